This is an optimization exercise on Yosys and OpenROAD, whose aim is small area and a short achievable clock period, not a production implementation. At most, simulation tests tie the RTL to the original design; equivalence was not proved. Order is by start time. A run may have started before the one above it ended, and the first run may already hold edits. Not every run is shown, and edits may drop behaviour that the tests do not exercise. For runs 2 to 6, 11, 12, 14 and 19 to 21, only the layout was checked, not whether the RTL still works. The clock cells of runs 15 to 21 come from the design's own scripts or RTL, not from TritonCTS. The flow treats the clock pin as an ideal source. Dropping or thinning the clock tree relies on that and would not hold on a real chip. Power figures rest on the tool's default switching activity, not on a simulated workload.

<file path="constraint.sdc">
create_clock -name core_clock -period 25.0 [get_ports {clk}]
set_input_delay 5.0000 -clock core_clock [delete_from_list [all_inputs] [get_ports {clk}]]
set_output_delay 5.0000 -clock core_clock [all_outputs]
set_load 0.01 [all_outputs]
</file>
<file path="config.mk">
export PLATFORM = sky130hd
export DESIGN_NAME = elem_combine
export DESIGN_NICKNAME = elem_combine
export VERILOG_FILES = /design/flow/design.v
export SDC_FILE = /design/flow/constraint.sdc
export NUM_CORES = 4
export LEC_CHECK = 0
export CAP_MARGIN = 20
export CORE_MARGIN = 2
export CORE_UTILIZATION = 35
export PLACE_DENSITY = 0.5
export SLEW_MARGIN = 20
</file>
<file path="design.v">
module elem_combine (
    input  wire        clk,
    input  wire        rst,         
    input  wire        in_valid,
    input  wire [1:0]  in_op,       
    input  wire [2:0]  in_type,     
    input  wire [31:0] in_a,        
    input  wire [31:0] in_x,        
    output reg         out_valid,
    output reg  [31:0] out_res,
    output reg         out_nan,     
    output reg         out_ovf,     
    output reg         out_bad      
);
    localparam OP_WRITE = 2'd1, OP_ADD = 2'd2, OP_MAX = 2'd3;
    localparam T_RAW = 3'd0, T_FP32 = 3'd1, T_BF16 = 3'd2, T_FP16 = 3'd3,
               T_INT8 = 3'd4, T_INT32 = 3'd5;
    reg        v1;
    reg [1:0]  op1;
    reg [2:0]  t1;
    reg [31:0] a1, x1;
    always @(posedge clk) begin
        if (rst) begin
            v1 <= 1'b0;
        end else begin
            v1 <= in_valid;
        end
        op1 <= in_op;
        t1  <= in_type;
        a1  <= in_a;
        x1  <= in_x;
    end
    wire is_fp32 = (t1 == T_FP32);
    wire is_bf16 = (t1 == T_BF16);
    wire is_fp16 = (t1 == T_FP16);
    wire is_fp   = is_fp32 | is_bf16 | is_fp16;
    wire is_16   = is_bf16 | is_fp16;
    reg allowed;
    always @(*) begin
        case (op1)
            OP_WRITE: allowed = (t1 <= T_INT32);
            OP_ADD:   allowed = is_fp | (t1 == T_INT32);
            OP_MAX:   allowed = is_fp | (t1 == T_INT8) | (t1 == T_INT32);
            default:  allowed = 1'b0;
        endcase
    end
    reg [31:0] tmask;
    always @(*) begin
        case (t1)
            T_RAW, T_INT8:  tmask = 32'h0000_00FF;
            T_BF16, T_FP16: tmask = 32'h0000_FFFF;
            default:        tmask = 32'hFFFF_FFFF;
        endcase
    end
    wire [31:0] am = a1 & tmask;
    wire [31:0] xm = x1 & tmask;
    function automatic [1:0] fp_class;    
        input [31:0] v;
        input [2:0]  t;
        reg   [7:0]  e;
        reg          fz;
        begin
            case (t)
                T_FP16:  begin e = {3'b000, v[14:10]}; fz = (v[9:0] == 0);
                               fp_class = (e == 8'd31) ? (fz ? 2'd1 : 2'd2) : 2'd0; end
                T_BF16:  begin e = v[14:7]; fz = (v[6:0] == 0);
                               fp_class = (e == 8'hFF) ? (fz ? 2'd1 : 2'd2) : 2'd0; end
                default: begin e = v[30:23]; fz = (v[22:0] == 0);
                               fp_class = (e == 8'hFF) ? (fz ? 2'd1 : 2'd2) : 2'd0; end
            endcase
        end
    endfunction
    function automatic [31:0] to_fp32;
        input [31:0] v;
        input [2:0]  t;
        reg   [4:0]  p;
        reg   [9:0]  m;
        integer      i;
        begin
            case (t)
                T_BF16: to_fp32 = {v[15:0], 16'h0000};
                T_FP16: begin
                    m = v[9:0];
                    if (v[14:10] == 5'd31)
                        to_fp32 = {v[15], 8'hFF, m, 13'h0};
                    else if (v[14:10] != 5'd0)
                        to_fp32 = {v[15], {3'b000, v[14:10]} + 8'd112, m, 13'h0};
                    else if (m == 10'd0)
                        to_fp32 = {v[15], 31'h0};
                    else begin
                        p = 5'd0;
                        for (i = 0; i < 10; i = i + 1)
                            if (m[i]) p = i[4:0];
                        to_fp32 = {v[15], 8'd103 + {3'b000, p}, ({m, 13'h0} << (5'd10 - p)) & 23'h7F_FFFF};
                    end
                end
                default: to_fp32 = v;
            endcase
        end
    endfunction
    wire [1:0] ca = fp_class(am, t1);
    wire [1:0] cx = fp_class(xm, t1);
    wire [31:0] a32 = to_fp32(am, t1);
    wire [31:0] x32 = to_fp32(xm, t1);
    reg [31:0] qnan_t;
    always @(*) begin
        case (t1)
            T_BF16:  qnan_t = 32'h0000_7FC0;
            T_FP16:  qnan_t = 32'h0000_7E00;
            default: qnan_t = 32'h7FC0_0000;
        endcase
    end
    wire        sa = a32[31];
    wire        sx = x32[31];
    wire [7:0]  ea = a32[30:23];
    wire [7:0]  ex = x32[30:23];
    wire [23:0] ma = {ea != 8'd0, a32[22:0]};
    wire [23:0] mx = {ex != 8'd0, x32[22:0]};
    wire [7:0]  ea_eff = (ea == 8'd0) ? 8'd1 : ea;
    wire [7:0]  ex_eff = (ex == 8'd0) ? 8'd1 : ex;
    wire        a_ge = (a32[30:0] >= x32[30:0]);
    wire        s_l  = a_ge ? sa : sx;
    wire [7:0]  e_l  = a_ge ? ea_eff : ex_eff;
    wire [7:0]  e_s  = a_ge ? ex_eff : ea_eff;
    wire [23:0] m_l  = a_ge ? ma : mx;
    wire [23:0] m_s  = a_ge ? mx : ma;
    wire        eff_sub = sa ^ sx;
    wire [7:0]  d    = e_l - e_s;
    wire [4:0]  dc   = (d > 8'd31) ? 5'd31 : d[4:0];
    wire [57:0] wide = {m_s, 34'h0} >> dc;
    wire        stk  = |wide[30:0];
    wire [26:0] al_s = {wide[57:32], wide[31] | stk};
    wire [26:0] al_l = {m_l, 3'b000};
    wire [27:0] sum  = eff_sub ? ({1'b0, al_l} - {1'b0, al_s})
                               : ({1'b0, al_l} + {1'b0, al_s});
    reg [4:0] lz;
    integer k;
    always @(*) begin
        lz = 5'd27;
        for (k = 0; k < 27; k = k + 1)
            if (sum[k]) lz = 5'd26 - k[4:0];
    end
    reg [26:0] nrm;
    reg [8:0]  e_n;
    reg [4:0]  sh;
    always @(*) begin
        if (sum[27]) begin
            nrm = {sum[27:2], sum[1] | sum[0]};
            e_n = {1'b0, e_l} + 9'd1;
            sh  = 5'd0;
        end else begin
            sh  = ({3'b000, lz} < e_l) ? lz : (e_l[4:0] - 5'd1);
            nrm = sum[26:0] << sh;
            e_n = {1'b0, e_l} - {4'b0000, sh};
        end
    end
    wire [23:0] man   = nrm[26:3];
    wire        rnd   = nrm[2] & (nrm[1] | nrm[0] | man[0]);
    wire [24:0] man_r = {1'b0, man} + {24'h0, rnd};
    wire [8:0]  e_r   = man_r[24] ? e_n + 9'd1 : e_n;
    wire [22:0] f_r   = man_r[24] ? man_r[23:1] : man_r[22:0];
    wire        nrm_r = man_r[24] | man_r[23];
    wire        ovf32 = nrm_r & (e_r >= 9'd255);
    wire        zero_sum = (sum == 28'd0);
    reg [31:0] r32;
    always @(*) begin
        if (zero_sum)
            r32 = {(ma == 24'd0) & (mx == 24'd0) & sa & sx, 31'h0};
        else if (ovf32)
            r32 = {s_l, 8'hFF, 23'h0};
        else
            r32 = {s_l, nrm_r ? e_r[7:0] : 8'h00, f_r};
    end
    wire        rs  = r32[31];
    wire [7:0]  re  = r32[30:23];
    wire [23:0] rsg = {re != 8'd0, r32[22:0]};
    wire [7:0]  bf_kept = rsg[23:16];
    wire        bf_rnd  = rsg[15] & ((|rsg[14:0]) | bf_kept[0]);
    wire [8:0]  bf_r    = {1'b0, bf_kept} + {8'h00, bf_rnd};
    wire [7:0]  bf_base = (re == 8'd0) ? 8'd0 : re - 8'd1;
    wire [16:0] bf_bits = {2'b00, bf_base, 7'h00} + {8'h00, bf_r};
    wire        bf_ovf  = (bf_bits >= 17'h7F80);
    wire [15:0] bf_res  = bf_ovf ? {rs, 15'h7F80} : {rs, bf_bits[14:0]};
    wire        h_norm  = (re >= 8'd113);
    wire [7:0]  h_extra = h_norm ? 8'd0 : (8'd113 - re);
    wire [5:0]  h_sh    = (h_extra > 8'd13) ? 6'd26 : (6'd13 + h_extra[5:0]);
    wire [49:0] h_wide  = {rsg, 26'h0} >> h_sh;
    wire [10:0] h_kept  = h_wide[36:26];
    wire        h_g     = h_wide[25];
    wire        h_st    = |h_wide[24:0];
    wire        h_rnd   = h_g & (h_st | h_kept[0]);
    wire [11:0] h_r     = {1'b0, h_kept} + {11'h000, h_rnd};
    wire [7:0]  h_base  = h_norm ? (re - 8'd113) : 8'd0;
    wire [18:0] h_bits  = {1'b0, h_base, 10'h000} + {7'h00, h_r};
    wire        h_ovf   = (h_bits >= 19'h7C00);
    wire [15:0] h_res   = h_ovf ? {rs, 15'h7C00} : {rs, h_bits[14:0]};
    reg [31:0] fadd_res;
    reg        fadd_nan, fadd_ovf;
    always @(*) begin
        fadd_nan = 1'b0;
        fadd_ovf = 1'b0;
        if (ca == 2'd2 || cx == 2'd2) begin
            fadd_res = qnan_t;
            fadd_nan = 1'b1;
        end else if (ca == 2'd1 && cx == 2'd1) begin
            if (sa != sx) begin
                fadd_res = qnan_t;
                fadd_nan = 1'b1;
            end else
                fadd_res = am;
        end else if (ca == 2'd1)
            fadd_res = am;
        else if (cx == 2'd1)
            fadd_res = xm;
        else if (is_fp32) begin
            fadd_res = r32;
            fadd_ovf = ovf32;
        end else if (is_bf16) begin
            fadd_res = {16'h0000, bf_res};
            fadd_ovf = ovf32 | bf_ovf;
        end else begin
            fadd_res = {16'h0000, h_res};
            fadd_ovf = ovf32 | h_ovf;
        end
    end
    wire [31:0] a_al = is_16 ? {am[15:0], 16'h0} : am;    
    wire [31:0] x_al = is_16 ? {xm[15:0], 16'h0} : xm;
    wire [31:0] ka   = a_al[31] ? ~a_al : {1'b1, a_al[30:0]};
    wire [31:0] kx   = x_al[31] ? ~x_al : {1'b1, x_al[30:0]};
    reg [31:0] max_res;
    reg        max_nan;
    always @(*) begin
        max_nan = 1'b0;
        if (is_fp) begin
            if (ca == 2'd2 || cx == 2'd2) begin
                max_res = qnan_t;
                max_nan = 1'b1;
            end else
                max_res = (ka >= kx) ? am : xm;
        end else if (t1 == T_INT8)
            max_res = ($signed(am[7:0]) >= $signed(xm[7:0])) ? am : xm;
        else
            max_res = ($signed(am) >= $signed(xm)) ? am : xm;
    end
    reg [31:0] res;
    reg        res_nan, res_ovf;
    always @(*) begin
        res     = 32'h0;
        res_nan = 1'b0;
        res_ovf = 1'b0;
        if (allowed) begin
            case (op1)
                OP_WRITE: res = xm;
                OP_ADD: begin
                    if (is_fp) begin
                        res     = fadd_res;
                        res_nan = fadd_nan;
                        res_ovf = fadd_ovf;
                    end else
                        res = am + xm;
                end
                default: begin
                    res     = max_res;
                    res_nan = max_nan;
                end
            endcase
        end
    end
    always @(posedge clk) begin
        if (rst) begin
            out_valid <= 1'b0;
        end else begin
            out_valid <= v1;
        end
        out_res <= res;
        out_nan <= res_nan;
        out_ovf <= res_ovf;
        out_bad <= ~allowed;
    end
endmodule
</file>
<file path="run.sh">
#!/bin/bash
# synth_recipe.tcl (not shown) runs the flow's synth.tcl, then flattens the netlist and writes it again
# the make line also repeats each setting of config.mk as NAME=value (left out here)
make -C /OpenROAD-flow-scripts/flow DESIGN_CONFIG=/design/flow/config.mk WORK_HOME=/design/flow/orfs CLKGATE_MAP_FILE= SYNTH_SCRIPT=/design/flow/synth_recipe.tcl finish
</file>
==> flow_summary.json, run 1 <==
{
  "min_period_over_period_pct": 94.3,
  "crit_path_frequent_cell": "buf_4",
  "drt_iter0_drc": 4238,
  "crit_buf_inv": 12,
  "max_freq_mhz": 42.4,
  "finalHoldViolCount": 0,
  "cts_buffers": 9,
  "finClkSkew_ns": 0.0215,
  "stdcell_count": 5412,
  "pin_count": 108,
  "synthArstFlopShare_pct": 0,
  "placed_area_sq_mm": 0.0313,
  "grt_antenna_before_repair": 1,
  "synth_edf_count": 0,
  "dieHeight_um": 289,
  "antennaDiodeCount": 0,
  "hold_class": "reg -> reg",
  "place_ws_ns": 0.00848,
  "fin_crit_ns": 23.57,
  "ys_seq_area_share_pct": 7.48,
  "gr-usage-all-layers_pct": 34.3,
  "worst_pin_slew_ns": 1.23,
  "viasPerCell": 6.50,
  "worstSetupPathType": "reg -> reg",
  "synth_fp_nets": 4584,
  "synth_cells": 4298,
  "ys_ff_latch": 106,
  "cp.arrival_ns": 23.90,
  "grt_pass1_vias": 32900,
  "setup_viol": 0,
  "h-tree-depth": 3,
  "avgRoutedWirePerCell_um": 27.4,
  "worst_skew_pair.late_latency_ns": 0.40,
  "clk_pin_slew_ns": 0.09,
  "cpMaxStageDelayCell": "a211oi_1",
  "grt_max_degree": 65,
  "crit_path_max_incr_delay_ns": 0.78,
  "run_status": "finished clean",
  "syn-cell-area_sq_mm": 0.0284,
  "gp_congestion": 0.985,
  "die_w_um": 289,
  "initial_core_util_pct": 35.3,
  "fin_nets": 4633,
  "antenna_violating_nets_post_route": 0,
  "cp_max_fo": 22,
  "dieArea_sq_mm": 0.0833,
  "numPortBuffers": 107,
  "synthTopCellsByArea": "ha_1 (9.4%), dfxtp_1 (7.5%), a21oi_1 (7.1%)",
  "timing.critical_path.max_delay_family": "compound AO/OA/AOI/OAI gates",
  "synthFlopType": "dfxtp_1",
  "coreArea_sq_mm": 0.0804,
  "postSynthAreaPerCell_sq_um": 6.60,
  "drv_cap": 0,
  "cp-start-kind": "flip-flop",
  "finalWirelength_um": 148000,
  "finalMaxSlewViolations": 0,
  "design_area_sq_mm": 0.0319,
  "yosys_warnings": 1,
  "drtPass1Iterations": 6,
  "place_inst": 5384,
  "hpwlAfterDp_um": 118000,
  "root_buffer": "clkbuf_16",
  "cts_tree": "done",
  "area_delta_synth_final_pct": 12.5,
  "clockBufferDepth": 2,
  "layout_commonest_cell": "nand2_1",
  "grt_first_pass_wirelength_um": 218000,
  "grt_overflow_total": 0,
  "met3_length_um": 12300,
  "crit_required_ns": 25.32,
  "cts.sinks": 106,
  "dr_wl_met2_um": 64500,
  "synth_top_area_share_pct": 9.35,
  "final_cell_mix": "nand2_1 (464), a21oi_1 (398), nor2_1 (397)",
  "maxUsedRoutingLayer": "met5",
  "drive_above_1_share_pct": 11.4,
  "yosysTopAreaCell": "ha_1",
  "finalWorstSetupSlack_ns": 1.43,
  "end_kind": "flip-flop",
  "num_vias": 35200,
  "wirelength_met1_um": 64600,
  "rows": 104,
  "drcViolationCount": 0,
  "relSlewSlack_pct": 15.8,
  "synth.distinct_cells": 139
}
-- synthesized netlist by cell type (all sizes together), types with 82 or more instances --
| cell | n |
|---|---|
| nand2 | 469 |
| dfxtp | 106 |
| inv | 208 |
| clkbuf | 228 |
| nor3 | 124 |
| buf | 82 |
| a21oi | 408 |
| nor2 | 406 |
| o21ai | 364 |
| ha | 212 |
| nand3 | 120 |
| mux2i | 83 |
| xnor2 | 129 |
-- worst reg2reg max path: cells and delay by family (launching register included) --
family | cells | cell delay (ns)
AOI/OAI and AO/OA | 39 | 9.71
xor gates and xnor gates | 2 | 0.36
adders and majority gates | 9 | 2.46
buffers and inverters | 12 | 2.38
DFF | 1 | 0.49
muxes | 2 | 0.82
and+or+nand+nor | 30 | 7.30
-- metrics by stage --
stage / TNS [ns] / util, % / hold WS (ns)
after CTS: 0 / 39.3 / 0.443
final: 0 / 39.7 / 0.441
after global routing: -0.0991 / 39.7 / 0.451
after detailed placement: 0 / 38.9 / 0.425
after global placement: 0 / 38.9 / 0.418
after floorplan: 0 / - / 0.414
-- area by class of cell --
cell class                      count  area, sq um
Multi-Input combinational cell   3671        24500
Inverter                          212          801
Clock buffer                       10          239
Timing Repair Buffer              347         2900
Fill cell                        8789        48500
Tap cell                         1060         1330
Clock inverter                      6         71.3
Sequential cell                   106         2140
-- worst paths after layout --
| check | start | end | slack (ns) | cells after the start |
|---|---|---|---|---|
| setup / recovery | t1[1] | out_res[9] | 1.43 | 94 |
| setup reg to reg | t1[1] | out_res[9] | 1.43 | 94 |
| hold reg to reg | v1 | out_valid | 0.44 | 1 |
| hold / removal | v1 | out_valid | 0.44 | 1 |
-- per-layer routing --
metal  GRT usage [%]  vias up
li1                -    16200
met1            46.6    16800
met2            53.5     1833
met3            5.71      303
met4            14.0        4
met5            1.19        -
-- repair_timing --
action	in CTS	in global routing
setup buffers	3	8
endpoints found under the setup margin	3	16
gates resized for setup	1	53
hold buffers	0	0
gates cloned	0	1
pin swaps	1	4
-- registers in the layout, indices dropped and copies added, names as in the netlist, 2 cells and up --
| signal | count |
|---|---|
| a1 | 32 |
| out_res | 32 |
| x1 | 32 |
| t1 | 3 |
| op1 | 2 |
-- kinds of logic after synthesis --
kind of cell,count (synthesis),synth area share [%]
compound gates,1594,37.9
simple gates,1569,27.3
buf+inv,522,7.38
fa+ha+maj,214,9.49
xor+xnor,158,4.96
mux,135,5.56
flops,106,7.48
Power of run 1 is not shown: default switching activity piles up to over one toggle a cycle in this logic, so the estimate is an artifact.
==> run 2: changes to the inputs <==
==> design.v (replaced) <==
module elem_combine (
    input  wire        clk,
    input  wire        rst,         
    input  wire        in_valid,
    input  wire [1:0]  in_op,       
    input  wire [2:0]  in_type,     
    input  wire [31:0] in_a,        
    input  wire [31:0] in_x,        
    output reg         out_valid,
    output reg  [31:0] out_res,
    output reg         out_nan,     
    output reg         out_ovf,     
    output reg         out_bad      
);
    reg        v0;
    reg [1:0]  op0;
    reg [2:0]  t0;
    reg [31:0] a0, x0;
    always @(posedge clk) begin
        if (rst) v0 <= 1'b0;
        else     v0 <= in_valid;
        op0 <= in_op;
        t0  <= in_type;
        a0  <= in_a;
        x0  <= in_x;
    end
    wire t_raw  = (t0 == 3'd0);
    wire t_fp32 = (t0 == 3'd1);
    wire t_bf16 = (t0 == 3'd2);
    wire t_fp16 = (t0 == 3'd3);
    wire t_int8 = (t0 == 3'd4);
    wire t_i32  = (t0 == 3'd5);
    wire t_fp   = t_fp32 | t_bf16 | t_fp16;
    wire t_8    = t_raw | t_int8;
    wire t_16   = t_bf16 | t_fp16;
    wire o_wr  = (op0 == 2'd1);
    wire o_add = (op0 == 2'd2);
    wire o_max = (op0 == 2'd3);
    wire allowed = (o_wr & ~t0[2]) | (o_wr & t0[2] & ~t0[1]) |
                   (o_add & (t_fp | t_i32)) | (o_max & (t_fp | t_int8 | t_i32));
    wire [31:0] aa = t_8 ? {a0[7:0], 24'h0} : t_16 ? {a0[15:0], 16'h0} : a0;
    wire [31:0] xa = t_8 ? {x0[7:0], 24'h0} : t_16 ? {x0[15:0], 16'h0} : x0;
    wire sa = aa[31];
    wire sx = xa[31];
    wire ge;
    ec_add #(31) u_cmp (.a(aa[30:0]), .b(~xa[30:0]), .ci(1'b1), .s(), .co(ge));
    wire max_a = (sa ^ sx) ? sx : ((t_fp & sa) ? ~ge : ge);
    wire sel_a = o_add ? ge : (o_max & max_a);
    wire [31:0] L = sel_a ? aa : xa;
    wire [31:0] S = sel_a ? xa : aa;
    wire a_emax = t_fp16 ? (&aa[30:26]) : (&aa[30:23]);
    wire x_emax = t_fp16 ? (&xa[30:26]) : (&xa[30:23]);
    wire a_fnz  = (|aa[22:0]) | (t_fp16 & (|aa[25:23]));
    wire x_fnz  = (|xa[22:0]) | (t_fp16 & (|xa[25:23]));
    wire a_nan  = a_emax & a_fnz;
    wire x_nan  = x_emax & x_fnz;
    wire any_inf = (a_emax & ~a_fnz) | (x_emax & ~x_fnz);
    wire add_nan = a_nan | x_nan | (a_emax & x_emax & (sa ^ sx));
    wire r_nan = allowed & t_fp & ((o_add & add_nan) | (o_max & (a_nan | x_nan)));
    wire r_fadd = allowed & t_fp & o_add & ~add_nan & ~any_inf;
    wire [31:0] isum;
    ec_add #(32) u_iadd (.a(a0), .b(x0), .ci(1'b0), .s(isum), .co());
    wire [31:0] Lr = (o_add & t_i32) ? isum : L;
    wire [7:0]  ea_raw = t_fp16 ? {3'b000, aa[30:26]} : aa[30:23];
    wire [7:0]  ex_raw = t_fp16 ? {3'b000, xa[30:26]} : xa[30:23];
    wire        ha = (ea_raw != 8'd0);
    wire        hx = (ex_raw != 8'd0);
    wire [7:0]  ea = {ea_raw[7:1], ea_raw[0] | ~ha};
    wire [7:0]  ex = {ex_raw[7:1], ex_raw[0] | ~hx};
    wire [7:0]  d_ax, d_xa;
    ec_add #(8) u_dax (.a(ea), .b(~ex), .ci(1'b1), .s(d_ax), .co());
    ec_add #(8) u_dxa (.a(ex), .b(~ea), .ci(1'b1), .s(d_xa), .co());
    wire [7:0]  d  = sel_a ? d_ax : d_xa;
    wire        hs = sel_a ? hx : ha;
    wire [23:0] ms = {hs, t_fp16 ? S[25:3] : S[22:0]};
    wire        zsign = ~ha & ~hx & ~(|aa[25:0]) & ~(|xa[25:0]) & sa & sx;
    wire [26:0] sh0 = {ms, 3'b000};
    wire        big = |d[7:5];
    wire [26:0] sh1 = d[0] ? {1'b0,  sh0[26:1]} : sh0;
    wire        st1 = d[0] & sh0[0];
    wire [26:0] sh2 = d[1] ? {2'b0,  sh1[26:2]} : sh1;
    wire        st2 = st1 | (d[1] & (|sh1[1:0]));
    wire [26:0] sh3 = d[2] ? {4'b0,  sh2[26:4]} : sh2;
    wire        st3 = st2 | (d[2] & (|sh2[3:0]));
    wire [26:0] sh4 = d[3] ? {8'b0,  sh3[26:8]} : sh3;
    wire        st4 = st3 | (d[3] & (|sh3[7:0]));
    wire [26:0] sh5 = d[4] ? {16'b0, sh4[26:16]} : sh4;
    wire        st5 = st4 | (d[4] & (|sh4[15:0]));
    wire [26:0] als = big ? {26'b0, |ms} : {sh5[26:1], sh5[0] | st5};
    reg        v1;
    reg [31:0] L1;
    reg [26:0] als1;
    reg        sub1, nan1, bad1, fadd1, zs1, h16_1, bf_1, t8_1, t16_1;
    always @(posedge clk) begin
        if (rst) v1 <= 1'b0;
        else     v1 <= v0;
        L1    <= Lr;
        als1  <= als;
        sub1  <= sa ^ sx;
        nan1  <= r_nan;
        bad1  <= ~allowed;
        fadd1 <= r_fadd;
        zs1   <= zsign;
        h16_1 <= t_fp16;
        bf_1  <= t_bf16;
        t8_1  <= t_8;
        t16_1 <= t_16;
    end
    wire [7:0]  el_raw = h16_1 ? {3'b000, L1[30:26]} : L1[30:23];
    wire        hl = (el_raw != 8'd0);
    wire [7:0]  el = {el_raw[7:1], el_raw[0] | ~hl};
    wire [23:0] ml = {hl, h16_1 ? L1[25:3] : L1[22:0]};
    wire [27:0] sum;
    ec_add #(27) u_add (.a({ml, 3'b000}), .b(als1 ^ {27{sub1}}), .ci(sub1),
                        .s(sum[26:0]), .co(sum[27]));
    wire        cy = sum[27] & ~sub1;
    wire [26:0] lim_bit = (el < 8'd28) ? (27'h400_0000 >> (el - 8'd1)) : 27'h0;
    wire [26:0] lzin = sum[26:0] | lim_bit;
    reg  [4:0]  lz;
    integer k;
    always @(*) begin
        lz = 5'd0;
        for (k = 0; k < 27; k = k + 1)
            if (lzin[k]) lz = 5'd26 - k[4:0];
    end
    reg        v2;
    reg [31:0] L2;
    reg [27:0] sum2;
    reg [4:0]  lz2;
    reg        nan2, bad2, fadd2, zs2, h16_2, bf_2, t8_2, t16_2;
    always @(posedge clk) begin
        if (rst) v2 <= 1'b0;
        else     v2 <= v1;
        L2    <= L1;
        sum2  <= {cy, sum[26:0]};
        lz2   <= lz;
        nan2  <= nan1;
        bad2  <= bad1;
        fadd2 <= fadd1;
        zs2   <= zs1;
        h16_2 <= h16_1;
        bf_2  <= bf_1;
        t8_2  <= t8_1;
        t16_2 <= t16_1;
    end
    wire [7:0]  e2_raw = h16_2 ? {3'b000, L2[30:26]} : L2[30:23];
    wire [7:0]  e2 = {e2_raw[7:1], e2_raw[0] | (e2_raw == 8'd0)};
    wire        sl = L2[31];
    wire [26:0] nrm = sum2[27] ? {sum2[27:2], sum2[1] | sum2[0]} : (sum2[26:0] << lz2);
    wire [8:0]  e_n = sum2[27] ? {1'b0, e2} + 9'd1 : {1'b0, e2} - {4'b0, lz2};
    wire        hid = nrm[26];
    wire        zero_sum = ~(|sum2);
    wire        g_32 = nrm[2],  st_32 = |nrm[1:0],  l_32 = nrm[3];
    wire        g_16 = nrm[15], st_16 = |nrm[14:0], l_16 = nrm[16];
    wire        g_bf = nrm[18], st_bf = |nrm[17:0], l_bf = nrm[19];
    wire        rnd = h16_2 ? (g_16 & (st_16 | l_16)) :
                      bf_2  ? (g_bf & (st_bf | l_bf)) :
                              (g_32 & (st_32 | l_32));
    wire [22:0] frac_t = h16_2 ? {nrm[25:16], 13'h0} :
                         bf_2  ? {nrm[25:19], 16'h0} : nrm[25:3];
    wire [22:0] inc = h16_2 ? {9'h0, rnd, 13'h0} :
                      bf_2  ? {6'h0, rnd, 16'h0} : {22'h0, rnd};
    wire [31:0] pk;
    ec_add #(32) u_rnd (.a({hid ? e_n : 9'd0, frac_t}), .b({9'd0, inc}), .ci(1'b0), .s(pk), .co());
    wire [8:0]  e_r = pk[31:23];
    wire        ovf = h16_2 ? (e_r >= 9'd31) : (e_r >= 9'd255);
    reg [31:0] fsum;
    always @(*) begin
        if (zero_sum)
            fsum = {zs2, 31'h0};
        else if (ovf)
            fsum = h16_2 ? {sl, 5'h1F, 26'h0} : {sl, 8'hFF, 23'h0};
        else
            fsum = h16_2 ? {sl, e_r[4:0], pk[22:13], 16'h0} : {sl, e_r[7:0], pk[22:0]};
    end
    reg [31:0] ral;
    always @(*) begin
        if (bad2)
            ral = 32'h0;
        else if (nan2)
            ral = h16_2 ? 32'h7E00_0000 : 32'h7FC0_0000;
        else if (fadd2)
            ral = fsum;
        else
            ral = L2;
    end
    wire [31:0] res = t8_2 ? {24'h0, ral[31:24]} : t16_2 ? {16'h0, ral[31:16]} : ral;
    wire        r_ovf = fadd2 & ~zero_sum & ovf;
    always @(posedge clk) begin
        if (rst) out_valid <= 1'b0;
        else     out_valid <= v2;
        out_res <= res;
        out_nan <= nan2;
        out_ovf <= r_ovf;
        out_bad <= bad2;
    end
endmodule
module ec_add #(parameter W = 8) (
    input  wire [W-1:0] a,
    input  wire [W-1:0] b,
    input  wire         ci,
    output wire [W-1:0] s,
    output wire         co
);
    reg [W:0] G, P, Gn, Pn;
    integer lv, i, j;
    always @(*) begin
        G = {a & b, ci};
        P = {a ^ b, 1'b0};
        for (lv = 0; (1 << lv) < W + 1; lv = lv + 1) begin
            Gn = G;
            Pn = P;
            for (i = 0; i < W + 1; i = i + 1)
                if ((i >> lv) & 1) begin
                    j = ((i >> lv) << lv) - 1;
                    Gn[i] = G[i] | (P[i] & G[j]);
                    Pn[i] = P[i] & P[j];
                end
            G = Gn;
            P = Pn;
        end
    end
    assign s  = a ^ b ^ G[W-1:0];
    assign co = G[W];
endmodule
==> run 2 against run 1 <==
Net effect: still clean on timing, DRC and antenna; worst hold slack got worse by 0.12 ns; area after synthesis decreased by 36%; via count decreased by 52%; final cell count decreased by 46%; sequential cell count increased by 143; clock skew increased by 0.020 ns; register-to-register slack improved by 16 ns.
==> flow_summary.json, run 2 <==
{
  "run_status": "finished clean",
  "min_period_over_period_pct": 31.2,
  "worst_pin_slew_ns": 0.973,
  "synthTopCellsByArea": "dfxtp_1 (27%), ha_1 (8.2%), mux4_2 (5.1%)",
  "synth.most_common_cell": "dfxtp_1",
  "fin_nets": 2409,
  "setup_viol": 0,
  "drv_cap": 0,
  "synth.distinct_cells": 98,
  "p_int_mw": 1.21,
  "pin_count": 108,
  "worstSetupPathType": "reg -> reg",
  "stdcell_count": 2907,
  "ys_top_cells_by_count": "dfxtp_1 (249), nand2_1 (225), nor2_1 (214), a21oi_1 (169), ha_1 (119)",
  "cp.arrival_ns": 8.26,
  "rows": 83,
  "postSynthAreaPerCell_sq_um": 8.42,
  "cp_max_fo": 35,
  "grt_first_pass_wirelength_um": 105000,
  "drive_above_1_share_pct": 9.66,
  "clockBufferDepth": 3,
  "finalWorstSetupSlack_ns": 17.20,
  "cts.sinks": 249,
  "power.share.sequential_pct": 25.3,
  "place_inst": 2856,
  "die_w_um": 232,
  "clockPowerShare_pct": 19.5,
  "relSlewSlack_pct": 35.0,
  "use_met3_pct": 2.98,
  "finClkSkew_ns": 0.0411,
  "finalHoldViolCount": 0,
  "grt_antenna_before_repair": 1,
  "synthArstFlopShare_pct": 0,
  "grt_overflow_total": 0,
  "hold_path_depth": 0,
  "antenna_violating_nets_post_route": 0,
  "crit_path_max_incr_delay_ns": 0.83,
  "switchingPower_mw": 1.03,
  "fin_crit_ns": 7.80,
  "h-tree-depth": 1,
  "drtPass1Iterations": 6,
  "yosys_warnings": 5,
  "ir_worst_vdd_uv": 51.1,
  "grt_max_degree": 64,
  "max_freq_mhz": 128,
  "num_vias": 17000,
  "drt_iter0_drc": 1609,
  "end_kind": "flip-flop",
  "grt_pass1_vias": 16500,
  "synth_edf_count": 0,
  "cts_buffers": 28,
  "drcViolationCount": 0,
  "coreArea_sq_mm": 0.0513,
  "timing.hold.ws_ns": 0.326,
  "syn-cell-area_sq_mm": 0.0182,
  "cpMaxStageDelayCell": "a21oi_4",
  "gr-usage-all-layers_pct": 25.7,
  "synth_cells": 2157,
  "met1_usage_pct": 32.9,
  "gp_congestion": 0.987,
  "dieArea_sq_mm": 0.0537,
  "pwr-share-comb_pct": 55.2,
  "reg2reg_depth": 19,
  "cts_hold_buffers": 0,
  "hold_class": "reg -> reg",
  "numPortBuffers": 107,
  "avgRoutedWirePerCell_um": 24.1,
  "area_delta_synth_final_pct": 14.4,
  "timing.critical_path.max_delay_family": "compound AO/OA/AOI/OAI gates",
  "r2r_slack_ns": 17.20,
  "post_cts.repair.setup_buffers": 0,
  "layout_commonest_cell": "dfxtp_1",
  "root_buffer": "clkbuf_16",
  "synth_fp_nets": 2360,
  "grt_use_met2_pct": 44.7,
  "finalWirelength_um": 70000,
  "place_ws_ns": 17.37,
  "crit_chain": "nand2b_1 -> inv_1 -> a221oi_1 -> inv_1 -> ha_1 -> nand4_1 -> nor4_1 -> o21a_1 -> o211ai_1 -> a21oi_4 -> buf_4 -> nor2_1 -> o311ai_0 -> o2bb2ai_1 -> mux2_2 -> a31oi_1 -> buf_4 -> nand2b_1 -> o22ai_1",
  "swShare_pct": 46.0,
  "crit_cells": 19,
  "worst_skew_pair.late_latency_ns": 0.60,
  "leakagePower_nw": 8.50,
  "cts_resized": 0,
  "finalMaxSlewViolations": 0,
  "synthFlopType": "dfxtp_1",
  "cp-start-kind": "flip-flop",
  "busiest_layer": "met2",
  "n_fill_cell": 5184,
  "crit_required_ns": 25.46,
  "powerDensity_mw_per_mm2": 108,
  "crit_buf_inv": 4,
  "dieHeight_um": 232,
  "viasPerCell": 5.83,
  "final_core_util_pct": 40.5,
  "clk_pin_slew_ns": 0.06,
  "ys_ff_latch": 249,
  "hpwlAfterDp_um": 55500,
  "rsz0062_at_grt": "false",
  "synth_top_area_share_pct": 27.4,
  "cts_tree": "done",
  "ys_seq_area_share_pct": 27.4,
  "final_cell_mix": "dfxtp_1 (248), nand2_1 (225), nor2_1 (213)",
  "initial_core_util_pct": 35.4,
  "yosysTopAreaCell": "dfxtp_1",
  "fin_setup_tns_ns": 0
}
## run 2: cell count changes after synthesis, sizes merged, moves of 76 or more
| cell | delta |
|---|---|
| inv | -105 |
| ha | -93 |
| nor3 | -79 |
| a21oi | -236 |
| nor2 | -191 |
| o21ai | -285 |
| dfxtp | +143 |
| clkbuf | -159 |
| xnor2 | -81 |
| nand2 | -244 |
| nand3 | -76 |
## run 2: kinds of logic (layout without fill, tap and decap cells)
logic type / count (synthesis) / in the layout / share of synthesized area, %
xor+xnor: 104 / 104 / 5.01
flops: 249 / 249 / 27.4
compound gates: 540 / 540 / 20.0
mux: 174 / 174 / 13.6
fa+ha+maj: 131 / 131 / 9.52
buf+inv: 214 / 283 / 4.83
other cells: 0 / 1 / 0
simple gates: 745 / 745 / 19.5
## run 2: path summary, 6_finish.rpt
path	start	to
min reg2reg	bad1	bad2
min	bad1	bad2
max reg2reg	t0[2]	als1[9]
max	t0[2]	als1[9]
## run 2: power by group through the flow
| stage | logic, mW | clock network (mW) | registers [mW] |
|---|---|---|---|
| 6_report | 1.24 | 0.437 | 0.569 |
| 5_1_grt | 1.35 | 0.463 | 0.575 |
| 4_1_cts | 1.23 | 0.447 | 0.567 |
| 3_5_place_dp | 1.22 | 0 | 0.576 |
| 3_3_place_gp | 1.23 | 0 | 0.572 |
| 2_1_floorplan | 0.909 | 0 | 0.515 |
## run 2: per-layer routing
| layer | up-vias | part of all wire, % | routed length (um) |
|---|---|---|---|
| met3 | 119 | 5.7 | 4000 |
| met4 | 0 | 3.6 | 2540 |
| met2 | 690 | 48 | 33900 |
| met5 | - | 0 | 0 |
| li1 | 7973 | - | - |
| met1 | 8172 | 42 | 29500 |
## run 2: stage by stage
| step | instance area, sq um | total power [mW] |
|---|---|---|
| after CTS | 20800 | 2.24 |
| after floorplan | 18200 | 1.42 |
| final | 20800 | 2.25 |
| after global placement | 19800 | 1.80 |
| after global routing | 20800 | 2.39 |
| after detailed placement | 19800 | 1.79 |
## run 2: final cells by class
cell class,instances,area [sq um],share of cell area [%]
inverters,106,398,1.91
well taps,680,851,4.09
clock buffers,32,746,3.59
flip-flops and latches,249,4990,24.0
clock inverters,18,244,1.17
diodes,1,2.50,0.0120
multi-input cells,1694,12300,59.3
repair buffers,127,1220,5.88
==> run 3: changes to the inputs <==
--- a/config.mk
+++ b/config.mk
@@ -6,4 +6,5 @@
 export NUM_CORES = 4
 export LEC_CHECK = 0
+export ABC_AREA = 1
 export CAP_MARGIN = 20
 export CORE_MARGIN = 2
==> run 3 against run 2 <==
Net effect: worst hold slack gained 0.0022 ns; non-clock buffer count shrank 1; core utilization grew 0.14 points; global-route usage shrank 0.62 points; cell area shrank 1.7%; first-iteration DRC count shrank 2.7%; combinational power grew 6%; sequential share of layout area grew 0.40 points; area after synthesis shrank 1.7%; die area shrank 1.7%; routed wire length shrank 3.4%; critical path depth grew 12; critical endpoint is now als1[0]; largest power group unchanged; highest routed layer unchanged.
==> flow_summary.json, run 3 <==
{
  "run_status": "finished clean",
  "post_cts.repair.setup_buffers": 0,
  "drive_above_1_share_pct": 5.52,
  "worstSetupPathType": "reg -> reg",
  "worst_pin_slew_ns": 1.00,
  "synth_cells": 2739,
  "crit_path_frequent_cell": "nand2_1",
  "finalHoldViolCount": 0,
  "initial_core_util_pct": 35.5,
  "fin_setup_tns_ns": 0,
  "cts_resized": 0,
  "gr-usage-all-layers_pct": 25.1,
  "yosysTopAreaCell": "dfxtp_1",
  "hpwlAfterDp_um": 55100,
  "grt_antenna_before_repair": 1,
  "synth_fp_nets": 2942,
  "cp.arrival_ns": 7.20,
  "layout_commonest_cell": "nand2_1",
  "drtPass1Iterations": 6,
  "synth.distinct_cells": 67,
  "ys_ff_latch": 249,
  "synth_edf_count": 0,
  "area_delta_synth_final_pct": 14.4,
  "cts.sinks": 249,
  "final_cell_mix": "nand2_1 (682), inv_1 (308), nand3_1 (255)",
  "rows": 82,
  "cp_max_fo": 69,
  "powerDensity_mw_per_mm2": 112,
  "relSlewSlack_pct": 32.6,
  "fin_crit_ns": 6.72,
  "yosys_warnings": 5,
  "multi_input_area_sq_mm": 0.0111,
  "min_from": "t16_1",
  "crit_path_max_incr_delay_ns": 0.59,
  "crit_required_ns": 25.48,
  "setup_viol": 0,
  "drv_cap": 0,
  "setup.worst_path.start": "t0[1]",
  "grt_overflow_total": 0,
  "viasPerCell": 5.29,
  "cp-start-kind": "flip-flop",
  "antenna_violating_nets_post_route": 0,
  "drt_iter0_drc": 1566,
  "dieHeight_um": 230,
  "end_kind": "flip-flop",
  "avgRoutedWirePerCell_um": 19.4,
  "synthFlopType": "dfxtp_1",
  "timing.critical_path.max_delay_family": "simple AND/OR/NAND/NOR gates",
  "cts_hold_buffers": 0,
  "synthArstFlopShare_pct": 0,
  "numPortBuffers": 107,
  "antennaDiodeCount": 0,
  "root_buffer": "clkbuf_16",
  "crit_buf_inv": 5,
  "cpMaxStageDelayCell": "a31oi_1",
  "num_vias": 18400,
  "grt_first_pass_wirelength_um": 103000,
  "grt_pass1_vias": 17900,
  "synth.most_common_cell": "nand2_1",
  "cts_tree": "done",
  "syn-cell-area_sq_mm": 0.0179,
  "finalWirelength_um": 67600,
  "synthTopCellsByArea": "dfxtp_1 (28%), nand2_1 (14%), ha_1 (8.3%)",
  "r2r-start": "t0[1]",
  "placed_area_sq_mm": 0.0194,
  "postSynthAreaPerCell_sq_um": 6.52,
  "pin_count": 108,
  "gp_congestion": 0.953,
  "fin_nets": 2988,
  "leakagePower_nw": 9.59,
  "max_freq_mhz": 149,
  "hold_class": "reg -> reg",
  "n_fill_cell": 5457,
  "ys_top_cells_by_count": "nand2_1 (683), inv_1 (308), nand3_1 (255), dfxtp_1 (249), nor2_1 (228)",
  "regArea_sq_mm": 0.00498,
  "die_w_um": 230,
  "min_period_over_period_pct": 26.9,
  "ys_seq_area_share_pct": 27.9,
  "drcViolationCount": 0,
  "clk_pin_slew_ns": 0.07,
  "grt_max_degree": 70,
  "h-tree-depth": 1,
  "finClkSkew_ns": 0.0302,
  "synth_top_area_share_pct": 27.9,
  "finalMaxSlewViolations": 0,
  "dieArea_sq_mm": 0.0528,
  "worst_skew_pair.late_latency_ns": 0.59,
  "clockBufferDepth": 3,
  "design_area_sq_mm": 0.0204,
  "cts_buffers": 29,
  "rsz0062_at_grt": "false",
  "ir_worst_vdd_uv": 60.1,
  "coreArea_sq_mm": 0.0503
}
run 3: worst reg2reg max path, delay by kind of cell (launching register included):
| kind | cells | cell delay, ns |
|---|---|---|
| xor+xnor | 1 | 0.14 |
| fa+ha+maj | 1 | 0.35 |
| flops | 1 | 0.39 |
| buf+inv | 5 | 1.89 |
| compound gates | 6 | 1.34 |
| simple gates | 18 | 2.54 |
run 3: logic make-up after synthesis:
logic type	after synthesis	synth area share [%]
fa+ha+maj	131	9.69
flops	249	27.9
mux	6	0.336
xor+xnor	78	3.87
buf+inv	442	9.72
compound gates	503	16.3
simple gates	1330	32.1
run 3: path summary, 6_finish.rpt:
check | to | slack, ns | cells after the start
min | t16_2 | 0.33 | 0
max | als1[0] | 18.28 | 31
max reg2reg | als1[0] | 18.28 | 31
min reg2reg | t16_2 | 0.33 | 0
run 3: layout make-up:
cell class | instances | share of cell area (%)
sequential | 249 | 24.4
inverter | 331 | 6.08
tap | 672 | 4.12
clock inverter | 20 | 1.08
multi-input combinational | 2048 | 54.5
timing repair buffer | 126 | 5.98
clock buffer | 34 | 3.84
run 3: routing by layer:
layer / vias up / global-route usage (%) / share of wire (%)
li1: 9163 / - / -
met1: 8504 / 30.2 / 41
met2: 618 / 46.1 / 50
met3: 129 / 2.36 / 5.2
met4: 0 / 8.77 / 3.5
met5: - / 0 / 0
run 3: where the power goes:
group          switching, mW  internal (mW)  leakage [nW]
clock                  0.186          0.251         0.491
combinational          0.893          0.421          7.02
sequential            0.0653          0.470          2.08
total                   1.14           1.14          9.59
run 3: through the flow:
stage	instances	worst slack (ns)	utilization (%)	power, mW	hold slack, ns
6_report	3480	18.28	40.6	2.29	0.328
4_1_cts	3479	18.26	40.6	2.29	0.328
2_1_floorplan	2739	19.67	-	1.47	0.310
5_1_grt	3480	17.87	40.6	2.48	0.336
3_3_place_gp	3425	18.34	38.6	1.84	0.313
3_5_place_dp	3425	18.24	38.6	1.85	0.312
==> run 4: changes to the inputs <==
==> design.v (replaced) <==
module elem_combine (
    input  wire        clk,
    input  wire        rst,         
    input  wire        in_valid,
    input  wire [1:0]  in_op,       
    input  wire [2:0]  in_type,     
    input  wire [31:0] in_a,        
    input  wire [31:0] in_x,        
    output reg         out_valid,
    output reg  [31:0] out_res,
    output reg         out_nan,     
    output reg         out_ovf,     
    output reg         out_bad      
);
    wire i_fp32 = (in_type == 3'd1);
    wire i_bf16 = (in_type == 3'd2);
    wire i_fp16 = (in_type == 3'd3);
    wire i_int8 = (in_type == 3'd4);
    wire i_i32  = (in_type == 3'd5);
    wire i_8    = (in_type == 3'd0) | i_int8;
    wire i_32   = i_fp32 | i_i32;
    wire i_fp   = i_fp32 | i_bf16 | i_fp16;
    wire i_wr  = (in_op == 2'd1);
    wire i_add = (in_op == 2'd2);
    wire i_max = (in_op == 2'd3);
    wire i_ok  = (i_wr & (i_8 | i_32 | i_bf16 | i_fp16)) | (i_add & (i_fp | i_i32)) |
                 (i_max & (i_fp | i_int8 | i_i32));
    function automatic [31:0] unpack;     
        input [31:0] v;
        input        t8, t32, tbf, th;
        begin
            unpack = ({32{t32}} & v) |
                     ({32{tbf}} & {v[15:0], 16'h0}) |
                     ({32{th}}  & {v[15], 3'b000, v[14:0], 13'h0}) |
                     ({32{t8}}  & {v[7:0], 24'h0});
        end
    endfunction
    reg        v0;
    reg [31:0] a0, x0;                        
    reg        ok0, add0, max0, fp0, h0, bf0, i32_0, f8_0, f16_0;
    always @(posedge clk) begin
        if (rst) v0 <= 1'b0;
        else     v0 <= in_valid;
        a0    <= unpack(in_a, i_8, i_32, i_bf16, i_fp16);
        x0    <= unpack(in_x, i_8, i_32, i_bf16, i_fp16);
        ok0   <= i_ok;
        add0  <= i_add;
        max0  <= i_max;
        fp0   <= i_fp;
        h0    <= i_fp16;
        bf0   <= i_bf16;
        i32_0 <= i_i32;
        f8_0  <= i_8;
        f16_0 <= i_bf16 | i_fp16;
    end
    wire sa = a0[31];
    wire sx = x0[31];
    wire ge;
    ec_add #(31) u_cmp (.a(a0[30:0]), .b(~x0[30:0]), .ci(1'b1), .s(), .co(ge));
    wire max_a = (sa ^ sx) ? sx : ((fp0 & sa) ? ~ge : ge);
    wire sel_a = add0 ? ge : (max0 & max_a);
    wire [31:0] L = sel_a ? a0 : x0;
    wire [31:0] S = sel_a ? x0 : a0;
    wire a_emax = h0 ? (&a0[27:23]) : (&a0[30:23]);
    wire x_emax = h0 ? (&x0[27:23]) : (&x0[30:23]);
    wire a_fnz  = |a0[22:0];
    wire x_fnz  = |x0[22:0];
    wire a_nan  = a_emax & a_fnz;
    wire x_nan  = x_emax & x_fnz;
    wire any_inf = (a_emax & ~a_fnz) | (x_emax & ~x_fnz);
    wire add_nan = a_nan | x_nan | (a_emax & x_emax & (sa ^ sx));
    wire r_nan  = ok0 & fp0 & ((add0 & add_nan) | (max0 & (a_nan | x_nan)));
    wire r_fadd = ok0 & fp0 & add0 & ~add_nan & ~any_inf;
    wire [31:0] isum;
    ec_add #(32) u_iadd (.a(a0), .b(x0), .ci(1'b0), .s(isum), .co());
    wire [31:0] Lr = (add0 & i32_0) ? isum : L;
    wire        ha = |a0[30:23];
    wire        hx = |x0[30:23];
    wire [7:0]  ea = {a0[30:24], a0[23] | ~ha};
    wire [7:0]  ex = {x0[30:24], x0[23] | ~hx};
    wire [7:0]  d_ax, d_xa;
    ec_add #(8) u_dax (.a(ea), .b(~ex), .ci(1'b1), .s(d_ax), .co());
    ec_add #(8) u_dxa (.a(ex), .b(~ea), .ci(1'b1), .s(d_xa), .co());
    wire [7:0]  d  = sel_a ? d_ax : d_xa;
    wire [23:0] ms = {sel_a ? hx : ha, S[22:0]};
    wire        zsign = ~(|a0[30:0]) & ~(|x0[30:0]) & sa & sx;
    wire [26:0] sh0 = {ms, 3'b000};
    wire        big = |d[7:5];
    wire [26:0] sh1 = d[0] ? {1'b0,  sh0[26:1]} : sh0;
    wire        st1 = d[0] & sh0[0];
    wire [26:0] sh2 = d[1] ? {2'b0,  sh1[26:2]} : sh1;
    wire        st2 = st1 | (d[1] & (|sh1[1:0]));
    wire [26:0] sh3 = d[2] ? {4'b0,  sh2[26:4]} : sh2;
    wire        st3 = st2 | (d[2] & (|sh2[3:0]));
    wire [26:0] sh4 = d[3] ? {8'b0,  sh3[26:8]} : sh3;
    wire        st4 = st3 | (d[3] & (|sh3[7:0]));
    wire [26:0] sh5 = d[4] ? {16'b0, sh4[26:16]} : sh4;
    wire        st5 = st4 | (d[4] & (|sh4[15:0]));
    wire [26:0] als = big ? {26'b0, |ms} : {sh5[26:1], sh5[0] | st5};
    reg        v1;
    reg [31:0] L1;
    reg [26:0] als1;
    reg        sub1, nan1, bad1, fadd1, zs1, h1, bf1, f8_1, f16_1;
    always @(posedge clk) begin
        if (rst) v1 <= 1'b0;
        else     v1 <= v0;
        L1    <= Lr;
        als1  <= als;
        sub1  <= sa ^ sx;
        nan1  <= r_nan;
        bad1  <= ~ok0;
        fadd1 <= r_fadd;
        zs1   <= zsign;
        h1    <= h0;
        bf1   <= bf0;
        f8_1  <= f8_0;
        f16_1 <= f16_0;
    end
    wire        hl = |L1[30:23];
    wire [7:0]  el = {L1[30:24], L1[23] | ~hl};
    wire [23:0] ml = {hl, L1[22:0]};
    wire [27:0] sum;
    ec_add #(27) u_add (.a({ml, 3'b000}), .b(als1 ^ {27{sub1}}), .ci(sub1),
                        .s(sum[26:0]), .co(sum[27]));
    wire        cy = sum[27] & ~sub1;
    wire [26:0] lim_bit = (el < 8'd28) ? (27'h400_0000 >> (el - 8'd1)) : 27'h0;
    wire [26:0] lzin = sum[26:0] | lim_bit;
    reg  [4:0]  lz;
    integer k;
    always @(*) begin
        lz = 5'd0;
        for (k = 0; k < 27; k = k + 1)
            if (lzin[k]) lz = 5'd26 - k[4:0];
    end
    reg        v2;
    reg [31:0] L2;
    reg [27:0] sum2;
    reg [4:0]  lz2;
    reg        nan2, bad2, fadd2, zs2, h2, bf2, f8_2, f16_2;
    always @(posedge clk) begin
        if (rst) v2 <= 1'b0;
        else     v2 <= v1;
        L2    <= L1;
        sum2  <= {cy, sum[26:0]};
        lz2   <= lz;
        nan2  <= nan1;
        bad2  <= bad1;
        fadd2 <= fadd1;
        zs2   <= zs1;
        h2    <= h1;
        bf2   <= bf1;
        f8_2  <= f8_1;
        f16_2 <= f16_1;
    end
    wire [7:0]  e2 = {L2[30:24], L2[23] | ~(|L2[30:23])};
    wire        sl = L2[31];
    wire [26:0] nrm = sum2[27] ? {sum2[27:2], sum2[1] | sum2[0]} : (sum2[26:0] << lz2);
    wire [8:0]  e_n = sum2[27] ? {1'b0, e2} + 9'd1 : {1'b0, e2} - {4'b0, lz2};
    wire        hid = nrm[26];
    wire        zero_sum = ~(|sum2);
    wire        g_32 = nrm[2],  st_32 = |nrm[1:0],  l_32 = nrm[3];
    wire        g_16 = nrm[15], st_16 = |nrm[14:0], l_16 = nrm[16];
    wire        g_bf = nrm[18], st_bf = |nrm[17:0], l_bf = nrm[19];
    wire        rnd = h2  ? (g_16 & (st_16 | l_16)) :
                      bf2 ? (g_bf & (st_bf | l_bf)) :
                            (g_32 & (st_32 | l_32));
    wire [22:0] frac_t = h2  ? {nrm[25:16], 13'h0} :
                         bf2 ? {nrm[25:19], 16'h0} : nrm[25:3];
    wire [22:0] inc = h2  ? {9'h0, rnd, 13'h0} :
                      bf2 ? {6'h0, rnd, 16'h0} : {22'h0, rnd};
    wire [31:0] pk;
    ec_add #(32) u_rnd (.a({hid ? e_n : 9'd0, frac_t}), .b({9'd0, inc}), .ci(1'b0), .s(pk), .co());
    wire        ovf = h2 ? (pk[31:23] >= 9'd31) : pk[31] | (&pk[30:23]);
    reg [31:0] ru;
    always @(*) begin
        if (bad2)
            ru = 32'h0;
        else if (nan2)
            ru = {1'b0, h2 ? 8'h1F : 8'hFF, 23'h40_0000};
        else if (fadd2) begin
            if (zero_sum)
                ru = {zs2, 31'h0};
            else if (ovf)
                ru = {sl, h2 ? 8'h1F : 8'hFF, 23'h0};
            else
                ru = {sl, pk[30:0]};
        end else
            ru = L2;
    end
    wire [31:0] res = f8_2  ? {24'h0, ru[31:24]} :
                      h2    ? {16'h0, ru[31], ru[27:13]} :
                      f16_2 ? {16'h0, ru[31:16]} : ru;
    wire        r_ovf = fadd2 & ~zero_sum & ovf;
    always @(posedge clk) begin
        if (rst) out_valid <= 1'b0;
        else     out_valid <= v2;
        out_res <= res;
        out_nan <= nan2;
        out_ovf <= r_ovf;
        out_bad <= bad2;
    end
endmodule
module ec_add #(parameter W = 8) (
    input  wire [W-1:0] a,
    input  wire [W-1:0] b,
    input  wire         ci,
    output wire [W-1:0] s,
    output wire         co
);
    reg [W:0] G, P, Gn, Pn;
    integer lv, i, j;
    always @(*) begin
        G = {a & b, ci};
        P = {a ^ b, 1'b0};
        for (lv = 0; (1 << lv) < W + 1; lv = lv + 1) begin
            Gn = G;
            Pn = P;
            for (i = 0; i < W + 1; i = i + 1)
                if ((i >> lv) & 1) begin
                    j = ((i >> lv) << lv) - 1;
                    Gn[i] = G[i] | (P[i] & G[j]);
                    Pn[i] = P[i] & P[j];
                end
            G = Gn;
            P = Pn;
        end
    end
    assign s  = a ^ b ^ G[W-1:0];
    assign co = G[W];
endmodule
==> run 4 against run 3 <==
Net effect: register-to-register slack better by 0.80 ns; largest power group unchanged; clock power rose by 6.0%; count of clock-buffer cells in the layout fell by 2; area after synthesis shrank 1.9%; cell area down 1.7%; still clean on timing, DRC and antenna; first-iteration DRC count decreased by 19%; die area fell by 1.9%; sequential cell count rose by 4; global-route usage decreased by 1.1 points; core utilization rose by 0.22 points; clock skew down 0.0023 ns; non-clock buffer count down 3.
==> flow_summary.json, run 4 <==
{
  "leakagePower_nw": 9.73,
  "rsz0062_at_grt": "false",
  "worstSetupPathType": "in -> reg",
  "yosys.area_share.xor_xnor_pct": 3.69,
  "cp_max_fo": 26,
  "max_freq_mhz": 144,
  "worst_pin_slew_ns": 1.04,
  "powerDensity_mw_per_mm2": 112,
  "synth.most_common_cell": "nand2_1",
  "setup_viol": 0,
  "yosys.area_share.simple_pct": 32.3,
  "fin_crit_ns": 6.94,
  "avgRoutedWirePerCell_um": 18.4,
  "cts_buffers": 29,
  "place_inst": 3350,
  "ys_top_cells_by_count": "nand2_1 (639), inv_1 (336), nor2_1 (278), dfxtp_1 (253), nand3_1 (241)",
  "drcViolationCount": 0,
  "synth_edf_count": 0,
  "drv_cap": 0,
  "synthTopCellsByArea": "dfxtp_1 (29%), nand2_1 (14%), ha_1 (8.1%)",
  "coreArea_sq_mm": 0.0492,
  "yosys_warnings": 5,
  "yosysTopAreaCell": "dfxtp_1",
  "clockPowerShare_pct": 20.6,
  "hold_class": "reg -> reg",
  "synth_mux_area_share_pct": 0.172,
  "place_ws_ns": 17.52,
  "initial_core_util_pct": 35.6,
  "fin_nets": 2915,
  "cts_tree": "done",
  "ys_seq_area_share_pct": 28.9,
  "dieHeight_um": 228,
  "antenna_violating_nets_post_route": 0,
  "reg2reg_depth": 32,
  "synth_cells": 2667,
  "fin_setup_tns_ns": 0,
  "switchingPower_mw": 1.10,
  "final_core_util_pct": 40.9,
  "synth_comb_area_leader": "simple AND/OR/NAND/NOR gates",
  "gr-usage-all-layers_pct": 24.0,
  "pwr-share-comb_pct": 55.1,
  "finClkSkew_ns": 0.0279,
  "grt_pass1_vias": 16600,
  "synthFlopType": "dfxtp_1",
  "drtPass1Iterations": 6,
  "final_cell_mix": "nand2_1 (638), inv_1 (336), nor2_1 (277)",
  "stdcell_count": 3404,
  "clk_pin_slew_ns": 0.06,
  "worst_skew_pair.late_latency_ns": 0.58,
  "numPortBuffers": 107,
  "power.share.sequential_pct": 24.3,
  "viasPerCell": 5.08,
  "ir_worst_vdd_uv": 44.4,
  "grt_overflow_total": 0,
  "synth_fp_nets": 2865,
  "postSynthAreaPerCell_sq_um": 6.56,
  "totalPowerFinal_mw": 2.25,
  "h-tree-depth": 1,
  "cts_hold_buffers": 0,
  "hold_path_depth": 0,
  "crit_required_ns": 25.48,
  "ys_ff_latch": 253,
  "cp.arrival_ns": 7.41,
  "grt_antenna_before_repair": 1,
  "post_cts.repair.setup_buffers": 0,
  "die_w_um": 228,
  "relSlewSlack_pct": 30.3,
  "synth_compound_area_share_pct": 14.9,
  "dieArea_sq_mm": 0.0518,
  "grt_max_degree": 98,
  "min_period_over_period_pct": 27.7,
  "swShare_pct": 48.7,
  "clockBufferDepth": 3,
  "root_buffer": "clkbuf_16",
  "synthAdderAreaFrac_pct": 9.52,
  "grt_first_pass_wirelength_um": 95800,
  "finalHoldViolCount": 0,
  "syn-cell-area_sq_mm": 0.0175,
  "synth_top_area_share_pct": 28.9,
  "drt_iter0_drc": 1263,
  "end_kind": "flip-flop",
  "synthArstFlopShare_pct": 0,
  "run_status": "finished clean",
  "layout_commonest_cell": "nand2_1",
  "pin_count": 108,
  "antennaDiodeCount": 0,
  "rows": 81,
  "cts.sinks": 253,
  "cp-start-kind": "input pin",
  "cts_resized": 0,
  "area_delta_synth_final_pct": 14.7,
  "finalMaxSlewViolations": 0,
  "finalWorstSetupSlack_ns": 18.06,
  "gp_congestion": 0.932,
  "synth.distinct_cells": 63,
  "p_int_mw": 1.15,
  "drive_above_1_share_pct": 4.93,
  "hpwlAfterDp_um": 50800,
  "num_vias": 17300,
  "finalWirelength_um": 62500
}
run 4: power groups by stage:
stage                     sequential, mW  combinational [mW]  clock [mW]
final                              0.547                1.24       0.462
after global routing               0.552                1.40       0.489
after CTS                          0.547                1.24       0.472
after detailed placement           0.556                1.23           0
after global placement             0.555                1.23           0
after floorplan                    0.518               0.922           0
run 4: routing by layer:
layer  vias to the layer above  part of all wire (%)  global-route usage [%]
li1                       8837                     -                       -
met1                      7956                    44                    30.5
met2                       415                    50                    43.4
met3                        79                   4.0                    2.01
met4                         0                   2.4                    6.28
met5                         -                     0                       0
run 4: final timing paths:
check               end        from  slack [ns]
max              x0[22]  in_type[1]       18.06
min               f16_2       f16_1        0.32
max reg2reg  out_res[8]      lz2[0]       19.08
min reg2reg       f16_2       f16_1        0.32
run 4: worst max-delay path: stages:
cell and delay [ns]:
clkdlybuf4s50_1 0.54, inv_1 0.07, nor2_1 0.15, inv_1 0.10
nor2_1 0.35, clkinv_1 0.70, o221ai_1 0.49
run 4: cell families (layout without fill, tap and decap cells):
family | after synthesis | in the layout
AO/OA/AOI/OAI | 444 | 444
flip-flops | 253 | 253
buffers and inverters | 455 | 528
adder cells (fa/ha/maj) | 126 | 126
multiplexers | 3 | 3
XOR/XNOR | 73 | 73
AND/OR/NAND/NOR | 1313 | 1313
run 4: stage by stage:
step | cell area [sq um] | hold WS, ns
floorplan | 17500 | 0.310
global placement | 19000 | 0.313
detailed placement | 19000 | 0.312
CTS | 20100 | 0.325
global route | 20100 | 0.333
finish | 20100 | 0.324
run 4: area by class of cell:
type	count	area, sq um
flip-flops and latches	253	5060
repair buffers	123	1190
inverters	351	1320
well taps	664	831
multi-input cells	1959	10600
clock buffers	32	767
fillers	5207	29100
clock inverters	22	298
==> run 5: changes to the inputs <==
--- a/config.mk
+++ b/config.mk
@@ -6,5 +6,5 @@
 export NUM_CORES = 4
 export LEC_CHECK = 0
-export ABC_AREA = 1
+export ABC_CLOCK_PERIOD_IN_PS = 5500
 export CAP_MARGIN = 20
 export CORE_MARGIN = 2
==> run 5 against run 4 <==
Net effect: worst setup slack worse by 0.033 ns; via count is 3.7% lower; area after synthesis is 3.0% higher; global-route usage is 0.099 points lower; synthesized cell count is 18% lower; core utilization is 0.44 points lower; non-clock buffer count is 5 higher; critical endpoint is now a0[30].
==> flow_summary.json, run 5 <==
{
  "num_vias": 16700,
  "cts.sinks": 253,
  "crit_buf_inv": 1,
  "ys_ff_latch": 253,
  "finalWorstSetupSlack_ns": 18.03,
  "relSlewSlack_pct": 26.1,
  "ir_worst_vdd_uv": 53.1,
  "antennaDiodeCount": 0,
  "numPortBuffers": 107,
  "cp-start-kind": "input pin",
  "rsz0062_at_grt": "false",
  "yosys_warnings": 5,
  "fin_setup_tns_ns": 0,
  "avgRoutedWirePerCell_um": 22.3,
  "end_kind": "flip-flop",
  "postSynthAreaPerCell_sq_um": 8.22,
  "fin_nets": 2435,
  "ys_seq_area_share_pct": 28.1,
  "finalWirelength_um": 65500,
  "design_area_sq_mm": 0.0207,
  "gp_congestion": 0.941,
  "drive_above_1_share_pct": 7.22,
  "hold_class": "reg -> reg",
  "synth.most_common_cell": "dfxtp_1",
  "min_period_over_period_pct": 27.9,
  "finalHoldViolCount": 0,
  "cts_tree": "done",
  "cts_buffers": 29,
  "die_w_um": 231,
  "grt_pass1_vias": 16100,
  "synth.distinct_cells": 92,
  "initial_core_util_pct": 35.3,
  "fin_crit_ns": 6.97,
  "gr-usage-all-layers_pct": 23.9,
  "drv_cap": 0,
  "ys_top_cells_by_count": "dfxtp_1 (253), nand2_1 (217), nor2_1 (184), a21oi_1 (165), o21ai_0 (119)",
  "cpMaxStageDelayCell": "clkdlybuf4s50_1",
  "dieHeight_um": 231,
  "crit_chain": "clkdlybuf4s50_1 -> nand2b_1 -> nor2_1 -> nand2_1 -> o21ai_0",
  "grt_first_pass_wirelength_um": 98500,
  "dieArea_sq_mm": 0.0533,
  "synthTopCellsByArea": "dfxtp_1 (28%), ha_1 (7.9%), mux2i_1 (5.7%)",
  "drtPass1Iterations": 7,
  "layout_commonest_cell": "dfxtp_1",
  "setup_viol": 0,
  "h-tree-depth": 1,
  "worst_skew_pair.late_latency_ns": 0.58,
  "syn-cell-area_sq_mm": 0.0180,
  "cp.arrival_ns": 7.45,
  "final_cell_mix": "dfxtp_1 (252), nand2_1 (216), nor2_1 (183)",
  "powerDensity_mw_per_mm2": 100,
  "place_ws_ns": 17.50,
  "viasPerCell": 5.67,
  "cts_resized": 0,
  "cp_max_fo": 26,
  "max_freq_mhz": 144,
  "finalMaxSlewViolations": 0,
  "clockBufferDepth": 3,
  "rows": 83,
  "run_status": "finished clean",
  "grt_overflow_total": 0,
  "grt_antenna_before_repair": 0,
  "worstSetupPathType": "in -> reg",
  "synth_cells": 2193,
  "drt_iter0_drc": 1457,
  "area_delta_synth_final_pct": 14.5,
  "clk_pin_slew_ns": 0.06,
  "crit_path_max_incr_delay_ns": 0.96,
  "worst_pin_slew_ns": 1.11,
  "crit_required_ns": 25.48,
  "leakagePower_nw": 8.35,
  "synth_fp_nets": 2391,
  "synthFlopType": "dfxtp_1",
  "grt_max_degree": 67,
  "totalPowerFinal_mw": 2.07,
  "synthArstFlopShare_pct": 0,
  "finClkSkew_ns": 0.0234,
  "coreArea_sq_mm": 0.0511,
  "synth_top_area_share_pct": 28.1,
  "root_buffer": "clkbuf_16",
  "placed_area_sq_mm": 0.0196,
  "timing.critical_path.max_delay_family": "simple AND/OR/NAND/NOR gates",
  "yosysTopAreaCell": "dfxtp_1",
  "drcViolationCount": 0,
  "hpwlAfterDp_um": 51600,
  "cts_hold_buffers": 0,
  "antenna_violating_nets_post_route": 0,
  "synth_edf_count": 0,
  "pin_count": 108,
  "post_cts.repair.setup_buffers": 0
}
## run 5: cell types whose count changed in the layout (fill, tap and decap cells not counted), sizes merged, moves of 31 or more
cell and change:
nand2 -435, inv -242, nand3 -219, nor2 -102, mux2i +100, o21ai -71, nor2b +52, and2 +45
nand4 -43, a21oi +39, a31oi +34, mux4 +31
## run 5: power by group
part	leakage (nW)	switching, mW	total (mW)	internal (mW)
registers	2.09	0.0958	0.557	0.461
logic	5.77	0.650	1.07	0.421
clock network	0.491	0.176	0.443	0.267
## run 5: metal layers
layer / track usage (%) / vias to the layer above / part of all wire, % / wire [um]
met2: 41.1 / 544 / 48 / 31500
met1: 30.1 / 7963 / 43 / 28100
li1: - / 8008 / - / -
met3: 2.36 / 141 / 4.2 / 2740
met4: 10.8 / 0 / 4.8 / 3150
met5: 0 / - / 0 / 0
## run 5: cell families after synthesis
group,share of synthesized area (%)
XOR/XNOR,5.44
multiplexers,11.4
buffers and inverters,4.80
flip-flops,28.1
adder cells (fa/ha/maj),9.24
AO/OA/AOI/OAI,20.9
AND/OR/NAND/NOR,20.1
## run 5: final cells by class
| type | count | area, sq um |
|---|---|---|
| clock buffers | 40 | 837 |
| flip-flops and latches | 253 | 5070 |
| fillers | 5223 | 30400 |
| clock inverters | 12 | 170 |
| repair buffers | 128 | 1220 |
| inverters | 104 | 390 |
| well taps | 680 | 851 |
| multi-input cells | 1721 | 12100 |
## run 5: path summary, 6_finish.rpt
path,startpoint,end,slack [ns],cells after the start
max,in_type[1],a0[30],18.03,5
min,zs1,zs2,0.32,0
max reg2reg,lz2[1],out_res[1],18.52,19
min reg2reg,zs1,zs2,0.32,0
## run 5: through the flow
stage          std cells  hold slack (ns)  utilization, %
6_report            2938            0.322            40.4
2_1_floorplan       2193            0.310               -
5_1_grt             2938            0.320            40.4
3_5_place_dp        2886            0.312            38.5
4_1_cts             2938            0.322            40.4
3_3_place_gp        2886            0.310            38.5
==> run 6: changes to the inputs <==
==> flow/run.sh (new file) <==
#!/bin/bash
# Standard layout, with the resizer's setup repair aiming for a margin of
# slack so that it works on the stage paths, and port buffers of a fast type.
cp standard.sh flow/standard.sh.seen 2>/dev/null
export SETUP_SLACK_MARGIN=18.9
export BUFFER_PORTS_ARGS="-buffer_cell sky130_fd_sc_hd__buf_4"
bash standard.sh > standard.log 2>&1
==> flow/standard.sh.seen (new file) <==
#!/bin/bash
# The standard flow's own layout of this design, on the ORFS make targets given (by default finish). After
# finish it leaves the final layout's DEF at /design/flow/out/final.def.
set -euo pipefail
make -C /OpenROAD-flow-scripts/flow DESIGN_CONFIG=/design/flow/config.mk WORK_HOME=/design/flow/orfs CLKGATE_MAP_FILE= SYNTH_SCRIPT=/design/flow/synth_recipe.tcl ABC_AREA=1 CAP_MARGIN=20 CORE_MARGIN=2 CORE_UTILIZATION=35 PLACE_DENSITY=0.5 SLEW_MARGIN=20 "${@:-finish}"
if [[ -f /design/flow/orfs/results/sky130hd/elem_combine/base/6_final.odb ]]; then
  : # left out here: write the final layout as DEF
fi
==> standard.sh (new file) <==
#!/bin/bash
# synth_recipe.tcl (not shown) runs the flow's synth.tcl, then flattens the netlist and writes it again
# the make line also repeats each setting of config.mk as NAME=value (left out here)
make -C /OpenROAD-flow-scripts/flow DESIGN_CONFIG=/design/flow/config.mk WORK_HOME=/design/flow/orfs CLKGATE_MAP_FILE= SYNTH_SCRIPT=/design/flow/synth_recipe.tcl "${@:-finish}"
--- a/config.mk
+++ b/config.mk
@@ -6,5 +6,5 @@
 export NUM_CORES = 4
 export LEC_CHECK = 0
-export ABC_CLOCK_PERIOD_IN_PS = 5500
+export ABC_AREA = 1
 export CAP_MARGIN = 20
 export CORE_MARGIN = 2
removed: run.sh
==> run 6 against run 5 <==
Net effect: via count rose by 4.8%; worst hold slack improved by 0.0017 ns; die area fell by 2.8%; core utilization fell by 0.35 points; routed wire length fell by 5.2%; worst setup slack improved by 0.96 ns; final cell count rose by 16%; synthesized cell count rose by 22%; sequential power fell by 1%; clock skew fell by 0.0026 ns; sequential cell count did not move; cell area fell by 4.6%.
==> flow_summary.json, run 6 <==
{
  "final_cell_mix": "nand2_1 (638), inv_1 (336), nor2_1 (276)",
  "grt_pass1_vias": 16800,
  "p_int_mw": 1.12,
  "clk_pin_slew_ns": 0.06,
  "crit_buf_inv": 1,
  "fin_crit_ns": 6.00,
  "synth_cells": 2667,
  "hpwlAfterDp_um": 50400,
  "ys_seq_area_share_pct": 28.9,
  "synth_top_area_share_pct": 28.9,
  "grt_max_degree": 82,
  "finalWirelength_um": 62000,
  "setup.worst_path.start": "out_res[8]",
  "rows": 81,
  "die_w_um": 228,
  "cts_buffers": 27,
  "finalMaxSlewViolations": 0,
  "area_delta_synth_final_pct": 12.5,
  "pin_count": 108,
  "gp_congestion": 0.934,
  "synth_comb_area_leader": "simple AND/OR/NAND/NOR gates",
  "drtPass1Iterations": 5,
  "grt_first_pass_wirelength_um": 94600,
  "crit_required_ns": 20.00,
  "timing.critical_path.max_delay_family": "flip-flops",
  "synth_mux_area_share_pct": 0.172,
  "relSlewSlack_pct": 35.6,
  "synthArstFlopShare_pct": 0,
  "hold_end": "L2[31]",
  "run_status": "finished clean",
  "synth_compound_area_share_pct": 14.9,
  "gr-usage-all-layers_pct": 23.7,
  "end_kind": "primary output",
  "min_from": "L1[31]",
  "yosys_warnings": 5,
  "ys_top_cells_by_count": "nand2_1 (639), inv_1 (336), nor2_1 (278), dfxtp_1 (253), nand3_1 (241)",
  "yosys.area_share.xor_xnor_pct": 3.69,
  "yosysTopAreaCell": "dfxtp_1",
  "setup_viol": 0,
  "initial_core_util_pct": 35.6,
  "r2r-start": "lz2[1]",
  "drcViolationCount": 0,
  "ys_ff_latch": 253,
  "postSynthAreaPerCell_sq_um": 6.56,
  "cts_hold_buffers": 0,
  "cts.sinks": 253,
  "powerDensity_mw_per_mm2": 111,
  "synth_edf_count": 0,
  "grt_overflow_total": 0,
  "post_cts.repair.setup_buffers": 0,
  "drt_iter0_drc": 1208,
  "swShare_pct": 49.0,
  "antennaDiodeCount": 0,
  "dieHeight_um": 228,
  "finalHoldViolCount": 0,
  "avgRoutedWirePerCell_um": 18.2,
  "antenna_violating_nets_post_route": 0,
  "clockBufferDepth": 3,
  "dieArea_sq_mm": 0.0518,
  "leakagePower_nw": 9.79,
  "met1_usage_pct": 30.2,
  "max_freq_mhz": 167,
  "use_met3_pct": 1.94,
  "crit_path_max_incr_delay_ns": 0.33,
  "h-tree-depth": 1,
  "coreArea_sq_mm": 0.0492,
  "place_inst": 3351,
  "busiest_layer": "met2",
  "cp-start-kind": "flip-flop",
  "finClkSkew_ns": 0.0209,
  "drive_above_1_share_pct": 8.55,
  "grt_use_met2_pct": 42.0,
  "root_buffer": "clkbuf_16",
  "hold_class": "reg -> reg",
  "reg2reg_depth": 30,
  "drv_cap": 0,
  "layout_commonest_cell": "nand2_1",
  "hold_path_depth": 0,
  "ir_worst_vdd_uv": 49.0,
  "num_vias": 17400,
  "synth.distinct_cells": 63,
  "yosys.area_share.simple_pct": 32.3,
  "power.share.sequential_pct": 25.1,
  "synthTopCellsByArea": "dfxtp_1 (29%), nand2_1 (14%), ha_1 (8.1%)",
  "fin_setup_tns_ns": 0,
  "stdcell_count": 3400,
  "synth.most_common_cell": "nand2_1",
  "syn-cell-area_sq_mm": 0.0175,
  "pwr-share-comb_pct": 56.3,
  "cts_tree": "done",
  "min_period_over_period_pct": 24.0,
  "crit_chain": "buf_4",
  "worst_skew_pair.late_latency_ns": 0.55,
  "synth_fp_nets": 2865,
  "switchingPower_mw": 1.08,
  "viasPerCell": 5.13,
  "rsz0062_at_grt": "false",
  "grt_antenna_before_repair": 1,
  "cpMaxStageDelayCell": "dfxtp_1",
  "worst_pin_slew_ns": 0.959,
  "numPortBuffers": 107,
  "rr_endpoint": "out_res[4]",
  "synthAdderAreaFrac_pct": 9.52,
  "worstSetupPathType": "reg -> out",
  "fin_nets": 2915,
  "cp.arrival_ns": 1.00,
  "synthFlopType": "dfxtp_1",
  "r2r_slack_ns": 19.58,
  "cp_max_fo": 1,
  "clockPowerShare_pct": 18.6
}
-- run 6: per-layer routing --
layer	vias up	part of all wire [%]	wire [um]
li1	8819	-	-
met1	8037	43	27000
met2	482	49	30400
met3	110	4.0	2470
met4	0	3.5	2180
met5	-	0	0
-- run 6: logic make-up (layout without fill, tap and decap cells) --
logic type,count (synthesis),in the layout
AOI/OAI and AO/OA,444,444
xor gates and xnor gates,73,73
adders and majority gates,126,126
buffers and inverters,455,524
DFF,253,253
muxes,3,3
and+or+nand+nor,1313,1313
-- run 6: power groups by stage --
stage | logic, mW | registers [mW] | clock network (mW)
3_3_place_gp | 1.22 | 0.558 | 0
2_1_floorplan | 0.922 | 0.518 | 0
3_5_place_dp | 1.22 | 0.558 | 0
6_report | 1.24 | 0.550 | 0.409
5_1_grt | 1.39 | 0.555 | 0.433
4_1_cts | 1.23 | 0.549 | 0.418
-- run 6: per-stage QoR --
stage          util (%)  area, sq um  hold slack [ns]  power [mW]  worst slack [ns]
2_1_floorplan         -        17500            0.310        1.44             18.91
3_3_place_gp       38.2        18800            0.313        1.78             18.32
3_5_place_dp       38.2        18800            0.313        1.78             18.26
4_1_cts            40.0        19700            0.325        2.20             18.95
5_1_grt            40.1        19700            0.331        2.37             18.97
6_report           40.1        19700            0.324        2.19             19.00
-- run 6: worst register-to-register path, delay by kind of cell (launching register included) --
| family | cells | cell delay [ns] |
|---|---|---|
| simple gates | 22 | 2.88 |
| buf+inv | 3 | 0.68 |
| compound gates | 4 | 1.16 |
| fa+ha+maj | 1 | 0.33 |
| flops | 1 | 0.31 |
-- run 6: cell type report --
class	instances	area (sq um)
inverter	351	1320
clock inverter	8	128
tap	664	831
multi-input combinational	1959	10600
sequential	253	5060
fill	5380	29500
timing repair buffer	125	946
clock buffer	40	785
-- run 6: what timing repair did --
item / in CTS / in global routing
pin swaps: 0 / 0
gates resized for setup: 2 / 3
endpoints found under the setup margin: 14 / 38
gates cloned: 0 / 0
-- run 6: worst max path at each step --
stage / to / cells past startpoint
floorplan: a0[24] / 7
global route: out_res[13] / 1
global placement: a0[15] / 6
detailed placement: a0[15] / 6
finish: out_res[8] / 1
CTS: a0[25] / 7
==> run 7: changes to the inputs <==
--- a/design.v
+++ b/design.v
@@ -13,17 +13,31 @@
     output reg         out_bad      
 );
-    wire i_fp32 = (in_type == 3'd1);
-    wire i_bf16 = (in_type == 3'd2);
-    wire i_fp16 = (in_type == 3'd3);
-    wire i_int8 = (in_type == 3'd4);
-    wire i_i32  = (in_type == 3'd5);
-    wire i_8    = (in_type == 3'd0) | i_int8;
-    wire i_32   = i_fp32 | i_i32;
-    wire i_fp   = i_fp32 | i_bf16 | i_fp16;
-    wire i_wr  = (in_op == 2'd1);
-    wire i_add = (in_op == 2'd2);
-    wire i_max = (in_op == 2'd3);
-    wire i_ok  = (i_wr & (i_8 | i_32 | i_bf16 | i_fp16)) | (i_add & (i_fp | i_i32)) |
-                 (i_max & (i_fp | i_int8 | i_i32));
+    reg        v0;
+    reg [1:0]  op0;
+    reg [2:0]  t0;
+    reg [31:0] ra0, rx0;
+    always @(posedge clk) begin
+        if (rst) v0 <= 1'b0;
+        else     v0 <= in_valid;
+        op0 <= in_op;
+        t0  <= in_type;
+        ra0 <= in_a;
+        rx0 <= in_x;
+    end
+    wire t_fp32 = (t0 == 3'd1);
+    wire t_bf16 = (t0 == 3'd2);
+    wire h0     = (t0 == 3'd3);
+    wire t_int8 = (t0 == 3'd4);
+    wire i32_0  = (t0 == 3'd5);
+    wire f8_0   = (t0 == 3'd0) | t_int8;
+    wire t_32   = t_fp32 | i32_0;
+    wire fp0    = t_fp32 | t_bf16 | h0;
+    wire bf0    = t_bf16;
+    wire f16_0  = t_bf16 | h0;
+    wire o_wr = (op0 == 2'd1);
+    wire add0 = (op0 == 2'd2);
+    wire max0 = (op0 == 2'd3);
+    wire ok0  = (o_wr & (f8_0 | t_32 | f16_0)) | (add0 & (fp0 | i32_0)) |
+                (max0 & (fp0 | t_int8 | i32_0));
     function automatic [31:0] unpack;     
         input [31:0] v;
@@ -36,22 +50,6 @@
         end
     endfunction
-    reg        v0;
-    reg [31:0] a0, x0;                        
-    reg        ok0, add0, max0, fp0, h0, bf0, i32_0, f8_0, f16_0;
-    always @(posedge clk) begin
-        if (rst) v0 <= 1'b0;
-        else     v0 <= in_valid;
-        a0    <= unpack(in_a, i_8, i_32, i_bf16, i_fp16);
-        x0    <= unpack(in_x, i_8, i_32, i_bf16, i_fp16);
-        ok0   <= i_ok;
-        add0  <= i_add;
-        max0  <= i_max;
-        fp0   <= i_fp;
-        h0    <= i_fp16;
-        bf0   <= i_bf16;
-        i32_0 <= i_i32;
-        f8_0  <= i_8;
-        f16_0 <= i_bf16 | i_fp16;
-    end
+    wire [31:0] a0 = unpack(ra0, f8_0, t_32, t_bf16, h0);
+    wire [31:0] x0 = unpack(rx0, f8_0, t_32, t_bf16, h0);
     wire sa = a0[31];
     wire sx = x0[31];
@@ -73,5 +71,5 @@
     wire r_fadd = ok0 & fp0 & add0 & ~add_nan & ~any_inf;
     wire [31:0] isum;
-    ec_add #(32) u_iadd (.a(a0), .b(x0), .ci(1'b0), .s(isum), .co());
+    ec_add #(32) u_iadd (.a(ra0), .b(rx0), .ci(1'b0), .s(isum), .co());
     wire [31:0] Lr = (add0 & i32_0) ? isum : L;
     wire        ha = |a0[30:23];
@@ -85,20 +83,9 @@
     wire [23:0] ms = {sel_a ? hx : ha, S[22:0]};
     wire        zsign = ~(|a0[30:0]) & ~(|x0[30:0]) & sa & sx;
-    wire [26:0] sh0 = {ms, 3'b000};
-    wire        big = |d[7:5];
-    wire [26:0] sh1 = d[0] ? {1'b0,  sh0[26:1]} : sh0;
-    wire        st1 = d[0] & sh0[0];
-    wire [26:0] sh2 = d[1] ? {2'b0,  sh1[26:2]} : sh1;
-    wire        st2 = st1 | (d[1] & (|sh1[1:0]));
-    wire [26:0] sh3 = d[2] ? {4'b0,  sh2[26:4]} : sh2;
-    wire        st3 = st2 | (d[2] & (|sh2[3:0]));
-    wire [26:0] sh4 = d[3] ? {8'b0,  sh3[26:8]} : sh3;
-    wire        st4 = st3 | (d[3] & (|sh3[7:0]));
-    wire [26:0] sh5 = d[4] ? {16'b0, sh4[26:16]} : sh4;
-    wire        st5 = st4 | (d[4] & (|sh4[15:0]));
-    wire [26:0] als = big ? {26'b0, |ms} : {sh5[26:1], sh5[0] | st5};
     reg        v1;
     reg [31:0] L1;
-    reg [26:0] als1;
+    reg [23:0] ms1;
+    reg [4:0]  d1;
+    reg        big1;
     reg        sub1, nan1, bad1, fadd1, zs1, h1, bf1, f8_1, f16_1;
     always @(posedge clk) begin
@@ -106,5 +93,7 @@
         else     v1 <= v0;
         L1    <= Lr;
-        als1  <= als;
+        ms1   <= ms;
+        d1    <= d[4:0];
+        big1  <= |d[7:5];
         sub1  <= sa ^ sx;
         nan1  <= r_nan;
@@ -117,4 +106,16 @@
         f16_1 <= f16_0;
     end
+    wire [26:0] sh0 = {ms1, 3'b000};
+    wire [26:0] sh1 = d1[0] ? {1'b0,  sh0[26:1]} : sh0;
+    wire        st1 = d1[0] & sh0[0];
+    wire [26:0] sh2 = d1[1] ? {2'b0,  sh1[26:2]} : sh1;
+    wire        st2 = st1 | (d1[1] & (|sh1[1:0]));
+    wire [26:0] sh3 = d1[2] ? {4'b0,  sh2[26:4]} : sh2;
+    wire        st3 = st2 | (d1[2] & (|sh2[3:0]));
+    wire [26:0] sh4 = d1[3] ? {8'b0,  sh3[26:8]} : sh3;
+    wire        st4 = st3 | (d1[3] & (|sh3[7:0]));
+    wire [26:0] sh5 = d1[4] ? {16'b0, sh4[26:16]} : sh4;
+    wire        st5 = st4 | (d1[4] & (|sh4[15:0]));
+    wire [26:0] als1 = big1 ? {26'b0, |ms1} : {sh5[26:1], sh5[0] | st5};
     wire        hl = |L1[30:23];
     wire [7:0]  el = {L1[30:24], L1[23] | ~hl};
@@ -169,7 +170,11 @@
     wire [22:0] inc = h2  ? {9'h0, rnd, 13'h0} :
                       bf2 ? {6'h0, rnd, 16'h0} : {22'h0, rnd};
+    wire [8:0]  ef = {e_n[8:1], e_n[0] & hid};
     wire [31:0] pk;
-    ec_add #(32) u_rnd (.a({hid ? e_n : 9'd0, frac_t}), .b({9'd0, inc}), .ci(1'b0), .s(pk), .co());
-    wire        ovf = h2 ? (pk[31:23] >= 9'd31) : pk[31] | (&pk[30:23]);
+    ec_add #(32) u_rnd (.a({ef, frac_t}), .b({9'd0, inc}), .ci(1'b0), .s(pk), .co());
+    wire        f_ones = h2 ? (&nrm[25:16]) : bf2 ? (&nrm[25:19]) : (&nrm[25:3]);
+    wire        e_top  = h2 ? (ef[8:5] == 4'd0) & (&ef[4:1]) : ~ef[8] & (&ef[7:1]);
+    wire        e_ge   = h2 ? (|ef[8:5]) | (&ef[4:0]) : ef[8] | (&ef[7:0]);
+    wire        ovf    = e_ge | (e_top & ~ef[0] & f_ones & rnd);
     reg [31:0] ru;
     always @(*) begin
==> run.sh (new file) <==
#!/bin/bash
# synth_recipe.tcl (not shown) runs the flow's synth.tcl, then flattens the netlist and writes it again
# the make line also repeats each setting of config.mk as NAME=value (left out here)
make -C /OpenROAD-flow-scripts/flow DESIGN_CONFIG=/design/flow/config.mk WORK_HOME=/design/flow/orfs CLKGATE_MAP_FILE= SYNTH_SCRIPT=/design/flow/synth_recipe.tcl finish
removed: flow/run.sh
removed: flow/standard.sh.seen
removed: standard.sh
==> run 7 against run 6 <==
Net effect: still clean on timing, DRC and antenna; global-route usage increased by 2.2 points; power decreased by 3.6%; count of clock-buffer cells in the layout down 4; combinational power fell by 9.7%; fmax down 6.6%; synthesized cell count shrank 2.9%; sequential power is 1% higher; routed wire length grew 7.1%; highest routed layer unchanged.
==> flow_summary.json, run 7 <==
{
  "fin_nets": 2844,
  "leakagePower_nw": 9.29,
  "powerDensity_mw_per_mm2": 107,
  "cp-start-kind": "flip-flop",
  "place_ws_ns": 18.36,
  "power.share.sequential_pct": 26.4,
  "viasPerCell": 5.24,
  "worstSetupEndpoint": "out_res[26]",
  "cts_buffers": 29,
  "placed_area_sq_mm": 0.0188,
  "finalWirelength_um": 66500,
  "drtPass1Iterations": 5,
  "use_met3_pct": 2.04,
  "area_delta_synth_final_pct": 14.6,
  "crit_required_ns": 20.00,
  "met1_usage_pct": 31.4,
  "r2r-start": "d1[1]",
  "final_cell_mix": "nand2_1 (594), inv_1 (315), nor2_1 (271)",
  "ir_worst_vdd_uv": 55.1,
  "synth_fp_nets": 2786,
  "avgRoutedWirePerCell_um": 19.9,
  "cts_resized": 0,
  "synth_edf_count": 0,
  "reg2reg_depth": 39,
  "setup_viol": 0,
  "setup.worst_path.start": "out_res[26]",
  "drv_cap": 0,
  "gr-usage-all-layers_pct": 25.9,
  "crit_cells": 1,
  "p_int_mw": 1.09,
  "numPortBuffers": 107,
  "grt_first_pass_wirelength_um": 100000,
  "die_w_um": 226,
  "swShare_pct": 48.4,
  "busiest_layer": "met2",
  "r2r_slack_ns": 18.80,
  "grt_use_met2_pct": 46.3,
  "cp_max_fo": 1,
  "layout_commonest_cell": "nand2_1",
  "grt_pass1_vias": 17100,
  "cpMaxStageDelayCell": "clkdlybuf4s50_1",
  "ys_ff_latch": 252,
  "final_core_util_pct": 40.5,
  "ys_seq_area_share_pct": 29.3,
  "fin_crit_ns": 6.43,
  "synth_top_area_share_pct": 29.3,
  "min_from": "h1",
  "dieArea_sq_mm": 0.0510,
  "initial_core_util_pct": 35.3,
  "yosys_warnings": 5,
  "rsz0062_at_grt": "false",
  "cts.sinks": 252,
  "fin_setup_tns_ns": 0,
  "antenna_violating_nets_post_route": 0,
  "hold_class": "reg -> reg",
  "synth_cells": 2589,
  "worst_pin_slew_ns": 1.04,
  "rr_endpoint": "lz2[0]",
  "synthArstFlopShare_pct": 0,
  "grt_antenna_before_repair": 0,
  "drt_iter0_drc": 1386,
  "clockPowerShare_pct": 20.6,
  "synth.most_common_cell": "nand2_1",
  "end_kind": "primary output",
  "grt_overflow_total": 0,
  "relSlewSlack_pct": 30.7,
  "finalWorstSetupSlack_ns": 18.57,
  "drcViolationCount": 0,
  "place_inst": 3280,
  "h-tree-depth": 1,
  "pwr-share-comb_pct": 53.1,
  "grt_max_degree": 62,
  "stdcell_count": 3334,
  "max_freq_mhz": 156,
  "finalHoldViolCount": 0,
  "hpwlAfterDp_um": 54300,
  "yosysTopAreaCell": "dfxtp_1",
  "synthTopCellsByArea": "dfxtp_1 (29%), nand2_1 (13%), ha_1 (8.2%)",
  "num_vias": 17500,
  "clk_pin_slew_ns": 0.06,
  "cp.arrival_ns": 1.43,
  "pin_count": 108,
  "syn-cell-area_sq_mm": 0.0172,
  "ys_top_cells_by_count": "nand2_1 (595), inv_1 (315), nor2_1 (271), dfxtp_1 (252), nand3_1 (187)",
  "cts_tree": "done",
  "postSynthAreaPerCell_sq_um": 6.66,
  "rows": 81,
  "finalMaxSlewViolations": 0,
  "switchingPower_mw": 1.02,
  "design_area_sq_mm": 0.0198,
  "synth.distinct_cells": 68,
  "coreArea_sq_mm": 0.0487,
  "cts_hold_buffers": 0,
  "gp_congestion": 0.953,
  "finClkSkew_ns": 0.0298,
  "dieHeight_um": 226,
  "min_period_over_period_pct": 25.7,
  "worstSetupPathType": "reg -> out",
  "drive_above_1_share_pct": 5.28,
  "crit_path_max_incr_delay_ns": 0.55,
  "worst_skew_pair.late_latency_ns": 0.58,
  "clockBufferDepth": 3,
  "crit_buf_inv": 1,
  "synthFlopType": "dfxtp_1",
  "crit_chain": "clkdlybuf4s50_1",
  "run_status": "finished clean",
  "timing.critical_path.max_delay_family": "buffers and inverters",
  "root_buffer": "clkbuf_16",
  "post_cts.repair.setup_buffers": 0
}
run 7: changes by cell type after synthesis, moves of 9 or more:
cell / change
nand3_1: -54
nand2_1: -44
o21ai_0: +28
inv_1: -21
o21ai_1: +15
a31oi_1: +14
nand4_1: -14
o221ai_1: -12
xor2_1: +10
o211ai_1: -9
run 7: final cells by class:
| cell class | instances | area [sq um] |
|---|---|---|
| timing repair buffer | 123 | 1190 |
| antenna | 1 | 2.50 |
| tap | 664 | 831 |
| clock inverter | 17 | 185 |
| fill | 5237 | 29000 |
| clock buffer | 36 | 802 |
| inverter | 336 | 1260 |
| multi-input combinational | 1905 | 10400 |
| sequential | 252 | 5040 |
run 7: worst min path at each step:
stage                  end  slack (ns)  depth (start not counted)
floorplan           L2[31]        0.31                          0
global placement      nan2        0.31                          0
detailed placement      h2        0.31                          0
CTS                     h2        0.33                          0
global route          nan2        0.33                          0
finish                  h2        0.33                          0
run 7: kinds of logic (layout without fill, tap and decap cells):
family                   Yosys count  count (layout)  synth area share [%]
adder cells (fa/ha/maj)          125             125                  9.60
multiplexers                       4               4                 0.232
buffers and inverters            432             512                  10.2
flip-flops                       252             252                  29.3
XOR/XNOR                          77              77                  3.91
AO/OA/AOI/OAI                    501             501                  17.1
AND/OR/NAND/NOR                 1198            1198                  29.7
other                              0               1                     0
run 7: stage by stage:
stage | hold slack, ns | power (mW)
floorplan | 0.310 | 1.34
global placement | 0.313 | 1.67
detailed placement | 0.312 | 1.67
CTS | 0.327 | 2.12
global route | 0.331 | 2.28
finish | 0.326 | 2.11
run 7: power groups by stage:
stage	combinational (mW)	sequential [mW]	clock (mW)
2_1_floorplan	0.821	0.515	0
3_3_place_gp	1.11	0.566	0
3_5_place_dp	1.11	0.567	0
4_1_cts	1.11	0.558	0.446
5_1_grt	1.26	0.564	0.461
6_report	1.12	0.557	0.435
run 7: layer usage:
| metal | part of all wire, % | vias to the layer above |
|---|---|---|
| li1 | - | 8658 |
| met1 | 41 | 8128 |
| met2 | 49 | 548 |
| met3 | 4.2 | 146 |
| met4 | 5.1 | 0 |
| met5 | 0 | - |
==> run 8: changes to the inputs <==
==> flow/run.sh (new file) <==
#!/bin/bash
# Standard layout, with the resizer's setup repair aiming for a margin of
# slack so that it works on the stage paths, and port buffers of a fast type.
export SETUP_SLACK_MARGIN=19.1
export BUFFER_PORTS_ARGS="-buffer_cell sky130_fd_sc_hd__buf_4"
bash standard.sh > standard.log 2>&1
==> standard.sh (new file) <==
#!/bin/bash
# synth_recipe.tcl (not shown) runs the flow's synth.tcl, then flattens the netlist and writes it again
# the make line also repeats each setting of config.mk as NAME=value (left out here)
make -C /OpenROAD-flow-scripts/flow DESIGN_CONFIG=/design/flow/config.mk WORK_HOME=/design/flow/orfs CLKGATE_MAP_FILE= SYNTH_SCRIPT=/design/flow/synth_recipe.tcl "${@:-finish}"
removed: run.sh
==> run 8 against run 7 <==
Net effect: routed wire length is 0.19% lower; synthesized cell count stayed put; via count hardly changed; worst setup slack better by 0.44 ns; register-to-register slack better by 0.89 ns; fmax is 7.4% higher; sequential share of layout area is 0.29 points higher; still clean on timing, DRC and antenna.
==> flow_summary.json, run 8 <==
{
  "run_status": "finished clean",
  "cp-start-kind": "flip-flop",
  "cts_hold_buffers": 0,
  "clockBufferDepth": 3,
  "synth.distinct_cells": 68,
  "layout_commonest_cell": "nand2_1",
  "n_fill_cell": 5228,
  "fin_nets": 2847,
  "antennaDiodeCount": 0,
  "synth.most_common_cell": "nand2_1",
  "end_kind": "primary output",
  "hold_end": "zs2",
  "syn-cell-area_sq_mm": 0.0172,
  "yosysTopAreaCell": "dfxtp_1",
  "grt_antenna_before_repair": 0,
  "synthFlopType": "dfxtp_1",
  "numPortBuffers": 107,
  "area_delta_synth_final_pct": 14.5,
  "worst_skew_pair.late_latency_ns": 0.57,
  "postSynthAreaPerCell_sq_um": 6.66,
  "min_period_over_period_pct": 23.9,
  "ys_seq_area_share_pct": 29.3,
  "pin_count": 108,
  "grt_pass1_vias": 16900,
  "fin_setup_tns_ns": 0,
  "cp_max_fo": 1,
  "synth_comb_area_leader": "simple AND/OR/NAND/NOR gates",
  "synthArstFlopShare_pct": 0,
  "crit_path_max_incr_delay_ns": 0.32,
  "drt_iter0_drc": 1516,
  "ys_ff_latch": 252,
  "drcViolationCount": 0,
  "setup_viol": 0,
  "synthAdderAreaFrac_pct": 9.60,
  "yosys.area_share.xor_xnor_pct": 3.91,
  "crit_cells": 1,
  "hpwlAfterDp_um": 54000,
  "powerDensity_mw_per_mm2": 108,
  "rsz0062_at_grt": "true",
  "dieHeight_um": 226,
  "drv_cap": 0,
  "finalMaxSlewViolations": 0,
  "max_freq_mhz": 167,
  "worstSetupPathType": "reg -> out",
  "ir_worst_vdd_uv": 58.4,
  "grt_max_degree": 73,
  "initial_core_util_pct": 35.3,
  "synth_fp_nets": 2786,
  "clk_pin_slew_ns": 0.06,
  "worst_pin_slew_ns": 0.985,
  "drive_above_1_share_pct": 11.0,
  "avgRoutedWirePerCell_um": 19.9,
  "grt_overflow_total": 0,
  "coreArea_sq_mm": 0.0487,
  "finalWirelength_um": 66300,
  "leakagePower_nw": 9.46,
  "synth_compound_area_share_pct": 17.1,
  "die_w_um": 226,
  "crit_chain": "buf_6",
  "cts_tree": "done",
  "rows": 81,
  "yosys.area_share.simple_pct": 29.7,
  "reg2reg_depth": 24,
  "finClkSkew_ns": 0.0307,
  "r2r-start": "t0[1]",
  "dieArea_sq_mm": 0.0510,
  "root_buffer": "clkbuf_16",
  "relSlewSlack_pct": 34.2,
  "hold_class": "reg -> reg",
  "synth_top_area_share_pct": 29.3,
  "cp.arrival_ns": 0.98,
  "hold_path_depth": 0,
  "finalHoldViolCount": 0,
  "gr-usage-all-layers_pct": 25.5,
  "gp_congestion": 0.976,
  "synthTopCellsByArea": "dfxtp_1 (29%), nand2_1 (13%), ha_1 (8.2%)",
  "crit_buf_inv": 1,
  "rr_endpoint": "d1[2]",
  "final_cell_mix": "nand2_1 (594), inv_1 (314), nor2_1 (270)",
  "ys_top_cells_by_count": "nand2_1 (595), inv_1 (315), nor2_1 (271), dfxtp_1 (252), nand3_1 (187)",
  "multi_input_area_sq_mm": 0.0104,
  "viasPerCell": 5.24,
  "cts_buffers": 29,
  "post_cts.repair.setup_buffers": 0,
  "synth_mux_area_share_pct": 0.232,
  "drtPass1Iterations": 8,
  "cpMaxStageDelayCell": "dfxtp_2",
  "min_from": "zs1",
  "yosys_warnings": 5,
  "h-tree-depth": 1,
  "antenna_violating_nets_post_route": 0,
  "r2r_slack_ns": 19.69,
  "totalPowerFinal_mw": 2.12,
  "timing.critical_path.max_delay_family": "flip-flops",
  "num_vias": 17500,
  "regArea_sq_mm": 0.00509,
  "synth_edf_count": 0,
  "cts.sinks": 252,
  "crit_required_ns": 20.00,
  "synth_cells": 2589,
  "fin_crit_ns": 5.98,
  "grt_first_pass_wirelength_um": 98900
}
==> run 8: final cells by class <==
type / count / area share (%)
clock buffer: 33 / 3.91
clock inverter: 19 / 1.15
inverter: 336 / 6.45
multi-input combinational: 1905 / 53.0
sequential: 252 / 25.8
tap: 664 / 4.21
timing repair buffer: 124 / 5.41
timing repair inverter: 2 / 0.0761
==> run 8: metrics by stage <==
stage	instances	util (%)	worst slack (ns)	instance area [sq um]	hold WS, ns
2_1_floorplan	2589	-	19.67	17200	0.310
3_3_place_gp	3281	37.9	19.04	18500	0.314
3_5_place_dp	3281	37.9	18.92	18500	0.312
4_1_cts	3333	40.3	18.99	19700	0.329
5_1_grt	3335	40.5	18.98	19700	0.343
6_report	3335	40.5	19.02	19700	0.324
==> run 8: cells by family after synthesis <==
family	count (synthesis)
multiplexers	4
flip-flops	252
adder cells (fa/ha/maj)	125
AO/OA/AOI/OAI	501
AND/OR/NAND/NOR	1198
buffers and inverters	432
XOR/XNOR	77
==> run 8: repair_timing <==
action	in CTS	in global routing
gates resized for setup	64	20
setup endpoints to repair	39	62
gates cloned	0	2
pin swaps	0	0
==> run 8: worst max-delay path by stage <==
stage,startpoint,to
2_1_floorplan,out_bad,out_bad
3_3_place_gp,t0[1],d1[2]
3_5_place_dp,t0[1],d1[2]
4_1_cts,out_res[31],out_res[31]
5_1_grt,out_res[14],out_res[14]
6_report,out_res[14],out_res[14]
==> run 8: per-layer routing <==
layer / part of all wire (%) / wire length, um / vias up / global-route usage [%]
met5: 0 / 0 / - / 0
met4: 4.2 / 2800 / 0 / 10.0
met3: 4.7 / 3110 / 131 / 2.52
met2: 50 / 33200 / 608 / 46.1
met1: 41 / 27200 / 8088 / 30.8
li1: - / - / 8661 / -
==> run 8: report_power, final <==
| part | switching [mW] | internal (mW) | leakage, nW |
|---|---|---|---|
| sequential | 0.0855 | 0.475 | 2.12 |
| clock | 0.176 | 0.264 | 0.483 |
| combinational | 0.764 | 0.356 | 6.86 |
==> run 8: worst reg2reg max path, stage by stage, from the launching register on <==
cell      delay, ns
dfxtp_1        0.38
inv_1          0.08
nand2_2        0.44
clkinv_1       0.31
buf_4          0.32
nand2_1        0.15
o21ai_0        0.12
nor3_2         0.36
inv_1          0.16
ha_1           0.41
nand2_1        0.07
nor2_1         0.20
nand4_1        0.24
o211ai_1       0.24
a31oi_1        0.07
nand2_1        0.13
xor2_1         0.15
a21oi_1        0.07
nand3_1        0.07
nand2_1        0.07
inv_2          0.05
buf_4          0.53
nand2_1        0.12
nand2_1        0.11
xor2_1         0.32
==> run 9: changes to the inputs <==
--- a/config.mk
+++ b/config.mk
@@ -9,5 +9,6 @@
 export CAP_MARGIN = 20
 export CORE_MARGIN = 2
-export CORE_UTILIZATION = 35
-export PLACE_DENSITY = 0.5
+export CORE_UTILIZATION = 60
+export CTS_CLUSTER_SIZE = 40
+export PLACE_DENSITY = 0.7
 export SLEW_MARGIN = 20
==> run 9 against run 8 <==
Net effect: still clean; worst hold slack gained 0.011 ns; routed wire length fell by 10%; sequential power up 1%; worst setup slack improved by 0.010 ns; count of clock-buffer cells in the layout unchanged; die area decreased by 41%; non-clock buffer count decreased by 2; register-to-register slack worse by 0.15 ns; fmax increased by 0.17%; largest cell class unchanged; largest power group unchanged.
==> flow_summary.json, run 9 <==
{
  "root_buffer": "clkbuf_16",
  "synth_cells": 2589,
  "synth_comb_area_leader": "simple AND/OR/NAND/NOR gates",
  "n_fill_cell": 2538,
  "min_period_over_period_pct": 23.9,
  "cts_tree": "done",
  "postSynthAreaPerCell_sq_um": 6.66,
  "rsz0062_at_grt": "true",
  "gr-usage-all-layers_pct": 38.3,
  "drive_above_1_share_pct": 10.6,
  "dieHeight_um": 173,
  "synth_top_area_share_pct": 29.3,
  "pwr-share-comb_pct": 52.9,
  "fin_setup_tns_ns": 0,
  "crit_buf_inv": 1,
  "power.share.sequential_pct": 26.9,
  "gp_congestion": 1.03,
  "initial_core_util_pct": 60.5,
  "fin_nets": 2841,
  "layout_commonest_cell": "nand2_1",
  "pin_count": 108,
  "hold_class": "reg -> reg",
  "place_inst": 2996,
  "yosys.area_share.simple_pct": 29.7,
  "setup_viol": 0,
  "synth_fp_nets": 2786,
  "powerDensity_mw_per_mm2": 109,
  "worstSetupPathType": "reg -> out",
  "h-tree-depth": 1,
  "synth_edf_count": 0,
  "clk_pin_slew_ns": 0.07,
  "avgRoutedWirePerCell_um": 19.6,
  "grt_antenna_before_repair": 0,
  "ys_ff_latch": 252,
  "grt_max_degree": 73,
  "crit_required_ns": 20.00,
  "cp-start-kind": "flip-flop",
  "cts_buffers": 26,
  "leakagePower_nw": 9.44,
  "yosys_warnings": 5,
  "relSlewSlack_pct": 29.3,
  "finalMaxSlewViolations": 0,
  "r2r-start": "t0[1]",
  "viasPerCell": 6.04,
  "num_vias": 18400,
  "min_from": "L1[31]",
  "hold_end": "L2[31]",
  "p_int_mw": 1.09,
  "synth_mux_area_share_pct": 0.232,
  "antennaDiodeCount": 0,
  "yosysTopAreaCell": "dfxtp_1",
  "timing.critical_path.max_delay_family": "flip-flops",
  "finClkSkew_ns": 0.0382,
  "ys_top_cells_by_count": "nand2_1 (595), inv_1 (315), nor2_1 (271), dfxtp_1 (252), nand3_1 (187)",
  "worst_pin_slew_ns": 1.06,
  "synth.most_common_cell": "nand2_1",
  "placed_area_sq_mm": 0.0181,
  "crit_chain": "buf_6",
  "synthAdderAreaFrac_pct": 9.60,
  "design_area_sq_mm": 0.0193,
  "cts_hold_buffers": 0,
  "yosys.area_share.xor_xnor_pct": 3.91,
  "crit_path_max_incr_delay_ns": 0.33,
  "drtPass1Iterations": 7,
  "die_w_um": 173,
  "drv_cap": 0,
  "numPortBuffers": 107,
  "rows": 62,
  "cpMaxStageDelayCell": "dfxtp_2",
  "dieArea_sq_mm": 0.0301,
  "final_cell_mix": "nand2_1 (594), inv_1 (314), nor2_1 (271)",
  "grt_first_pass_wirelength_um": 91300,
  "grt_pass1_vias": 17300,
  "synthTopCellsByArea": "dfxtp_1 (29%), nand2_1 (13%), ha_1 (8.2%)",
  "end_kind": "primary output",
  "syn-cell-area_sq_mm": 0.0172,
  "finalHoldViolCount": 0,
  "run_status": "finished clean",
  "hold_path_depth": 0,
  "finalWirelength_um": 59700,
  "synth_compound_area_share_pct": 17.1,
  "coreArea_sq_mm": 0.0285,
  "clockBufferDepth": 3,
  "max_freq_mhz": 167,
  "finalWorstSetupSlack_ns": 19.03,
  "fin_crit_ns": 5.97,
  "cp.arrival_ns": 0.97,
  "ir_worst_vdd_uv": 55.5,
  "drcViolationCount": 0,
  "drt_iter0_drc": 2309,
  "switchingPower_mw": 1.02,
  "synthArstFlopShare_pct": 0,
  "cts.sinks": 252,
  "reg2reg_depth": 23,
  "grt_overflow_total": 0,
  "place_ws_ns": 18.39,
  "r2r_slack_ns": 19.54,
  "rr_endpoint": "big1",
  "area_delta_synth_final_pct": 12.0,
  "stdcell_count": 3047,
  "worst_skew_pair.late_latency_ns": 0.55,
  "hpwlAfterDp_um": 45900,
  "antenna_violating_nets_post_route": 0,
  "synthFlopType": "dfxtp_1",
  "clockPowerShare_pct": 20.2,
  "swShare_pct": 48.3,
  "ys_seq_area_share_pct": 29.3,
  "cp_max_fo": 1,
  "synth.distinct_cells": 68
}
[run 9: per-stage QoR]
| stage | power [mW] | utilization [%] | hold slack, ns |
|---|---|---|---|
| 2_1_floorplan | 1.34 | - | 0.310 |
| 3_3_place_gp | 1.61 | 63.6 | 0.312 |
| 3_5_place_dp | 1.63 | 63.6 | 0.314 |
| 4_1_cts | 2.06 | 67.5 | 0.328 |
| 5_1_grt | 2.25 | 67.8 | 0.340 |
| 6_report | 2.11 | 67.8 | 0.336 |
[run 9: how the worst max path moves through the flow]
stage                      startpoint           to  depth (start not counted)
after floorplan               out_bad      out_bad                          0
after global placement          t0[1]         big1                         26
after detailed placement        t0[1]       L1[23]                         24
after CTS                   out_valid    out_valid                          1
after global routing      out_res[12]  out_res[12]                          1
final                     out_res[20]  out_res[20]                          1
[run 9: final cells by class]
type	count	area, sq um	share of cell area, %
multi-input cells	1905	10400	54.1
flip-flops and latches	252	5100	26.4
inverters	336	1270	6.61
repair buffers	122	1050	5.45
clock buffers	33	748	3.88
well taps	384	480	2.49
clock inverters	14	198	1.02
repair inverters	1	7.51	0.0389
[run 9: power by group through the flow]
stage               clock network (mW)  registers (mW)  logic, mW
detailed placement                   0           0.565       1.06
global placement                     0           0.565       1.04
finish                           0.425           0.567       1.11
CTS                              0.425           0.560       1.07
floorplan                            0           0.515      0.821
global route                     0.441           0.569       1.24
[run 9: metal layers]
layer  up-vias  track usage (%)  part of all wire (%)
met1      8361             45.7                    38
met3       295             4.25                   8.0
met5         -                0                     0
met2      1089             65.9                    47
met4         0             24.2                   7.7
li1       8653                -                     -
[run 9: logic make-up (layout without fill, tap and decap cells)]
| group | after synthesis | after routing |
|---|---|---|
| mux | 4 | 4 |
| xor+xnor | 77 | 77 |
| simple gates | 1198 | 1198 |
| buf+inv | 432 | 506 |
| compound gates | 501 | 501 |
| flops | 252 | 252 |
| fa+ha+maj | 125 | 125 |
[run 9: what timing repair did]
item                                    in CTS  in global routing
gates resized for setup                     61                 26
gates cloned                                 1                  0
setup buffers                                0                  3
endpoints found under the setup margin      98                 87
endpoints found under the hold margin        0                  0
==> run 10: changes to the inputs <==
--- a/config.mk
+++ b/config.mk
@@ -10,5 +10,6 @@
 export CORE_MARGIN = 2
 export CORE_UTILIZATION = 60
-export CTS_CLUSTER_SIZE = 40
+export CTS_CLUSTER_DIAMETER = 150
+export CTS_CLUSTER_SIZE = 30
 export PLACE_DENSITY = 0.7
 export SLEW_MARGIN = 20
==> run 10 against run 9 <==
Net effect: combinational power barely moved; clock power is 46% lower; count of clock-buffer cells in the layout is 19 lower; critical endpoint is now out_res[11]; via count decreased by 1.8%; first-iteration DRC count fell by 14%; non-clock buffer count grew 1; worst hold slack about the same; still clean; highest routed layer unchanged; cell area shrank 3.0%; clock skew shrank 0.0096 ns; sequential cell count unchanged.
==> flow_summary.json, run 10 <==
{
  "drtPass1Iterations": 6,
  "synth_mux_area_share_pct": 0.232,
  "finClkSkew_ns": 0.0286,
  "grt_pass1_vias": 16900,
  "crit_chain": "buf_6",
  "synth_edf_count": 0,
  "grt_overflow_total": 0,
  "ir_worst_vdd_uv": 61.2,
  "finalHoldViolCount": 0,
  "synthAdderAreaFrac_pct": 9.60,
  "synth_comb_area_leader": "simple AND/OR/NAND/NOR gates",
  "synthTopCellsByArea": "dfxtp_1 (29%), nand2_1 (13%), ha_1 (8.2%)",
  "yosys_warnings": 5,
  "drv_cap": 0,
  "hpwlAfterDp_um": 45900,
  "max_freq_mhz": 168,
  "synthFlopType": "dfxtp_1",
  "postSynthAreaPerCell_sq_um": 6.66,
  "yosysTopAreaCell": "dfxtp_1",
  "n_fill_cell": 2626,
  "grt_antenna_before_repair": 0,
  "fin_nets": 2828,
  "avgRoutedWirePerCell_um": 19.3,
  "ys_seq_area_share_pct": 29.3,
  "crit_buf_inv": 1,
  "run_status": "finished clean",
  "antennaDiodeCount": 0,
  "root_buffer": "clkbuf_16",
  "finalMaxSlewViolations": 0,
  "crit_path_max_incr_delay_ns": 0.34,
  "worst_skew_pair.late_latency_ns": 0.50,
  "final_cell_mix": "nand2_1 (594), inv_1 (314), nor2_1 (271)",
  "synth_cells": 2589,
  "die_w_um": 173,
  "cp-start-kind": "flip-flop",
  "synth.most_common_cell": "nand2_1",
  "relSlewSlack_pct": 31.8,
  "yosys.area_share.simple_pct": 29.7,
  "dieHeight_um": 173,
  "layout_commonest_cell": "nand2_1",
  "clockBufferDepth": 3,
  "synth_compound_area_share_pct": 17.1,
  "cts_tree": "done",
  "min_period_over_period_pct": 23.8,
  "fin_setup_tns_ns": 0,
  "gp_congestion": 1.03,
  "clk_pin_slew_ns": 0.12,
  "finalWirelength_um": 58200,
  "totalPowerFinal_mw": 1.91,
  "syn-cell-area_sq_mm": 0.0172,
  "grt_max_degree": 73,
  "hold_class": "reg -> reg",
  "num_vias": 18100,
  "synth_fp_nets": 2786,
  "fin_crit_ns": 5.95,
  "drive_above_1_share_pct": 9.61,
  "cp_max_fo": 1,
  "pin_count": 108,
  "timing.critical_path.max_delay_family": "flip-flops",
  "cp.arrival_ns": 0.95,
  "crit_required_ns": 20.00,
  "drcViolationCount": 0,
  "rows": 62,
  "area_delta_synth_final_pct": 8.62,
  "cpMaxStageDelayCell": "dfxtp_2",
  "setup_viol": 0,
  "viasPerCell": 5.99,
  "drt_iter0_drc": 1986,
  "rsz0062_at_grt": "true",
  "synthArstFlopShare_pct": 0,
  "cts_buffers": 12,
  "worstSetupPathType": "reg -> out",
  "worst_pin_slew_ns": 1.02,
  "cts.sinks": 252,
  "antenna_violating_nets_post_route": 0,
  "numPortBuffers": 107,
  "yosys.area_share.xor_xnor_pct": 3.91,
  "h-tree-depth": 1,
  "end_kind": "primary output",
  "gr-usage-all-layers_pct": 37.5,
  "leakagePower_nw": 9.15,
  "ys_top_cells_by_count": "nand2_1 (595), inv_1 (315), nor2_1 (271), dfxtp_1 (252), nand3_1 (187)",
  "powerDensity_mw_per_mm2": 102,
  "dieArea_sq_mm": 0.0301,
  "coreArea_sq_mm": 0.0285,
  "initial_core_util_pct": 60.5,
  "synth_top_area_share_pct": 29.3,
  "synth.distinct_cells": 68,
  "ys_ff_latch": 252,
  "grt_first_pass_wirelength_um": 89600,
  "r2r_slack_ns": 19.56
}
==> run 10: cell type report <==
cell class / instances / area [sq um] / area share [%]
Timing Repair Buffer: 123 / 1060 / 5.68
Multi-Input combinational cell: 1905 / 10400 / 55.8
Timing Repair inverter: 1 / 7.51 / 0.0401
Clock inverter: 1 / 16.3 / 0.0869
Sequential cell: 252 / 5100 / 27.2
Clock buffer: 14 / 339 / 1.81
Inverter: 336 / 1270 / 6.80
Tap cell: 384 / 480 / 2.57
==> run 10: kinds of logic (layout without fill, tap and decap cells) <==
kind of cell | after synthesis | after routing
buffers and inverters | 432 | 475
xor gates and xnor gates | 77 | 77
AOI/OAI and AO/OA | 501 | 501
adders and majority gates | 125 | 125
muxes | 4 | 4
DFF | 252 | 252
and+or+nand+nor | 1198 | 1198
==> run 10: repair_timing <==
item,4_1_cts,5_1_grt
cloned,1,0
endpoints found under the setup margin,98,85
pin swaps,0,0
hold buffers,0,0
resized for setup,60,25
setup buffers,0,4
==> run 10: final timing paths <==
| check | start | endpoint | cells past startpoint |
|---|---|---|---|
| setup / recovery | out_res[11] | out_res[11] | 1 |
| hold / removal | fadd1 | fadd2 | 0 |
| setup reg to reg | d1[2] | lz2[0] | 38 |
| hold reg to reg | fadd1 | fadd2 | 0 |
==> run 10: routing by layer <==
layer | vias up | global-route usage [%] | routed length (um) | part of all wire, %
met5 | - | 0 | 0 | 0
met4 | 0 | 21.8 | 4090 | 7.0
met3 | 236 | 3.77 | 4450 | 7.6
met2 | 1001 | 65.0 | 27400 | 47
met1 | 8223 | 45.3 | 22300 | 38
li1 | 8600 | - | - | -
==> run 10: report_power, final <==
part / switching [mW] / internal [mW]
Sequential: 0.0885 / 0.475
Combinational: 0.754 / 0.359
Clock: 0.130 / 0.0991
Total: 0.973 / 0.933
==> run 10: metrics by stage <==
stage | hold slack (ns) | util [%] | worst slack (ns) | instance area, sq um | cells
after floorplan | 0.310 | - | 19.67 | 17200 | 2589
after global placement | 0.312 | 63.6 | 18.59 | 18100 | 2996
after detailed placement | 0.314 | 63.6 | 18.39 | 18100 | 2996
after CTS | 0.338 | 65.5 | 19.04 | 18600 | 3012
after global routing | 0.349 | 65.7 | 19.03 | 18700 | 3016
final | 0.335 | 65.7 | 19.05 | 18700 | 3016
==> run 11: changes to the inputs <==
--- a/design.v
+++ b/design.v
@@ -13,31 +13,35 @@
     output reg         out_bad      
 );
+    wire i_fp32 = (in_type == 3'd1);
+    wire i_bf16 = (in_type == 3'd2);
+    wire i_fp16 = (in_type == 3'd3);
+    wire i_int8 = (in_type == 3'd4);
+    wire i_i32  = (in_type == 3'd5);
+    wire i_8    = (in_type == 3'd0) | i_int8;
+    wire i_fp   = i_fp32 | i_bf16 | i_fp16;
+    wire i_wr   = (in_op == 2'd1);
+    wire i_add  = (in_op == 2'd2);
+    wire i_max  = (in_op == 2'd3);
+    wire i_ok   = (i_wr & (i_8 | i_fp | i_i32)) | (i_add & (i_fp | i_i32)) |
+                  (i_max & (i_fp | i_int8 | i_i32));
     reg        v0;
-    reg [1:0]  op0;
-    reg [2:0]  t0;
     reg [31:0] ra0, rx0;
+    reg        ok0, add0, max0, fp0, h0, bf0, i32_0, f8_0, t_32;
     always @(posedge clk) begin
         if (rst) v0 <= 1'b0;
         else     v0 <= in_valid;
-        op0 <= in_op;
-        t0  <= in_type;
-        ra0 <= in_a;
-        rx0 <= in_x;
-    end
-    wire t_fp32 = (t0 == 3'd1);
-    wire t_bf16 = (t0 == 3'd2);
-    wire h0     = (t0 == 3'd3);
-    wire t_int8 = (t0 == 3'd4);
-    wire i32_0  = (t0 == 3'd5);
-    wire f8_0   = (t0 == 3'd0) | t_int8;
-    wire t_32   = t_fp32 | i32_0;
-    wire fp0    = t_fp32 | t_bf16 | h0;
-    wire bf0    = t_bf16;
-    wire f16_0  = t_bf16 | h0;
-    wire o_wr = (op0 == 2'd1);
-    wire add0 = (op0 == 2'd2);
-    wire max0 = (op0 == 2'd3);
-    wire ok0  = (o_wr & (f8_0 | t_32 | f16_0)) | (add0 & (fp0 | i32_0)) |
-                (max0 & (fp0 | t_int8 | i32_0));
+        ra0   <= in_a;
+        rx0   <= in_x;
+        ok0   <= i_ok;
+        add0  <= i_add;
+        max0  <= i_max;
+        fp0   <= i_fp;
+        h0    <= i_fp16;
+        bf0   <= i_bf16;
+        i32_0 <= i_i32;
+        f8_0  <= i_8;
+        t_32  <= i_fp32 | i_i32;
+    end
+    wire f16_0 = bf0 | h0;
     function automatic [31:0] unpack;     
         input [31:0] v;
@@ -50,6 +54,6 @@
         end
     endfunction
-    wire [31:0] a0 = unpack(ra0, f8_0, t_32, t_bf16, h0);
-    wire [31:0] x0 = unpack(rx0, f8_0, t_32, t_bf16, h0);
+    wire [31:0] a0 = unpack(ra0, f8_0, t_32, bf0, h0);
+    wire [31:0] x0 = unpack(rx0, f8_0, t_32, bf0, h0);
     wire sa = a0[31];
     wire sx = x0[31];
@@ -136,5 +140,6 @@
     reg        v2;
     reg [31:0] L2;
-    reg [27:0] sum2;
+    reg [4:0]  sumh2;
+    wire [27:0] sum2 = {sumh2, L2[22:0]};
     reg [4:0]  lz2;
     reg        nan2, bad2, fadd2, zs2, h2, bf2, f8_2, f16_2;
@@ -142,6 +147,6 @@
         if (rst) v2 <= 1'b0;
         else     v2 <= v1;
-        L2    <= L1;
-        sum2  <= {cy, sum[26:0]};
+        L2    <= {L1[31:23], fadd1 ? sum[22:0] : L1[22:0]};
+        sumh2 <= {cy, sum[26:23]};
         lz2   <= lz;
         nan2  <= nan1;
==> flow/run.sh (replaced) <==
#!/bin/bash
# Standard layout (standard.sh) with two changes:
#  - port buffers are buf_1 cells (the resizer upsizes those that need it)
#  - the resizer's setup repair aims for SETUP_SLACK_MARGIN of slack
set -euo pipefail
export SETUP_SLACK_MARGIN=19.05
export BUFFER_PORTS_ARGS="-buffer_cell sky130_fd_sc_hd__buf_1"
bash standard.sh > standard.log 2>&1
--- a/config.mk
+++ b/config.mk
@@ -10,6 +10,6 @@
 export CORE_MARGIN = 2
 export CORE_UTILIZATION = 60
-export CTS_CLUSTER_DIAMETER = 150
-export CTS_CLUSTER_SIZE = 30
+export CTS_CLUSTER_DIAMETER = 100
+export CTS_CLUSTER_SIZE = 24
 export PLACE_DENSITY = 0.7
 export SLEW_MARGIN = 20
==> run 11 against run 10 <==
Net effect: still clean on timing, DRC and antenna; worst hold slack lost 0.0060 ns; register-to-register slack is essentially flat; global-route usage shrank 1.3 points; count of clock-buffer cells in the layout grew 1; core utilization shrank 1.0 points; fmax grew 0.26%; non-clock buffer count shrank 4.
==> flow_summary.json, run 11 <==
{
  "cts.sinks": 233,
  "finalWorstSetupSlack_ns": 19.06,
  "run_status": "finished clean",
  "initial_core_util_pct": 60.9,
  "cts_tree": "done",
  "pin_count": 108,
  "synth.most_common_cell": "nand2_1",
  "grt_max_degree": 82,
  "cp_max_fo": 1,
  "synth_top_area_share_pct": 27.6,
  "finalWirelength_um": 54300,
  "cts_buffers": 14,
  "synthFlopType": "dfxtp_1",
  "dieHeight_um": 172,
  "ir_worst_vdd_uv": 70.1,
  "ys_top_cells_by_count": "nand2_1 (638), inv_1 (309), dfxtp_1 (233), nor2_1 (229), o21ai_0 (215)",
  "n_fill_cell": 2633,
  "layout_commonest_cell": "nand2_1",
  "setup_viol": 0,
  "synth.distinct_cells": 68,
  "cts_hold_buffers": 0,
  "fin_setup_tns_ns": 0,
  "cts_resized": 42,
  "gp_congestion": 1.02,
  "drtPass1Iterations": 7,
  "crit_required_ns": 20.00,
  "gr-usage-all-layers_pct": 36.2,
  "finalMaxSlewViolations": 0,
  "grt_pass1_vias": 16200,
  "fin_crit_ns": 5.94,
  "timing.critical_path.max_delay_family": "flip-flops",
  "crit_chain": "buf_6",
  "antenna_violating_nets_post_route": 0,
  "clockBufferDepth": 3,
  "h-tree-depth": 1,
  "avgRoutedWirePerCell_um": 18.0,
  "postSynthAreaPerCell_sq_um": 6.49,
  "rows": 61,
  "crit_buf_inv": 1,
  "min_period_over_period_pct": 23.8,
  "ys_ff_latch": 233,
  "syn-cell-area_sq_mm": 0.0169,
  "hold_class": "reg -> reg",
  "drt_iter0_drc": 1861,
  "drv_cap": 0,
  "drcViolationCount": 0,
  "grt_first_pass_wirelength_um": 84400,
  "synth_fp_nets": 2803,
  "final_cell_mix": "nand2_1 (637), inv_1 (309), nor2_1 (229)",
  "root_buffer": "clkbuf_16",
  "leakagePower_nw": 8.57,
  "area_delta_synth_final_pct": 6.26,
  "worst_skew_pair.late_latency_ns": 0.50,
  "synthTopCellsByArea": "dfxtp_1 (28%), nand2_1 (14%), ha_1 (8.4%)",
  "dieArea_sq_mm": 0.0296,
  "coreArea_sq_mm": 0.0278,
  "grt_overflow_total": 0,
  "die_w_um": 172,
  "cp-start-kind": "flip-flop",
  "worst_pin_slew_ns": 1.12,
  "synthArstFlopShare_pct": 0,
  "powerDensity_mw_per_mm2": 95.9,
  "yosysTopAreaCell": "dfxtp_1",
  "cpMaxStageDelayCell": "dfxtp_2",
  "final_core_util_pct": 64.7,
  "yosys_warnings": 5,
  "synth_edf_count": 0,
  "place_ws_ns": 19.27,
  "synth_cells": 2606,
  "r2r_slack_ns": 19.56,
  "cp.arrival_ns": 0.94,
  "grt_antenna_before_repair": 0,
  "regArea_sq_mm": 0.00469,
  "crit_path_max_incr_delay_ns": 0.33,
  "finClkSkew_ns": 0.0142,
  "end_kind": "primary output",
  "num_vias": 17900,
  "numPortBuffers": 107,
  "relSlewSlack_pct": 24.4,
  "worstSetupPathType": "reg -> out",
  "multi_input_area_sq_mm": 0.0105,
  "ys_seq_area_share_pct": 27.6,
  "drive_above_1_share_pct": 6.43,
  "post_cts.repair.setup_buffers": 0,
  "finalHoldViolCount": 0,
  "viasPerCell": 5.92,
  "clk_pin_slew_ns": 0.09,
  "max_freq_mhz": 168,
  "fin_nets": 2840,
  "hpwlAfterDp_um": 43600,
  "rsz0062_at_grt": "true"
}
run 11: cell count changes after synthesis, moves of 14 or more:
cell     before  now
o21ai_0     170  215
dfxtp_1     252  233
nand2_1     595  638
nor2_1      271  229
o21ai_1      53   39
nand3_1     187  213
run 11: stage by stage:
stage	power, mW	instances	cell area (sq um)	hold slack, ns
floorplan	1.22	2606	16900	0.310
global placement	1.44	3005	17400	0.310
detailed placement	1.45	3005	17400	0.312
CTS	1.69	3023	17900	0.332
global route	1.86	3023	18000	0.335
finish	1.72	3024	18000	0.329
run 11: power breakdown:
group	leakage [nW]	internal, mW	switching (mW)
Clock	0.203	0.111	0.126
Sequential	1.95	0.423	0.0755
Combinational	6.42	0.317	0.672
Total	8.57	0.850	0.873
run 11: area by class of cell:
cell class | instances | share of cell area (%)
flip-flops and latches | 233 | 26.1
repair buffers | 119 | 3.47
inverters | 332 | 6.96
well taps | 378 | 2.63
clock buffers | 15 | 2.09
clock inverters | 3 | 0.230
multi-input cells | 1943 | 58.5
diodes | 1 | 0.0139
run 11: worst paths after layout:
kind	start	endpoint	cells past startpoint
setup / recovery	out_res[14]	out_res[14]	1
hold / removal	bf1	bf2	0
setup reg to reg	d1[2]	lz2[0]	29
hold reg to reg	bf1	bf2	0
run 11: kinds of logic after synthesis:
logic type                 count (synthesis)  synth area share [%]
adders and majority gates                125                  9.77
and+or+nand+nor                         1217                  30.8
muxes                                      2                 0.118
DFF                                      233                  27.6
buffers and inverters                    430                  10.2
xor gates and xnor gates                  65                  3.36
AOI/OAI and AO/OA                        534                  18.2
run 11: metal layers:
metal | track usage, % | up-vias | part of all wire [%]
met3 | 4.74 | 151 | 8.1
met2 | 59.8 | 874 | 45
met1 | 48.1 | 8184 | 42
li1 | - | 8707 | -
met4 | 14.0 | 0 | 4.2
met5 | 0 | - | 0
==> run 12: changes to the inputs <==
--- a/design.v
+++ b/design.v
@@ -81,10 +81,7 @@
     wire [7:0]  ea = {a0[30:24], a0[23] | ~ha};
     wire [7:0]  ex = {x0[30:24], x0[23] | ~hx};
-    wire [7:0]  d_ax, d_xa;
-    ec_add #(8) u_dax (.a(ea), .b(~ex), .ci(1'b1), .s(d_ax), .co());
-    ec_add #(8) u_dxa (.a(ex), .b(~ea), .ci(1'b1), .s(d_xa), .co());
-    wire [7:0]  d  = sel_a ? d_ax : d_xa;
+    wire [7:0]  d;
+    ec_add #(8) u_d (.a(sel_a ? ea : ex), .b(sel_a ? ~ex : ~ea), .ci(1'b1), .s(d), .co());
     wire [23:0] ms = {sel_a ? hx : ha, S[22:0]};
-    wire        zsign = ~(|a0[30:0]) & ~(|x0[30:0]) & sa & sx;
     reg        v1;
     reg [31:0] L1;
@@ -92,5 +89,5 @@
     reg [4:0]  d1;
     reg        big1;
-    reg        sub1, nan1, bad1, fadd1, zs1, h1, bf1, f8_1, f16_1;
+    reg        sub1, nan1, bad1, fadd1, h1, bf1, f8_1, f16_1;
     always @(posedge clk) begin
         if (rst) v1 <= 1'b0;
@@ -104,5 +101,4 @@
         bad1  <= ~ok0;
         fadd1 <= r_fadd;
-        zs1   <= zsign;
         h1    <= h0;
         bf1   <= bf0;
@@ -129,13 +125,13 @@
                         .s(sum[26:0]), .co(sum[27]));
     wire        cy = sum[27] & ~sub1;
-    wire [26:0] lim_bit = (el < 8'd28) ? (27'h400_0000 >> (el - 8'd1)) : 27'h0;
-    wire [26:0] lzin = sum[26:0] | lim_bit;
-    reg  [4:0]  lz;
+    reg  [4:0]  lzr;
     integer k;
     always @(*) begin
-        lz = 5'd0;
+        lzr = 5'd27;
         for (k = 0; k < 27; k = k + 1)
-            if (lzin[k]) lz = 5'd26 - k[4:0];
-    end
+            if (sum[k]) lzr = 5'd26 - k[4:0];
+    end
+    wire [7:0]  elm1 = el - 8'd1;
+    wire [4:0]  lz = (elm1 < {3'b000, lzr}) ? elm1[4:0] : lzr;
     reg        v2;
     reg [31:0] L2;
@@ -153,5 +149,5 @@
         bad2  <= bad1;
         fadd2 <= fadd1;
-        zs2   <= zs1;
+        zs2   <= L1[31] & ~sub1 & ~(|L1[30:0]);    
         h2    <= h1;
         bf2   <= bf1;
@@ -171,6 +167,5 @@
                       bf2 ? (g_bf & (st_bf | l_bf)) :
                             (g_32 & (st_32 | l_32));
-    wire [22:0] frac_t = h2  ? {nrm[25:16], 13'h0} :
-                         bf2 ? {nrm[25:19], 16'h0} : nrm[25:3];
+    wire [22:0] frac_t = nrm[25:3];
     wire [22:0] inc = h2  ? {9'h0, rnd, 13'h0} :
                       bf2 ? {6'h0, rnd, 16'h0} : {22'h0, rnd};
==> run 12 against run 11 <==
Net effect: register-to-register slack worse by 0.06 ns; routed wire length is 1.8% lower; via count is 5.3% lower; combinational power is 8% higher; core utilization is 0.68 points higher; synthesized cell count is 6.6% lower; fmax is 0.25% lower; worst setup slack worse by 0.015 ns; cell area is 2.8% lower; critical path depth stayed put; area after synthesis is 4.3% lower; power is 4.8% higher; critical path type unchanged; highest routed layer unchanged.
==> flow_summary.json, run 12 <==
{
  "run_status": "finished clean",
  "drive_above_1_share_pct": 8.54,
  "drcViolationCount": 0,
  "cts_buffers": 14,
  "r2r-start": "lz2[1]",
  "crit_path_max_incr_delay_ns": 0.33,
  "clk_pin_slew_ns": 0.10,
  "finalWirelength_um": 53300,
  "synth_top_area_share_pct": 28.7,
  "synth_edf_count": 0,
  "place_inst": 2795,
  "num_vias": 17000,
  "clockBufferDepth": 3,
  "synth_cells": 2433,
  "crit_cells": 1,
  "coreArea_sq_mm": 0.0267,
  "finClkSkew_ns": 0.0371,
  "crit_buf_inv": 1,
  "synth.most_common_cell": "nand2_1",
  "setup.worst_path.start": "out_res[0]",
  "drv_cap": 0,
  "rsz0062_at_grt": "true",
  "fin_crit_ns": 5.95,
  "pin_count": 108,
  "drtPass1Iterations": 8,
  "layout_commonest_cell": "nand2_1",
  "gr-usage-all-layers_pct": 36.5,
  "viasPerCell": 5.99,
  "end_kind": "primary output",
  "cts_tree": "done",
  "fin_setup_tns_ns": 0,
  "synth.distinct_cells": 75,
  "cp-start-kind": "flip-flop",
  "area_delta_synth_final_pct": 7.89,
  "die_w_um": 168,
  "leakagePower_nw": 8.23,
  "root_buffer": "clkbuf_16",
  "worst_skew_pair.late_latency_ns": 0.52,
  "worstSetupEndpoint": "out_res[0]",
  "postSynthAreaPerCell_sq_um": 6.66,
  "timing.hold.ws_ns": 0.334,
  "synth_fp_nets": 2624,
  "grt_antenna_before_repair": 0,
  "ys_ff_latch": 232,
  "ir_worst_vdd_uv": 73.6,
  "syn-cell-area_sq_mm": 0.0162,
  "h-tree-depth": 1,
  "hold_class": "reg -> reg",
  "numPortBuffers": 107,
  "multi_input_area_sq_mm": 0.0101,
  "setup_viol": 0,
  "avgRoutedWirePerCell_um": 18.8,
  "max_freq_mhz": 168,
  "grt_pass1_vias": 15600,
  "fin_nets": 2683,
  "dieHeight_um": 168,
  "cp_max_fo": 1,
  "worstSetupPathType": "reg -> out",
  "hpwlAfterDp_um": 41700,
  "cts.sinks": 232,
  "synthFlopType": "dfxtp_1",
  "stdcell_count": 2835,
  "crit_required_ns": 20.00,
  "n_fill_cell": 2445,
  "initial_core_util_pct": 60.6,
  "regArea_sq_mm": 0.00469,
  "yosys_warnings": 5,
  "finalHoldViolCount": 0,
  "finalMaxSlewViolations": 0,
  "min_period_over_period_pct": 23.8,
  "rr_endpoint": "out_res[6]",
  "gp_congestion": 1.02,
  "synthArstFlopShare_pct": 0,
  "antenna_violating_nets_post_route": 0,
  "drt_iter0_drc": 1863,
  "cpMaxStageDelayCell": "dfxtp_1",
  "relSlewSlack_pct": 26.5,
  "grt_first_pass_wirelength_um": 82500,
  "reg2reg_depth": 26,
  "crit_chain": "buf_2",
  "rows": 60,
  "cp.arrival_ns": 0.95,
  "grt_max_degree": 71,
  "powerDensity_mw_per_mm2": 103,
  "synthTopCellsByArea": "dfxtp_1 (29%), nand2_1 (14%), ha_1 (8.6%)",
  "cts_hold_buffers": 0,
  "worst_pin_slew_ns": 1.07,
  "grt_overflow_total": 0,
  "r2r_slack_ns": 19.50,
  "timing.critical_path.max_delay_family": "flip-flops",
  "final_cell_mix": "nand2_1 (603), inv_1 (263), dfxtp_1 (211)",
  "yosysTopAreaCell": "dfxtp_1",
  "ys_seq_area_share_pct": 28.7,
  "antennaDiodeCount": 0,
  "dieArea_sq_mm": 0.0283,
  "ys_top_cells_by_count": "nand2_1 (604), inv_1 (266), dfxtp_1 (232), o21ai_0 (208), nand3_1 (179)"
}
run 12: cell count changes after synthesis, sizes merged, moves of 13 or more:
cell,delta
nor2,-64
nand4,-15
nand3,-30
a31oi,-13
inv,-49
nand2,-17
run 12: kinds of logic (layout without fill, tap and decap cells):
| logic type | count (synthesis) | in the layout | share of synthesized area, % |
|---|---|---|---|
| fa+ha+maj | 119 | 119 | 9.51 |
| buf+inv | 382 | 443 | 9.51 |
| mux | 4 | 4 | 0.247 |
| xor+xnor | 69 | 69 | 3.82 |
| compound gates | 524 | 524 | 18.7 |
| simple gates | 1103 | 1103 | 29.5 |
| flops | 232 | 232 | 28.7 |
run 12: how the worst min path moves through the flow:
| stage | depth (start not counted) | end | slack [ns] | startpoint |
|---|---|---|---|---|
| 2_1_floorplan | 0 | bad2 | 0.31 | bad1 |
| 3_3_place_gp | 0 | bad2 | 0.31 | bad1 |
| 3_5_place_dp | 0 | f8_2 | 0.31 | f8_1 |
| 4_1_cts | 0 | h2 | 0.33 | h1 |
| 5_1_grt | 0 | f8_2 | 0.35 | f8_1 |
| 6_report | 0 | h2 | 0.33 | h1 |
run 12: area by class of cell:
| class | count | area share [%] |
|---|---|---|
| repair buffers | 135 | 4.33 |
| inverters | 286 | 6.31 |
| repair inverters | 4 | 0.143 |
| clock buffers | 14 | 2.00 |
| multi-input cells | 1819 | 57.7 |
| clock inverters | 4 | 0.308 |
| flip-flops and latches | 232 | 26.8 |
| well taps | 341 | 2.44 |
run 12: metrics by stage:
step | util [%] | power [mW] | instance area [sq um] | worst slack [ns]
final | 65.4 | 1.81 | 17500 | 19.05
after floorplan | - | 1.25 | 16200 | 19.66
after global routing | 65.4 | 1.94 | 17500 | 19.01
after global placement | 62.3 | 1.48 | 16700 | 18.70
after CTS | 64.2 | 1.73 | 17200 | 19.03
after detailed placement | 62.3 | 1.49 | 16700 | 18.58
run 12: report_power, final:
group	internal [mW]	switching (mW)
Clock	0.106	0.129
Sequential	0.424	0.0821
Combinational	0.355	0.711
Total	0.884	0.921
run 12: what timing repair did:
item / 4_1_cts / 5_1_grt
gates resized for setup: 51 / 54
hold endpoints to repair: 0 / 0
gates cloned: 1 / 3
pin swaps: 0 / 4
setup endpoints to repair: 57 / 63
setup buffers: 0 / 18
run 12: metal layers:
layer / share of wire [%] / wire length [um] / GRT usage [%]
met3: 8.7 / 4630 / 5.17
met4: 5.4 / 2900 / 17.4
met2: 43 / 23100 / 57.5
met1: 43 / 22700 / 49.4
met5: 0 / 0 / 0
==> run 13: changes to the inputs <==
--- a/design.v
+++ b/design.v
@@ -61,5 +61,6 @@
     ec_add #(31) u_cmp (.a(a0[30:0]), .b(~x0[30:0]), .ci(1'b1), .s(), .co(ge));
     wire max_a = (sa ^ sx) ? sx : ((fp0 & sa) ? ~ge : ge);
-    wire sel_a = add0 ? ge : (max0 & max_a);
+    wire iadd  = add0 & i32_0;
+    wire sel_a = add0 ? (i32_0 | ge) : (max0 & max_a);
     wire [31:0] L = sel_a ? a0 : x0;
     wire [31:0] S = sel_a ? x0 : a0;
@@ -74,7 +75,7 @@
     wire r_nan  = ok0 & fp0 & ((add0 & add_nan) | (max0 & (a_nan | x_nan)));
     wire r_fadd = ok0 & fp0 & add0 & ~add_nan & ~any_inf;
-    wire [31:0] isum;
-    ec_add #(32) u_iadd (.a(ra0), .b(rx0), .ci(1'b0), .s(isum), .co());
-    wire [31:0] Lr = (add0 & i32_0) ? isum : L;
+    wire [7:0]  itop;
+    ec_add #(8) u_itop (.a(a0[31:24]), .b(x0[31:24]), .ci(1'b0), .s(itop), .co());
+    wire [31:0] Lr = {iadd ? itop : L[31:24], L[23:0]};
     wire        ha = |a0[30:23];
     wire        hx = |x0[30:23];
@@ -83,5 +84,5 @@
     wire [7:0]  d;
     ec_add #(8) u_d (.a(sel_a ? ea : ex), .b(sel_a ? ~ex : ~ea), .ci(1'b1), .s(d), .co());
-    wire [23:0] ms = {sel_a ? hx : ha, S[22:0]};
+    wire [23:0] ms = {iadd ? x0[23] : sel_a ? hx : ha, S[22:0]};
     reg        v1;
     reg [31:0] L1;
@@ -89,5 +90,5 @@
     reg [4:0]  d1;
     reg        big1;
-    reg        sub1, nan1, bad1, fadd1, h1, bf1, f8_1, f16_1;
+    reg        iadd1, sub1, nan1, bad1, fadd1, h1, bf1, f8_1, f16_1;
     always @(posedge clk) begin
         if (rst) v1 <= 1'b0;
@@ -95,7 +96,8 @@
         L1    <= Lr;
         ms1   <= ms;
-        d1    <= d[4:0];
-        big1  <= |d[7:5];
-        sub1  <= sa ^ sx;
+        d1    <= iadd ? 5'd0 : d[4:0];
+        big1  <= ~iadd & (|d[7:5]);
+        iadd1 <= iadd;
+        sub1  <= ~iadd & (sa ^ sx);
         nan1  <= r_nan;
         bad1  <= ~ok0;
@@ -120,18 +122,19 @@
     wire        hl = |L1[30:23];
     wire [7:0]  el = {L1[30:24], L1[23] | ~hl};
-    wire [23:0] ml = {hl, L1[22:0]};
+    wire [23:0] ml = {iadd1 ? L1[23] : hl, L1[22:0]};
     wire [27:0] sum;
     ec_add #(27) u_add (.a({ml, 3'b000}), .b(als1 ^ {27{sub1}}), .ci(sub1),
                         .s(sum[26:0]), .co(sum[27]));
     wire        cy = sum[27] & ~sub1;
+    wire [7:0]  itop1 = L1[31:24] + 8'd1;
+    wire [27:0] s28 = {cy, sum[26:0]};
     reg  [4:0]  lzr;
     integer k;
     always @(*) begin
-        lzr = 5'd27;
-        for (k = 0; k < 27; k = k + 1)
-            if (sum[k]) lzr = 5'd26 - k[4:0];
-    end
-    wire [7:0]  elm1 = el - 8'd1;
-    wire [4:0]  lz = (elm1 < {3'b000, lzr}) ? elm1[4:0] : lzr;
+        lzr = 5'd28;
+        for (k = 0; k < 28; k = k + 1)
+            if (s28[k]) lzr = 5'd27 - k[4:0];
+    end
+    wire [4:0]  lz = ((el[7:5] == 3'd0) && (el[4:0] < lzr)) ? el[4:0] : lzr;
     reg        v2;
     reg [31:0] L2;
@@ -143,5 +146,6 @@
         if (rst) v2 <= 1'b0;
         else     v2 <= v1;
-        L2    <= {L1[31:23], fadd1 ? sum[22:0] : L1[22:0]};
+        L2    <= fadd1 ? {L1[31:23], sum[22:0]} :
+                 iadd1 ? {cy ? itop1 : L1[31:24], sum[26:3]} : L1;
         sumh2 <= {cy, sum[26:23]};
         lz2   <= lz;
@@ -157,6 +161,7 @@
     wire [7:0]  e2 = {L2[30:24], L2[23] | ~(|L2[30:23])};
     wire        sl = L2[31];
-    wire [26:0] nrm = sum2[27] ? {sum2[27:2], sum2[1] | sum2[0]} : (sum2[26:0] << lz2);
-    wire [8:0]  e_n = sum2[27] ? {1'b0, e2} + 9'd1 : {1'b0, e2} - {4'b0, lz2};
+    wire [27:0] n28 = sum2 << lz2;
+    wire [26:0] nrm = {n28[27:2], n28[1] | n28[0]};
+    wire [8:0]  e_n = {1'b0, e2} + 9'd1 - {4'b0, lz2};
     wire        hid = nrm[26];
     wire        zero_sum = ~(|sum2);
==> run 13 against run 12 <==
Net effect: critical endpoint is now out_res[13]; routed wire length is 7.4% lower; highest routed layer unchanged; non-clock buffer count shrank 1; sequential share of layout area grew 0.93 points; area after synthesis shrank 3.8%; sequential cell count is 1 higher; power decreased by 12%; count of clock-buffer cells in the layout up 3; final cell count decreased by 2.4%.
==> flow_summary.json, run 13 <==
{
  "dieArea_sq_mm": 0.0273,
  "finClkSkew_ns": 0.0203,
  "cpMaxStageDelayCell": "dfxtp_1",
  "avgRoutedWirePerCell_um": 17.8,
  "crit_path_max_incr_delay_ns": 0.33,
  "synth.distinct_cells": 66,
  "crit_chain": "buf_2",
  "finalMaxSlewViolations": 0,
  "drtPass1Iterations": 8,
  "synth_edf_count": 0,
  "hold_class": "reg -> reg",
  "cts_buffers": 14,
  "numPortBuffers": 107,
  "run_status": "finished clean",
  "multi_input_area_sq_mm": 0.00943,
  "grt_max_degree": 71,
  "timing.critical_path.max_delay_family": "flip-flops",
  "max_freq_mhz": 168,
  "synth.most_common_cell": "nand2_1",
  "finalWirelength_um": 49400,
  "worst_pin_slew_ns": 0.926,
  "yosys_warnings": 5,
  "synthFlopType": "dfxtp_1",
  "worst_skew_pair.late_latency_ns": 0.49,
  "ys_ff_latch": 233,
  "grt_first_pass_wirelength_um": 76100,
  "rows": 58,
  "gr-usage-all-layers_pct": 35.5,
  "fin_crit_ns": 5.95,
  "grt_pass1_vias": 14900,
  "drt_iter0_drc": 1930,
  "area_delta_synth_final_pct": 8.64,
  "antennaDiodeCount": 0,
  "relSlewSlack_pct": 38.2,
  "ir_worst_vdd_uv": 67.3,
  "met1_usage_pct": 43.5,
  "cts_tree": "done",
  "gp_congestion": 1.04,
  "crit_required_ns": 20.00,
  "final_cell_mix": "nand2_1 (631), inv_1 (280), dfxtp_1 (210)",
  "dieHeight_um": 165,
  "fin_setup_tns_ns": 0,
  "regArea_sq_mm": 0.00470,
  "viasPerCell": 5.91,
  "cp.arrival_ns": 0.95,
  "use_met3_pct": 5.44,
  "drcViolationCount": 0,
  "rsz0062_at_grt": "true",
  "yosysTopAreaCell": "dfxtp_1",
  "root_buffer": "clkbuf_16",
  "coreArea_sq_mm": 0.0253,
  "cp_max_fo": 1,
  "placed_area_sq_mm": 0.0161,
  "synth_cells": 2375,
  "min_period_over_period_pct": 23.8,
  "crit_buf_inv": 1,
  "totalPowerFinal_mw": 1.60,
  "die_w_um": 165,
  "busiest_layer": "met2",
  "clockBufferDepth": 3,
  "initial_core_util_pct": 61.5,
  "hpwlAfterDp_um": 38100,
  "drv_cap": 0,
  "clk_pin_slew_ns": 0.09,
  "design_area_sq_mm": 0.0169,
  "synth_fp_nets": 2545,
  "grt_antenna_before_repair": 0,
  "cts.sinks": 233,
  "setup_viol": 0,
  "synth_top_area_share_pct": 29.9,
  "worstSetupPathType": "reg -> out",
  "n_fill_cell": 2321,
  "synthArstFlopShare_pct": 0,
  "leakagePower_nw": 8.09,
  "antenna_violating_nets_post_route": 0,
  "powerDensity_mw_per_mm2": 94.3,
  "postSynthAreaPerCell_sq_um": 6.56,
  "cp-start-kind": "flip-flop",
  "grt_use_met2_pct": 59.1,
  "fin_nets": 2604,
  "cts_hold_buffers": 0,
  "synthTopCellsByArea": "dfxtp_1 (30%), nand2_1 (15%), ha_1 (7.4%)",
  "pin_count": 108,
  "num_vias": 16400,
  "h-tree-depth": 1,
  "layout_commonest_cell": "nand2_1",
  "ys_top_cells_by_count": "nand2_1 (633), inv_1 (283), dfxtp_1 (233), o21ai_0 (206), nand3_1 (177)",
  "end_kind": "primary output",
  "finalHoldViolCount": 0,
  "ys_seq_area_share_pct": 29.9,
  "syn-cell-area_sq_mm": 0.0156,
  "drive_above_1_share_pct": 7.88,
  "grt_overflow_total": 0
}
## run 13: layout make-up
cell class | count | share of cell area, %
flip-flops and latches | 233 | 27.7
multi-input cells | 1748 | 55.7
inverters | 299 | 6.84
well taps | 330 | 2.44
repair buffers | 134 | 4.54
clock buffers | 17 | 2.38
clock inverters | 3 | 0.200
repair inverters | 4 | 0.163
## run 13: power breakdown
part / internal [mW] / total, mW / switching, mW
logic: 0.283 / 0.896 / 0.613
clock network: 0.117 / 0.239 / 0.123
registers: 0.414 / 0.461 / 0.0475
total: 0.814 / 1.60 / 0.783
## run 13: timing repair
| action | in CTS | in global routing |
|---|---|---|
| setup buffers | 0 | 15 |
| cloned | 0 | 4 |
| endpoints found under the setup margin | 41 | 65 |
| pin swaps | 0 | 2 |
| gates resized for setup | 47 | 78 |
## run 13: stage by stage
step                hold slack (ns)  utilization (%)  worst slack [ns]  instances
floorplan                     0.310                -             19.66       2375
global placement              0.310             63.4             19.09       2729
detailed placement            0.313             63.4             18.77       2729
CTS                           0.332             65.5             19.04       2749
global route                  0.342             66.8             18.99       2768
finish                        0.330             66.8             19.05       2768
## run 13: kinds of logic (layout without fill, tap and decap cells)
group | after synthesis | in the layout | share of synthesized area (%)
adder cells (fa/ha/maj) | 98 | 98 | 8.16
AND/OR/NAND/NOR | 1123 | 1123 | 31.2
multiplexers | 11 | 11 | 0.707
AO/OA/AOI/OAI | 453 | 453 | 16.4
buffers and inverters | 394 | 457 | 10.0
XOR/XNOR | 63 | 63 | 3.54
flip-flops | 233 | 233 | 29.9
## run 13: worst paths after layout
path / cells past startpoint / endpoint / from / slack (ns)
worst max-delay path: 1 / out_res[13] / out_res[13] / 19.05
worst min-delay path: 0 / f16_2 / f16_1 / 0.33
worst max register to register: 34 / lz2[3] / d1[0] / 19.36
worst min register to register: 0 / f16_2 / f16_1 / 0.33
## run 13: metal layers
layer | wire (um) | up-vias
met5 | 0 | -
met4 | 3420 | 0
met3 | 3860 | 208
met2 | 22700 | 838
met1 | 19400 | 7381
li1 | - | 7938
==> run 14: changes to the inputs <==
--- a/design.v
+++ b/design.v
@@ -43,5 +43,4 @@
         t_32  <= i_fp32 | i_i32;
     end
-    wire f16_0 = bf0 | h0;
     function automatic [31:0] unpack;     
         input [31:0] v;
@@ -59,5 +58,5 @@
     wire sx = x0[31];
     wire ge;
-    ec_add #(31) u_cmp (.a(a0[30:0]), .b(~x0[30:0]), .ci(1'b1), .s(), .co(ge));
+    ec_carry #(31) u_cmp (.a(a0[30:0]), .b(~x0[30:0]), .ci(1'b1), .co(ge));
     wire max_a = (sa ^ sx) ? sx : ((fp0 & sa) ? ~ge : ge);
     wire iadd  = add0 & i32_0;
@@ -90,5 +89,5 @@
     reg [4:0]  d1;
     reg        big1;
-    reg        iadd1, sub1, nan1, bad1, fadd1, h1, bf1, f8_1, f16_1;
+    reg        iadd1, sub1, nan1, bad1, fadd1, h1, bf1, f8_1;
     always @(posedge clk) begin
         if (rst) v1 <= 1'b0;
@@ -106,5 +105,4 @@
         bf1   <= bf0;
         f8_1  <= f8_0;
-        f16_1 <= f16_0;
     end
     wire [26:0] sh0 = {ms1, 3'b000};
@@ -142,5 +140,5 @@
     wire [27:0] sum2 = {sumh2, L2[22:0]};
     reg [4:0]  lz2;
-    reg        nan2, bad2, fadd2, zs2, h2, bf2, f8_2, f16_2;
+    reg        nan2, bad2, fadd2, zs2, h2, bf2, f8_2;
     always @(posedge clk) begin
         if (rst) v2 <= 1'b0;
@@ -157,5 +155,4 @@
         bf2   <= bf1;
         f8_2  <= f8_1;
-        f16_2 <= f16_1;
     end
     wire [7:0]  e2 = {L2[30:24], L2[23] | ~(|L2[30:23])};
@@ -200,5 +197,5 @@
     wire [31:0] res = f8_2  ? {24'h0, ru[31:24]} :
                       h2    ? {16'h0, ru[31], ru[27:13]} :
-                      f16_2 ? {16'h0, ru[31:16]} : ru;
+                      bf2   ? {16'h0, ru[31:16]} : ru;
     wire        r_ovf = fadd2 & ~zero_sum & ovf;
     always @(posedge clk) begin
@@ -239,2 +236,28 @@
     assign co = G[W];
 endmodule
+module ec_carry #(parameter W = 8) (
+    input  wire [W-1:0] a,
+    input  wire [W-1:0] b,
+    input  wire         ci,
+    output wire         co
+);
+    reg [W:0] G, P, Gn, Pn;
+    integer lv, i, j;
+    always @(*) begin
+        G = {a & b, ci};
+        P = {a | b, 1'b0};
+        for (lv = 0; (1 << lv) < W + 1; lv = lv + 1) begin
+            Gn = G;
+            Pn = P;
+            for (i = 0; i < W + 1; i = i + 1)
+                if ((i >> lv) & 1) begin
+                    j = ((i >> lv) << lv) - 1;
+                    Gn[i] = G[i] | (P[i] & G[j]);
+                    Pn[i] = P[i] & P[j];
+                end
+            G = Gn;
+            P = Pn;
+        end
+    end
+    assign co = G[W];
+endmodule
==> run 14 against run 13 <==
Net effect: clock power decreased by about 10%; cell area increased by 1.2%; critical path depth unchanged; worst setup slack got worse by 0.017 ns; non-clock buffer count increased by 13; die area increased by 0.48%; register-to-register slack got worse by 0.20 ns; sequential cell count decreased by 2; area after synthesis increased by 0.49%; core utilization decreased by 0.57 points; final cell count increased by 1.9%; critical path type unchanged; synthesized cell count increased by 1.9%; highest routed layer unchanged.
==> flow_summary.json, run 14 <==
{
  "run_status": "finished clean",
  "min_from": "bf1",
  "grt_overflow_total": 0,
  "leakagePower_nw": 8.14,
  "cp-start-kind": "flip-flop",
  "worst_skew_pair.late_latency_ns": 0.49,
  "ys_top_cells_by_count": "nand2_1 (658), inv_1 (306), o21ai_0 (245), dfxtp_1 (231), nand3_1 (189)",
  "yosysTopAreaCell": "dfxtp_1",
  "fin_nets": 2639,
  "synth.most_common_cell": "nand2_1",
  "final_cell_mix": "nand2_1 (650), inv_1 (302), o21ai_0 (221)",
  "place_ws_ns": 17.92,
  "synthFlopType": "dfxtp_1",
  "p_int_uw": 818,
  "synth_edf_count": 0,
  "numPortBuffers": 107,
  "dieHeight_um": 166,
  "dieArea_sq_mm": 0.0274,
  "setup_viol": 0,
  "switchingPower_uw": 794,
  "yosys_warnings": 5,
  "gp_congestion": 0.989,
  "finClkSkew_ns": 0.0117,
  "coreArea_sq_mm": 0.0258,
  "grt_pass1_vias": 15100,
  "setup.worst_path.start": "out_res[13]",
  "viasPerCell": 5.91,
  "clk_pin_slew_ns": 0.09,
  "end_kind": "primary output",
  "crit_path_max_incr_delay_ns": 0.34,
  "timing.critical_path.max_delay_family": "flip-flops",
  "synth.distinct_cells": 68,
  "syn-cell-area_sq_mm": 0.0157,
  "h-tree-depth": 1,
  "layout_commonest_cell": "nand2_1",
  "timing.hold.ws_ns": 0.329,
  "hold_class": "reg -> reg",
  "hold_path_depth": 0,
  "crit_buf_inv": 1,
  "cp_max_fo": 1,
  "reg2reg_depth": 32,
  "max_freq_mhz": 168,
  "pwr-share-comb_pct": 58.5,
  "finalHoldViolCount": 0,
  "hpwlAfterDp_um": 38100,
  "cpMaxStageDelayCell": "dfxtp_1",
  "crit_chain": "buf_2",
  "stdcell_count": 2821,
  "rsz0062_at_grt": "true",
  "drcViolationCount": 0,
  "postSynthAreaPerCell_sq_um": 6.47,
  "root_buffer": "clkbuf_16",
  "ys_seq_area_share_pct": 29.5,
  "fin_setup_tns_ns": 0,
  "synth_fp_nets": 2573,
  "synthArstFlopShare_pct": 0,
  "gr-usage-all-layers_pct": 34.9,
  "synthTopCellsByArea": "dfxtp_1 (30%), nand2_1 (16%), o21ai_0 (7.8%)",
  "place_inst": 2773,
  "finalWorstSetupSlack_ns": 19.03,
  "swShare_pct": 49.3,
  "rows": 59,
  "area_delta_synth_final_pct": 9.36,
  "placed_area_sq_mm": 0.0161,
  "totalPowerFinal_mw": 1.61,
  "clockBufferDepth": 3,
  "drt_iter0_drc": 2089,
  "initial_core_util_pct": 60.6,
  "powerDensity_mw_per_mm2": 94.1,
  "grt_antenna_before_repair": 0,
  "finalWirelength_um": 49900,
  "cp.arrival_ns": 0.97,
  "worst_pin_slew_ns": 1.03,
  "drtPass1Iterations": 9,
  "power.share.sequential_pct": 28.2,
  "hold_end": "bf2",
  "design_area_sq_mm": 0.0171,
  "synth_top_area_share_pct": 29.5,
  "grt_first_pass_wirelength_um": 75600,
  "pin_count": 108,
  "rr_endpoint": "lz2[1]",
  "synth_cells": 2419,
  "crit_required_ns": 20.00,
  "finalMaxSlewViolations": 0,
  "ir_worst_vdd_uv": 78.7,
  "die_w_um": 166,
  "antennaDiodeCount": 0,
  "fin_crit_ns": 5.97,
  "ys_ff_latch": 231,
  "cts_tree": "done",
  "cts.sinks": 231,
  "final_core_util_pct": 66.3,
  "grt_max_degree": 92,
  "num_vias": 16700,
  "drive_above_1_share_pct": 8.69,
  "r2r_slack_ns": 19.16,
  "drv_cap": 0,
  "min_period_over_period_pct": 23.9,
  "cts_buffers": 13,
  "relSlewSlack_pct": 31.2,
  "clockPowerShare_pct": 13.3,
  "antenna_violating_nets_post_route": 0,
  "worstSetupPathType": "reg -> out",
  "r2r-start": "d1[0]",
  "avgRoutedWirePerCell_um": 17.7
}
==> run 14: changes by cell type after synthesis, sizes merged, moves of 4 or more <==
cell | before | now
a21oi | 92 | 85
nor2 | 176 | 161
nand2 | 650 | 670
clkinv | 7 | 3
ha | 92 | 76
mux2i | 11 | 7
nor3 | 37 | 33
buf | 34 | 43
inv | 292 | 314
clkbuf | 61 | 56
o21ai | 249 | 271
or2 | 5 | 11
nand3 | 183 | 193
==> run 14: cell type report <==
| type | count | area [sq um] |
|---|---|---|
| clock inverters | 1 | 8.76 |
| fillers | 2336 | 8710 |
| repair buffers | 147 | 845 |
| repair inverters | 3 | 20.0 |
| well taps | 335 | 419 |
| clock buffers | 15 | 343 |
| multi-input cells | 1772 | 9630 |
| inverters | 317 | 1210 |
| flip-flops and latches | 231 | 4650 |
==> run 14: cell families after synthesis <==
group / after synthesis / synth area share [%]
adder cells (fa/ha/maj): 82 / 6.84
multiplexers: 7 / 0.447
flip-flops: 231 / 29.5
AO/OA/AOI/OAI: 476 / 17.7
AND/OR/NAND/NOR: 1144 / 31.3
XOR/XNOR: 63 / 3.67
buffers and inverters: 416 / 10.5
==> run 14: timing repair <==
action | 4_1_cts | 5_1_grt
setup buffers | 6 | 22
gates cloned | 2 | 2
setup endpoints to repair | 21 | 52
pin swaps | 2 | 37
hold buffers | 0 | 0
gates resized for setup | 40 | 119
==> run 14: worst max-delay path by stage <==
stage	cells after the start	to	slack, ns
2_1_floorplan	34	lz2[0]	19.29
3_5_place_dp	34	lz2[1]	17.92
5_1_grt	35	lz2[1]	18.80
4_1_cts	1	out_res[6]	19.05
6_report	1	out_res[13]	19.03
3_3_place_gp	34	lz2[0]	18.18
==> run 14: worst register-to-register path: cells and delay by family (launching register included) <==
kind            cells  cell delay (ns)
xor+xnor            2             0.48
flops               1             0.41
simple gates        6             0.52
buf+inv             8             1.08
fa+ha+maj           3             0.80
compound gates     12             2.35
mux                 1             0.13
==> run 14: metal layers <==
layer | vias up | global-route usage (%) | wire, um
met5 | - | 0 | 0
met4 | 0 | 22.1 | 3550
met3 | 218 | 4.22 | 3650
met2 | 926 | 59.0 | 23400
met1 | 7458 | 42.2 | 19300
li1 | 8072 | - | -
==> run 14: power by group through the flow <==
stage          Clock (mW)  Sequential [mW]  Combinational [mW]
2_1_floorplan           0            0.441               0.643
3_3_place_gp            0            0.459               0.821
3_5_place_dp            0            0.460               0.826
4_1_cts             0.216            0.452               0.852
5_1_grt             0.226            0.459                1.04
6_report            0.215            0.455               0.942
==> run 15: changes to the inputs <==
--- a/design.v
+++ b/design.v
@@ -43,4 +43,5 @@
         t_32  <= i_fp32 | i_i32;
     end
+    wire f16_0 = bf0 | h0;
     function automatic [31:0] unpack;     
         input [31:0] v;
@@ -58,5 +59,5 @@
     wire sx = x0[31];
     wire ge;
-    ec_carry #(31) u_cmp (.a(a0[30:0]), .b(~x0[30:0]), .ci(1'b1), .co(ge));
+    ec_add #(31) u_cmp (.a(a0[30:0]), .b(~x0[30:0]), .ci(1'b1), .s(), .co(ge));
     wire max_a = (sa ^ sx) ? sx : ((fp0 & sa) ? ~ge : ge);
     wire iadd  = add0 & i32_0;
@@ -89,5 +90,5 @@
     reg [4:0]  d1;
     reg        big1;
-    reg        iadd1, sub1, nan1, bad1, fadd1, h1, bf1, f8_1;
+    reg        iadd1, sub1, nan1, bad1, fadd1, h1, bf1, f8_1, f16_1;
     always @(posedge clk) begin
         if (rst) v1 <= 1'b0;
@@ -105,4 +106,5 @@
         bf1   <= bf0;
         f8_1  <= f8_0;
+        f16_1 <= f16_0;
     end
     wire [26:0] sh0 = {ms1, 3'b000};
@@ -140,5 +142,5 @@
     wire [27:0] sum2 = {sumh2, L2[22:0]};
     reg [4:0]  lz2;
-    reg        nan2, bad2, fadd2, zs2, h2, bf2, f8_2;
+    reg        nan2, bad2, fadd2, zs2, h2, bf2, f8_2, f16_2;
     always @(posedge clk) begin
         if (rst) v2 <= 1'b0;
@@ -155,4 +157,5 @@
         bf2   <= bf1;
         f8_2  <= f8_1;
+        f16_2 <= f16_1;
     end
     wire [7:0]  e2 = {L2[30:24], L2[23] | ~(|L2[30:23])};
@@ -197,5 +200,5 @@
     wire [31:0] res = f8_2  ? {24'h0, ru[31:24]} :
                       h2    ? {16'h0, ru[31], ru[27:13]} :
-                      bf2   ? {16'h0, ru[31:16]} : ru;
+                      f16_2 ? {16'h0, ru[31:16]} : ru;
     wire        r_ovf = fadd2 & ~zero_sum & ovf;
     always @(posedge clk) begin
@@ -236,28 +239,2 @@
     assign co = G[W];
 endmodule
-module ec_carry #(parameter W = 8) (
-    input  wire [W-1:0] a,
-    input  wire [W-1:0] b,
-    input  wire         ci,
-    output wire         co
-);
-    reg [W:0] G, P, Gn, Pn;
-    integer lv, i, j;
-    always @(*) begin
-        G = {a & b, ci};
-        P = {a | b, 1'b0};
-        for (lv = 0; (1 << lv) < W + 1; lv = lv + 1) begin
-            Gn = G;
-            Pn = P;
-            for (i = 0; i < W + 1; i = i + 1)
-                if ((i >> lv) & 1) begin
-                    j = ((i >> lv) << lv) - 1;
-                    Gn[i] = G[i] | (P[i] & G[j]);
-                    Pn[i] = P[i] & P[j];
-                end
-            G = Gn;
-            P = Pn;
-        end
-    end
-    assign co = G[W];
-endmodule
==> flow/run.sh (replaced) <==
#!/bin/bash
# Standard layout (standard.sh) with three changes:
#  - port buffers are buf_1 cells (the resizer upsizes those that need it)
#  - the clock tree is built by flow/mycts.tcl (a balanced two-level tree:
#    clock port -> MYCTS_ROOTS root buffers -> leaf buffers -> flip-flops),
#    sourced through ORFS's PRE_CTS_TCL hook in place of TritonCTS
#  - the resizer's setup repair aims for SETUP_SLACK_MARGIN of slack
set -euo pipefail
W=$PWD
export SETUP_SLACK_MARGIN=19.2
export BUFFER_PORTS_ARGS="-buffer_cell sky130_fd_sc_hd__buf_1"
export PRE_CTS_TCL=$W/flow/mycts.tcl
export MYCTS_PER_LEAF=22
export MYCTS_ROOTS=4
bash standard.sh > standard.log 2>&1
==> flow/mycts.tcl (new file) <==
# Two-level clock tree, built by hand before the CTS step (sourced as
# PRE_CTS_TCL): the clock port drives MYCTS_ROOTS root clkbuf_16, which drive K leaf
# clkbuf_16, each driving one geometric cluster (k-means) of the flip-flops.
# Every flip-flop sees the same two buffers, so the tree is balanced; the
# CTS step's own clock_tree_synthesis call is then left out.
proc mycts_build {} {
  set block [ord::get_db_block]
  set db [ord::get_db]
  set master [$db findMaster sky130_fd_sc_hd__clkbuf_16]
  set clknet [$block findNet clk]
  set sinks [$clknet getITerms]
  set n [llength $sinks]
  set xs {}; set ys {}
  foreach it $sinks {
    set bb [[$it getInst] getBBox]
    lappend xs [expr {([$bb xMin] + [$bb xMax]) / 2.0}]
    lappend ys [expr {([$bb yMin] + [$bb yMax]) / 2.0}]
  }
  set K [expr {int(ceil($n / double($::env(MYCTS_PER_LEAF))))}]
  # initial centroids: sinks spread along a serpentine order
  set order [lsort -real -indices $xs]
  set cx {}; set cy {}
  for {set k 0} {$k < $K} {incr k} {
    set i [lindex $order [expr {int(($k + 0.5) * $n / $K)}]]
    lappend cx [lindex $xs $i]; lappend cy [lindex $ys $i]
  }
  set cap [expr {int(ceil(1.15 * $n / $K))}]
  for {set iter 0} {$iter < 30} {incr iter} {
    # capacity-limited assignment: nearest centroid with room, points taken
    # in order of their best distance
    set pref {}
    for {set i 0} {$i < $n} {incr i} {
      set best 1e30
      for {set k 0} {$k < $K} {incr k} {
        set dd [expr {abs([lindex $xs $i] - [lindex $cx $k]) + abs([lindex $ys $i] - [lindex $cy $k])}]
        if {$dd < $best} { set best $dd }
      }
      lappend pref [list $i $best]
    }
    set pref [lsort -real -index 1 $pref]
    set cnt [lrepeat $K 0]
    set asg [lrepeat $n 0]
    foreach p $pref {
      set i [lindex $p 0]
      set best 1e30; set bk 0
      for {set k 0} {$k < $K} {incr k} {
        if {[lindex $cnt $k] >= $cap} continue
        set dd [expr {abs([lindex $xs $i] - [lindex $cx $k]) + abs([lindex $ys $i] - [lindex $cy $k])}]
        if {$dd < $best} { set best $dd; set bk $k }
      }
      lset asg $i $bk
      lset cnt $bk [expr {[lindex $cnt $bk] + 1}]
    }
    set sx [lrepeat $K 0.0]; set sy [lrepeat $K 0.0]
    for {set i 0} {$i < $n} {incr i} {
      set k [lindex $asg $i]
      lset sx $k [expr {[lindex $sx $k] + [lindex $xs $i]}]
      lset sy $k [expr {[lindex $sy $k] + [lindex $ys $i]}]
    }
    for {set k 0} {$k < $K} {incr k} {
      if {[lindex $cnt $k] > 0} {
        lset cx $k [expr {[lindex $sx $k] / [lindex $cnt $k]}]
        lset cy $k [expr {[lindex $sy $k] / [lindex $cnt $k]}]
      }
    }
  }
  # root buffers: the leaf buffers split into R groups by angle around their
  # centre; each group gets a root buffer at its centre, driven by the port
  set R $::env(MYCTS_ROOTS)
  set mx 0.0; set my 0.0
  for {set k 0} {$k < $K} {incr k} { set mx [expr {$mx + [lindex $cx $k]}]; set my [expr {$my + [lindex $cy $k]}] }
  set mx [expr {$mx / $K}]; set my [expr {$my / $K}]
  set ang {}
  for {set k 0} {$k < $K} {incr k} { lappend ang [expr {atan2([lindex $cy $k] - $my, [lindex $cx $k] - $mx)}] }
  set byang [lsort -real -indices $ang]
  set grp [lrepeat $K 0]
  for {set j 0} {$j < $K} {incr j} { lset grp [lindex $byang $j] [expr {$j * $R / $K}] }
  for {set r 0} {$r < $R} {incr r} {
    set gx 0.0; set gy 0.0; set gn 0
    for {set k 0} {$k < $K} {incr k} {
      if {[lindex $grp $k] == $r} { set gx [expr {$gx + [lindex $cx $k]}]; set gy [expr {$gy + [lindex $cy $k]}]; incr gn }
    }
    set root [odb::dbInst_create $block $master clkbuf_root_${r}_clk]
    set rnet [odb::dbNet_create $block clk_root_${r}]
    $rnet setSigType CLOCK
    [$root findITerm A] connect $clknet
    [$root findITerm X] connect $rnet
    $root setLocation [expr {int($gx / $gn)}] [expr {int($gy / $gn)}]
    $root setPlacementStatus PLACED
  }
  for {set k 0} {$k < $K} {incr k} {
    set leaf [odb::dbInst_create $block $master clkbuf_leaf_${k}_clk]
    set lnet [odb::dbNet_create $block clk_leaf_${k}]
    $lnet setSigType CLOCK
    [$leaf findITerm A] connect [$block findNet clk_root_[lindex $grp $k]]
    [$leaf findITerm X] connect $lnet
    $leaf setLocation [expr {int([lindex $cx $k])}] [expr {int([lindex $cy $k])}]
    $leaf setPlacementStatus PLACED
  }
  for {set i 0} {$i < $n} {incr i} {
    set it [lindex $sinks $i]
    set lnet [$block findNet clk_leaf_[lindex $asg $i]]
    $it disconnect
    $it connect $lnet
  }
  puts "mycts: $n sinks, $K leaf buffers, leaf sizes $cnt"
}
mycts_build
proc clock_tree_synthesis {args} {
  puts "mycts: clock tree built by hand; clock_tree_synthesis $args left out"
  set_propagated_clock [all_clocks]
}
--- a/config.mk
+++ b/config.mk
@@ -10,6 +10,4 @@
 export CORE_MARGIN = 2
 export CORE_UTILIZATION = 60
-export CTS_CLUSTER_DIAMETER = 100
-export CTS_CLUSTER_SIZE = 24
 export PLACE_DENSITY = 0.7
 export SLEW_MARGIN = 20
==> run 15 against run 14 <==
Net effect: still clean; sequential share of layout area increased by 0.61 points; worst setup slack improved by 0.18 ns; routed wire length shrank 0.16%; global-route usage increased by 0.40 points; clock skew is 0.021 ns higher; final cell count is 1.8% lower; via count decreased by 1.1%; die area shrank 0.48%; area after synthesis shrank 0.49%; power decreased by 1.2%; critical path type unchanged; critical endpoint is now out_valid; largest power group unchanged; highest routed layer unchanged.
==> flow_summary.json, run 15 <==
{
  "switchingPower_uw": 778,
  "swShare_pct": 48.9,
  "drt_iter0_drc": 1948,
  "synth_cells": 2375,
  "p_int_uw": 814,
  "die_w_um": 165,
  "gp_congestion": 1.04,
  "hold_class": "reg -> reg",
  "cts_hold_buffers": 0,
  "grt_pass1_vias": 14900,
  "n_fill_cell": 2344,
  "finalMaxSlewViolations": 0,
  "ys_ff_latch": 233,
  "fin_nets": 2613,
  "rsz0062_at_grt": "false",
  "hpwlAfterDp_um": 38100,
  "timing.critical_path.max_delay_family": "flip-flops",
  "cpMaxStageDelayCell": "dfxtp_2",
  "synth.distinct_cells": 66,
  "drive_above_1_share_pct": 7.58,
  "yosys_warnings": 5,
  "synth_fp_nets": 2545,
  "synth_edf_count": 0,
  "avgRoutedWirePerCell_um": 18.0,
  "initial_core_util_pct": 61.5,
  "ir_worst_vdd_uv": 71.1,
  "place_inst": 2729,
  "place_ws_ns": 18.77,
  "syn-cell-area_sq_mm": 0.0156,
  "end_kind": "primary output",
  "cp-start-kind": "flip-flop",
  "drcViolationCount": 0,
  "viasPerCell": 5.95,
  "leakagePower_nw": 8.05,
  "pin_count": 108,
  "setup_viol": 0,
  "max_freq_mhz": 173,
  "antenna_violating_nets_post_route": 0,
  "dieArea_sq_mm": 0.0273,
  "gr-usage-all-layers_pct": 35.3,
  "finClkSkew_ns": 0.0324,
  "crit_required_ns": 20.00,
  "dieHeight_um": 165,
  "relSlewSlack_pct": 37.7,
  "grt_max_degree": 71,
  "synth.most_common_cell": "nand2_1",
  "clk_pin_slew_ns": 0.09,
  "synthFlopType": "dfxtp_1",
  "synthTopCellsByArea": "dfxtp_1 (30%), nand2_1 (15%), ha_1 (7.4%)",
  "pwr-share-comb_pct": 57.5,
  "antennaDiodeCount": 0,
  "powerDensity_mw_per_mm2": 94.2,
  "grt_antenna_before_repair": 0,
  "cp_max_fo": 1,
  "area_delta_synth_final_pct": 8.41,
  "finalWirelength_um": 49800,
  "layout_commonest_cell": "nand2_1",
  "drtPass1Iterations": 6,
  "drv_cap": 0,
  "finalHoldViolCount": 0,
  "rows": 58,
  "run_status": "finished clean",
  "final_cell_mix": "nand2_1 (630), inv_1 (280), dfxtp_1 (222)",
  "fin_setup_tns_ns": 0,
  "grt_first_pass_wirelength_um": 76500,
  "ys_seq_area_share_pct": 29.9,
  "totalPowerFinal_mw": 1.59,
  "worst_pin_slew_ns": 0.931,
  "finalWorstSetupSlack_ns": 19.22,
  "stdcell_count": 2771,
  "postSynthAreaPerCell_sq_um": 6.56,
  "min_period_over_period_pct": 23.1,
  "num_vias": 16500,
  "coreArea_sq_mm": 0.0253,
  "crit_chain": "buf_2",
  "numPortBuffers": 107,
  "clockPowerShare_pct": 13.5,
  "grt_overflow_total": 0,
  "fin_crit_ns": 5.78,
  "cp.arrival_ns": 0.78,
  "synth_top_area_share_pct": 29.9,
  "crit_buf_inv": 1,
  "worst_skew_pair.late_latency_ns": 0.31,
  "worstSetupPathType": "reg -> out",
  "timing.hold.ws_ns": 0.332,
  "yosysTopAreaCell": "dfxtp_1",
  "power.share.sequential_pct": 29.0,
  "ys_top_cells_by_count": "nand2_1 (633), inv_1 (283), dfxtp_1 (233), o21ai_0 (206), nand3_1 (177)",
  "synthArstFlopShare_pct": 0,
  "crit_path_max_incr_delay_ns": 0.35
}
[run 15: cell types whose count changed after synthesis, moves of 5 or more]
| cell | delta |
|---|---|
| nor2_1 | +13 |
| a21oi_1 | +9 |
| nand4_1 | -5 |
| inv_1 | -23 |
| buf_1 | -6 |
| nand2_1 | -25 |
| o21ai_1 | +18 |
| ha_1 | +16 |
| o21ai_0 | -39 |
| nand3_1 | -12 |
[run 15: per-stage QoR]
stage | utilization [%] | area, sq um
2_1_floorplan | - | 15600
3_3_place_gp | 63.4 | 16100
3_5_place_dp | 63.4 | 16100
4_1_cts | 65.0 | 16500
5_1_grt | 66.7 | 16900
6_report | 66.7 | 16900
[run 15: repair_timing]
item | 4_1_cts | 5_1_grt
gates resized for setup | 14 | 108
endpoints found under the hold margin | 0 | 0
endpoints found under the setup margin | 11 | 68
setup buffers | 0 | 22
gates cloned | 2 | 3
pin swaps | 0 | 8
[run 15: power groups by stage]
stage	clock network (mW)	registers, mW	logic, mW
after CTS	0.217	0.460	0.828
after floorplan	0	0.443	0.643
after detailed placement	0	0.466	0.820
final	0.215	0.462	0.915
after global placement	0	0.465	0.814
after global routing	0.231	0.466	1.01
[run 15: area by class of cell]
class	instances	area, sq um	share of cell area (%)
timing repair buffer	142	753	4.46
buffer	15	375	2.22
inverter	299	1170	6.95
sequential	233	4690	27.7
multi-input combinational	1748	9460	56.0
tap	330	413	2.44
timing repair inverter	4	27.5	0.163
[run 15: path summary, 6_finish.rpt]
path / startpoint / end / slack, ns / cells past startpoint
hold / removal: nan1 / nan2 / 0.33 / 0
setup / recovery: out_valid / out_valid / 19.22 / 1
setup reg to reg: d1[0] / lz2[3] / 19.43 / 36
hold reg to reg: nan1 / nan2 / 0.33 / 0
[run 15: layer usage]
| layer | part of all wire (%) | wire length (um) | global-route usage [%] |
|---|---|---|---|
| met1 | 39 | 19600 | 43.6 |
| met2 | 46 | 22900 | 59.7 |
| met3 | 8.3 | 4160 | 5.02 |
| met4 | 6.3 | 3150 | 18.8 |
| met5 | 0 | 0 | 0 |
[run 15: cell families (layout without fill, tap and decap cells)]
| group | Yosys count | after routing | synth area share (%) |
|---|---|---|---|
| muxes | 11 | 11 | 0.707 |
| and+or+nand+nor | 1123 | 1123 | 31.2 |
| buffers and inverters | 394 | 460 | 10.0 |
| AOI/OAI and AO/OA | 453 | 453 | 16.4 |
| DFF | 233 | 233 | 29.9 |
| adders and majority gates | 98 | 98 | 8.16 |
| xor gates and xnor gates | 63 | 63 | 3.54 |
[run 15: worst register-to-register path: cells and delay by family (launching register included)]
kind	cells	cell delay (ns)
AO/OA/AOI/OAI	9	1.62
XOR/XNOR	1	0.28
adder cells (fa/ha/maj)	2	0.52
buffers and inverters	4	0.51
flip-flops	1	0.39
AND/OR/NAND/NOR	20	2.15
==> run 16: changes to the inputs <==
--- a/flow/run.sh
+++ b/flow/run.sh
@@ -11,5 +11,5 @@
 export BUFFER_PORTS_ARGS="-buffer_cell sky130_fd_sc_hd__buf_1"
 export PRE_CTS_TCL=$W/flow/mycts.tcl
-export MYCTS_PER_LEAF=22
+export MYCTS_PER_LEAF=18
 export MYCTS_ROOTS=4
 bash standard.sh > standard.log 2>&1
--- a/config.mk
+++ b/config.mk
@@ -10,4 +10,5 @@
 export CORE_MARGIN = 2
 export CORE_UTILIZATION = 60
+export GPL_TIMING_DRIVEN = 1
 export PLACE_DENSITY = 0.7
 export SLEW_MARGIN = 20
==> run 16 against run 15 <==
Net effect: sequential cell count unchanged; first-iteration DRC count decreased by 6.1%; sequential share of layout area down 0.13 points; worst setup slack improved by 0.0061 ns; still clean; area after synthesis stayed put.
==> flow_summary.json, run 16 <==
{
  "run_status": "finished clean",
  "yosys_warnings": 5,
  "postSynthAreaPerCell_sq_um": 6.56,
  "synth_cells": 2375,
  "area_delta_synth_final_pct": 8.86,
  "crit_required_ns": 20.00,
  "hpwlAfterDp_um": 38100,
  "initial_core_util_pct": 61.5,
  "clockPowerShare_pct": 14.4,
  "ys_top_cells_by_count": "nand2_1 (633), inv_1 (283), dfxtp_1 (233), o21ai_0 (206), nand3_1 (177)",
  "crit_buf_inv": 1,
  "finClkSkew_ns": 0.0391,
  "finalMaxSlewViolations": 0,
  "ys_seq_area_share_pct": 29.9,
  "ys_ff_latch": 233,
  "drt_iter0_drc": 1829,
  "crit_path_max_incr_delay_ns": 0.32,
  "max_freq_mhz": 173,
  "layout_commonest_cell": "nand2_1",
  "viasPerCell": 5.94,
  "numPortBuffers": 107,
  "worst_skew_pair.late_latency_ns": 0.31,
  "antenna_violating_nets_post_route": 0,
  "switchingPower_uw": 782,
  "reg2reg_depth": 28,
  "num_vias": 16500,
  "cp-start-kind": "flip-flop",
  "syn-cell-area_sq_mm": 0.0156,
  "finalHoldViolCount": 0,
  "gp_congestion": 1.04,
  "worst_pin_slew_ns": 0.911,
  "pwr-share-comb_pct": 56.9,
  "cp.arrival_ns": 0.78,
  "r2r_slack_ns": 19.39,
  "r2r-start": "d1[2]",
  "fin_setup_tns_ns": 0,
  "cpMaxStageDelayCell": "dfxtp_1",
  "crit_cells": 1,
  "synth_comb_area_leader": "simple AND/OR/NAND/NOR gates",
  "powerDensity_mw_per_mm2": 95.0,
  "place_ws_ns": 18.77,
  "synth_compound_area_share_pct": 16.4,
  "relSlewSlack_pct": 39.2,
  "synthTopCellsByArea": "dfxtp_1 (30%), nand2_1 (15%), ha_1 (7.4%)",
  "antennaDiodeCount": 0,
  "fin_crit_ns": 5.78,
  "rr_endpoint": "lz2[3]",
  "min_period_over_period_pct": 23.1,
  "p_int_uw": 830,
  "yosys.area_share.simple_pct": 31.2,
  "avgRoutedWirePerCell_um": 17.9,
  "setup.worst_path.start": "out_res[17]",
  "worstSetupEndpoint": "out_res[17]",
  "worstSetupPathType": "reg -> out",
  "synth_fp_nets": 2545,
  "yosys.area_share.xor_xnor_pct": 3.54,
  "coreArea_sq_mm": 0.0253,
  "dieHeight_um": 165,
  "swShare_pct": 48.5,
  "setup_viol": 0,
  "crit_chain": "buf_1",
  "end_kind": "primary output",
  "drtPass1Iterations": 6,
  "fin_nets": 2620,
  "rsz0062_at_grt": "false",
  "gr-usage-all-layers_pct": 35.1,
  "synth_edf_count": 0,
  "grt_overflow_total": 0,
  "final_cell_mix": "nand2_1 (630), inv_1 (279), dfxtp_1 (225)",
  "grt_antenna_before_repair": 0,
  "grt_first_pass_wirelength_um": 76200,
  "hold_class": "reg -> reg",
  "ir_worst_vdd_uv": 58.8,
  "cp_max_fo": 1,
  "cts_hold_buffers": 0,
  "synth.most_common_cell": "nand2_1",
  "synthFlopType": "dfxtp_1",
  "leakagePower_nw": 8.02,
  "synth_top_area_share_pct": 29.9,
  "drcViolationCount": 0,
  "synthAdderAreaFrac_pct": 8.16,
  "yosysTopAreaCell": "dfxtp_1",
  "drv_cap": 0,
  "die_w_um": 165,
  "grt_max_degree": 71,
  "rows": 58,
  "finalWirelength_um": 49700,
  "n_fill_cell": 2326,
  "power.share.sequential_pct": 28.7,
  "drive_above_1_share_pct": 7.07,
  "synthArstFlopShare_pct": 0,
  "dieArea_sq_mm": 0.0273,
  "clk_pin_slew_ns": 0.08,
  "grt_pass1_vias": 15000,
  "pin_count": 108,
  "timing.critical_path.max_delay_family": "flip-flops",
  "synth_mux_area_share_pct": 0.707,
  "finalWorstSetupSlack_ns": 19.22,
  "synth.distinct_cells": 66
}
-- run 16: cell counts after synthesis --
No cell type changed its count.
-- run 16: metal layers --
| layer | share of wire (%) | wire (um) | GRT usage, % | vias to the layer above |
|---|---|---|---|---|
| met4 | 6.6 | 3280 | 19.8 | 0 |
| met5 | 0 | 0 | 0 | - |
| li1 | - | - | - | 7977 |
| met3 | 7.5 | 3730 | 4.62 | 229 |
| met1 | 40 | 19800 | 43.9 | 7420 |
| met2 | 46 | 22900 | 58.6 | 862 |
-- run 16: what timing repair did --
item	in CTS	in global routing
pin swaps	0	10
endpoints found under the setup margin	7	51
gates resized for setup	10	90
cloned	2	5
setup buffers	0	25
-- run 16: how the worst min path moves through the flow --
stage                     start    to  slack [ns]  depth (start not counted)
after global placement     f8_1  f8_2        0.31                          0
after detailed placement   f8_1  f8_2        0.31                          0
final                      nan1  nan2        0.32                          0
after CTS                  nan1  nan2        0.32                          0
after floorplan            bad1  bad2        0.31                          0
after global routing       nan1  nan2        0.33                          0
-- run 16: power by group through the flow --
stage | sequential (mW) | clock, mW | combinational (mW)
after floorplan | 0.443 | 0 | 0.643
after global placement | 0.465 | 0 | 0.814
after detailed placement | 0.466 | 0 | 0.820
after CTS | 0.460 | 0.234 | 0.828
after global routing | 0.467 | 0.247 | 1.01
final | 0.462 | 0.232 | 0.917
-- run 16: per-stage QoR --
step | area, sq um | hold slack (ns) | utilization [%] | power, mW | std cells
after floorplan | 15600 | 0.310 | - | 1.09 | 2375
after global placement | 16100 | 0.310 | 63.4 | 1.28 | 2729
after detailed placement | 16100 | 0.313 | 63.4 | 1.29 | 2729
after CTS | 16500 | 0.318 | 65.2 | 1.52 | 2748
after global routing | 17000 | 0.331 | 67.0 | 1.72 | 2778
final | 17000 | 0.319 | 67.0 | 1.61 | 2778
-- run 16: cell families after synthesis --
family          Yosys count
simple gates           1123
compound gates          453
buf+inv                 394
flops                   233
fa+ha+maj                98
xor+xnor                 63
mux                      11
-- run 16: layout make-up --
class / instances / area (sq um) / share of cell area, %
buffer: 17 / 425 / 2.51
inverter: 299 / 1180 / 6.94
multi-input combinational: 1748 / 9470 / 55.8
sequential: 233 / 4680 / 27.6
tap: 330 / 413 / 2.43
timing repair buffer: 145 / 752 / 4.43
timing repair inverter: 6 / 37.5 / 0.221
==> run 17: changes to the inputs <==
--- a/flow/run.sh
+++ b/flow/run.sh
@@ -8,8 +8,8 @@
 set -euo pipefail
 W=$PWD
-export SETUP_SLACK_MARGIN=19.2
+export SETUP_SLACK_MARGIN=19.3
 export BUFFER_PORTS_ARGS="-buffer_cell sky130_fd_sc_hd__buf_1"
 export PRE_CTS_TCL=$W/flow/mycts.tcl
-export MYCTS_PER_LEAF=18
+export MYCTS_PER_LEAF=16
 export MYCTS_ROOTS=4
 bash standard.sh > standard.log 2>&1
--- a/config.mk
+++ b/config.mk
@@ -10,5 +10,4 @@
 export CORE_MARGIN = 2
 export CORE_UTILIZATION = 60
-export GPL_TIMING_DRIVEN = 1
 export PLACE_DENSITY = 0.7
 export SLEW_MARGIN = 20
==> run 17 against run 16 <==
Net effect: register-to-register slack better by 0.12 ns; clock skew down 0.0018 ns; power up 2.4%; largest power group unchanged; critical path type unchanged.
==> flow_summary.json, run 17 <==
{
  "num_vias": 16500,
  "postSynthAreaPerCell_sq_um": 6.56,
  "drcViolationCount": 0,
  "totalPowerFinal_mw": 1.65,
  "synth_cells": 2375,
  "synth_edf_count": 0,
  "antennaDiodeCount": 0,
  "fin_setup_tns_ns": 0,
  "dieArea_sq_mm": 0.0273,
  "min_period_over_period_pct": 23.0,
  "min_from": "f8_1",
  "crit_buf_inv": 1,
  "area_delta_synth_final_pct": 10.9,
  "rsz0062_at_grt": "true",
  "place_inst": 2729,
  "finalWorstSetupSlack_ns": 19.26,
  "crit_required_ns": 20.00,
  "stdcell_count": 2783,
  "numPortBuffers": 107,
  "coreArea_sq_mm": 0.0253,
  "grt_first_pass_wirelength_um": 76200,
  "cpMaxStageDelayCell": "dfxtp_1",
  "synth.distinct_cells": 66,
  "gp_congestion": 1.04,
  "hold_path_depth": 0,
  "drt_iter0_drc": 1808,
  "yosys_warnings": 5,
  "finalMaxSlewViolations": 0,
  "setup_viol": 0,
  "rr_endpoint": "lz2[3]",
  "gr-usage-all-layers_pct": 35.2,
  "drtPass1Iterations": 6,
  "grt_overflow_total": 0,
  "cp-start-kind": "flip-flop",
  "synth_top_area_share_pct": 29.9,
  "syn-cell-area_sq_mm": 0.0156,
  "timing.critical_path.max_delay_family": "flip-flops",
  "finClkSkew_ns": 0.0373,
  "run_status": "finished clean",
  "crit_chain": "buf_2",
  "pin_count": 108,
  "crit_cells": 1,
  "relSlewSlack_pct": 38.2,
  "place_ws_ns": 18.77,
  "worstSetupPathType": "reg -> out",
  "drv_cap": 0,
  "drive_above_1_share_pct": 9.54,
  "leakagePower_nw": 8.24,
  "finalHoldViolCount": 0,
  "r2r_slack_ns": 19.51,
  "ir_worst_vdd_uv": 66.6,
  "ys_top_cells_by_count": "nand2_1 (633), inv_1 (283), dfxtp_1 (233), o21ai_0 (206), nand3_1 (177)",
  "synth.most_common_cell": "nand2_1",
  "antenna_violating_nets_post_route": 0,
  "layout_commonest_cell": "nand2_1",
  "design_area_sq_mm": 0.0173,
  "synthFlopType": "dfxtp_1",
  "cts_hold_buffers": 0,
  "fin_crit_ns": 5.74,
  "yosysTopAreaCell": "dfxtp_1",
  "placed_area_sq_mm": 0.0161,
  "synthArstFlopShare_pct": 0,
  "final_core_util_pct": 68.3,
  "final_cell_mix": "nand2_1 (627), inv_1 (280), dfxtp_1 (208)",
  "grt_pass1_vias": 15000,
  "cp_max_fo": 1,
  "hpwlAfterDp_um": 38100,
  "max_freq_mhz": 174,
  "hold_class": "reg -> reg",
  "ys_ff_latch": 233,
  "timing.hold.ws_ns": 0.327,
  "worst_pin_slew_ns": 0.925,
  "r2r-start": "d1[0]",
  "crit_path_max_incr_delay_ns": 0.32,
  "synth_fp_nets": 2545,
  "clk_pin_slew_ns": 0.07,
  "finalWirelength_um": 50000,
  "end_kind": "primary output",
  "synthTopCellsByArea": "dfxtp_1 (30%), nand2_1 (15%), ha_1 (7.4%)",
  "dieHeight_um": 165,
  "cp.arrival_ns": 0.74,
  "setup.worst_path.start": "out_res[13]",
  "avgRoutedWirePerCell_um": 18.0,
  "die_w_um": 165,
  "powerDensity_mw_per_mm2": 95.5,
  "rows": 58,
  "grt_antenna_before_repair": 0,
  "fin_nets": 2625,
  "initial_core_util_pct": 61.5,
  "hold_end": "f8_2",
  "reg2reg_depth": 31,
  "worst_skew_pair.late_latency_ns": 0.31,
  "grt_max_degree": 71,
  "viasPerCell": 5.93,
  "ys_seq_area_share_pct": 29.9
}
## run 17: routing by layer
layer,global-route usage [%],vias up,part of all wire (%)
met4,20.0,0,6.7
met1,43.2,7444,39
met2,59.1,857,46
met3,5.09,213,7.8
li1,-,7999,-
met5,0,-,0
## run 17: what timing repair did
item                       CTS  global route
setup endpoints to repair   45            78
cloned                       2             4
gates resized for setup     57           123
hold endpoints to repair     0             0
setup buffers                0            29
pin swaps                    0            14
## run 17: cell families (layout without fill, tap and decap cells)
family / Yosys count / count (layout) / synth area share, %
and+or+nand+nor: 1123 / 1123 / 31.2
AOI/OAI and AO/OA: 453 / 453 / 16.4
buffers and inverters: 394 / 472 / 10.0
DFF: 233 / 233 / 29.9
adders and majority gates: 98 / 98 / 8.16
xor gates and xnor gates: 63 / 63 / 3.54
muxes: 11 / 11 / 0.707
## run 17: report_power, final
| part | internal, mW | switching (mW) | leakage (nW) |
|---|---|---|---|
| Clock | 0.135 | 0.114 | 0.234 |
| Sequential | 0.415 | 0.0498 | 1.95 |
| Combinational | 0.310 | 0.627 | 6.06 |
| Total | 0.860 | 0.791 | 8.24 |
## run 17: final cells by class
| type | instances | area, sq um |
|---|---|---|
| plain buffers | 19 | 475 |
| repair buffers | 150 | 946 |
| multi-input cells | 1748 | 9540 |
| repair inverters | 4 | 31.3 |
| well taps | 330 | 413 |
| inverters | 299 | 1170 |
| flip-flops and latches | 233 | 4710 |
| fillers | 2265 | 8040 |
## run 17: worst max-delay path by stage
stage / slack [ns] / endpoint
after floorplan: 19.66 / ok0
after global placement: 19.09 / lz2[4]
after global routing: 19.13 / lz2[3]
after detailed placement: 18.77 / lz2[3]
final: 19.26 / out_res[13]
after CTS: 19.26 / out_res[6]
==> run 18: changes to the inputs <==
--- a/flow/run.sh
+++ b/flow/run.sh
@@ -11,5 +11,5 @@
 export BUFFER_PORTS_ARGS="-buffer_cell sky130_fd_sc_hd__buf_1"
 export PRE_CTS_TCL=$W/flow/mycts.tcl
-export MYCTS_PER_LEAF=16
+export MYCTS_PER_LEAF=22
 export MYCTS_ROOTS=4
 bash standard.sh > standard.log 2>&1
==> run 18 against run 17 <==
Net effect: worst setup slack worse by 0.029 ns; worst hold slack better by 0.0043 ns; via count is 0.58% higher; combinational power is 1% higher; routed wire length is 1.4% higher; fmax is 0.50% lower; power is 1.1% lower; sequential share of layout area hardly changed; register-to-register slack worse by 0.13 ns; first-iteration DRC count is 3.8% higher; critical path type unchanged; largest cell class unchanged.
==> flow_summary.json, run 18 <==
{
  "synth_edf_count": 0,
  "crit_path_max_incr_delay_ns": 0.34,
  "hpwlAfterDp_um": 38100,
  "min_period_over_period_pct": 23.1,
  "cp.arrival_ns": 0.77,
  "synth_top_area_share_pct": 29.9,
  "synth_fp_nets": 2545,
  "regArea_sq_mm": 0.00471,
  "viasPerCell": 5.97,
  "clockPowerShare_pct": 13.3,
  "crit_buf_inv": 1,
  "switchingPower_uw": 795,
  "synth_cells": 2375,
  "drt_iter0_drc": 1877,
  "syn-cell-area_sq_mm": 0.0156,
  "cp-start-kind": "flip-flop",
  "finalHoldViolCount": 0,
  "avgRoutedWirePerCell_um": 18.2,
  "synth.distinct_cells": 66,
  "grt_antenna_before_repair": 0,
  "synthTopCellsByArea": "dfxtp_1 (30%), nand2_1 (15%), ha_1 (7.4%)",
  "place_inst": 2729,
  "leakagePower_nw": 8.22,
  "run_status": "finished clean",
  "totalPowerFinal_mw": 1.63,
  "cts_hold_buffers": 0,
  "gp_congestion": 1.04,
  "antennaDiodeCount": 0,
  "gr-usage-all-layers_pct": 35.3,
  "synthFlopType": "dfxtp_1",
  "ir_worst_vdd_uv": 71.1,
  "relSlewSlack_pct": 38.6,
  "swShare_pct": 48.7,
  "num_vias": 16600,
  "fin_crit_ns": 5.77,
  "synthArstFlopShare_pct": 0,
  "ys_seq_area_share_pct": 29.9,
  "pwr-share-comb_pct": 58.1,
  "end_kind": "primary output",
  "timing.critical_path.max_delay_family": "flip-flops",
  "area_delta_synth_final_pct": 11.0,
  "grt_overflow_total": 0,
  "drv_cap": 0,
  "dieHeight_um": 165,
  "worst_pin_slew_ns": 0.920,
  "layout_commonest_cell": "nand2_1",
  "yosysTopAreaCell": "dfxtp_1",
  "worstSetupPathType": "reg -> out",
  "max_freq_mhz": 173,
  "rsz0062_at_grt": "true",
  "multi_input_area_sq_mm": 0.00958,
  "grt_max_degree": 71,
  "p_int_uw": 837,
  "numPortBuffers": 107,
  "die_w_um": 165,
  "design_area_sq_mm": 0.0173,
  "final_core_util_pct": 68.3,
  "fin_setup_tns_ns": 0,
  "dieArea_sq_mm": 0.0273,
  "yosys_warnings": 5,
  "cpMaxStageDelayCell": "dfxtp_2",
  "rows": 58,
  "crit_required_ns": 20.00,
  "drtPass1Iterations": 6,
  "postSynthAreaPerCell_sq_um": 6.56,
  "powerDensity_mw_per_mm2": 94.4,
  "n_fill_cell": 2264,
  "drcViolationCount": 0,
  "finalMaxSlewViolations": 0,
  "clk_pin_slew_ns": 0.09,
  "fin_nets": 2625,
  "coreArea_sq_mm": 0.0253,
  "stdcell_count": 2783,
  "drive_above_1_share_pct": 9.95,
  "hold_class": "reg -> reg",
  "final_cell_mix": "nand2_1 (626), inv_1 (280), dfxtp_1 (206)",
  "placed_area_sq_mm": 0.0161,
  "finalWirelength_um": 50700,
  "pin_count": 108,
  "finClkSkew_ns": 0.0330,
  "initial_core_util_pct": 61.5,
  "antenna_violating_nets_post_route": 0,
  "setup_viol": 0,
  "grt_pass1_vias": 14900,
  "ys_top_cells_by_count": "nand2_1 (633), inv_1 (283), dfxtp_1 (233), o21ai_0 (206), nand3_1 (177)",
  "synth.most_common_cell": "nand2_1",
  "grt_first_pass_wirelength_um": 76400,
  "ys_ff_latch": 233,
  "power.share.sequential_pct": 28.6,
  "worst_skew_pair.late_latency_ns": 0.31,
  "cp_max_fo": 1,
  "crit_chain": "buf_6"
}
run 18: cell counts after synthesis:
Identical to the previous run, type by type.
run 18: timing repair:
item | 4_1_cts | 5_1_grt
setup endpoints to repair | 44 | 78
endpoints found under the hold margin | 0 | 0
gates cloned | 2 | 6
gates resized for setup | 58 | 136
pin swaps | 0 | 24
setup buffers | 0 | 31
run 18: layer usage:
layer  up-vias  part of all wire, %  global-route usage [%]  wire length (um)
met5         -                    0                       0                 0
li1       7975                    -                       -                 -
met4         0                  6.7                    19.3              3370
met1      7501                   39                    43.5             19800
met3       225                  8.1                    5.02              4080
met2       908                   46                    59.4             23400
run 18: logic make-up (layout without fill, tap and decap cells):
logic type	Yosys count	count (layout)	share of synthesized area, %
compound gates	453	453	16.4
xor+xnor	63	63	3.54
fa+ha+maj	98	98	8.16
buf+inv	394	472	10.0
flops	233	233	29.9
mux	11	11	0.707
simple gates	1123	1123	31.2
run 18: area by class of cell:
| class | instances | area share [%] |
|---|---|---|
| multi-input combinational | 1748 | 55.4 |
| inverter | 299 | 6.80 |
| sequential | 233 | 27.2 |
| timing repair buffer | 152 | 5.74 |
| buffer | 15 | 2.17 |
| timing repair inverter | 6 | 0.275 |
| tap | 330 | 2.39 |
run 18: through the flow:
step	setup slack, ns	hold WS, ns
4_1_cts	19.24	0.332
5_1_grt	19.10	0.342
6_report	19.23	0.332
2_1_floorplan	19.66	0.310
3_3_place_gp	19.09	0.310
3_5_place_dp	18.77	0.313
run 18: worst paths after layout:
check                   start          end  slack (ns)  cells past startpoint
hold reg to reg          nan1         nan2        0.33                      0
hold / removal           nan1         nan2        0.33                      0
setup reg to reg        d1[0]       lz2[3]       19.38                     33
setup / recovery  out_res[26]  out_res[26]       19.23                      1
run 18: worst register-to-register path, delay by kind of cell (launching register included):
family	cells	cell delay, ns
buf+inv	6	0.64
compound gates	14	2.53
fa+ha+maj	3	0.91
simple gates	10	1.01
flops	1	0.41
run 18: power by group through the flow:
stage | Sequential, mW | Clock (mW) | Combinational, mW
4_1_cts | 0.460 | 0.217 | 0.830
3_3_place_gp | 0.465 | 0 | 0.814
2_1_floorplan | 0.443 | 0 | 0.643
5_1_grt | 0.471 | 0.232 | 1.04
6_report | 0.467 | 0.217 | 0.949
3_5_place_dp | 0.466 | 0 | 0.820
==> run 19: changes to the inputs <==
--- a/design.v
+++ b/design.v
@@ -43,5 +43,4 @@
         t_32  <= i_fp32 | i_i32;
     end
-    wire f16_0 = bf0 | h0;
     function automatic [31:0] unpack;     
         input [31:0] v;
@@ -90,5 +89,5 @@
     reg [4:0]  d1;
     reg        big1;
-    reg        iadd1, sub1, nan1, bad1, fadd1, h1, bf1, f8_1, f16_1;
+    reg        iadd1, sub1, nan1, bad1, fadd1, h1, bf1, f8_1;
     always @(posedge clk) begin
         if (rst) v1 <= 1'b0;
@@ -106,5 +105,4 @@
         bf1   <= bf0;
         f8_1  <= f8_0;
-        f16_1 <= f16_0;
     end
     wire [26:0] sh0 = {ms1, 3'b000};
@@ -142,5 +140,5 @@
     wire [27:0] sum2 = {sumh2, L2[22:0]};
     reg [4:0]  lz2;
-    reg        nan2, bad2, fadd2, zs2, h2, bf2, f8_2, f16_2;
+    reg        nan2, bad2, fadd2, zs2, h2, bf2, f8_2;
     always @(posedge clk) begin
         if (rst) v2 <= 1'b0;
@@ -157,5 +155,4 @@
         bf2   <= bf1;
         f8_2  <= f8_1;
-        f16_2 <= f16_1;
     end
     wire [7:0]  e2 = {L2[30:24], L2[23] | ~(|L2[30:23])};
@@ -173,9 +170,15 @@
                             (g_32 & (st_32 | l_32));
     wire [22:0] frac_t = nrm[25:3];
-    wire [22:0] inc = h2  ? {9'h0, rnd, 13'h0} :
-                      bf2 ? {6'h0, rnd, 16'h0} : {22'h0, rnd};
     wire [8:0]  ef = {e_n[8:1], e_n[0] & hid};
-    wire [31:0] pk;
-    ec_add #(32) u_rnd (.a({ef, frac_t}), .b({9'd0, inc}), .ci(1'b0), .s(pk), .co());
+    wire [31:0] rv = {ef, frac_t};
+    wire [31:0] below = h2 ? 32'h0000_1FFF : bf2 ? 32'h0000_FFFF : 32'h0;
+    reg  [31:0] cin;
+    integer q;
+    always @(*) begin
+        cin[0] = rnd;
+        for (q = 1; q < 32; q = q + 1)
+            cin[q] = cin[q-1] & (rv[q-1] | below[q-1]);
+    end
+    wire [31:0] pk = rv ^ (cin & ~below);
     wire        f_ones = h2 ? (&nrm[25:16]) : bf2 ? (&nrm[25:19]) : (&nrm[25:3]);
     wire        e_top  = h2 ? (ef[8:5] == 4'd0) & (&ef[4:1]) : ~ef[8] & (&ef[7:1]);
@@ -200,5 +203,5 @@
     wire [31:0] res = f8_2  ? {24'h0, ru[31:24]} :
                       h2    ? {16'h0, ru[31], ru[27:13]} :
-                      f16_2 ? {16'h0, ru[31:16]} : ru;
+                      bf2   ? {16'h0, ru[31:16]} : ru;
     wire        r_ovf = fadd2 & ~zero_sum & ovf;
     always @(posedge clk) begin
--- a/flow/run.sh
+++ b/flow/run.sh
@@ -8,5 +8,5 @@
 set -euo pipefail
 W=$PWD
-export SETUP_SLACK_MARGIN=19.3
+export SETUP_SLACK_MARGIN=19.2
 export BUFFER_PORTS_ARGS="-buffer_cell sky130_fd_sc_hd__buf_1"
 export PRE_CTS_TCL=$W/flow/mycts.tcl
==> run 19 against run 18 <==
Net effect: synthesized cell count is 2.5% lower; final cell count is 0.43% lower; combinational power is 7% higher; die area is 0.68% lower; cell area is 3.8% higher; still clean; critical path depth stayed put; sequential power is 2% lower; power is 3.6% higher.
==> flow_summary.json, run 19 <==
{
  "synth.distinct_cells": 70,
  "synth_cells": 2315,
  "finalMaxSlewViolations": 0,
  "relSlewSlack_pct": 34.5,
  "place_ws_ns": 18.09,
  "synth.most_common_cell": "nand2_1",
  "grt_first_pass_wirelength_um": 76500,
  "coreArea_sq_mm": 0.0253,
  "grt_pass1_vias": 14700,
  "min_from": "bad1",
  "cp-start-kind": "flip-flop",
  "gp_congestion": 0.994,
  "grt_antenna_before_repair": 0,
  "totalPowerFinal_mw": 1.69,
  "synthFlopType": "dfxtp_1",
  "num_vias": 16300,
  "avgRoutedWirePerCell_um": 18.1,
  "r2r_slack_ns": 19.27,
  "wirelength_met1_um": 20100,
  "fin_crit_ns": 5.78,
  "timing.hold.ws_ns": 0.333,
  "fin_nets": 2620,
  "drv_cap": 0,
  "cpMaxStageDelayCell": "dfxtp_1",
  "hold_end": "bad2",
  "pin_count": 108,
  "cp_max_fo": 1,
  "crit_chain": "buf_2",
  "gr-usage-all-layers_pct": 35.3,
  "grt_overflow_total": 0,
  "rows": 58,
  "leakagePower_nw": 8.29,
  "finalWorstSetupSlack_ns": 19.22,
  "synth_edf_count": 0,
  "final_cell_mix": "nand2_1 (562), inv_1 (279), dfxtp_1 (222)",
  "ys_top_cells_by_count": "nand2_1 (569), inv_1 (286), dfxtp_1 (231), o21ai_0 (227), nor2_1 (177)",
  "antennaDiodeCount": 0,
  "dieArea_sq_mm": 0.0271,
  "hpwlAfterDp_um": 37600,
  "worst_pin_slew_ns": 0.957,
  "ir_worst_vdd_uv": 78.7,
  "min_period_over_period_pct": 23.1,
  "end_kind": "primary output",
  "worstSetupPathType": "reg -> out",
  "viasPerCell": 5.89,
  "area_delta_synth_final_pct": 16.0,
  "finalHoldViolCount": 0,
  "numPortBuffers": 107,
  "rsz0062_at_grt": "true",
  "powerDensity_mw_per_mm2": 94.2,
  "drive_above_1_share_pct": 13.0,
  "final_core_util_pct": 71.1,
  "cts_hold_buffers": 0,
  "drt_iter0_drc": 1929,
  "dr_wl_met2_um": 23300,
  "die_w_um": 165,
  "worst_skew_pair.late_latency_ns": 0.32,
  "clk_pin_slew_ns": 0.09,
  "fin_setup_tns_ns": 0,
  "max_freq_mhz": 173,
  "synthArstFlopShare_pct": 0,
  "ys_seq_area_share_pct": 29.9,
  "syn-cell-area_sq_mm": 0.0155,
  "grt_max_degree": 78,
  "run_status": "finished clean",
  "synth_top_area_share_pct": 29.9,
  "r2r-start": "lz2[0]",
  "antenna_violating_nets_post_route": 0,
  "postSynthAreaPerCell_sq_um": 6.68,
  "finalWirelength_um": 50200,
  "rr_endpoint": "out_res[14]",
  "drtPass1Iterations": 9,
  "initial_core_util_pct": 61.3,
  "setup_viol": 0,
  "maxUsedRoutingLayer": "met4",
  "yosysTopAreaCell": "dfxtp_1",
  "reg2reg_depth": 40,
  "drcViolationCount": 0,
  "layout_commonest_cell": "nand2_1",
  "met3_length_um": 4180,
  "yosys_warnings": 4,
  "crit_buf_inv": 1,
  "timing.critical_path.max_delay_family": "flip-flops",
  "hold_path_depth": 0,
  "crit_required_ns": 20.00,
  "crit_path_max_incr_delay_ns": 0.33,
  "hold_class": "reg -> reg",
  "dieHeight_um": 165,
  "finClkSkew_ns": 0.0548,
  "synth_fp_nets": 2492,
  "cp.arrival_ns": 0.78,
  "ys_ff_latch": 231,
  "synthTopCellsByArea": "dfxtp_1 (30%), nand2_1 (14%), ha_1 (8.0%)"
}
==> run 19: worst max path at each step <==
| stage | slack, ns | to | startpoint | cells past startpoint |
|---|---|---|---|---|
| 5_1_grt | 19.09 | out_res[14] | lz2[0] | 40 |
| 3_5_place_dp | 18.09 | out_res[14] | lz2[1] | 34 |
| 6_report | 19.22 | out_res[12] | out_res[12] | 1 |
| 3_3_place_gp | 18.21 | out_res[14] | lz2[1] | 34 |
| 2_1_floorplan | 19.53 | out_res[14] | lz2[1] | 36 |
| 4_1_cts | 19.19 | out_res[14] | lz2[0] | 38 |
==> run 19: where the power goes <==
part           switching [mW]  total, mW  internal, mW
Sequential             0.0470      0.457         0.410
Clock                   0.109      0.217         0.108
Combinational           0.611       1.02         0.407
==> run 19: cells by family (layout without fill, tap and decap cells) <==
family | after synthesis | in the layout | synth area share, %
AO/OA/AOI/OAI | 470 | 470 | 17.5
buffers and inverters | 399 | 525 | 10.4
adder cells (fa/ha/maj) | 105 | 105 | 8.78
AND/OR/NAND/NOR | 1042 | 1042 | 29.3
flip-flops | 231 | 231 | 29.9
XOR/XNOR | 54 | 54 | 3.20
multiplexers | 14 | 14 | 0.906
==> run 19: repair_timing <==
| item | CTS | global route |
|---|---|---|
| hold endpoints to repair | 0 | 0 |
| setup buffers | 62 | 17 |
| pin swaps | 21 | 35 |
| resized for setup | 113 | 145 |
| gates cloned | 9 | 2 |
| endpoints found under the setup margin | 30 | 41 |
==> run 19: routing by layer <==
| metal | global-route usage (%) | vias up |
|---|---|---|
| li1 | - | 7875 |
| met4 | 14.7 | 0 |
| met2 | 59.4 | 873 |
| met3 | 3.62 | 156 |
| met5 | 0 | - |
| met1 | 46.4 | 7421 |
==> run 19: area by class of cell <==
| cell class | instances | area [sq um] |
|---|---|---|
| Sequential cell | 231 | 4650 |
| Buffer | 15 | 375 |
| Timing Repair inverter | 5 | 35.0 |
| Inverter | 301 | 1180 |
| Timing Repair Buffer | 204 | 1500 |
| Tap cell | 330 | 413 |
| Fill cell | 2117 | 7300 |
| Multi-Input combinational cell | 1685 | 9800 |
==> run 19: through the flow <==
stage                     cells  cell area [sq um]
after detailed placement   2666              15900
after global routing       2771              18000
after floorplan            2315              15500
final                      2771              18000
after CTS                  2752              17300
after global placement     2666              15900
==> run 20: changes to the inputs <==
--- a/flow/run.sh
+++ b/flow/run.sh
@@ -11,5 +11,5 @@
 export BUFFER_PORTS_ARGS="-buffer_cell sky130_fd_sc_hd__buf_1"
 export PRE_CTS_TCL=$W/flow/mycts.tcl
-export MYCTS_PER_LEAF=22
+export MYCTS_PER_LEAF=16
 export MYCTS_ROOTS=4
 bash standard.sh > standard.log 2>&1
==> run 20 against run 19 <==
Net effect: fmax decreased by 0.36%; sequential cell count unchanged; sequential power about the same; register-to-register slack got worse by 0.02 ns; power increased by 0.73%; worst hold slack got worse by 0.0048 ns; critical path depth unchanged; routed wire length about the same; first-iteration DRC count increased by 4.0%; area after synthesis unchanged; largest cell class unchanged; highest routed layer unchanged.
==> flow_summary.json, run 20 <==
{
  "setup_viol": 0,
  "grt_max_degree": 78,
  "clk_pin_slew_ns": 0.08,
  "yosys_warnings": 4,
  "synthArstFlopShare_pct": 0,
  "finalWirelength_um": 50200,
  "viasPerCell": 5.90,
  "powerDensity_mw_per_mm2": 95.0,
  "clockPowerShare_pct": 14.7,
  "fin_crit_ns": 5.80,
  "min_period_over_period_pct": 23.2,
  "initial_core_util_pct": 61.3,
  "area_delta_synth_final_pct": 15.9,
  "timing.critical_path.max_delay_family": "flip-flops",
  "r2r_slack_ns": 19.25,
  "hold_end": "h2",
  "dieHeight_um": 165,
  "die_w_um": 165,
  "n_fill_cell": 2124,
  "worst_skew_pair.late_latency_ns": 0.32,
  "num_vias": 16400,
  "avgRoutedWirePerCell_um": 18.1,
  "timing.hold.ws_ns": 0.328,
  "drv_cap": 0,
  "crit_chain": "buf_2",
  "pwr-share-comb_pct": 58.5,
  "gp_congestion": 0.994,
  "reg2reg_depth": 51,
  "postSynthAreaPerCell_sq_um": 6.68,
  "grt_pass1_vias": 14800,
  "gr-usage-all-layers_pct": 35.3,
  "final_cell_mix": "nand2_1 (561), inv_1 (281), dfxtp_1 (222)",
  "hold_path_depth": 0,
  "synthTopCellsByArea": "dfxtp_1 (30%), nand2_1 (14%), ha_1 (8.0%)",
  "finalMaxSlewViolations": 0,
  "hpwlAfterDp_um": 37600,
  "synthFlopType": "dfxtp_1",
  "rows": 58,
  "ys_ff_latch": 231,
  "crit_buf_inv": 1,
  "synth.distinct_cells": 70,
  "cp_max_fo": 1,
  "crit_required_ns": 20.00,
  "leakagePower_nw": 8.32,
  "grt_first_pass_wirelength_um": 76500,
  "synth_top_area_share_pct": 29.9,
  "crit_path_max_incr_delay_ns": 0.35,
  "cts_hold_buffers": 0,
  "swShare_pct": 44.9,
  "dieArea_sq_mm": 0.0271,
  "synth.most_common_cell": "nand2_1",
  "regArea_sq_mm": 0.00465,
  "drcViolationCount": 0,
  "grt_overflow_total": 0,
  "drtPass1Iterations": 6,
  "finalHoldViolCount": 0,
  "end_kind": "primary output",
  "switchingPower_uw": 765,
  "run_status": "finished clean",
  "max_freq_mhz": 172,
  "antenna_violating_nets_post_route": 0,
  "yosysTopAreaCell": "dfxtp_1",
  "cpMaxStageDelayCell": "dfxtp_1",
  "place_ws_ns": 18.09,
  "setup.worst_path.start": "out_res[14]",
  "grt_antenna_before_repair": 0,
  "layout_commonest_cell": "nand2_1",
  "ir_worst_vdd_uv": 75.4,
  "ys_top_cells_by_count": "nand2_1 (569), inv_1 (286), dfxtp_1 (231), o21ai_0 (227), nor2_1 (177)",
  "drt_iter0_drc": 2006,
  "ys_seq_area_share_pct": 29.9,
  "worstSetupPathType": "reg -> out",
  "cp-start-kind": "flip-flop",
  "relSlewSlack_pct": 35.1,
  "worst_pin_slew_ns": 0.948,
  "finalWorstSetupSlack_ns": 19.20,
  "r2r-start": "lz2[0]",
  "numPortBuffers": 107,
  "rr_endpoint": "out_res[12]",
  "fin_nets": 2621,
  "antennaDiodeCount": 0,
  "drive_above_1_share_pct": 12.8,
  "synth_edf_count": 0,
  "coreArea_sq_mm": 0.0253,
  "syn-cell-area_sq_mm": 0.0155,
  "multi_input_area_sq_mm": 0.00973,
  "rsz0062_at_grt": "true",
  "pin_count": 108,
  "synth_fp_nets": 2492,
  "cp.arrival_ns": 0.80,
  "hold_class": "reg -> reg",
  "fin_setup_tns_ns": 0,
  "synth_cells": 2315,
  "finClkSkew_ns": 0.0502,
  "p_int_uw": 939,
  "power.share.sequential_pct": 26.8,
  "min_from": "h1"
}
run 20: area by class of cell:
class                      instances  share of cell area [%]
timing repair buffer             201                    8.11
buffer                            19                    2.65
timing repair inverter             5                   0.195
multi-input combinational       1685                    54.3
sequential                       231                    25.9
inverter                         301                    6.56
tap                              330                    2.30
run 20: logic make-up (layout without fill, tap and decap cells):
logic type               count (synthesis)  count (layout)  synth area share (%)
multiplexers                            14              14                 0.906
AO/OA/AOI/OAI                          470             470                  17.5
XOR/XNOR                                54              54                  3.20
adder cells (fa/ha/maj)                105             105                  8.78
buffers and inverters                  399             526                  10.4
AND/OR/NAND/NOR                       1042            1042                  29.3
flip-flops                             231             231                  29.9
run 20: per-stage QoR:
| step | util, % | cells | instance area (sq um) | power, mW |
|---|---|---|---|---|
| finish | 71.0 | 2772 | 17900 | 1.70 |
| CTS | 68.3 | 2750 | 17300 | 1.57 |
| global placement | 63.0 | 2666 | 15900 | 1.18 |
| detailed placement | 63.0 | 2666 | 15900 | 1.19 |
| floorplan | - | 2315 | 15500 | 1.01 |
| global route | 71.0 | 2772 | 17900 | 1.81 |
run 20: metal layers:
layer / wire, um / up-vias / GRT usage [%]
li1: - / 7883 / -
met1: 20400 / 7431 / 46.3
met2: 23300 / 870 / 59.6
met3: 4070 / 167 / 3.72
met4: 2480 / 0 / 14.2
met5: 0 / - / 0
run 20: worst max-delay path by stage:
stage	endpoint	depth (start not counted)
floorplan	out_res[14]	36
global placement	out_res[14]	34
detailed placement	out_res[14]	34
CTS	out_res[3]	1
global route	out_res[12]	51
finish	out_res[14]	1
run 20: repair_timing:
action / 4_1_cts / 5_1_grt
pin swaps: 16 / 31
endpoints found under the setup margin: 32 / 44
cloned: 8 / 2
gates resized for setup: 101 / 140
setup buffers: 57 / 20
run 20: power groups by stage:
stage	clock (mW)	sequential [mW]	combinational, mW
floorplan	0	0.437	0.578
global placement	0	0.455	0.723
detailed placement	0	0.456	0.730
CTS	0.252	0.451	0.868
global route	0.265	0.461	1.08
finish	0.250	0.457	0.997
==> run 21: changes to the inputs <==
--- a/design.v
+++ b/design.v
@@ -173,10 +173,18 @@
     wire [31:0] rv = {ef, frac_t};
     wire [31:0] below = h2 ? 32'h0000_1FFF : bf2 ? 32'h0000_FFFF : 32'h0;
-    reg  [31:0] cin;
-    integer q;
-    always @(*) begin
-        cin[0] = rnd;
-        for (q = 1; q < 32; q = q + 1)
-            cin[q] = cin[q-1] & (rv[q-1] | below[q-1]);
+    reg  [31:0] pa, pn, cin;
+    integer q, lv, j;
+    always @(*) begin
+        pa = rv | below;
+        for (lv = 0; lv < 5; lv = lv + 1) begin
+            pn = pa;
+            for (q = 0; q < 32; q = q + 1)
+                if ((q >> lv) & 1) begin
+                    j = ((q >> lv) << lv) - 1;
+                    pn[q] = pa[q] & pa[j];
+                end
+            pa = pn;
+        end
+        cin = {pa[30:0], 1'b1} & {32{rnd}};
     end
     wire [31:0] pk = rv ^ (cin & ~below);
--- a/flow/run.sh
+++ b/flow/run.sh
@@ -11,5 +11,5 @@
 export BUFFER_PORTS_ARGS="-buffer_cell sky130_fd_sc_hd__buf_1"
 export PRE_CTS_TCL=$W/flow/mycts.tcl
-export MYCTS_PER_LEAF=16
+export MYCTS_PER_LEAF=22
 export MYCTS_ROOTS=4
 bash standard.sh > standard.log 2>&1
==> run 21 against run 20 <==
Net effect: area after synthesis is 0.54% lower; combinational power is 4.0% lower; power is 4.7% lower; critical path type is now reg -> reg; core utilization shrank 2.4 points; final cell count grew 0.36%; largest cell class unchanged; via count up 0.36%; critical endpoint is now lz2[4]; die area is 0.53% lower; cell area fell by 3.6%; worst setup slack worse by 0.034 ns.
==> flow_summary.json, run 21 <==
{
  "area_delta_synth_final_pct": 12.3,
  "postSynthAreaPerCell_sq_um": 6.51,
  "numPortBuffers": 107,
  "finalWirelength_um": 49400,
  "synth_edf_count": 0,
  "drcViolationCount": 0,
  "worst_pin_slew_ns": 1.01,
  "num_vias": 16400,
  "drv_cap": 0,
  "synth.most_common_cell": "nand2_1",
  "max_freq_mhz": 171,
  "dieHeight_um": 164,
  "stdcell_count": 2782,
  "antenna_violating_nets_post_route": 0,
  "cp_max_fo": 6,
  "powerDensity_mw_per_mm2": 94.0,
  "grt_antenna_before_repair": 1,
  "clk_pin_slew_ns": 0.08,
  "totalPowerFinal_mw": 1.62,
  "fin_setup_tns_ns": 0,
  "grt_max_degree": 71,
  "ys_top_cells_by_count": "nand2_1 (593), inv_1 (304), o21ai_0 (247), dfxtp_1 (231), nor2_1 (188)",
  "finalWorstSetupSlack_ns": 19.17,
  "rsz0062_at_grt": "true",
  "finClkSkew_ns": 0.0209,
  "leakagePower_nw": 8.10,
  "crit_path_max_incr_delay_ns": 0.41,
  "crit_buf_inv": 5,
  "syn-cell-area_sq_mm": 0.0154,
  "synth.distinct_cells": 65,
  "pwr-share-comb_pct": 58.9,
  "final_cell_mix": "nand2_1 (576), inv_1 (299), dfxtp_1 (225)",
  "crit_required_ns": 25.25,
  "gr-usage-all-layers_pct": 34.1,
  "synth_top_area_share_pct": 30.0,
  "relSlewSlack_pct": 32.6,
  "gp_congestion": 1.04,
  "synthTopCellsByArea": "dfxtp_1 (30%), nand2_1 (14%), o21ai_0 (8.0%)",
  "worstSetupPathType": "reg -> reg",
  "synthAdderAreaFrac_pct": 7.69,
  "rows": 58,
  "synthFlopType": "dfxtp_1",
  "crit_path_frequent_cell": "nand2_2",
  "hpwlAfterDp_um": 37000,
  "synth_compound_area_share_pct": 18.1,
  "final_core_util_pct": 68.6,
  "grt_overflow_total": 0,
  "ys_seq_area_share_pct": 30.0,
  "antennaDiodeCount": 0,
  "synth_mux_area_share_pct": 0.455,
  "ir_worst_vdd_uv": 74.5,
  "synth_fp_nets": 2527,
  "min_period_over_period_pct": 23.3,
  "fin_crit_ns": 5.83,
  "timing.critical_path.max_delay_family": "simple AND/OR/NAND/NOR gates",
  "run_status": "finished clean",
  "fin_nets": 2617,
  "initial_core_util_pct": 61.1,
  "ys_ff_latch": 231,
  "synthArstFlopShare_pct": 0,
  "place_inst": 2719,
  "place_ws_ns": 18.18,
  "viasPerCell": 5.90,
  "hold_class": "reg -> reg",
  "worst_skew_pair.late_latency_ns": 0.30,
  "drt_iter0_drc": 1947,
  "synth_cells": 2364,
  "yosys.area_share.simple_pct": 29.9,
  "end_kind": "flip-flop",
  "grt_pass1_vias": 14700,
  "layout_commonest_cell": "nand2_1",
  "cts_hold_buffers": 0,
  "synth_comb_area_leader": "simple AND/OR/NAND/NOR gates",
  "finalHoldViolCount": 0,
  "avgRoutedWirePerCell_um": 17.8,
  "cp-start-kind": "flip-flop",
  "yosysTopAreaCell": "dfxtp_1",
  "p_int_uw": 843,
  "pin_count": 108,
  "yosys.area_share.xor_xnor_pct": 3.24,
  "cp.arrival_ns": 6.08,
  "dieArea_sq_mm": 0.0269,
  "grt_first_pass_wirelength_um": 73800,
  "cpMaxStageDelayCell": "dfxtp_4",
  "coreArea_sq_mm": 0.0252,
  "power.share.sequential_pct": 27.7,
  "switchingPower_uw": 781,
  "yosys_warnings": 4,
  "swShare_pct": 48.1,
  "drive_above_1_share_pct": 10.1,
  "finalMaxSlewViolations": 0,
  "clockPowerShare_pct": 13.3,
  "setup_viol": 0,
  "drtPass1Iterations": 9,
  "die_w_um": 164
}
run 21: cell count changes after synthesis, moves of 6 or more:
cell      before  now
nor2_1       177  188
nand3_1      157  168
xor2_1        41   47
nand3_2       12    5
inv_1        286  304
mux2i_1       14    7
o21bai_1       0   10
o21ai_1       25   15
o21ai_0      227  247
nand2_1      569  593
ha_1          99   85
run 21: stage by stage:
| step | area [sq um] | hold slack (ns) |
|---|---|---|
| 2_1_floorplan | 15400 | 0.310 |
| 3_3_place_gp | 15900 | 0.311 |
| 3_5_place_dp | 15900 | 0.317 |
| 4_1_cts | 16500 | 0.338 |
| 5_1_grt | 17300 | 0.343 |
| 6_report | 17300 | 0.338 |
run 21: cells by family (layout without fill, tap and decap cells):
logic type | Yosys count | after routing
adder cells (fa/ha/maj) | 91 | 91
AO/OA/AOI/OAI | 485 | 485
flip-flops | 231 | 231
XOR/XNOR | 56 | 56
buffers and inverters | 412 | 500
multiplexers | 7 | 7
AND/OR/NAND/NOR | 1082 | 1082
run 21: layout make-up:
class	instances	area, sq um
inverter	317	1230
tap	330	413
timing repair buffer	163	976
fill	2213	7900
timing repair inverter	5	40.0
sequential	231	4640
buffer	15	375
multi-input combinational	1721	9610
run 21: metal layers:
layer / global-route usage [%] / routed length, um
met1: 40.7 / 19000
met2: 60.6 / 23500
met3: 3.11 / 3650
met4: 18.0 / 3340
met5: 0 / 0
run 21: final timing paths:
check             startpoint  depth (start not counted)  slack [ns]  endpoint
setup / recovery       d1[0]                         41       19.17    lz2[4]
hold / removal          nan1                          0        0.34      nan2
hold reg to reg         nan1                          0        0.34      nan2
setup reg to reg       d1[0]                         41       19.17    lz2[4]
run 21: repair_timing:
action	in CTS	in global routing
setup endpoints to repair	5	33
setup buffers	11	30
pin swaps	4	44
resized for setup	25	155
gates cloned	1	6
run 21: power groups by stage:
stage	sequential [mW]	combinational, mW	clock, mW
5_1_grt	0.454	1.05	0.231
4_1_cts	0.447	0.822	0.217
3_3_place_gp	0.457	0.780	0
3_5_place_dp	0.457	0.789	0
6_report	0.450	0.957	0.216
2_1_floorplan	0.437	0.613	0

==> port drivers added, routing unchanged <==
The flow's constraints put no driver on any port. The routed layouts listed below were extracted and timed again, unchanged, in two steps.
Step 1 sets driving cells, clkbuf_16 on the clock port and buf_2 on the other inputs (assumed; they add their load-dependent delay and slew).
Step 2 moves the port delays by t, midway between the first and last clock arrival at a register: inputs arrive t later, outputs are due t later. That takes back most of the time a late clock gives input paths.
a / b / c = ideal ports / drivers / drivers and shift; a / b = the first two.
| run | t, ns | setup WS [ns] | worst setup path after step 2 | worst slew at a driven data input, ns |
|---|---|---|---|---|
| run 1 | 0.447 | 1.426 / 1.426 / 1.426 | register to register | 0.06 |
| run 2 | 0.635 | 17.197 / 17.197 / 17.197 | register to register | 0.09 |
| run 3 | 0.636 | 18.277 / 18.277 / 18.277 | register to register | 0.06 |
| run 4 | 0.630 | 18.065 / 18.097 / 17.467 | input to register | 0.07 |
| run 5 | 0.625 | 18.032 / 18.065 / 17.440 | input to register | 0.05 |
| run 6 | 0.603 | 18.996 / 18.937 / 18.586 | input to register | 0.04 |
| run 7 | 0.625 | 18.574 / 18.517 / 18.801 | register to register | 0.06 |
| run 8 | 0.619 | 19.019 / 18.959 / 19.577 | register to output | 0.06 |
| run 9 | 0.587 | 19.030 / 18.975 / 19.542 | register to register | 0.04 |
| run 10 | 0.542 | 19.046 / 18.993 / 19.535 | register to output | 0.04 |
| run 11 | 0.540 | 19.061 / 19.010 / 19.270 | input to register | 0.04 |
| run 12 | 0.550 | 19.046 / 18.995 / 19.376 | input to register | 0.03 |
| run 13 | 0.533 | 19.050 / 19.000 / 19.364 | register to register | 0.04 |
| run 14 | 0.528 | 19.034 / 18.986 / 19.159 | register to register | 0.04 |
| run 15 | 0.402 | 19.219 / 19.110 / 19.412 | input to register | 0.04 |
| run 16 | 0.399 | 19.225 / 19.121 / 19.391 | register to register | 0.04 |
| run 17 | 0.394 | 19.261 / 19.160 / 19.383 | input to register | 0.04 |
| run 18 | 0.406 | 19.233 / 19.121 / 19.378 | register to register | 0.04 |
| run 19 | 0.399 | 19.220 / 19.115 / 19.271 | register to register | 0.04 |
| run 20 | 0.399 | 19.199 / 19.099 / 19.253 | register to register | 0.04 |
| run 21 | 0.393 | 19.165 / 19.124 / 19.165 | register to register | 0.05 |
After both steps setup and hold are still met in every run listed. For run 4, which loses most, drivers alone change the setup slack by +0.032 ns; drivers and shift together by -0.598 ns.
